Context: an optimization exercise on an open-source flow, tuned for small area, a short achievable clock period and few clock cycles per item. The choices shown serve that exercise and are no tape-out recipe. RTL that was checked went through simulation tests only; none was proved equivalent to the original. Order is by start time. A run may have started before the one above it ended, and the first run may already hold edits. Some runs may be left out. An edit can pass the tests and still lose a function that they never use. No functional check of the RTL was part of runs 2, 6 to 9 and 22.

===== design/flow/config.mk =====
export PLATFORM = sky130hd
export DESIGN_NAME = winnow_key
export DESIGN_NICKNAME = winnow_key
export VERILOG_FILES = /design/flow/design.v
export SDC_FILE = /design/flow/constraint.sdc
export NUM_CORES = 4
export LEC_CHECK = 0
export CAP_MARGIN = 20
export CORE_MARGIN = 2
export CORE_UTILIZATION = 40
export SLEW_MARGIN = 20

===== design/flow/constraint.sdc =====
create_clock -name core_clock -period 25.0 [get_ports {clk}]
set_input_delay 5.0000 -clock core_clock [delete_from_list [all_inputs] [get_ports {clk}]]
set_output_delay 5.0000 -clock core_clock [all_outputs]
set_load 0.01 [all_outputs]

===== design/flow/design.v =====
module winnow_key (
    input  wire        clk,
    input  wire        rst,
    input  wire        req_valid,
    output wire        req_ready,
    input  wire [31:0] req_period,
    input  wire [9:0]  req_n_inst,
    input  wire [15:0] req_i_pred,
    input  wire        req_pol,
    input  wire [15:0] req_p_sw,
    input  wire [7:0]  req_k_th,
    input  wire [7:0]  req_th_code,
    input  wire        cell_valid,
    output wire        cell_ready,
    input  wire        cell_last,
    input  wire [15:0] cell_vcap,
    input  wire [18:0] cell_tau,
    input  wire [23:0] cell_cgain,
    input  wire [7:0]  cell_temp,
    input  wire        cell_ins,
    input  wire [9:0]  cell_pos,
    output reg         out_valid,
    output reg         out_last,
    output reg  [33:0] out_ck
);
    localparam [1:0] S_IDLE  = 2'd0;
    localparam [1:0] S_MOD   = 2'd1;
    localparam [1:0] S_CELLS = 2'd2;
    localparam [23:0] MAX24 = 24'hFF_FFFF;
    reg [1:0]  state;
    reg [4:0]  bit_cnt;
    reg [31:0] r_period;
    reg [9:0]  r_n_inst;
    reg [15:0] r_i_pred;
    reg        r_pol;
    reg [15:0] r_p_sw;
    reg [7:0]  r_k_th;
    reg [7:0]  r_th_code;
    reg [9:0]  rot;
    reg        s1_valid;
    reg        s1_last;
    reg [15:0] s1_vcap;
    reg [18:0] s1_tau;
    reg [23:0] s1_cgain;
    reg [7:0]  s1_temp;
    reg        s1_ins;
    reg [9:0]  s1_pos;
    assign req_ready  = (state == S_IDLE) && !s1_valid;
    assign cell_ready = (state == S_CELLS);
    wire [10:0] rem_shift = {rot, r_period[bit_cnt]};
    wire [10:0] rem_sub   = rem_shift - {1'b0, r_n_inst};
    wire [9:0]  rem_next  = rem_sub[10] ? rem_shift[9:0] : rem_sub[9:0];
    always @(posedge clk) begin
        if (rst) begin
            state    <= S_IDLE;
            bit_cnt  <= 5'd0;
            rot      <= 10'd0;
            s1_valid <= 1'b0;
        end else begin
            s1_valid <= 1'b0;
            case (state)
                S_IDLE: begin
                    if (req_valid && req_ready) begin
                        r_period  <= req_period;
                        r_n_inst  <= req_n_inst;
                        r_i_pred  <= req_i_pred;
                        r_pol     <= req_pol;
                        r_p_sw    <= req_p_sw;
                        r_k_th    <= req_k_th;
                        r_th_code <= req_th_code;
                        rot       <= 10'd0;
                        bit_cnt   <= 5'd31;
                        state     <= S_MOD;
                    end
                end
                S_MOD: begin
                    rot     <= rem_next;
                    bit_cnt <= bit_cnt - 5'd1;
                    if (bit_cnt == 5'd0)
                        state <= S_CELLS;
                end
                S_CELLS: begin
                    if (cell_valid) begin
                        s1_valid <= 1'b1;
                        s1_last  <= cell_last;
                        s1_vcap  <= cell_vcap;
                        s1_tau   <= cell_tau;
                        s1_cgain <= cell_cgain;
                        s1_temp  <= cell_temp;
                        s1_ins   <= cell_ins;
                        s1_pos   <= cell_pos;
                        if (cell_last)
                            state <= S_IDLE;
                    end
                end
                default: state <= S_IDLE;
            endcase
        end
    end
    wire signed [34:0] i_tau = $signed(r_i_pred) * $signed(s1_tau);
    wire signed [57:0] prod  = i_tau * $signed({1'b0, s1_cgain});
    wire        prod_neg = prod[57];
    wire [57:0] prod_abs = prod_neg ? -prod : prod;
    wire [25:0] mag      = (prod_abs + 58'h0_8000_0000) >> 32;
    wire signed [26:0] delta = prod_neg ? -$signed({1'b0, mag}) : $signed({1'b0, mag});
    wire signed [27:0] v_sum  = $signed({8'd0, s1_vcap, 4'd0}) + delta;
    wire [23:0]        v_pred = v_sum[27] ? 24'd0 :
                                (v_sum > $signed({4'd0, MAX24})) ? MAX24 : v_sum[23:0];
    wire i_eff_nonneg = r_pol ? (r_i_pred[15] || r_i_pred == 16'd0) : !r_i_pred[15];
    wire [23:0] key_v = i_eff_nonneg ? v_pred : MAX24 - v_pred;
    wire [7:0]  hot    = (s1_temp > r_th_code) ? s1_temp - r_th_code : 8'd0;
    wire [15:0] kt_hot = r_k_th * hot;
    wire [20:0] th_pen = {1'b0, kt_hot, 4'd0};
    wire [21:0] pen_sum = {6'd0, r_p_sw} + {1'b0, th_pen};
    wire [15:0] pen    = (pen_sum > 22'h00FFFF) ? 16'hFFFF : pen_sum[15:0];
    wire signed [25:0] key_adj = s1_ins ? $signed({2'b00, key_v}) - $signed({10'd0, pen})
                                        : $signed({2'b00, key_v}) + $signed({10'd0, pen});
    wire [23:0] key = key_adj[25] ? 24'd0 :
                      (key_adj > $signed({2'b00, MAX24})) ? MAX24 : key_adj[23:0];
    wire [9:0] tie = (s1_pos >= rot) ? s1_pos - rot : s1_pos + r_n_inst - rot;
    wire [33:0] ck = {key, !s1_ins, tie[8:0]};
    always @(posedge clk) begin
        if (rst) begin
            out_valid <= 1'b0;
            out_last  <= 1'b0;
            out_ck    <= 34'd0;
        end else begin
            out_valid <= s1_valid;
            out_last  <= s1_valid && s1_last;
            out_ck    <= s1_valid ? ck : 34'd0;
        end
    end
endmodule

===== design/flow/run.sh =====
#!/bin/bash
# synth_recipe.tcl (not shown) runs the flow's synth.tcl, then flattens the netlist and writes it again
# the make line also repeats each setting of config.mk as NAME=value (left out here)
make -C /OpenROAD-flow-scripts/flow DESIGN_CONFIG=/design/flow/config.mk WORK_HOME=/design/flow/orfs CLKGATE_MAP_FILE= SYNTH_SCRIPT=/design/flow/synth_recipe.tcl finish

==> impl.org, run 1 <==
** Outcome
- The flow ran to the end and the layout has no timing, DRC or antenna violations.

** Global routing
- Antenna violations before repair :: 7
- Global routing finished with a remaining overflow of 0.
- First-pass GRT wire length :: 251.7 mm
- Global routing used 21.34% of the available tracks across all layers.
- The number of global-route vias before repair was 46.43k.
- Maximum number of pins on one net before global-route repair :: 68

** Clock tree
- Clock Tree Root :: sky130_fd_sc_hd__clkbuf_16
- Clock net sink count :: 224
- Clock Latency Late Sink :: 0.67 ns
- In this run the number of H-tree levels came out at 1.
- The number of clock buffers added by TritonCTS is 29.
- TritonCTS clock tree :: done
- Maximum root-to-sink buffer count :: 3
- Clock transition time at the flip-flop clock pins of the worst setup and hold paths :: 0.07 ns

** Worst setup path
- In this run the worst setup path begins at s1_tau[8].
- Reg-to-reg setup timing slack :: 1.52 ns
- At the worst endpoint, the required time is 25.54 ns.
- CP Launch Type :: flop
- Worst setup EP type :: flop
- In this design, the stage delay of the slowest critical-path cell is 0.75 ns.
- In this run the critical register-to-register path is launched from s1_tau[8].
- Kind of cell adding the most delay to the critical path :: adder cells
- Counting cells, the worst reg-to-reg path comes to 97.
- Data arrival time at the worst-slack endpoint :: 24.02 ns
- Critical Setup Path Class :: flop to flop
- In this run the worst path has a maximum fanout of 24.
- The endpoint identified for the worst register-to-register timing path is out_ck[30].
- Together, buffers and inverters on the worst path number 7.
- The critical path ends at out_ck[30].
- In this design, the critical path's most frequently occurring cell is sky130_fd_sc_hd__fa_1.
- On the critical path, the stage with the largest delay is an instance of sky130_fd_sc_hd__edfxtp_1.
- Path length in cells of the critical path :: 97

** Timing
- Worst Hold Slack :: 0.4648 ns
- After layout, the worst path uses 93.92% of the clock period.
- Maximum frequency from static timing analysis :: 0.04259 GHz
- On the final layout, the worst clock skew is 0.02591 ns.
- Worst slew margin relative to its limit :: 32.08%
- Transition time at the pin with the least slew margin :: 1.019 ns
- Setup violations remaining at the end of the flow were counted as 0.
- Number of max-slew violations in the final report :: 0
- The final count of hold timing violations came to 0.
- Post-layout minimum cycle time :: 23.48 ns

** Floorplan
- From left edge to right edge, the die measures 385.3 um.
- The floorplan step defined a core boundary enclosing 0.1440 mm2.
- Row count :: 139
- Measured along the y axis, the die boundary spans 385.3 um.
- 212 I/O pins were placed.
- Initial core utilization :: 40.39%
- Full die area :: 0.1485 mm2

** Synthesis
- The synthesized design contains 224 register bits.
- Synth Cell Area :: 0.05816 mm2
- Sequential share of the synthesized area :: 10.64%
- In this run the biggest area consumer among cell types represents 41.03% of the synthesized area.
- The number of different library cells used by synthesis comes to 112.
- Fraction of registers with async set/reset :: 0%
- Yosys instantiated no cell more often than sky130_fd_sc_hd__inv_1.
- Synth cell count leaders :: 1362 x sky130_fd_sc_hd__inv_1, 1192 x sky130_fd_sc_hd__fa_1, 740 x sky130_fd_sc_hd__nand2_1
- Synth Area per Inst :: 9.148 um2
- Of all cell types, the one taking the most synthesized area is sky130_fd_sc_hd__fa_1.
- Counting flops with a built-in enable in the synthesized netlist gives 170.
- Main synth FF type :: sky130_fd_sc_hd__edfxtp_1
- Synth warnings :: 1
- Top cells by area in the synthesized netlist :: sky130_fd_sc_hd__fa_1 41%, sky130_fd_sc_hd__inv_1 8.8%, sky130_fd_sc_hd__edfxtp_1 8.8%, sky130_fd_sc_hd__ha_1 8.2%, sky130_fd_sc_hd__and2_1 5.9%
- Net count after synthesis :: 8106
- Post-synthesis instance total :: 6357

** Route
- Via count :: 43.38k
- DRC violation count after routing :: 0
- Before antenna repair, the detailed router went through 6 iterations.
- For this block, the routed nets add up to 154.1 mm of wire.
- Avg Vias per Cell :: 5.178
- The first routing iteration left 2642 violations.
- DRT antenna net count :: 0
- Average detailed-routed wire length per instance :: 18.40 um

** Cells and area
- Summing all multi-input logic gate instances after layout gives 0.04628 mm2.
- Area of all sequential standard cells :: 0.006186 mm2
- Compared with the post-synthesis result, the final layout area differs by 10.40%.
- In the final layout, the share of cells above drive strength 1 is 4.880%.
- Net count of the finished layout :: 8201
- Layout filler cell count :: 14.00k
- Diodes inserted :: 0
- Summing all non-filler instances in the final layout gives an area of 0.06421 mm2.

** Placed design
- IO buf count :: 211
- At the end of routability-driven placement, the weighted congestion stood at 0.8873.
- Placed Area :: 0.06257 mm2
- The HPWL after detailed placement is 126.0 mm.

** Run
- Max-capacitance violation count :: 0

** Worst hold path
- Min-delay worst type :: flop to flop
## through the flow
stage,setup WS (ns),std cells,utilization (%),setup TNS [ns]
5_1_grt,-0.04266,8378,44.59,-0.2431
6_report,1.520,8378,44.59,0
3_5_place_dp,-0.08470,8287,43.45,-0.1378
4_1_cts,0.01513,8342,44.20,0
2_1_floorplan,0.7857,6357,-,0
3_3_place_gp,0.3856,8287,43.45,0
## cell families after synthesis
family / count (synthesis) / share of synthesized area (%)
adders and majority gates: 1575 / 49.27
DFF: 224 / 10.64
muxes: 29 / 0.7250
xor gates and xnor gates: 269 / 4.135
AOI/OAI and AO/OA: 739 / 8.363
buffers and inverters: 1644 / 10.67
and+or+nand+nor: 1877 / 16.20
## state kept, by name, indices dropped and copies added, names as in the netlist, 2 cells and up
signal / count
bit_cnt: 5
out_ck: 34
r_i_pred: 16
r_k_th: 8
r_n_inst: 10
r_p_sw: 16
r_period: 32
r_th_code: 8
rot: 10
s1_cgain: 24
s1_pos: 10
s1_tau: 19
s1_temp: 8
s1_vcap: 16
state: 2
## layout by cell type, fill, tap and decap left out, types with 10 or more instances in the layout
| cell | count |
|---|---|
| sky130_fd_sc_hd__o21ai_0 | 118 |
| sky130_fd_sc_hd__nand4_1 | 29 |
| sky130_fd_sc_hd__buf_4 | 120 |
| sky130_fd_sc_hd__nor3_1 | 43 |
| sky130_fd_sc_hd__ha_2 | 11 |
| sky130_fd_sc_hd__clkbuf_16 | 33 |
| sky130_fd_sc_hd__nand2_1 | 740 |
| sky130_fd_sc_hd__o211ai_1 | 16 |
| sky130_fd_sc_hd__nand3_1 | 43 |
| sky130_fd_sc_hd__nor4_1 | 15 |
| sky130_fd_sc_hd__ha_1 | 370 |
| sky130_fd_sc_hd__clkdlybuf4s50_1 | 211 |
| sky130_fd_sc_hd__inv_1 | 1362 |
| sky130_fd_sc_hd__mux2i_1 | 13 |
| sky130_fd_sc_hd__or3_1 | 22 |
| sky130_fd_sc_hd__o21ai_1 | 32 |
| sky130_fd_sc_hd__o21bai_1 | 49 |
| sky130_fd_sc_hd__dfxtp_1 | 54 |
| sky130_fd_sc_hd__mux4_2 | 10 |
| sky130_fd_sc_hd__and3_1 | 48 |
| sky130_fd_sc_hd__o22ai_1 | 10 |
| sky130_fd_sc_hd__nor2_1 | 218 |
| sky130_fd_sc_hd__nor2b_1 | 35 |
| sky130_fd_sc_hd__a21o_1 | 71 |
| sky130_fd_sc_hd__o21a_1 | 18 |
| sky130_fd_sc_hd__xor2_1 | 77 |
| sky130_fd_sc_hd__nand2b_1 | 61 |
| sky130_fd_sc_hd__a211oi_1 | 10 |
| sky130_fd_sc_hd__fa_1 | 1192 |
| sky130_fd_sc_hd__a21oi_1 | 231 |
| sky130_fd_sc_hd__and2_1 | 543 |
| sky130_fd_sc_hd__a31oi_1 | 18 |
| sky130_fd_sc_hd__edfxtp_1 | 170 |
| sky130_fd_sc_hd__xnor2_1 | 167 |
| sky130_fd_sc_hd__o31ai_1 | 17 |
| sky130_fd_sc_hd__xnor2_2 | 11 |
## layer usage
metal	up-vias	GRT usage (%)	share of wire (%)
met5	-	0	0.051
met4	12	5.447	2.9
met3	232	3.248	5.8
met2	1152	36.81	50
met1	22317	27.99	42
li1	19671	-	-
## area by class of cell
type | count | share of cell area [%]
inverters | 1362 | 7.962
clock buffers | 39 | 1.337
multi-input cells | 4489 | 72.07
flip-flops and latches | 224 | 9.634
clock inverters | 15 | 0.3118
repair buffers | 346 | 4.971
well taps | 1903 | 3.708
## how the worst min path moves through the flow
stage / from / to / depth (start not counted)
after floorplan: s1_last / out_last / 1
after global placement: s1_last / out_last / 1
after global routing: s1_last / out_last / 1
final: s1_last / out_last / 1
after detailed placement: s1_last / out_last / 1
after CTS: s1_last / out_last / 1
## worst reg2reg max path, delay by kind of cell (launching register included)
kind | cells | cell delay [ns]
compound gates | 35 | 6.44
fa+ha+maj | 18 | 7.94
buf+inv | 7 | 0.51
mux | 1 | 0.40
xor+xnor | 4 | 0.62
simple gates | 32 | 6.65
flops | 1 | 0.75
## repair_timing
item	4_1_cts	5_1_grt
setup endpoints to repair	23	24
resized for setup	2	86
hold buffers	0	0
pin swaps	0	11
setup buffers	1	36
Testbench counts, summed over its fixed seeds: cycles 12,608, items 11,512.
Power of run 1 is left out: the tool's default activity adds up to more than one toggle a clock period on the data nets, which glitch-free logic cannot reach.
==> run 2: too many edits to list; what changed since run 1 <==
design/flow/design.v: 133 -> 1377 lines; modules unchanged: 0
  winnow_key: edited, 133 -> 1377 lines, shown in part
==> module winnow_key, changes in run 2, first 53 of 1449 lines <==
@@ -24,110 +24,1354 @@
     output reg  [33:0] out_ck
 );
-    localparam [1:0] S_IDLE  = 2'd0;
-    localparam [1:0] S_MOD   = 2'd1;
-    localparam [1:0] S_CELLS = 2'd2;
-    localparam [23:0] MAX24 = 24'hFF_FFFF;
-    reg [1:0]  state;
-    reg [4:0]  bit_cnt;
-    reg [31:0] r_period;
-    reg [9:0]  r_n_inst;
-    reg [15:0] r_i_pred;
-    reg        r_pol;
+    localparam integer MS = 2;               
+    localparam integer MOD_CYC = (32 + MS - 1) / MS;   
+    localparam [5:0] READY_AT = (MOD_CYC >= 3) ? MOD_CYC - 3 : 0;
+    reg        req_ready_r;
+    reg        cell_ready_r;
+    assign req_ready  = req_ready_r;
+    assign cell_ready = cell_ready_r;
+    reg [15:0] r_ip;
+    reg        r_flip;         
     reg [15:0] r_p_sw;
     reg [7:0]  r_k_th;
     reg [7:0]  r_th_code;
+    reg [9:0]  r_n;
     reg [9:0]  rot;
-    reg        s1_valid;
-    reg        s1_last;
-    reg [15:0] s1_vcap;
-    reg [18:0] s1_tau;
-    reg [23:0] s1_cgain;
-    reg [7:0]  s1_temp;
-    reg        s1_ins;
-    reg [9:0]  s1_pos;
-    assign req_ready  = (state == S_IDLE) && !s1_valid;
-    assign cell_ready = (state == S_CELLS);
-    wire [10:0] rem_shift = {rot, r_period[bit_cnt]};
-    wire [10:0] rem_sub   = rem_shift - {1'b0, r_n_inst};
-    wire [9:0]  rem_next  = rem_sub[10] ? rem_shift[9:0] : rem_sub[9:0];
+    reg [31:0] r_per;          
+    reg [5:0]  mcnt;
+    reg        mod_run;
+    wire req_fire  = req_valid && req_ready_r;
+    wire cell_fire = cell_valid && cell_ready_r;
+    reg [9:0]  rem_c [0:MS];
+    reg [10:0] rsh, rsub;
+    integer mi;
+    always @(*) begin
+        rem_c[0] = rot;
+        for (mi = 0; mi < MS; mi = mi + 1) begin
+            rsh  = {rem_c[mi], r_per[31 - mi]};
+            rsub = rsh - {1'b0, r_n};
==> run 2 against run 1 <==
Against the previous run:
- cell count rose by 0.70%
- synthesized cell count grew 9.6%
- maximum frequency increased by 97%
- global-route usage up 4.2 points
- via count increased by 16%
==> impl.org, run 2 <==
** Worst hold path
- Number of cells traversed by the worst hold path :: 0 (-1)
- Hold path startpoint :: a_temp[5]
- Min-delay worst type :: flop to flop
- Hold worst-path end :: b_temp[5]

** Cells and area
- Layout area overhead :: 8.494%
- The number of nets at the end of the flow was 7652 (-6.7%).
- Largest register FFs :: 43 (+26%)
- In the layout the commonest cells are 823 x sky130_fd_sc_hd__nor2_1, 802 x sky130_fd_sc_hd__a21oi_1, 766 x sky130_fd_sc_hd__inv_1, 487 x sky130_fd_sc_hd__nand2_1, 486 x sky130_fd_sc_hd__fa_1.
- The largest registers in the layout are a_t x43, out_ck x34, r_per x32.
- The total area of multi-input combinational cells came to 0.03893 mm2 (-16%).
- Area of all sequential standard cells :: 0.007714 mm2 (+25%)
- The library cell used most frequently in the layout, excluding fill and tap cells, is sky130_fd_sc_hd__nor2_1.
- Counting flops per register, the top entry is a_t.
- Diodes inserted :: 0 (unchanged)
- Share of final-layout standard cells stronger than drive strength 1 :: 5.228% (+0.35 points)
- The count of filler cells inserted in the layout is 13.15k (-6.1%).

** Global routing
- Maximum number of pins on one net before global-route repair :: 147 (+120%)
- Antenna violations before repair :: 2 (-5)
- The global-route usage over all layers came to 25.53% (+4.2 points).
- The number of global-route vias before repair came to 47.35k (+2.0%).
- The global-route wire length before repair was 272.9 mm (+8.4%).
- Leftover overflow at the end of global routing :: 0 (unchanged)

** Worst setup path
- The count of cells along the worst register-to-register path is 43 (-56%).
- Critical Path RT :: 25.50 ns (-0.04 ns)
- The internal reg-to-reg setup slack was 13.05 ns (+11.53 ns).
- End of the worst register-to-register path :: out_ck[29]
- The arrival time of data at the critical path endpoint is 12.45 ns (-11.57 ns).
- Critical Setup Path Class :: flop to flop
- The worst setup path is launched from a flop.
- Maximum fanout along the worst path :: 26 (+8.3%)
- Library cell contributing the largest single delay on the critical path :: sky130_fd_sc_hd__nor3_1
- The startpoint identified for the worst register-to-register timing path is r_th_code[0].
- Among the stages of the critical path, the cell type that occurs most often is sky130_fd_sc_hd__fa_1.
- Worst setup EP type :: flop
- The peak per-stage delay on the critical path came to 0.80 ns (+0.05 ns).

** Synthesis
- Net count after synthesis :: 7960 (-1.8%)
- The number of enable flip-flop cells after synthesis came to 59 (-65%).
- The total of warnings raised by yosys came to 2 (+1).
- The total of flip-flops plus latches after synthesis was 355 (+58%).
- Synth Area per Inst :: 7.489 um2 (-18%)
- The area of the mapped netlist came to 0.05217 mm2 (-10%).
- Fraction of registers with async set/reset :: 0% (unchanged)
- Sequential share of the synthesized area :: 14.75% (+4.1 points)
- Post-synthesis instance total :: 6967 (+9.6%)
- Top cells by area in the synthesized netlist :: sky130_fd_sc_hd__fa_1 19%, sky130_fd_sc_hd__dfxtp_1 11%, sky130_fd_sc_hd__ha_1 8.0%, sky130_fd_sc_hd__a21oi_1 7.7%, sky130_fd_sc_hd__nor2_1 6.0%
- Distinct cell type count of the synthesized netlist :: 100 (-11%)
- The share of the synthesized area in the top cell type was 18.65% (-22 points).
- The commonest cells after synthesis are 836 x sky130_fd_sc_hd__nor2_1, 802 x sky130_fd_sc_hd__a21oi_1, 767 x sky130_fd_sc_hd__inv_1.
- For this run, the leading register cell type out of synthesis is sky130_fd_sc_hd__dfxtp_1.
- Of all cell types, the one taking the most synthesized area is sky130_fd_sc_hd__fa_1.
- In the post-synthesis netlist, the cell with the most instances is sky130_fd_sc_hd__nor2_1.

** Clock tree
- Hold Buf Count CTS :: 0 (unchanged)
- The number of post-CTS setup repair buffers was 0 (-1).
- The maximum level of the CTS H-tree was 2 (+1).
- TritonCTS clock tree :: done
- The maximum number of buffers from clock root to sink was 3 (unchanged).
- Post-CTS sizing :: 0 (-2)
- The clock latency of the later-clocked register in the worst-skew pair is 0.68 ns (about the same).
- Clock Tree Root :: sky130_fd_sc_hd__clkbuf_16
- Clock net sink count :: 355 (+58%)
- The CTS buffer count was 45 (+55%).
- Clock transition time at the flip-flop clock pins of the worst setup and hold paths :: 0.06 ns (about the same)

** Outcome
- Outcome :: no timing/DRC/antenna violations

** Floorplan
- The die boundary height is 365.2 um (-5.2%).
- IO Pins :: 212 (unchanged)
- Row count :: 132 (-5.0%)
- Core region area :: 0.1295 mm2 (-10%)
- Initial core utilization :: 40.29% (-0.092 points)
- The floorplan die width came to 365.2 um (-5.2%).
- Full die area :: 0.1333 mm2 (-10%)

** Route
- The remaining antenna violation count after routing is 0 (unchanged).
- The first-pass detailed-route iteration total is 8 (+2).
- Average detailed-routed wire length per instance :: 20.62 um (+12%)
- Avg Vias per Cell :: 5.942 (+15%)
- Total wirelength of the detailed-routed design :: 173.9 mm (+13%)
- Iteration-0 DRC count of the detailed router :: 6194 (+130%)
- Via count :: 50.14k (+16%)
- DRC violation count after routing :: 0 (unchanged)

** Timing
- Setup repair after global routing left no endpoint under its margin.
- The final worst hold slack was 0.3247 ns (-0.1401 ns).
- Setup TNS after final layout :: 0 ns (unchanged)
- The worst clock skew came to 0.06383 ns (+0.03793 ns).
- The post-route clock period utilization came to 47.79% (-46 points).
- Worst slew margin relative to its limit :: 17.20% (-15 points)
- The final count of negative-setup-slack endpoints came to 0 (unchanged).
- The number of slew-limit violations in the final report came to 0 (unchanged).
- Transition time at the pin with the least slew margin :: 1.225 ns (+0.2060 ns)
- The minimum clock period was 11.95 ns (-11.53 ns).
- Maximum frequency from static timing analysis :: 0.08371 GHz (+97%)
- The final count of hold timing violations is 0 (unchanged).

** Run
- The number of violations of the max-capacitance limit was 0 (unchanged).

** Placed design
- The quantity of I/O buffers inserted on ports was 211 (unchanged).
- The last weighted congestion value of the routability-driven placer is 0.8991 (+1.3%).
- Hpwl dp :: 120.0 mm (-4.8%)
-- run 2: final cells by class --
type                    instances  share of cell area (%)
inverters                     772                   5.124
clock inverters                30                  0.6808
clock buffers                  53                   2.135
well taps                    1742                   3.850
flip-flops and latches        355                   13.63
repair buffers                364                   5.804
multi-input cells            5121                   68.78
-- run 2: worst max-delay path, delay by kind of cell, from the launching register on --
family	cells	cell delay, ns
fa+ha+maj	9	3.78
xor+xnor	1	0.12
compound gates	18	3.75
simple gates	12	3.50
flops	1	0.40
buf+inv	3	0.21
-- run 2: cells by family (layout without fill, tap and decap cells) --
family	count (synthesis)	count (layout)	share of synthesized area (%)
compound gates	2228	2228	27.23
xor+xnor	230	230	3.861
fa+ha+maj	885	885	27.91
buf+inv	1491	1219	10.76
flops	355	355	14.75
mux	65	65	1.360
simple gates	1713	1713	14.12
-- run 2: per-stage QoR --
step	std cells	area, um2	utilization, %	setup WS, ns
floorplan	6967	52170	-	14.34
global placement	8354	55010	42.48	12.94
detailed placement	8354	55010	42.48	12.77
CTS	8437	56600	43.71	12.71
global route	8437	56610	43.72	12.18
finish	8437	56610	43.72	13.05
-- run 2: how the worst max path moves through the flow --
stage / from / endpoint / slack, ns
floorplan: r_th_code[2] / out_ck[29] / 14.34
global placement: r_th_code[2] / out_ck[29] / 12.94
detailed placement: r_th_code[2] / out_ck[29] / 12.77
CTS: r_th_code[2] / out_ck[29] / 12.71
global route: r_th_code[0] / out_ck[29] / 12.18
finish: r_th_code[0] / out_ck[29] / 13.05
-- run 2: layer usage --
layer / vias to the layer above / GRT usage (%) / share of wire, %
li1: 23368 / - / -
met1: 23959 / 36.34 / 44
met2: 2499 / 39.69 / 44
met3: 309 / 3.703 / 9.3
met4: 0 / 8.045 / 2.9
met5: - / 0 / 0
Power of run 2 is left out for the same reason.
==> run 3: too many edits to list; what changed since run 2 <==
design/flow/design.v: 1377 -> 1951 lines; modules unchanged: 0
  winnow_key: edited, 1377 -> 1951 lines, shown in part
==> module winnow_key, changes in run 3, first 52 of 1978 lines <==
@@ -28,9 +28,10 @@
     localparam [5:0] READY_AT = (MOD_CYC >= 3) ? MOD_CYC - 3 : 0;
     reg        req_ready_r;
+    reg        req_nld;        
     reg        cell_ready_r;
     assign req_ready  = req_ready_r;
     assign cell_ready = cell_ready_r;
-    reg [15:0] r_ip;
-    reg        r_flip;         
+    reg [7:0]  r_one, r_two, r_neg;    
+    reg        r_ip_sign, r_pol;
     reg [15:0] r_p_sw;
     reg [7:0]  r_k_th;
@@ -54,8 +55,20 @@
         end
     end
+    reg [7:0] ip_one, ip_two, ip_neg;
+    reg [2:0] ipb;
+    integer bi;
+    always @(*) begin
+        for (bi = 0; bi < 8; bi = bi + 1) begin
+            ipb = {req_i_pred[2 * bi + 1], req_i_pred[2 * bi], (bi == 0) ? 1'b0 : req_i_pred[2 * bi - 1]};
+            ip_one[bi] = ipb[1] ^ ipb[0];
+            ip_two[bi] = (ipb[2] & ~ipb[1] & ~ipb[0]) | (~ipb[2] & ipb[1] & ipb[0]);
+            ip_neg[bi] = ipb[2] & ~(ipb[1] & ipb[0]);
+        end
+    end
     reg        a_v, a_last;
     always @(posedge clk) begin
         if (rst) begin
             req_ready_r  <= 1'b1;
+            req_nld      <= 1'b0;
             cell_ready_r <= 1'b0;
             mod_run      <= 1'b0;
@@ -64,4 +77,5 @@
             if (req_fire) begin
                 req_ready_r <= 1'b0;
+                req_nld     <= 1'b1;
                 mod_run     <= 1'b1;
                 mcnt        <= 6'd0;
@@ -70,4 +84,5 @@
             end else if (a_v && a_last) begin
                 req_ready_r <= 1'b1;
+                req_nld     <= 1'b0;
             end
             if (mod_run) begin
@@ -83,7 +98,10 @@
     end
     always @(posedge clk) begin
-        if (req_fire) begin
-            r_ip      <= req_i_pred;
-            r_flip    <= req_pol ? (!req_i_pred[15] && req_i_pred != 16'd0) : req_i_pred[15];
==> run 3 against run 2 <==
Against the previous run:
- critical path depth fell by 21
- cell count is 20% lower
- cell area decreased by 10%
- maximum frequency up 55%
- count of clock-buffer cells in the layout increased by 7
- routed wire length shrank 22%
- non-clock buffer count shrank 75
- via count down 25%
==> impl.org, run 3 <==
** Clock tree
- The number of buffers inserted for hold repair after clock tree synthesis is 0 (unchanged).
- The clock transition at the registers of the reported paths was 0.06 ns (about the same).
- Clock net sink count :: 373 (+5.1%)
- The maximum level of the CTS H-tree was 2 (unchanged).
- The CTS buffer count was 48 (+6.7%).
- Post-CTS sizing :: 0 (unchanged)
- Maximum root-to-sink buffer count :: 3 (unchanged)
- TritonCTS clock tree :: done
- Number of post-CTS setup repair buffers :: 0 (unchanged)
- The clock latency of the later-clocked register in the worst-skew pair came to 0.63 ns (-0.05 ns).
- Clock Tree Root :: sky130_fd_sc_hd__clkbuf_16

** Synthesis
- The number of enable flip-flop cells after synthesis is 68 (+15%).
- The count of cell types in the netlist was 88 (-12%).
- The share of the synthesized area in the top cell type came to 21.49% (+2.8 points).
- The area of the mapped netlist came to 0.04611 mm2 (-12%).
- Fraction of registers with async set/reset :: 0% (unchanged)
- Most instantiated library cell after synthesis :: sky130_fd_sc_hd__inv_1
- The share of the yosys chip area belonging to registers came to 17.67% (+2.9 points).
- Synth warnings :: 2 (unchanged)
- Post-synthesis instance total :: 5252 (-25%)
- Synth cell count leaders :: 724 x sky130_fd_sc_hd__inv_1, 495 x sky130_fd_sc_hd__fa_1, 435 x sky130_fd_sc_hd__nor2_1
- The net count after synthesis came to 6265 (-21%).
- Cell type contributing the most total cell area after synthesis :: sky130_fd_sc_hd__fa_1
- Top cells by area in the synthesized netlist :: sky130_fd_sc_hd__fa_1 21%, sky130_fd_sc_hd__dfxtp_1 13%, sky130_fd_sc_hd__ha_1 9.3%, sky130_fd_sc_hd__xor2_1 6.5%, sky130_fd_sc_hd__inv_1 5.9%
- The mean area per synthesized cell is 8.779 um2 (+17%).
- The total of flip-flops plus latches after synthesis is 373 (+5.1%).
- Main synth FF type :: sky130_fd_sc_hd__dfxtp_1

** Timing
- The final count of negative-setup-slack endpoints is 0 (unchanged).
- Worst slew margin relative to its limit :: 25.59% (+8.4 points)
- Final hold violations :: 0 (unchanged)
- The timing-limited maximum frequency was 0.1300 GHz (+55%).
- The least setup slack across all paths after layout was 17.31 ns (+4.256 ns).
- The sum of negative setup slack is 0 ns (unchanged).
- Post-layout minimum cycle time :: 7.690 ns (-4.256 ns)
- The post-route clock period utilization was 30.76% (-17 points).
- The transition time of the tightest slew-check pin came to 1.115 ns (-0.1101 ns).
- The worst clock skew is 0.04333 ns (-0.02050 ns).
- Setup repair after global routing left no endpoint under its margin.
- The number of slew-limit violations in the final report is 0 (unchanged).

** Route
- In this run the top signal layer used is met5.
- The number of vias per cell after detailed routing came to 5.588 (-6.0%).
- Total wirelength of the detailed-routed design :: 135.0 mm (-22%)
- DRT antenna net count :: 0 (unchanged)
- First-pass DRT Iterations :: 8 (unchanged)
- The sum of met2 wire segment lengths after detailed routing was 60.94 mm (-21%).
- DRC violation count after routing :: 0 (unchanged)
- Iteration-0 DRC count of the detailed router :: 3191 (-48%)
- Average detailed-routed wire length per instance :: 20.00 um (-3.0%)
- The routed length on met1 was 59.05 mm (-22%).
- The detailed-route via count came to 37.72k (-25%).
- The met3 wire length was 11.03 mm (-32%).

** Floorplan
- Chip height :: 343.5 um (-5.9%)
- The die area is 0.1180 mm2 (-11%).
- Row count :: 124 (-6.1%)
- The floorplan die width was 343.5 um (-5.9%).
- The starting utilization of the core area came to 40.32% (about the same).
- The number of top-level pins is 212 (unchanged).
- Core region area :: 0.1143 mm2 (-12%)

** Cells and area
- The library cell used most frequently in the layout, excluding fill and tap cells, is sky130_fd_sc_hd__inv_1.
- The ratio of cells with drive above 1 in the final layout is 6.034% (+0.81 points).
- Most flops, register :: a_t
- Layout filler cell count :: 11.13k (-15%)
- Net count of the finished layout :: 6212 (-19%)
- Final cell count without fillers :: 6750 (-20%)
- Top library cells by usage in the layout, fill and taps aside :: 723 x sky130_fd_sc_hd__inv_1, 495 x sky130_fd_sc_hd__fa_1, 433 x sky130_fd_sc_hd__nor2_1, 344 x sky130_fd_sc_hd__ha_1, 341 x sky130_fd_sc_hd__xor2_1
- Largest register FFs :: 43 (unchanged)
- The register area came to 0.008150 mm2 (+5.7%).
- Layout area overhead :: 10.43%
- Area of the multi-input gates :: 0.03371 mm2 (-13%)
- Regs by FF count :: a_t x43, out_ck x34, r_per x32

** Placed design
- The placed cell count came to 6661 (-20%).
- Setup Slack @ Placement :: 17.51 ns (+4.739 ns)
- The post-DP HPWL was 101.3 mm (-16%).
- The last weighted congestion value of the routability-driven placer came to 0.9032 (+0.46%).
- IO buf count :: 211 (unchanged)

** Worst setup path
- The maximum fanout encountered on the critical timing path came to 46 (+77%).
- Library cell contributing the largest single delay on the critical path :: sky130_fd_sc_hd__o311ai_1
- The worst setup path is of the flop to flop kind.
- The cell that appears most often on the critical path is sky130_fd_sc_hd__fa_1.
- The required time at the endpoint of the critical path was 25.49 ns (about the same).
- The signal on the critical path passes through buf_4, clkinv_1, buf_4, nor2_1, nor2_1, ha_1, inv_1, fa_1, inv_1, fa_1, fa_1, fa_1, ha_1, a21oi_1, o21ai_0, a2111oi_0, o21ai_0, o311ai_1, nand2_1, a21oi_1, o21a_1, o311ai_0.
- CP Launch Type :: flop
- Worst setup EP type :: flop
- The arrival time of data at the critical path endpoint is 8.18 ns (-4.27 ns).
- The peak per-stage delay on the critical path is 0.77 ns (-0.03 ns).

** Global routing
- First-pass GRT wire length :: 211.0 mm (-23%)
- The largest net degree at the start of global routing was 89 (-39%).
- The number of global-route vias before repair is 36.96k (-22%).
- The global-route congestion overflow total is 0 (unchanged).
- Antenna violations before repair :: 5 (+3)
- The global-route usage over all layers was 22.58% (-2.9 points).

** Outcome
- Outcome :: no timing/DRC/antenna violations

** Worst hold path
- Min-delay worst type :: flop to flop

** Run
- Max-capacitance violation count :: 0 (unchanged)
-- run 3: stage by stage --
step                      utilization [%]  instance area (um2)  hold WS [ns]
final                               44.53                50920        0.2855
after global routing                44.53                50920        0.3079
after CTS                           44.53                50920        0.2761
after detailed placement            43.05                49220        0.3121
after global placement              43.04                49210        0.3103
after floorplan                         -                46110        0.3096
-- run 3: kinds of logic (layout without fill, tap and decap cells) --
kind of cell / count (synthesis) / after routing / synth area share [%]
adder cells (fa/ha/maj): 846 / 846 / 30.98
XOR/XNOR: 569 / 569 / 10.81
buffers and inverters: 1129 / 1114 / 9.275
AND/OR/NAND/NOR: 980 / 980 / 9.647
flip-flops: 373 / 373 / 17.67
AO/OA/AOI/OAI: 1307 / 1307 / 20.48
other: 0 / 1 / 0
multiplexers: 48 / 48 / 1.137
-- run 3: path summary, 6_finish.rpt --
check,start,to,slack [ns],cells past startpoint
min,s0_vcap[3],a_vcap[3],0.29,0
max,r_neg[1],b_vs[17],17.31,22
min reg2reg,s0_vcap[3],a_vcap[3],0.29,0
max reg2reg,r_neg[1],b_vs[17],17.31,22
-- run 3: routing by layer --
layer | vias up | track usage (%)
li1 | 17766 | -
met1 | 18197 | 31.03
met2 | 1531 | 35.94
met3 | 224 | 4.344
met4 | 4 | 6.823
met5 | - | 0
-- run 3: critical path, delay by kind of cell, from the launching register on --
kind	cells	cell delay, ns
fa+ha+maj	6	2.59
compound gates	8	2.66
buf+inv	5	1.56
flops	1	0.32
simple gates	3	0.40
-- run 3: cell type report --
cell class,instances,area share [%]
multi-input combinational,3750,66.20
sequential,373,16.01
inverter,737,5.436
timing repair buffer,289,5.303
tap,1512,3.715
clock buffer,60,2.649
clock inverter,28,0.6807
antenna,1,0.004915
Testbench counts for the RTL of run 3, summed over its fixed seeds: cycles 12,040, items 11,512.
Power of run 3 is left out for the same reason.
==> run 4, diff against run 3 <==
--- a/design/flow/config.mk
+++ b/design/flow/config.mk
@@ -6,4 +6,5 @@
 export NUM_CORES = 4
 export LEC_CHECK = 0
+export ABC_AREA = 1
 export CAP_MARGIN = 20
 export CORE_MARGIN = 2
==> run 4 against run 3 <==
Against the previous run:
- synthesized cell count is 7.9% higher
- cell area is 0.50% lower
- first-iteration DRC count is 0.60% higher
- synthesized area is 0.50% lower
- sequential share of layout area is 0.078 points higher
- via count is 1.8% higher
- worst hold slack better by 0.024 ns
- worst setup slack better by 1.1 ns
- critical path depth is 2 higher
- non-clock buffer count is 42 lower
- global-route usage is 1.4 points higher
- critical endpoint is now a_t[36]
- highest routed layer is now met4
==> impl.org, run 4 <==
** Outcome
- Outcome :: no timing/DRC/antenna violations

** Worst setup path
- The peak per-stage delay on the critical path was 0.55 ns (-0.22 ns).
- Worst setup EP type :: flop
- The most critical setup path has its startpoint at s0_tau[1].
- CP Launch Type :: flop
- Data arrival time at the worst-slack endpoint :: 7.08 ns (-1.10 ns)
- Maximum fanout along the worst path :: 30 (-35%)
- Cell Chain, Critical Path :: buf_4, inv_1, o21ai_0, nand2_1, o22ai_1, inv_1, fa_1, fa_1, fa_1, inv_1, fa_1, inv_1, fa_1, inv_1, ha_1, a21oi_1, o21ai_0, a21oi_1, nand2_1, a21oi_2, o21bai_2, a21oi_1, o21bai_1, xor2_1
- Critical Path RT :: 25.49 ns (about the same)
- In this run the critical register-to-register path is launched from s0_tau[1].
- Critical Setup Path Class :: flop to flop
- Among all stages on the critical path, the largest delay is contributed by sky130_fd_sc_hd__nand2_1.

** Cells and area
- The post-route core utilization is 44.43% (-0.10 points).
- Regs by FF count :: a_t x43, out_ck x34, r_per x32
- Counting flops per register, the top entry is a_t.
- Top library cells by usage in the layout, fill and taps aside :: 1194 x sky130_fd_sc_hd__inv_1, 590 x sky130_fd_sc_hd__nand2_1, 547 x sky130_fd_sc_hd__o22ai_1, 495 x sky130_fd_sc_hd__fa_1, 421 x sky130_fd_sc_hd__xnor2_1
- Area of all sequential standard cells :: 0.008149 mm2 (about the same)
- Layout filler cell count :: 11.41k (+2.5%)
- The design area came to 0.05066 mm2 (-0.50%).
- Commonest non-fill, non-tap cell in the layout :: sky130_fd_sc_hd__inv_1
- The ratio of cells with drive above 1 in the final layout was 3.817% (-2.2 points).
- Area of the multi-input gates :: 0.03198 mm2 (-5.1%)
- The layout-stage area growth over the synthesis result came to 10.43% (about the same).
- The number of nets at the end of the flow was 6713 (+8.1%).
- The flip-flop count of the largest register after layout was 43 (unchanged).

** Route
- Total wirelength of the detailed-routed design :: 141.8 mm (+5.1%)
- The detailed-route via count was 38.39k (+1.8%).
- The first-pass detailed-route iteration total was 6 (-2).
- Average detailed-routed wire length per instance :: 19.56 um (-2.2%)
- The detailed-route DRC error count is 0 (unchanged).
- The remaining antenna violation count after routing was 0 (unchanged).
- The starting DRC count in detailed routing is 3210 (+0.60%).
- Avg Vias per Cell :: 5.295 (-5.3%)

** Placed design
- The quantity of I/O buffers inserted on ports was 211 (unchanged).
- The post-DP HPWL was 114.0 mm (+13%).
- Last weighted congestion value of the routability-driven placer :: 0.9827 (+8.8%)
- The post-place setup slack was 18.47 ns (+0.9583 ns).
- The cell area reported after detailed placement was 0.04908 mm2 (-0.28%).

** Global routing
- The largest net degree at the start of global routing came to 70 (-21%).
- Antenna violations before repair :: 2 (-3)
- The global-route congestion overflow total was 0 (unchanged).
- The global-route wire length before repair came to 220.1 mm (+4.3%).
- The number of global-route vias before repair came to 38.53k (+4.3%).
- GRT Overall Usage :: 24.01% (+1.4 points)

** Timing
- The timing-limited maximum frequency came to 0.1517 GHz (+17%).
- Post-layout minimum cycle time :: 6.590 ns (-1.100 ns)
- Final Skew :: 0.02960 ns (-0.01373 ns)
- The final count of negative-setup-slack endpoints was 0 (unchanged).
- Unrepaired setup endpoints after global routing :: false
- The transition time of the tightest slew-check pin came to 1.111 ns (-0.003589 ns).
- Fraction of the cycle the final worst path needs :: 26.36% (-4.4 points)
- The sum of negative setup slack is 0 ns (unchanged).
- Number of max-slew violations in the final report :: 0 (unchanged)
- Final hold violations :: 0 (unchanged)
- Post-layout worst setup margin :: 18.41 ns (+1.100 ns)
- Worst slew margin relative to its limit :: 25.47% (-0.12 points)

** Synthesis
- By area the synthesized netlist is led by sky130_fd_sc_hd__fa_1 22%, sky130_fd_sc_hd__dfxtp_1 13%, sky130_fd_sc_hd__inv_1 9.8%, sky130_fd_sc_hd__ha_1 9.4%, sky130_fd_sc_hd__xnor2_1 8.0%.
- Synth Area per Inst :: 8.094 um2 (-7.8%)
- Sequential share of the synthesized area :: 17.76% (+0.090 points)
- The share of the synthesized area in the top cell type was 21.60% (+0.11 points).
- The async set-or-reset flop fraction in the synthesized netlist came to 0% (unchanged).
- The most used flip-flop cell after synthesis is sky130_fd_sc_hd__dfxtp_1.
- The number of enable flip-flop cells after synthesis came to 68 (unchanged).
- Ranked by instance count, the synthesized netlist is headed by 1195 x sky130_fd_sc_hd__inv_1, 590 x sky130_fd_sc_hd__nand2_1, 547 x sky130_fd_sc_hd__o22ai_1.
- The number of cells produced by synthesis came to 5668 (+7.9%).
- The count of cell types in the netlist is 64 (-27%).
- The total of warnings raised by yosys is 2 (unchanged).
- sky130_fd_sc_hd__fa_1 takes more of the synthesized area than any other cell.
- The total of flip-flops plus latches after synthesis was 373 (unchanged).
- The net count after synthesis is 6681 (+6.6%).
- Most instantiated library cell after synthesis :: sky130_fd_sc_hd__inv_1
- The area of the mapped netlist is 0.04588 mm2 (-0.50%).

** Clock tree
- Maximum root-to-sink buffer count :: 3 (unchanged)
- Clock Tree Root :: sky130_fd_sc_hd__clkbuf_16
- Clock transition time at the flip-flop clock pins of the worst setup and hold paths :: 0.06 ns (about the same)
- The clock latency of the later-clocked register in the worst-skew pair came to 0.63 ns (about the same).
- The maximum level of the CTS H-tree was 2 (unchanged).
- Post-CTS sizing :: 0 (unchanged)
- Number of post-CTS setup repair buffers :: 0 (unchanged)
- Hold Buf Count CTS :: 0 (unchanged)
- Clock net sink count :: 373 (unchanged)
- TritonCTS clock tree :: done
- Total clock buffers created by CTS :: 45 (-6.3%)

** Worst hold path
- Min-delay worst type :: flop to flop
- Hold path startpoint :: a_ins

** Floorplan
- The floorplan row count is 124 (unchanged).
- Chip height :: 342.7 um (-0.25%)
- The floorplan die width was 342.7 um (-0.25%).
- Full die area :: 0.1174 mm2 (-0.50%)
- IO Pins :: 212 (unchanged)
- Initial core utilization :: 40.23% (-0.094 points)
- Core region area :: 0.1140 mm2 (-0.27%)

** Run
- The number of violations of the max-capacitance limit came to 0 (unchanged).
[run 4: worst paths after layout]
path,end,slack [ns],cells past startpoint
max,a_t[36],18.41,24
min,b_ins,0.31,0
min reg2reg,b_ins,0.31,0
max reg2reg,a_t[36],18.41,24
[run 4: per-stage QoR]
step / hold slack (ns) / std cells
floorplan: 0.3096 / 5668
finish: 0.3098 / 7250
CTS: 0.2973 / 7249
global route: 0.3297 / 7249
global placement: 0.3109 / 7165
detailed placement: 0.3121 / 7165
[run 4: routing by layer]
layer / GRT usage, % / share of wire [%] / vias to the layer above
li1: - / - / 18265
met1: 31.93 / 43 / 18444
met2: 39.09 / 45 / 1413
met3: 4.438 / 7.6 / 265
met4: 8.342 / 3.7 / 0
met5: 0 / 0 / -
[run 4: cell families after synthesis]
group | count (synthesis) | share of synthesized area [%]
and+or+nand+nor | 1047 | 9.666
DFF | 373 | 17.76
xor gates and xnor gates | 716 | 13.70
buffers and inverters | 1508 | 12.55
AOI/OAI and AO/OA | 1185 | 15.34
adders and majority gates | 839 | 30.98
[run 4: cell type report]
type / instances / area share (%)
Multi-Input combinational cell: 3787 / 63.12
Sequential cell: 373 / 16.09
Inverter: 1246 / 9.242
Timing Repair Buffer: 247 / 4.702
Tap cell: 1512 / 3.734
Clock buffer: 56 / 2.551
Clock inverter: 28 / 0.5631
Antenna cell: 1 / 0.004939
[run 4: critical path, delay by kind of cell (launching register included)]
kind	cells	cell delay [ns]
xor+xnor	1	0.16
fa+ha+maj	6	2.78
simple gates	2	0.63
buf+inv	6	0.89
flops	1	0.31
compound gates	9	1.64
Power of run 4 is left out for the same reason.
==> run 5, diff against run 4 <==
==> design/flow/flow/run.sh (new file) <==
#!/bin/bash
set -euo pipefail
bash standard.sh "BUFFER_PORTS_ARGS=-buffer_cell sky130_fd_sc_hd__buf_4" finish > flow_make.log 2>&1
==> design/flow/standard.sh (new file) <==
#!/bin/bash
# synth_recipe.tcl (not shown) runs the flow's synth.tcl, then flattens the netlist and writes it again
# the make line also repeats each setting of config.mk as NAME=value (left out here)
make -C /OpenROAD-flow-scripts/flow DESIGN_CONFIG=/design/flow/config.mk WORK_HOME=/design/flow/orfs CLKGATE_MAP_FILE= SYNTH_SCRIPT=/design/flow/synth_recipe.tcl "${@:-finish}"
removed: design/flow/run.sh
==> run 5 against run 4 <==
Against the previous run:
- still clean on timing, DRC and antenna
- non-clock buffer count did not move
- die area did not move
- cell area fell by 1.0%
- worst setup slack improved by 0.029 ns
- synthesized area did not move
- global-route usage fell by 0.90 points
- register-to-register slack improved by 0.03 ns
- first-iteration DRC count fell by 14%
- via count fell by 0.71%
- sequential share of layout area rose by 0.17 points
- maximum frequency rose by 0.44%
- critical path type unchanged
- largest cell class unchanged
==> impl.org, run 5 <==
** Synthesis
- Cell type contributing the most total cell area after synthesis :: sky130_fd_sc_hd__fa_1
- By count the netlist is led by 1195 x sky130_fd_sc_hd__inv_1, 590 x sky130_fd_sc_hd__nand2_1, 547 x sky130_fd_sc_hd__o22ai_1.
- Number of enable-type register cells in the synthesized netlist :: 68 (unchanged)
- The share of the yosys chip area belonging to registers came to 17.76% (unchanged).
- The area of the mapped netlist is 0.04588 mm2 (unchanged).
- Net count after synthesis :: 6681 (unchanged)
- The share of the synthesized area in the top cell type was 21.60% (unchanged).
- Top cells by area in the synthesized netlist :: sky130_fd_sc_hd__fa_1 22%, sky130_fd_sc_hd__dfxtp_1 13%, sky130_fd_sc_hd__inv_1 9.8%, sky130_fd_sc_hd__ha_1 9.4%, sky130_fd_sc_hd__xnor2_1 8.0%
- The total of warnings raised by yosys is 2 (unchanged).
- Fraction of registers with async set/reset :: 0% (unchanged)
- Distinct cell type count of the synthesized netlist :: 64 (unchanged)
- Post-synthesis instance total :: 5668 (unchanged)
- Main synth FF type :: sky130_fd_sc_hd__dfxtp_1
- Most instantiated library cell after synthesis :: sky130_fd_sc_hd__inv_1
- The mean area per synthesized cell is 8.094 um2 (unchanged).
- #FFs+latches synth :: 373 (unchanged)

** Route
- First-pass DRT Iterations :: 7 (+1)
- The detailed-route DRC error count came to 0 (unchanged).
- Iteration-0 DRC count of the detailed router :: 2757 (-14%)
- Avg Vias per Cell :: 5.254 (-0.77%)
- The remaining antenna violation count after routing was 0 (unchanged).
- The average routed wire per standard cell is 18.83 um (-3.8%).
- Total wirelength of the detailed-routed design :: 136.6 mm (-3.7%)
- The detailed-route via count is 38.12k (-0.71%).

** Timing
- The worst clock skew came to 0.03099 ns (+0.001392 ns).
- Final setup fails :: 0 (unchanged)
- Worst Hold Slack :: 0.3210 ns (+0.01111 ns)
- The sum of negative setup slack came to 0 ns (unchanged).
- The timing-limited maximum frequency was 0.1524 GHz (+0.44%).
- The post-route clock period utilization was 26.24% (-0.11 points).
- The final count of hold timing violations is 0 (unchanged).
- The worst-case headroom to the max-slew limit came to 27.43% (+2.0 points).
- The transition time of the tightest slew-check pin is 1.089 ns (-0.02254 ns).
- Setup repair after global routing left no endpoint under its margin.
- The number of slew-limit violations in the final report was 0 (unchanged).
- Post-layout minimum cycle time :: 6.561 ns (-0.02870 ns)
- Post-layout worst setup margin :: 18.44 ns (+0.02870 ns)

** Floorplan
- Chip height :: 342.7 um (unchanged)
- The floorplan die width was 342.7 um (unchanged).
- IO Pins :: 212 (unchanged)
- The starting utilization of the core area came to 40.23% (unchanged).
- Core region area :: 0.1140 mm2 (unchanged)
- The die area was 0.1174 mm2 (unchanged).
- Row count :: 124 (unchanged)

** Worst setup path
- Critical Path RT :: 25.51 ns (+0.02 ns)
- STA classifies the critical path startpoint as a flop.
- The maximum fanout encountered on the critical timing path was 30 (unchanged).
- Reg-to-reg setup timing slack :: 18.44 ns (+0.03 ns)
- The count of cells along the worst register-to-register path came to 24 (unchanged).
- The arrival time of data at the critical path endpoint was 7.07 ns (about the same).
- STA classifies the critical path endpoint as a flop.
- The worst setup path is of the flop to flop kind.
- The worst register-to-register path begins at s0_tau[1].
- The endpoint identified for the worst register-to-register timing path is a_t[40].

** Cells and area
- The flip-flop count of the largest register after layout was 43 (unchanged).
- The number of nets at the end of the flow is 6715 (+0.030%).
- Commonest non-fill, non-tap cell in the layout :: sky130_fd_sc_hd__inv_1
- Share of final-layout standard cells stronger than drive strength 1 :: 7.455% (+3.6 points)
- The largest registers in the layout are a_t x43, out_ck x34, r_per x32.
- Layout filler cell count :: 11.46k (+0.46%)
- Top library cells by usage in the layout, fill and taps aside :: 1194 x sky130_fd_sc_hd__inv_1, 590 x sky130_fd_sc_hd__nand2_1, 547 x sky130_fd_sc_hd__o22ai_1, 495 x sky130_fd_sc_hd__fa_1, 421 x sky130_fd_sc_hd__xnor2_1
- Most flops, register :: a_t
- Layout area overhead :: 9.284%

** Global routing
- The global-route usage over all layers was 23.11% (-0.90 points).
- The largest net degree at the start of global routing is 73 (+4.3%).
- Number of global-route vias before repair :: 38.31k (-0.58%)
- The global-route congestion overflow total is 0 (unchanged).
- Antenna violations before repair :: 1 (-1)
- The global-route wire length before repair is 214.0 mm (-2.8%).

** Clock tree
- Number of post-CTS setup repair buffers :: 0 (unchanged)
- The clock transition at the registers of the reported paths came to 0.06 ns (about the same).
- The CTS buffer count was 47 (+4.4%).
- The maximum number of buffers from clock root to sink is 3 (unchanged).
- Clock Latency Late Sink :: 0.63 ns (about the same)
- The maximum level of the CTS H-tree is 2 (unchanged).
- The tree is rooted in a sky130_fd_sc_hd__clkbuf_16.
- TritonCTS built the clock tree.
- The clock net sink count is 373 (unchanged).
- Hold Buf Count CTS :: 0 (unchanged)
- Post-CTS sizing :: 0 (unchanged)

** Placed design
- The post-DP HPWL is 110.3 mm (-3.3%).
- The quantity of I/O buffers inserted on ports is 211 (unchanged).
- Setup Slack @ Placement :: 18.43 ns (-0.03670 ns)
- Last weighted congestion value of the routability-driven placer :: 0.9499 (-3.3%)

** Run
- Max-capacitance violation count :: 0 (unchanged)

** Outcome
- The flow ran to the end and the layout has no timing, DRC or antenna violations.

** Worst hold path
- Min-delay worst type :: flop to flop
- Hold worst-path end :: b_pos[7]
- Hold path startpoint :: a_pos[7]
- The worst hold path depth was 0 (unchanged).
## run 5: cell count changes in the layout (fill, tap and decap cells not counted), sizes merged
cell,previous run,this run
clkdlybuf4s50,211,0
clkinv,30,29
bufinv,4,1
diode,1,2
clkinvlp,4,5
buf,36,247
clkbuf,56,63
## run 5: routing by layer
metal	vias up	global-route usage, %	share of wire (%)
met5	-	0	0
li1	18254	-	-
met4	0	8.717	3.7
met2	1379	36.87	45
met3	242	4.095	7.9
met1	18241	31.23	43
## run 5: logic make-up after synthesis
logic type	share of synthesized area (%)
AO/OA/AOI/OAI	15.34
AND/OR/NAND/NOR	9.666
buffers and inverters	12.55
XOR/XNOR	13.70
adder cells (fa/ha/maj)	30.98
flip-flops	17.76
## run 5: cell type report
cell class | count | area [um2] | share of cell area [%]
Clock buffer | 63 | 1344 | 2.680
Timing Repair Buffer | 247 | 1854 | 3.699
Clock inverter | 25 | 232.7 | 0.4642
Tap cell | 1512 | 1892 | 3.773
Antenna cell | 2 | 5.005 | 0.009983
Multi-Input combinational cell | 3787 | 31980 | 63.78
Sequential cell | 373 | 8149 | 16.25
Inverter | 1246 | 4682 | 9.339
## run 5: stage by stage
step / cell area (um2) / cells / utilization, %
global route: 50130 / 7253 / 43.96
detailed placement: 48550 / 7165 / 42.58
floorplan: 45880 / 5668 / -
finish: 50140 / 7255 / 43.97
CTS: 50130 / 7253 / 43.96
global placement: 48550 / 7165 / 42.58
## run 5: worst max path at each step
stage | endpoint | start | cells past startpoint
floorplan | a_t[36] | s0_tau[2] | 24
global placement | a_t[40] | s0_tau[1] | 24
detailed placement | a_t[36] | s0_tau[1] | 24
CTS | a_t[36] | s0_tau[1] | 24
global route | a_t[36] | s0_tau[1] | 24
finish | a_t[40] | s0_tau[1] | 24
## run 5: critical path, cell delays in order (launching register included)
cell and delay, ns:
sky130_fd_sc_hd__dfxtp_2 0.32, sky130_fd_sc_hd__buf_4 0.41, sky130_fd_sc_hd__inv_1 0.26, sky130_fd_sc_hd__o21ai_0 0.13, sky130_fd_sc_hd__nand2_1 0.56, sky130_fd_sc_hd__o22ai_1 0.31, sky130_fd_sc_hd__inv_1 0.09, sky130_fd_sc_hd__fa_1 0.48
sky130_fd_sc_hd__fa_1 0.44, sky130_fd_sc_hd__fa_1 0.54, sky130_fd_sc_hd__inv_1 0.05, sky130_fd_sc_hd__fa_1 0.47, sky130_fd_sc_hd__inv_1 0.05, sky130_fd_sc_hd__fa_1 0.49, sky130_fd_sc_hd__inv_1 0.04, sky130_fd_sc_hd__ha_1 0.34
sky130_fd_sc_hd__a21oi_1 0.21, sky130_fd_sc_hd__o21ai_0 0.12, sky130_fd_sc_hd__a21oi_1 0.12, sky130_fd_sc_hd__nand2_1 0.08, sky130_fd_sc_hd__a21oi_2 0.22, sky130_fd_sc_hd__o21bai_2 0.11, sky130_fd_sc_hd__a21oi_1 0.31, sky130_fd_sc_hd__o21ai_1 0.12
sky130_fd_sc_hd__xor2_1 0.16
Power of run 5 is left out for the same reason.
## Run 6: large edit since run 5, in outline
design/flow/design.v: 1951 -> 1927 lines; modules unchanged: 0
  winnow_key: edited, 1951 -> 1927 lines, shown in part
==> module winnow_key, changes in run 6, first 47 of 1829 lines <==
@@ -116,7 +116,20 @@
         end
     end
+    reg [9:0] tau_one, tau_two, tau_neg;
+    reg [2:0] tb;
+    integer ti;
+    always @(*) begin
+        for (ti = 0; ti < 10; ti = ti + 1) begin
+            tb = {cell_tau[(2 * ti + 1 > 18) ? 18 : 2 * ti + 1], cell_tau[2 * ti],
+                  (ti == 0) ? 1'b0 : cell_tau[2 * ti - 1]};
+            tau_one[ti] = tb[1] ^ tb[0];
+            tau_two[ti] = (tb[2] & ~tb[1] & ~tb[0]) | (~tb[2] & tb[1] & tb[0]);
+            tau_neg[ti] = tb[2] & ~(tb[1] & tb[0]);
+        end
+    end
     reg        s0_v, s0_last, s0_ins;
     reg [15:0] s0_vcap;
-    reg [18:0] s0_tau;
+    reg [9:0]  s0_tone, s0_ttwo, s0_tneg;
+    reg        s0_tsign;
     reg [23:0] s0_cgain;
     reg [7:0]  s0_temp;
@@ -126,5 +139,8 @@
         s0_last  <= cell_last;
         s0_vcap  <= cell_vcap;
-        s0_tau   <= cell_tau;
+        s0_tone  <= tau_one;
+        s0_ttwo  <= tau_two;
+        s0_tneg  <= tau_neg;
+        s0_tsign <= cell_tau[18];
         s0_cgain <= cell_cgain;
         s0_temp  <= cell_temp;
@@ -132,486 +148,446 @@
         s0_pos   <= cell_pos;
     end
-    wire [2:0] tb0 = {s0_tau[1], s0_tau[0], 1'b0};
-    wire tone0 = tb0[1] ^ tb0[0];
-    wire ttwo0 = (tb0[2] & ~tb0[1] & ~tb0[0]) | (~tb0[2] & tb0[1] & tb0[0]);
-    wire tneg0 = tb0[2] & ~(tb0[1] & tb0[0]);
-    wire [2:0] tb1 = {s0_tau[3], s0_tau[2], s0_tau[1]};
-    wire tone1 = tb1[1] ^ tb1[0];
-    wire ttwo1 = (tb1[2] & ~tb1[1] & ~tb1[0]) | (~tb1[2] & tb1[1] & tb1[0]);
-    wire tneg1 = tb1[2] & ~(tb1[1] & tb1[0]);
-    wire [2:0] tb2 = {s0_tau[5], s0_tau[4], s0_tau[3]};
-    wire tone2 = tb2[1] ^ tb2[0];
-    wire ttwo2 = (tb2[2] & ~tb2[1] & ~tb2[0]) | (~tb2[2] & tb2[1] & tb2[0]);
-    wire tneg2 = tb2[2] & ~(tb2[1] & tb2[0]);
==> run 6 against run 5 <==
Against the previous run:
- die area is 0.12% higher
- synthesized area is 0.12% higher
- via count is 0.35% lower
- critical endpoint is now b_vs[15]
==> impl.org, run 6 <==
** Synthesis
- Net count after synthesis :: 6672 (-0.13%)
- Synth Cell Area :: 0.04593 mm2 (+0.12%)
- The mean area per synthesized cell is 8.115 um2 (+0.26%).
- #FFs+latches synth :: 384 (+2.9%)
- The share of the synthesized area in the top cell type was 21.58% (-0.025 points).
- Cell type contributing the most total cell area after synthesis :: sky130_fd_sc_hd__fa_1
- Number of enable-type register cells in the synthesized netlist :: 68 (unchanged)
- The async set-or-reset flop fraction in the synthesized netlist is 0% (unchanged).
- Main combinational cell family by area after synthesis :: adder cells
- The synthesized-area fraction occupied by xor and xnor cells came to 13.90% (+0.20 points).
- Main synth FF type :: sky130_fd_sc_hd__dfxtp_1
- The arithmetic-cell share of the synthesized area counting full adders, half adders and majority gates came to 30.92% (-0.064 points).
- Distinct cell type count of the synthesized netlist :: 62 (-3.1%)
- The total of warnings raised by yosys came to 2 (unchanged).
- Sequential share of the synthesized area :: 18.22% (+0.46 points)
- In the synthesized netlist, the cells that appear most often are 1131 x sky130_fd_sc_hd__inv_1, 627 x sky130_fd_sc_hd__nand2_1, 615 x sky130_fd_sc_hd__xnor2_1.
- Post-synthesis instance total :: 5660 (-0.14%)
- The post-synthesis share of cell area spent on and, or, nand and nor gates was 10.21% (+0.54 points).
- Most instantiated library cell after synthesis :: sky130_fd_sc_hd__inv_1
- Synthesized-area fraction occupied by ao, oa, aoi and oai cells :: 14.72% (-0.61 points)
- Top cells by area in the synthesized netlist :: sky130_fd_sc_hd__fa_1 22%, sky130_fd_sc_hd__dfxtp_1 14%, sky130_fd_sc_hd__xnor2_1 12%, sky130_fd_sc_hd__ha_1 9.3%, sky130_fd_sc_hd__inv_1 9.2%
- Multiplexer share of the synthesized area :: 0% (unchanged)

** Outcome
- The flow ran to the end and the layout has no timing, DRC or antenna violations.

** Timing
- The number of slew-limit violations in the final report is 0 (unchanged).
- The worst-case headroom to the max-slew limit is 28.60% (+1.2 points).
- Final Skew :: 0.02358 ns (-0.007414 ns)
- The final count of hold timing violations was 0 (unchanged).
- Final setup fails :: 0 (unchanged)
- Transition time at the pin with the least slew margin :: 1.070 ns (-0.01896 ns)
- Setup repair after global routing left no endpoint under its margin.
- Post-layout minimum cycle time :: 6.433 ns (-0.1281 ns)
- The sum of negative setup slack is 0 ns (unchanged).
- The timing-limited maximum frequency came to 0.1554 GHz (+2.0%).
- The post-route clock period utilization was 25.73% (-0.51 points).

** Clock tree
- The clock net sink count came to 384 (+2.9%).
- The CTS buffer count was 48 (+2.1%).
- Clock tree synthesis selected as its root buffer the cell sky130_fd_sc_hd__clkbuf_16.
- Number of H-tree levels :: 2 (unchanged)
- Post-CTS sizing :: 0 (unchanged)
- TritonCTS clock tree :: done
- The maximum number of buffers from clock root to sink was 3 (unchanged).
- The clock transition at the registers of the reported paths was 0.06 ns (about the same).
- Hold Buf Count CTS :: 0 (unchanged)
- Number of post-CTS setup repair buffers :: 0 (unchanged)
- The clock latency of the later-clocked register in the worst-skew pair was 0.62 ns (about the same).

** Global routing
- Busiest layer in global routing :: met2
- GRT Overall Usage :: 23.28% (+0.17 points)
- The global-route track usage on met1 came to 31.04% (-0.19 points).
- Antenna violations before repair :: 3 (+2)
- The largest net degree at the start of global routing was 73 (unchanged).
- Number of global-route vias before repair :: 37.95k (-0.93%)
- Global routing usage on met3 :: 4.200% (+0.11 points)
- The global-route wire length before repair came to 214.9 mm (+0.43%).
- The met2 capacity usage during global routing is 37.53% (+0.66 points).
- The global-route congestion overflow total was 0 (unchanged).

** Worst hold path
- Min-delay worst type :: flop to flop

** Worst setup path
- Critical R2R Launch :: r_one[5]
- Number of cell instances on the worst register-to-register path :: 21 (-13%)
- The required time at the endpoint of the critical path is 25.52 ns (about the same).
- Data arrival time at the worst-slack endpoint :: 6.95 ns (-0.12 ns)
- The internal reg-to-reg setup slack is 18.57 ns (+0.13 ns).
- Worst setup EP type :: flop
- Traced cell by cell, the critical path runs through clkinv_1, buf_4, o22ai_1, fa_1, fa_1, inv_1, fa_1, fa_1, inv_1, ha_1, nand2_1, nor2_1, inv_1, nor2_1, inv_1, nor2_1, nand4_1, nand3_1, a21oi_1, o21ai_1, xor2_1.
- CP startpoint :: r_one[5]
- The worst setup path is of the flop to flop kind.
- CP Launch Type :: flop
- Delay of the slowest cell on the worst path :: 0.57 ns (about the same)
- The largest individual stage delay along the critical path comes from the cell sky130_fd_sc_hd__fa_1.
- The critical path ends at b_vs[15].
- The maximum fanout encountered on the critical timing path was 23 (-23%).
- End of the worst register-to-register path :: b_vs[15]

** Placed design
- Last weighted congestion value of the routability-driven placer :: 0.9452 (-0.49%)
- Hpwl dp :: 112.9 mm (+2.4%)
- The cell area reported after detailed placement is 0.04856 mm2 (about the same).
- The quantity of I/O buffers inserted on ports came to 211 (unchanged).
- Count of placed standard cells including taps :: 7141 (-0.33%)

** Cells and area
- Regs by FF count :: a_t x43, out_ck x34, r_per x32
- Largest register FFs :: 43 (unchanged)
- The area growth from synthesis to layout is 9.510%.
- Final standard cell area without fillers :: 0.05030 mm2 (+0.32%)
- Share of final-layout standard cells stronger than drive strength 1 :: 6.561% (-0.89 points)
- Net count of the finished layout :: 6691 (-0.36%)
- The register with the most flip-flops in the final layout is a_t.
- Commonest non-fill, non-tap cell in the layout :: sky130_fd_sc_hd__inv_1
- The count of filler cells inserted in the layout is 11.44k (-0.21%).
- Top library cells by usage in the layout, fill and taps aside :: 1130 x sky130_fd_sc_hd__inv_1, 627 x sky130_fd_sc_hd__nand2_1, 615 x sky130_fd_sc_hd__xnor2_1, 559 x sky130_fd_sc_hd__o22ai_1, 495 x sky130_fd_sc_hd__fa_1
- Final cell count without fillers :: 7231 (-0.33%)

** Floorplan
- Row count :: 124 (unchanged)
- Chip height :: 342.9 um (about the same)
- IO Pins :: 212 (unchanged)
- Die Width :: 342.9 um (about the same)
- The starting utilization of the core area was 40.22% (about the same).
- Full die area :: 0.1176 mm2 (+0.12%)
- Core region area :: 0.1142 mm2 (+0.14%)

** Route
- The remaining antenna violation count after routing is 0 (unchanged).
- Via count :: 37.98k (-0.35%)
- The total length of routed wires came to 138.2 mm (+1.2%).
- The number of vias per cell after detailed routing was 5.253 (about the same).
- Iteration-0 DRC count of the detailed router :: 2781 (+0.87%)
- DRC violation count after routing :: 0 (unchanged)
- The first-pass detailed-route iteration total is 7 (unchanged).
- Average detailed-routed wire length per instance :: 19.11 um (+1.5%)

** Run
- Max-capacitance violation count :: 0 (unchanged)
[run 6: cell count changes in the layout (fill, tap and decap cells not counted), sizes merged, moves of 9 or more]
cell,previous run,this run
xnor2,422,616
xor2,294,112
inv,1236,1137
nand2,603,638
o21ai,223,191
a21oi,275,245
nor2,238,265
nand3,115,138
o22ai,548,560
dfxtp,305,316
a21o,32,22
a31oi,38,28
clkinv,29,39
nand4,30,21
[run 6: cell type report]
| class | count | area (um2) | share of cell area [%] |
|---|---|---|---|
| clock inverter | 20 | 309.0 | 0.6144 |
| antenna | 3 | 7.507 | 0.01493 |
| multi-input combinational | 3828 | 32040 | 63.69 |
| timing repair buffer | 252 | 1892 | 3.761 |
| tap | 1512 | 1892 | 3.761 |
| clock buffer | 67 | 1418 | 2.818 |
| inverter | 1165 | 4375 | 8.699 |
| sequential | 384 | 8368 | 16.64 |
[run 6: worst min path at each step]
| stage | from | endpoint | cells after the start |
|---|---|---|---|
| final | a_pos[2] | b_pos[2] | 0 |
| after global placement | s0_last | a_last | 0 |
| after global routing | a_pos[2] | b_pos[2] | 0 |
| after CTS | a_pos[2] | b_pos[2] | 0 |
| after detailed placement | s0_ins | a_ins | 0 |
| after floorplan | s0_ins | a_ins | 0 |
[run 6: layer usage]
layer	wire length, um	vias up
met5	11	-
met4	5509	2
met3	10380	238
met2	62300	1333
met1	59980	18145
li1	-	18264
[run 6: kinds of logic after synthesis]
family          after synthesis
buf+inv                    1448
compound gates             1135
simple gates               1127
fa+ha+maj                   838
xor+xnor                    728
flops                       384
[run 6: per-stage QoR]
step	utilization, %	hold WS (ns)	worst slack [ns]
after floorplan	-	0.3096	19.48
after global placement	42.53	0.3102	18.61
after detailed placement	42.53	0.3121	18.59
after CTS	44.04	0.3077	18.58
after global routing	44.05	0.3189	18.28
final	44.05	0.3171	18.57
[run 6: worst max-delay path, delay by kind of cell, from the launching register on]
| family | cells | cell delay [ns] |
|---|---|---|
| adder cells (fa/ha/maj) | 5 | 2.29 |
| AND/OR/NAND/NOR | 6 | 1.51 |
| buffers and inverters | 6 | 1.32 |
| AO/OA/AOI/OAI | 3 | 0.57 |
| flip-flops | 1 | 0.40 |
| XOR/XNOR | 1 | 0.24 |
Power of run 6 is left out for the same reason.
==> run 7: too many edits to list; what changed since run 6 <==
design/flow/design.v: 1927 -> 1927 lines; modules unchanged: 0
  winnow_key: edited, 1927 -> 1927 lines, shown in part
==> module winnow_key as of run 7, first 54 of 1927 lines <==
module winnow_key (
    input  wire        clk,
    input  wire        rst,
    input  wire        req_valid,
    output wire        req_ready,
    input  wire [31:0] req_period,
    input  wire [9:0]  req_n_inst,
    input  wire [15:0] req_i_pred,
    input  wire        req_pol,
    input  wire [15:0] req_p_sw,
    input  wire [7:0]  req_k_th,
    input  wire [7:0]  req_th_code,
    input  wire        cell_valid,
    output wire        cell_ready,
    input  wire        cell_last,
    input  wire [15:0] cell_vcap,
    input  wire [18:0] cell_tau,
    input  wire [23:0] cell_cgain,
    input  wire [7:0]  cell_temp,
    input  wire        cell_ins,
    input  wire [9:0]  cell_pos,
    output reg         out_valid,
    output reg         out_last,
    output reg  [33:0] out_ck
);
    localparam integer MS = 2;               
    localparam integer MOD_CYC = (32 + MS - 1) / MS;   
    localparam [5:0] READY_AT = (MOD_CYC >= 3) ? MOD_CYC - 3 : 0;
    reg        req_ready_r;
    reg        req_nld;        
    reg        cell_ready_r;
    assign req_ready  = req_ready_r;
    assign cell_ready = cell_ready_r;
    reg [7:0]  r_one, r_two, r_neg;    
    reg        r_ip_sign, r_pol;
    reg [15:0] r_p_sw;
    reg [7:0]  r_k_th;
    reg [7:0]  r_th_code;
    reg [9:0]  r_n;
    reg [9:0]  rot;
    reg [31:0] r_per;          
    reg [5:0]  mcnt;
    reg        mod_run;
    wire req_fire  = req_valid && req_ready_r;
    wire cell_fire = cell_valid && cell_ready_r;
    reg [9:0]  rem_c [0:MS];
    reg [10:0] rsh, rsub;
    integer mi;
    always @(*) begin
        rem_c[0] = rot;
        for (mi = 0; mi < MS; mi = mi + 1) begin
            rsh  = {rem_c[mi], r_per[31 - mi]};
            rsub = rsh - {1'b0, r_n};
            rem_c[mi + 1] = rsub[10] ? rsh[9:0] : rsub[9:0];
==> run 7 against run 6 <==
Against the previous run:
- still clean
- worst setup slack better by 0.082 ns
- synthesized area up 2.0%
- non-clock buffer count down 3
- clock skew up 0.020 ns
- worst hold slack worse by 0.017 ns
- critical endpoint is now b_vs[16]
- largest cell class unchanged
- highest routed layer is now met4
==> impl.org, run 7 <==
** Outcome
- Outcome :: no timing/DRC/antenna violations

** Timing
- The timing-limited maximum frequency was 0.1575 GHz (+1.3%).
- Fraction of the cycle the final worst path needs :: 25.40% (-0.33 points)
- The final count of negative-setup-slack endpoints was 0 (unchanged).
- The worst clock skew is 0.04399 ns (+0.02041 ns).
- Transition time at the pin with the least slew margin :: 1.045 ns (-0.02464 ns)
- Final hold violations :: 0 (unchanged)
- Number of max-slew violations in the final report :: 0 (unchanged)
- Worst slew margin relative to its limit :: 29.60% (+1.0 points)
- Unrepaired setup endpoints after global routing :: false
- The minimum clock period came to 6.351 ns (-0.08250 ns).
- Setup TNS after final layout :: 0 ns (unchanged)

** Cells and area
- Commonest non-fill, non-tap cell in the layout :: sky130_fd_sc_hd__inv_1
- Net count of the finished layout :: 6942 (+3.8%)
- The count of filler cells inserted in the layout was 11.77k (+2.9%).
- More flip-flops sit in one register than any other, and that register is a_t.
- Largest register FFs :: 43 (unchanged)
- Diodes inserted :: 0 (-3)
- Share of final-layout standard cells stronger than drive strength 1 :: 6.568% (+0.0078 points)
- Layout area overhead :: 9.127%
- Regs by FF count :: a_t x43, out_ck x34, r_per x32
- The top cell types in the final layout, fill and taps aside, are 1352 x sky130_fd_sc_hd__inv_1, 634 x sky130_fd_sc_hd__nand2_1, 613 x sky130_fd_sc_hd__xnor2_1, 559 x sky130_fd_sc_hd__o22ai_1, 495 x sky130_fd_sc_hd__fa_1.

** Floorplan
- Full die area :: 0.1199 mm2 (+2.0%)
- Initial core utilization :: 40.32% (+0.10 points)
- The floorplan die width came to 346.3 um (+0.99%).
- Row count :: 125 (+0.81%)
- Chip height :: 346.3 um (+0.99%)
- The floorplan core area is 0.1162 mm2 (+1.8%).
- The number of top-level pins came to 212 (unchanged).

** Synthesis
- The share of the synthesized area in the top cell type came to 21.15% (-0.43 points).
- Synth Area per Inst :: 7.919 um2 (-2.4%)
- Sequential share of the synthesized area :: 17.86% (-0.36 points)
- Number of enable-type register cells in the synthesized netlist :: 68 (unchanged)
- The area of the mapped netlist is 0.04686 mm2 (+2.0%).
- Main synth FF type :: sky130_fd_sc_hd__dfxtp_1
- The total of warnings raised by yosys came to 2 (unchanged).
- The commonest cells after synthesis are 1353 x sky130_fd_sc_hd__inv_1, 634 x sky130_fd_sc_hd__nand2_1, 613 x sky130_fd_sc_hd__xnor2_1.
- The biggest area contributor in the post-synthesis netlist is sky130_fd_sc_hd__fa_1.
- The count of cell types in the netlist is 64 (+3.2%).
- Net count after synthesis :: 6929 (+3.9%)
- The total of flip-flops plus latches after synthesis was 384 (unchanged).
- Most instantiated library cell after synthesis :: sky130_fd_sc_hd__inv_1
- The async set-or-reset flop fraction in the synthesized netlist is 0% (unchanged).
- Post-synthesis instance total :: 5917 (+4.5%)
- After synthesis, the cell types taking the most area are sky130_fd_sc_hd__fa_1 21%, sky130_fd_sc_hd__dfxtp_1 14%, sky130_fd_sc_hd__xnor2_1 11%, sky130_fd_sc_hd__inv_1 11%, sky130_fd_sc_hd__ha_1 9.2%.

** Clock tree
- Clock Latency Late Sink :: 0.63 ns (about the same)
- The maximum number of buffers from clock root to sink came to 3 (unchanged).
- TritonCTS built the clock tree.
- The CTS buffer count is 46 (-4.2%).
- Clock net sink count :: 384 (unchanged)
- Clock Tree Root :: sky130_fd_sc_hd__clkbuf_16
- Clock transition time at the flip-flop clock pins of the worst setup and hold paths :: 0.07 ns (about the same)
- Hold Buf Count CTS :: 0 (unchanged)
- Number of post-CTS setup repair buffers :: 0 (unchanged)
- Post-CTS sizing :: 0 (unchanged)
- The maximum level of the CTS H-tree is 2 (unchanged).

** Global routing
- The number of global-route vias before repair is 39.32k (+3.6%).
- The global-route congestion overflow total is 0 (unchanged).
- GRT Overall Usage :: 22.85% (-0.43 points)
- Antenna violations before repair :: 0 (-3)
- Maximum number of pins on one net before global-route repair :: 63 (-14%)
- First-pass GRT wire length :: 218.9 mm (+1.9%)

** Route
- Average detailed-routed wire length per instance :: 18.46 um (-3.4%)
- The first-pass detailed-route iteration total came to 5 (-2).
- DRT antenna net count :: 0 (unchanged)
- The detailed-route via count came to 38.96k (+2.6%).
- Avg Vias per Cell :: 5.200 (-1.0%)
- The detailed-route DRC error count came to 0 (unchanged).
- Total wirelength of the detailed-routed design :: 138.3 mm (about the same)
- The starting DRC count in detailed routing is 2972 (+6.9%).

** Worst setup path
- The arrival time of data at the critical path endpoint is 6.86 ns (-0.09 ns).
- Critical Path RT :: 25.51 ns (about the same)
- Kind of cell adding the most delay to the critical path :: adder cells
- STA classifies the critical path startpoint as a flop.
- Library cell contributing the largest single delay on the critical path :: sky130_fd_sc_hd__edfxtp_1
- The maximum fanout encountered on the critical timing path is 31 (+35%).
- Delay of the slowest cell on the worst path :: 0.86 ns (+0.29 ns)
- The setup path with the least slack is of type flop to flop.
- The worst setup path is captured at a flop.
- Cell Chain, Critical Path :: buf_4, xnor2_1, o22ai_1, inv_1, fa_1, fa_1, inv_1, fa_1, inv_1, fa_1, inv_1, ha_1, a21oi_1, o21ai_0, o21bai_1, a21oi_1, nand3_1, a21oi_1, o21ai_1, xor2_1
- The count of buffer and inverter cells on the critical path came to 5 (-1).

** Placed design
- The post-DP HPWL was 114.4 mm (+1.4%).
- Last weighted congestion value of the routability-driven placer :: 1.001 (+5.9%)
- The quantity of I/O buffers inserted on ports is 211 (unchanged).

** Run
- Max-capacitance violation count :: 0 (unchanged)

** Worst hold path
- Min-delay worst type :: flop to flop
-- run 7: kinds of logic (layout without fill, tap and decap cells) --
kind of cell	Yosys count	count (layout)	share of synthesized area, %
buf+inv	1692	1743	13.73
simple gates	1145	1145	10.15
flops	384	384	17.86
compound gates	1135	1135	14.44
fa+ha+maj	838	838	30.31
xor+xnor	723	723	13.51
-- run 7: path summary, 6_finish.rpt --
path / from / end / slack, ns / cells past startpoint
max: r_neg[2] / b_vs[16] / 18.65 / 20
min: s0_vcap[7] / a_vcap[7] / 0.30 / 0
min reg2reg: s0_vcap[7] / a_vcap[7] / 0.30 / 0
max reg2reg: r_neg[2] / b_vs[16] / 18.65 / 20
-- run 7: stage by stage --
step                      hold WS, ns  utilization [%]  setup slack [ns]  cell area, um2  std cells
after global routing           0.3025            44.00             18.55           51140       7492
after CTS                      0.2883            44.00             18.76           51130       7492
after global placement         0.3113            42.59             18.88           49490       7406
final                          0.3004            44.00             18.65           51140       7492
after detailed placement       0.3121            42.59             18.86           49490       7406
after floorplan                0.3096                -             19.48           46860       5917
-- run 7: final cells by class --
class                   count  area, um2  area share (%)
inverters                1408       5288           10.34
well taps                1524       1907           3.729
flip-flops and latches    384       8369           16.37
multi-input cells        3841      32060           62.70
clock buffers              62       1350           2.640
clock inverters            24      290.3          0.5677
repair buffers            249       1869           3.656
-- run 7: layer usage --
| layer | track usage, % | part of all wire, % | vias up |
|---|---|---|---|
| li1 | - | - | 18769 |
| met1 | 30.96 | 45 | 18718 |
| met2 | 37.92 | 46 | 1257 |
| met3 | 2.874 | 6.1 | 215 |
| met4 | 7.023 | 3.1 | 0 |
| met5 | 0 | 0 | - |
-- run 7: worst reg2reg max path, delay by kind of cell (launching register included) --
family / cells / cell delay, ns
adders and majority gates: 5 / 2.30
AOI/OAI and AO/OA: 7 / 1.57
DFF: 1 / 0.86
buffers and inverters: 5 / 0.81
xor gates and xnor gates: 2 / 0.40
and+or+nand+nor: 1 / 0.29
Power of run 7 is left out for the same reason.
--- run 8: outline of the changes from run 7 ---
design/flow/design.v: 1927 -> 1933 lines; modules unchanged: 0
  winnow_key: edited, 1927 -> 1933 lines, shown in part
==> module winnow_key as of run 8, first 54 of 1933 lines <==
module winnow_key (
    input  wire        clk,
    input  wire        rst,
    input  wire        req_valid,
    output wire        req_ready,
    input  wire [31:0] req_period,
    input  wire [9:0]  req_n_inst,
    input  wire [15:0] req_i_pred,
    input  wire        req_pol,
    input  wire [15:0] req_p_sw,
    input  wire [7:0]  req_k_th,
    input  wire [7:0]  req_th_code,
    input  wire        cell_valid,
    output wire        cell_ready,
    input  wire        cell_last,
    input  wire [15:0] cell_vcap,
    input  wire [18:0] cell_tau,
    input  wire [23:0] cell_cgain,
    input  wire [7:0]  cell_temp,
    input  wire        cell_ins,
    input  wire [9:0]  cell_pos,
    output reg         out_valid,
    output reg         out_last,
    output reg  [33:0] out_ck
);
    localparam integer MS = 2;               
    localparam integer MOD_CYC = (32 + MS - 1) / MS;   
    localparam [5:0] READY_AT = (MOD_CYC >= 3) ? MOD_CYC - 3 : 0;
    reg        req_ready_r;
    reg        req_nld;        
    reg        cell_ready_r;
    assign req_ready  = req_ready_r;
    assign cell_ready = cell_ready_r;
    reg [7:0]  r_one, r_two, r_neg;    
    reg        r_ip_sign, r_pol;
    reg [15:0] r_p_sw;
    reg [7:0]  r_k_th;
    reg [7:0]  r_th_code;
    reg [9:0]  r_n;
    reg [9:0]  rot;
    reg [31:0] r_per;          
    reg [5:0]  mcnt;
    reg        mod_run;
    wire req_fire  = req_valid && req_ready_r;
    wire cell_fire = cell_valid && cell_ready_r;
    reg [9:0]  rem_c [0:MS];
    reg [10:0] rsh, rsub;
    integer mi;
    always @(*) begin
        rem_c[0] = rot;
        for (mi = 0; mi < MS; mi = mi + 1) begin
            rsh  = {rem_c[mi], r_per[31 - mi]};
            rsub = rsh - {1'b0, r_n};
            rem_c[mi + 1] = rsub[10] ? rsh[9:0] : rsub[9:0];
==> run 8 against run 7 <==
Against the previous run:
- still clean on timing, DRC and antenna
- cell area is 3.5% lower
- worst hold slack improved by 0.024 ns
- count of clock-buffer cells in the layout increased by 3
- clock skew is 0.020 ns lower
- via count down 9.3%
- synthesized cell count down 9.8%
- worst setup slack gained 0.21 ns
- routed wire length down 13%
- utilization up 0.41 points
- sequential share of layout area increased by 1.6 points
- critical path depth decreased by 19
- register-to-register slack improved by 0.60 ns
- critical endpoint is now cell_ready
==> impl.org, run 8 <==
** Outcome
- Outcome :: no timing/DRC/antenna violations

** Timing
- Final setup fails :: 0 (unchanged)
- Fraction of the cycle the final worst path needs :: 24.55% (-0.86 points)
- The final worst hold slack came to 0.3240 ns (+0.02359 ns).
- Setup repair after global routing left no endpoint under its margin.
- Worst slew margin relative to its limit :: 35.93% (+6.3 points)
- Maximum frequency from static timing analysis :: 0.1630 GHz (+3.5%)
- Final hold violations :: 0 (unchanged)
- Number of max-slew violations in the final report :: 0 (unchanged)
- The sum of negative setup slack is 0 ns (unchanged).
- Final Skew :: 0.02413 ns (-0.01986 ns)
- Post-layout minimum cycle time :: 6.137 ns (-0.2140 ns)
- The transition time of the tightest slew-check pin came to 0.9611 ns (-0.08388 ns).

** Synthesis
- The mean area per synthesized cell was 8.423 um2 (+6.4%).
- Synth warnings :: 2 (unchanged)
- Sequential share of the synthesized area :: 19.78% (+1.9 points)
- Counting instances in the post-synthesis netlist gives the leading cell types as 1122 x sky130_fd_sc_hd__inv_1, 607 x sky130_fd_sc_hd__xnor2_1, 561 x sky130_fd_sc_hd__o22ai_1.
- The async set-or-reset flop fraction in the synthesized netlist is 0% (unchanged).
- Synth Cell Area :: 0.04494 mm2 (-4.1%)
- The total of flip-flops plus latches after synthesis came to 410 (+6.8%).
- The number of enable flip-flop cells after synthesis was 68 (unchanged).
- The net count after synthesis came to 6348 (-8.4%).
- The most used flip-flop cell after synthesis is sky130_fd_sc_hd__dfxtp_1.
- After synthesis, the cell types taking the most area are sky130_fd_sc_hd__fa_1 22%, sky130_fd_sc_hd__dfxtp_1 15%, sky130_fd_sc_hd__xnor2_1 12%, sky130_fd_sc_hd__ha_1 9.5%, sky130_fd_sc_hd__inv_1 9.4%.
- The share of the synthesized area in the top cell type came to 22.14% (+0.99 points).
- Cell type contributing the most total cell area after synthesis :: sky130_fd_sc_hd__fa_1
- By instance count, the leading cell after synthesis is sky130_fd_sc_hd__inv_1.
- The number of cells produced by synthesis was 5335 (-9.8%).
- The count of cell types in the netlist is 59 (-7.8%).

** Route
- The starting DRC count in detailed routing was 2880 (-3.1%).
- The first-pass detailed-route iteration total was 6 (+1).
- The detailed-route via count was 35.34k (-9.3%).
- DRC violation count after routing :: 0 (unchanged)
- Avg Vias per Cell :: 5.128 (-1.4%)
- The remaining antenna violation count after routing came to 0 (unchanged).
- The average routed wire per standard cell was 17.52 um (-5.1%).
- The total length of routed wires came to 120.7 mm (-13%).

** Cells and area
- Net count of the finished layout :: 6377 (-8.1%)
- Most flops, register :: a_t
- Share of final-layout standard cells stronger than drive strength 1 :: 8.312% (+1.7 points)
- Leaving out fill and tap cells, the most frequent cell in the layout is sky130_fd_sc_hd__inv_1.
- The top cell types in the final layout, fill and taps aside, are 1121 x sky130_fd_sc_hd__inv_1, 607 x sky130_fd_sc_hd__xnor2_1, 561 x sky130_fd_sc_hd__o22ai_1, 519 x sky130_fd_sc_hd__nand2_1, 497 x sky130_fd_sc_hd__fa_1.
- Layout area overhead :: 9.831%
- Layout filler cell count :: 11.15k (-5.3%)
- Regs by FF count :: a_t x43, out_ck x34, r_per x32
- The flip-flop count of the largest register after layout is 43 (unchanged).

** Run
- Max-capacitance violation count :: 0 (unchanged)

** Placed design
- The post-DP HPWL came to 96.69 mm (-15%).
- The quantity of I/O buffers inserted on ports was 211 (unchanged).
- Last weighted congestion value of the routability-driven placer :: 0.9248 (-7.6%)

** Clock tree
- The clock net sink count is 410 (+6.8%).
- Clock Tree Root :: sky130_fd_sc_hd__clkbuf_16
- TritonCTS built the clock tree.
- The clock transition at the registers of the reported paths came to 0.06 ns (about the same).
- The number of buffers inserted for hold repair after clock tree synthesis was 0 (unchanged).
- Post-CTS sizing :: 0 (unchanged)
- Clock Latency Late Sink :: 0.63 ns (about the same)
- Maximum root-to-sink buffer count :: 3 (unchanged)
- The maximum level of the CTS H-tree came to 2 (unchanged).
- Total clock buffers created by CTS :: 47 (+2.2%)
- Number of post-CTS setup repair buffers :: 0 (unchanged)

** Global routing
- Antenna violations before repair :: 1 (+1)
- The global-route congestion overflow total is 0 (unchanged).
- The global-route usage over all layers was 20.89% (-2.0 points).
- The largest net degree at the start of global routing came to 68 (+7.9%).
- Number of global-route vias before repair :: 35.17k (-11%)
- The met2 capacity usage during global routing was 33.09% (-4.8 points).
- The met3 global-route usage was 3.461% (+0.59 points).
- Busiest layer in global routing :: met2
- The global-route wire length before repair is 193.6 mm (-12%).
- The global-route track usage on met1 came to 29.09% (-1.9 points).

** Worst setup path
- On the critical path, the stage with the largest delay is an instance of sky130_fd_sc_hd__dfxtp_1.
- STA classifies the critical path startpoint as a flop.
- The worst setup path is captured at a primary output.
- Critical R2R Launch :: s0_ttwo[0]
- End of the worst register-to-register path :: a_t[38]
- The count of buffer and inverter cells on the critical path came to 1 (-4).
- The required time at the endpoint of the critical path was 20.00 ns (-5.51 ns).
- Delay of the slowest cell on the worst path :: 0.38 ns (-0.48 ns)
- Reg-to-reg setup timing slack :: 19.25 ns (+0.60 ns)
- The critical path goes through buf_4.
- The maximum fanout encountered on the critical timing path was 4 (-87%).
- Number of cell instances on the worst register-to-register path :: 21 (+5.0%)
- The arrival time of data at the critical path endpoint was 1.14 ns (-5.72 ns).
- Critical Setup Path Class :: flop to primary output
- Kind of cell adding the most delay to the critical path :: flip-flops

** Floorplan
- The floorplan core area came to 0.1111 mm2 (-4.4%).
- Row count :: 122 (-2.4%)
- Initial core utilization :: 40.44% (+0.12 points)
- Full die area :: 0.1150 mm2 (-4.0%)
- The number of top-level pins is 212 (unchanged).
- Die Width :: 339.2 um (-2.0%)
- Chip height :: 339.2 um (-2.0%)

** Worst hold path
- Number of cells traversed by the worst hold path :: 0 (unchanged)
- The min-delay analysis places its worst path in the category flop to flop.
- The startpoint identified for the worst hold timing path is s0_pos[9].
- The path with the worst hold slack has its endpoint at a_pos[9].
-- run 8: final cells by class --
type / instances / area (um2) / area share [%]
clock inverters: 22 / 231.5 / 0.4690
multi-input cells: 3480 / 30590 / 61.98
inverters: 1161 / 4360 / 8.834
diodes: 1 / 2.502 / 0.005070
well taps: 1488 / 1862 / 3.772
flip-flops and latches: 410 / 8889 / 18.01
clock buffers: 65 / 1440 / 2.918
repair buffers: 264 / 1982 / 4.015
-- run 8: layer usage --
metal	part of all wire, %	wire, um
met4	3.1	3748
met5	0	0
met2	44	53560
met1	45	54650
met3	7.2	8743
-- run 8: cell families (layout without fill, tap and decap cells) --
logic type | after synthesis | after routing | share of synthesized area (%)
other | 0 | 1 | 0
adders and majority gates | 839 | 839 | 31.66
AOI/OAI and AO/OA | 1033 | 1033 | 13.97
xor gates and xnor gates | 726 | 726 | 14.15
buffers and inverters | 1445 | 1512 | 12.15
DFF | 410 | 410 | 19.78
and+or+nand+nor | 882 | 882 | 8.286
-- run 8: worst max-delay path by stage --
stage / start / to / slack, ns / depth (start not counted)
after floorplan: req_i_pred[1] / r_one[1] / 19.48 / 1
after global placement: req_i_pred[5] / r_two[2] / 18.97 / 5
after detailed placement: req_i_pred[5] / r_two[2] / 19.04 / 5
after CTS: cell_ready_r / cell_ready / 18.80 / 1
after global routing: cell_ready_r / cell_ready / 18.80 / 1
final: cell_ready_r / cell_ready / 18.86 / 1
-- run 8: stage by stage --
stage | instances | setup slack (ns) | utilization [%] | area (um2)
6_report | 6891 | 18.86 | 44.42 | 49360
5_1_grt | 6890 | 18.80 | 44.41 | 49350
4_1_cts | 6890 | 18.80 | 44.41 | 49350
3_5_place_dp | 6803 | 19.04 | 42.91 | 47680
3_3_place_gp | 6803 | 18.97 | 42.91 | 47680
2_1_floorplan | 5335 | 19.48 | - | 44940
Power of run 8 is left out for the same reason.
==> run 9, diff against run 8 <==
--- a/design/flow/design.v
+++ b/design/flow/design.v
@@ -24,10 +24,12 @@
     output reg  [33:0] out_ck
 );
-    localparam integer MS = 2;               
+    localparam integer MS = 3;               
     localparam integer MOD_CYC = (32 + MS - 1) / MS;   
+    localparam integer PW = MOD_CYC * MS;              
     localparam [5:0] READY_AT = (MOD_CYC >= 3) ? MOD_CYC - 3 : 0;
     reg        req_ready_r;
     reg        req_nld;        
     reg        cell_ready_r;
+    reg        cell_nrdy;      
     assign req_ready  = req_ready_r;
     assign cell_ready = cell_ready_r;
@@ -39,9 +41,9 @@
     reg [9:0]  r_n;
     reg [9:0]  rot;
-    reg [31:0] r_per;          
+    reg [PW-1:0] r_per;        
     reg [5:0]  mcnt;
     reg        mod_run;
-    wire req_fire  = req_valid && req_ready_r;
-    wire cell_fire = cell_valid && cell_ready_r;
+    wire req_fire  = req_valid && !req_nld;
+    wire cell_fire = cell_valid && !cell_nrdy;
     reg [9:0]  rem_c [0:MS];
     reg [10:0] rsh, rsub;
@@ -50,5 +52,5 @@
         rem_c[0] = rot;
         for (mi = 0; mi < MS; mi = mi + 1) begin
-            rsh  = {rem_c[mi], r_per[31 - mi]};
+            rsh  = {rem_c[mi], r_per[PW - 1 - mi]};
             rsub = rsh - {1'b0, r_n};
             rem_c[mi + 1] = rsub[10] ? rsh[9:0] : rsub[9:0];
@@ -72,4 +74,5 @@
             req_nld      <= 1'b0;
             cell_ready_r <= 1'b0;
+            cell_nrdy    <= 1'b1;
             mod_run      <= 1'b0;
             mcnt         <= 6'd0;
@@ -80,6 +83,8 @@
                 mod_run     <= 1'b1;
                 mcnt        <= 6'd0;
-                if (READY_AT == 0)
+                if (READY_AT == 0) begin
                     cell_ready_r <= 1'b1;
+                    cell_nrdy    <= 1'b0;
+                end
             end else if (a_v && a_last) begin
                 req_ready_r <= 1'b1;
@@ -88,11 +93,15 @@
             if (mod_run) begin
                 mcnt <= mcnt + 6'd1;
-                if (mcnt + 6'd1 == READY_AT)
+                if (mcnt + 6'd1 == READY_AT) begin
                     cell_ready_r <= 1'b1;
+                    cell_nrdy    <= 1'b0;
+                end
                 if (mcnt + 6'd1 == MOD_CYC)
                     mod_run <= 1'b0;
             end
-            if (cell_fire && cell_last)
+            if (cell_fire && cell_last) begin
                 cell_ready_r <= 1'b0;
+                cell_nrdy    <= 1'b1;
+            end
         end
     end
@@ -108,5 +117,5 @@
             r_th_code <= req_th_code;
             r_n       <= req_n_inst;
-            r_per     <= req_period;
+            r_per     <= {{(PW - 32){1'b0}}, req_period};
             rot       <= 10'd0;
         end else begin
==> run 9 against run 8 <==
Against the previous run:
- still clean on timing, DRC and antenna
- count of clock-buffer cells in the layout unchanged
- synthesized area up 0.74%
- cell count is 1.4% higher
- routed wire length grew 0.63%
- synthesized cell count increased by 1.5%
- flip-flop and latch count increased by 2
- critical path type is now flop to flop
==> impl.org, run 9 <==
** Timing
- Number of max-slew violations in the final report :: 0 (unchanged)
- Worst slew margin relative to its limit :: 34.38% (-1.5 points)
- Fraction of the cycle the final worst path needs :: 27.30% (+2.8 points)
- The timing-limited maximum frequency was 0.1465 GHz (-10%).
- Final Skew :: 0.02978 ns (+0.005651 ns)
- The final count of hold timing violations is 0 (unchanged).
- The least setup slack across all paths after layout came to 18.17 ns (-0.6893 ns).
- Setup repair after global routing left no endpoint under its margin.
- Setup TNS after final layout :: 0 ns (unchanged)
- Transition time at the pin with the least slew margin :: 0.9830 ns (+0.02190 ns)
- Final setup fails :: 0 (unchanged)
- The minimum clock period is 6.826 ns (+0.6893 ns).

** Worst setup path
- Critical Path End :: rot[9]
- By startpoint and endpoint, the worst setup path is classified as flop to flop.
- End of the worst register-to-register path :: rot[9]
- The count of cells along the worst register-to-register path came to 34 (+62%).
- Maximum fanout along the worst path :: 17 (+13)
- CP Launch Type :: flop
- Critical R2R Launch :: r_n[1]
- Data arrival time at the worst-slack endpoint :: 7.32 ns (+6.18 ns)
- The peak per-stage delay on the critical path came to 0.60 ns (+0.22 ns).
- The cell that appears most often on the critical path is sky130_fd_sc_hd__nand2_1.
- Reg-to-reg setup timing slack :: 18.17 ns (-1.08 ns)
- The worst setup path is captured at a flop.
- The largest individual stage delay along the critical path comes from the cell sky130_fd_sc_hd__xor2_1.
- The required time at the endpoint of the critical path came to 25.49 ns (+5.49 ns).
- CP startpoint :: r_n[1]

** Synthesis
- For this run, the leading register cell type out of synthesis is sky130_fd_sc_hd__dfxtp_1.
- Synth Cell Area :: 0.04527 mm2 (+0.74%)
- The async set-or-reset flop fraction in the synthesized netlist is 0% (unchanged).
- The number of enable flip-flop cells after synthesis came to 68 (unchanged).
- Synth Area per Inst :: 8.358 um2 (-0.78%)
- Share of the synthesized netlist area taken by xor and xnor gates :: 14.38% (+0.23 points)
- sky130_fd_sc_hd__inv_1 is the most common cell in the netlist.
- Post-synth top area share :: 22.02% (-0.12 points)
- Post-synthesis instance total :: 5417 (+1.5%)
- The total of flip-flops plus latches after synthesis was 412 (+0.49%).
- Top cells by area in the synthesized netlist :: sky130_fd_sc_hd__fa_1 22%, sky130_fd_sc_hd__dfxtp_1 15%, sky130_fd_sc_hd__xnor2_1 12%, sky130_fd_sc_hd__ha_1 9.7%, sky130_fd_sc_hd__inv_1 9.4%
- Net count after synthesis :: 6441 (+1.5%)
- Sequential share of the synthesized area :: 19.72% (-0.058 points)
- Synth warnings :: 2 (unchanged)
- Synthesized-area fraction occupied by and/or/nand/nor cells :: 8.512% (+0.23 points)
- The arithmetic-cell share of the synthesized area counting full adders, half adders and majority gates is 31.75% (+0.087 points).
- The count of cell types in the netlist was 52 (-12%).
- Of all cell types, the one taking the most synthesized area is sky130_fd_sc_hd__fa_1.
- Main combinational cell family by area after synthesis :: adder cells
- Sorting the synthesized cells by how often they occur yields 1129 x sky130_fd_sc_hd__inv_1, 613 x sky130_fd_sc_hd__xnor2_1, 576 x sky130_fd_sc_hd__nand2_1.
- The mux contribution to synthesized area came to 0% (unchanged).
- The fraction of the mapped netlist area in compound gates came to 13.59% (-0.38 points).

** Cells and area
- The count of filler cells inserted in the layout came to 11.24k (+0.84%).
- The flip-flop count of the largest register after layout is 43 (unchanged).
- Compared with the post-synthesis result, the final layout area differs by 10.06%.
- Share of final-layout standard cells stronger than drive strength 1 :: 7.112% (-1.2 points)
- The design area came to 0.04983 mm2 (+0.96%).
- In the layout the commonest cells are 1128 x sky130_fd_sc_hd__inv_1, 613 x sky130_fd_sc_hd__xnor2_1, 576 x sky130_fd_sc_hd__nand2_1, 563 x sky130_fd_sc_hd__o22ai_1, 498 x sky130_fd_sc_hd__fa_1.
- Most flops, register :: a_t
- Regs by FF count :: a_t x43, out_ck x34, r_per x33
- Leaving out fill and tap cells, the most frequent cell in the layout is sky130_fd_sc_hd__inv_1.
- The number of nets at the end of the flow is 6467 (+1.4%).

** Outcome
- The flow ran to the end and the layout has no timing, DRC or antenna violations.

** Clock tree
- The clock net sink count was 412 (+0.49%).
- The number of buffers inserted for hold repair after clock tree synthesis is 0 (unchanged).
- The clock latency of the later-clocked register in the worst-skew pair came to 0.64 ns (about the same).
- Maximum root-to-sink buffer count :: 3 (unchanged)
- The maximum level of the CTS H-tree is 2 (unchanged).
- Total clock buffers created by CTS :: 50 (+6.4%)
- TritonCTS built the clock tree.
- Post-CTS sizing :: 0 (unchanged)
- The root buffer cell chosen for the clock tree is sky130_fd_sc_hd__clkbuf_16.
- The number of post-CTS setup repair buffers is 0 (unchanged).
- The clock transition at the registers of the reported paths was 0.06 ns (about the same).

** Placed design
- Setup Slack @ Placement :: 18.22 ns (-0.8152 ns)
- The last weighted congestion value of the routability-driven placer is 0.9337 (+0.96%).
- Placed Area :: 0.04799 mm2 (+0.65%)
- The quantity of I/O buffers inserted on ports was 211 (unchanged).
- Hpwl dp :: 96.60 mm (about the same)

** Floorplan
- IO Pins :: 212 (unchanged)
- Row count :: 123 (+0.82%)
- The die boundary height is 340.4 um (+0.37%).
- Initial core utilization :: 40.30% (-0.14 points)
- The floorplan core area is 0.1123 mm2 (+1.1%).
- The die area was 0.1159 mm2 (+0.73%).
- Die Width :: 340.4 um (+0.37%)

** Global routing
- GR met1 Demand/Resource :: 29.10% (about the same)
- Met2 track utilization from global routing :: 33.38% (+0.30 points)
- The number of antenna violations at the first check in global routing was 2 (+1).
- The met3 global-route usage was 3.508% (+0.047 points).
- GRT Overall Usage :: 20.91% (about the same)
- The number of global-route vias before repair came to 35.56k (+1.1%).
- First-pass GRT wire length :: 195.1 mm (+0.77%)
- met2 is the most crowded layer.
- The largest net degree at the start of global routing is 62 (-8.8%).
- Leftover overflow at the end of global routing :: 0 (unchanged)

** Route
- Total wirelength of the detailed-routed design :: 121.5 mm (+0.63%)
- The remaining antenna violation count after routing came to 0 (unchanged).
- The first-pass detailed-route iteration total came to 6 (unchanged).
- The detailed-route DRC error count came to 0 (unchanged).
- Avg Vias per Cell :: 5.140 (+0.24%)
- Average detailed-routed wire length per instance :: 17.39 um (-0.72%)
- Via count :: 35.91k (+1.6%)
- Iteration-0 DRC count of the detailed router :: 2832 (-1.7%)

** Run
- The number of violations of the max-capacitance limit came to 0 (unchanged).

** Worst hold path
- Min-delay worst type :: flop to flop
[run 9: cell types whose count changed after synthesis, sizes merged, moves of 10 or more]
cell	change
nand2	+38
buf	+19
clkbuf	-19
nand3	+18
o211ai	-12
ha	+10
o21a	+10
[run 9: cells by family (layout without fill, tap and decap cells)]
group,count (synthesis),in the layout
XOR/XNOR,741,741
AO/OA/AOI/OAI,1033,1033
flip-flops,412,412
adder cells (fa/ha/maj),850,850
other,0,1
buffers and inverters,1445,1512
AND/OR/NAND/NOR,936,936
[run 9: how the worst min path moves through the flow]
| stage | from | to | cells after the start |
|---|---|---|---|
| after global placement | a_pos[2] | b_pos[2] | 0 |
| after floorplan | s0_ins | a_ins | 0 |
| after global routing | s0_vcap[7] | a_vcap[7] | 0 |
| after detailed placement | s0_pos[2] | a_pos[2] | 0 |
| final | a_pos[3] | b_pos[3] | 0 |
| after CTS | a_pos[3] | b_pos[3] | 0 |
[run 9: per-stage QoR]
stage	hold WS [ns]	instances	util (%)
2_1_floorplan	0.3096	5417	-
3_3_place_gp	0.3105	6891	42.72
3_5_place_dp	0.3121	6891	42.72
4_1_cts	0.3048	6984	44.35
5_1_grt	0.3209	6985	44.35
6_report	0.3076	6985	44.35
[run 9: layout make-up]
cell class / instances / area [um2] / share of cell area, %
Multi-Input combinational cell: 3560 / 30890 / 61.99
Sequential cell: 412 / 8929 / 17.92
Inverter: 1161 / 4360 / 8.751
Timing Repair Buffer: 258 / 1937 / 3.887
Tap cell: 1500 / 1877 / 3.766
Clock buffer: 65 / 1420 / 2.850
Clock inverter: 28 / 412.9 / 0.8286
Antenna cell: 1 / 2.502 / 0.005022
[run 9: worst max-delay path: cells and delay by family, from the launching register on]
kind	cells	cell delay [ns]
adder cells (fa/ha/maj)	3	1.31
buffers and inverters	3	0.43
XOR/XNOR	1	0.60
AND/OR/NAND/NOR	15	1.52
flip-flops	1	0.51
AO/OA/AOI/OAI	12	2.28
[run 9: per-layer routing]
layer  wire [um]  up-vias
met3        9214      176
met2       54660     1303
met5          13        -
li1            -    17381
met4        3310        2
met1       54260    17044
Power of run 9 is left out for the same reason.
==> run 10, diff against run 9 <==
--- a/design/flow/design.v
+++ b/design/flow/design.v
@@ -24,5 +24,5 @@
     output reg  [33:0] out_ck
 );
-    localparam integer MS = 3;               
+    localparam integer MS = 2;               
     localparam integer MOD_CYC = (32 + MS - 1) / MS;   
     localparam integer PW = MOD_CYC * MS;              
==> run 10 against run 9 <==
Against the previous run:
- via count fell by 2.4%
- worst hold slack improved by 0.015 ns
- synthesized cell count is 1.9% lower
- routed wire length is 1.7% lower
- register-to-register slack improved by 1.0 ns
- die area down 1.1%
- utilization about the same
- critical endpoint is now cell_ready
==> impl.org, run 10 <==
** Timing
- The transition time of the tightest slew-check pin was 0.9518 ns (-0.03120 ns).
- The worst clock skew was 0.05353 ns (+0.02375 ns).
- Final hold violations :: 0 (unchanged)
- Number of max-slew violations in the final report :: 0 (unchanged)
- The sum of negative setup slack was 0 ns (unchanged).
- The post-route clock period utilization was 24.61% (-2.7 points).
- The minimum clock period came to 6.153 ns (-0.6729 ns).
- Unrepaired setup endpoints after global routing :: false
- Final setup fails :: 0 (unchanged)
- Maximum frequency from static timing analysis :: 0.1625 GHz (+11%)
- Worst slew margin relative to its limit :: 36.55% (+2.2 points)

** Run
- The number of violations of the max-capacitance limit was 0 (unchanged).

** Worst hold path
- Min-delay worst type :: flop to flop
- The startpoint identified for the worst hold timing path is a_pos[7].

** Clock tree
- The maximum level of the CTS H-tree is 2 (unchanged).
- The clock latency of the later-clocked register in the worst-skew pair was 0.65 ns (about the same).
- Clock net sink count :: 411 (-0.24%)
- TritonCTS built the clock tree.
- Clock tree synthesis selected as its root buffer the cell sky130_fd_sc_hd__clkbuf_16.
- The quantity of gates resized following cts is 0 (unchanged).
- Clock transition time at the flip-flop clock pins of the worst setup and hold paths :: 0.06 ns (about the same)
- The number of post-CTS setup repair buffers came to 0 (unchanged).
- The number of buffers inserted for hold repair after clock tree synthesis was 0 (unchanged).
- The maximum number of buffers from clock root to sink is 3 (unchanged).
- Total clock buffers created by CTS :: 50 (unchanged)

** Cells and area
- In the final layout, the registers with the most flip-flops are a_t x43, out_ck x34, r_per x32.
- The ratio of cells with drive above 1 in the final layout came to 7.941% (+0.83 points).
- Diodes inserted :: 0 (-1)
- Commonest non-fill, non-tap cell in the layout :: sky130_fd_sc_hd__inv_1
- Top library cells by usage in the layout, fill and taps aside :: 1127 x sky130_fd_sc_hd__inv_1, 609 x sky130_fd_sc_hd__xnor2_1, 561 x sky130_fd_sc_hd__o22ai_1, 512 x sky130_fd_sc_hd__nand2_1, 497 x sky130_fd_sc_hd__fa_1
- From synthesis to final layout, the design area changed by 9.840%.
- The number of nets at the end of the flow came to 6348 (-1.8%).
- Most flops, register :: a_t
- Final cell count without fillers :: 6865 (-1.7%)
- Largest register FFs :: 43 (unchanged)
- Layout filler cell count :: 11.03k (-1.9%)

** Worst setup path
- Traced cell by cell, the critical path runs through buf_4.
- Data arrival time at the worst-slack endpoint :: 1.15 ns (-6.17 ns)
- STA classifies the critical path endpoint as a primary output.
- The required time at the endpoint of the critical path came to 20.00 ns (-5.49 ns).
- Delay of the slowest cell on the worst path :: 0.38 ns (-0.22 ns)
- Critical Setup Path Class :: flop to primary output
- Kind of cell adding the most delay to the critical path :: flip-flops
- CP startpoint :: cell_ready_r
- Maximum fanout along the worst path :: 2 (-15)
- The startpoint identified for the worst register-to-register timing path is s0_tone[2].
- Buffers plus inverters on the worst setup path :: 1 (-2)
- Library cell contributing the largest single delay on the critical path :: sky130_fd_sc_hd__dfxtp_1
- CP Launch Type :: flop

** Route
- DRC violation count after routing :: 0 (unchanged)
- Iteration-0 DRC count of the detailed router :: 2588 (-8.6%)
- Avg Vias per Cell :: 5.104 (-0.72%)
- The remaining antenna violation count after routing is 0 (unchanged).
- Total wirelength of the detailed-routed design :: 119.4 mm (-1.7%)
- The detailed-route via count is 35.04k (-2.4%).
- The first-pass detailed-route iteration total came to 6 (unchanged).
- Average detailed-routed wire length per instance :: 17.39 um (about the same)

** Synthesis
- Main synth FF type :: sky130_fd_sc_hd__dfxtp_1
- Synthesized-area fraction occupied by and/or/nand/nor cells :: 7.850% (-0.66 points)
- The largest total area in the synthesized netlist belongs to sky130_fd_sc_hd__fa_1.
- The area of the mapped netlist came to 0.04477 mm2 (-1.1%).
- The number of enable flip-flop cells after synthesis is 68 (unchanged).
- The mux contribution to synthesized area is 0% (unchanged).
- Synth cell count leaders :: 1127 x sky130_fd_sc_hd__inv_1, 609 x sky130_fd_sc_hd__xnor2_1, 561 x sky130_fd_sc_hd__o22ai_1
- Most instantiated library cell after synthesis :: sky130_fd_sc_hd__inv_1
- Fraction of registers with async set/reset :: 0% (unchanged)
- The synthesized-area fraction occupied by xor and xnor cells came to 14.24% (-0.13 points).
- The total of warnings raised by yosys was 2 (unchanged).
- Synthesized-area fraction occupied by ao, oa, aoi and oai cells :: 14.04% (+0.45 points)
- Post-synth top area share :: 22.22% (+0.20 points)
- Net count after synthesis :: 6326 (-1.8%)
- The total of flip-flops plus latches after synthesis is 411 (-0.24%).
- Post-synthesis instance total :: 5313 (-1.9%)
- Fraction of the mapped netlist area in adder cells :: 31.78% (+0.033 points)
- Sorting the synthesized cells by area gives the leading types as sky130_fd_sc_hd__fa_1 22%, sky130_fd_sc_hd__dfxtp_1 15%, sky130_fd_sc_hd__xnor2_1 12%, sky130_fd_sc_hd__ha_1 9.6%, sky130_fd_sc_hd__inv_1 9.4%.
- The count of cell types in the netlist was 60 (+15%).
- Sequential share of the synthesized area :: 19.90% (+0.18 points)
- Synth Area per Inst :: 8.427 um2 (+0.82%)
- By area, the combinational part of the netlist is dominated by adder cells.

** Floorplan
- The starting utilization of the core area was 40.40% (+0.10 points).
- Die Width :: 338.6 um (-0.55%)
- Row count :: 122 (-0.81%)
- IO Pins :: 212 (unchanged)
- Core region area :: 0.1108 mm2 (-1.4%)
- Full die area :: 0.1146 mm2 (-1.1%)
- The die boundary height came to 338.6 um (-0.55%).

** Global routing
- Leftover overflow at the end of global routing :: 0 (unchanged)
- Antenna violations before repair :: 1 (-1)
- Maximum number of pins on one net before global-route repair :: 67 (+8.1%)
- First-pass GRT wire length :: 191.7 mm (-1.7%)
- Number of global-route vias before repair :: 35.27k (-0.82%)
- The global-route usage over all layers was 20.69% (-0.22 points).

** Outcome
- The flow ran to the end and the layout has no timing, DRC or antenna violations.

** Placed design
- Last weighted congestion value of the routability-driven placer :: 0.9177 (-1.7%)
- Hpwl dp :: 95.31 mm (-1.3%)
- The placed cell count is 6771 (-1.7%).
- IO buf count :: 211 (unchanged)
run 10: cell count changes in the layout (fill, tap and decap cells not counted), moves of 7 or more:
cell	change
sky130_fd_sc_hd__xor2_1	-8
sky130_fd_sc_hd__nand3_1	-23
sky130_fd_sc_hd__o21ai_1	+9
sky130_fd_sc_hd__o211ai_1	+11
sky130_fd_sc_hd__a21oi_2	+7
sky130_fd_sc_hd__nand2_1	-64
sky130_fd_sc_hd__o21ai_0	-8
sky130_fd_sc_hd__inv_2	+12
sky130_fd_sc_hd__clkinv_1	-8
sky130_fd_sc_hd__o21a_1	-14
sky130_fd_sc_hd__ha_1	-10
run 10: metal layers:
layer  up-vias  routed length (um)  track usage [%]
li1      17055                   -                -
met3       216                8148            3.359
met4         2                3630            6.259
met5         -                  16                0
met2      1156               52960            33.27
met1     16607               54600            28.53
run 10: cell families after synthesis:
group	Yosys count
AOI/OAI and AO/OA	1042
xor gates and xnor gates	728
adders and majority gates	839
buffers and inverters	1446
DFF	411
and+or+nand+nor	847
run 10: through the flow:
step	area [um2]	worst slack, ns	util [%]	hold WS (ns)
after floorplan	44770	19.48	-	0.3096
after global placement	47440	19.04	42.81	0.3105
after detailed placement	47440	19.06	42.81	0.3121
after CTS	49180	18.79	44.37	0.3238
after global routing	49180	18.73	44.37	0.3236
final	49180	18.85	44.37	0.3228
run 10: path summary, 6_finish.rpt:
| path | end | slack (ns) | depth (start not counted) |
|---|---|---|---|
| max | cell_ready | 18.85 | 1 |
| min | b_pos[7] | 0.32 | 0 |
| max reg2reg | a_t[40] | 19.21 | 20 |
| min reg2reg | b_pos[7] | 0.32 | 0 |
run 10: area by class of cell:
type,count,area (um2),share of cell area (%)
Multi-Input combinational cell,3456,30410,61.83
Sequential cell,411,8909,18.12
Clock buffer,60,1380,2.806
Timing Repair Buffer,252,1892,3.847
Clock inverter,34,355.3,0.7226
Tap cell,1488,1862,3.786
Inverter,1164,4372,8.890
Testbench counts for the RTL of run 10, summed over its fixed seeds: cycles 12,040, items 11,512.
Power of run 10 is left out for the same reason.
==> run 11, diff against run 10 <==
==> design/flow/flow/run.sh (replaced) <==
#!/bin/bash
set -euo pipefail
here=$(pwd)
bash standard.sh DONT_BUFFER_PORTS=1 "PRE_GLOBAL_PLACE_TCL=$here/flow/buffer_ports.tcl" finish > flow_make.log 2>&1
==> design/flow/flow/buffer_ports.tcl (new file) <==
# Port buffers: a small buffer on each input (the inputs have slack) and a
# strong one on each output (each drives the 0.01 pF output load).
buffer_ports -inputs -buffer_cell sky130_fd_sc_hd__buf_1
buffer_ports -outputs -buffer_cell sky130_fd_sc_hd__buf_4
--- a/design/flow/config.mk
+++ b/design/flow/config.mk
@@ -10,3 +10,5 @@
 export CORE_MARGIN = 2
 export CORE_UTILIZATION = 40
+export CTS_CLUSTER_DIAMETER = 100
+export CTS_CLUSTER_SIZE = 24
 export SLEW_MARGIN = 20
==> run 11 against run 10 <==
Against the previous run:
- still clean
- global-route usage about the same
- die area is the same
- cell count decreased by 3.6%
- synthesized area stayed put
- worst setup slack improved by 0.053 ns
- maximum frequency rose by 0.87%
- worst hold slack gained 0.0075 ns
- routed wire length grew 0.76%
- clock skew fell by 0.013 ns
- count of clock-buffer cells in the layout decreased by 25
- flip-flop and latch count is the same
- first-iteration DRC count grew 11%
==> impl.org, run 11 <==
** Outcome
- The run finished with no timing, DRC or antenna violations.

** Worst setup path
- The maximum fanout encountered on the critical timing path was 2 (unchanged).
- Critical Setup Path Class :: flop to primary output
- The required time at the endpoint of the critical path came to 20.00 ns (about the same).
- The arrival time of data at the critical path endpoint was 1.10 ns (-0.05 ns).
- The worst setup path is captured at a primary output.
- The worst setup path is launched from a flop.

** Clock tree
- The CTS buffer count is 27 (-46%).
- The maximum number of buffers from clock root to sink came to 3 (unchanged).
- The number of post-CTS setup repair buffers is 0 (unchanged).
- The clock net sink count is 411 (unchanged).
- Number of H-tree levels :: 1 (-1)
- TritonCTS clock tree :: done
- The clock transition at the registers of the reported paths was 0.10 ns (+0.04 ns).
- The number of buffers inserted for hold repair after clock tree synthesis came to 0 (unchanged).
- Clock Latency Late Sink :: 0.65 ns (about the same)
- Post-CTS sizing :: 0 (unchanged)
- The tree is rooted in a sky130_fd_sc_hd__clkbuf_16.

** Floorplan
- Initial core utilization :: 40.40% (unchanged)
- The die area was 0.1146 mm2 (unchanged).
- The floorplan core area was 0.1108 mm2 (unchanged).
- The die boundary height is 338.6 um (unchanged).
- The floorplan die width is 338.6 um (unchanged).
- The number of top-level pins came to 212 (unchanged).
- The floorplan row count was 122 (unchanged).

** Run
- The number of violations of the max-capacitance limit came to 0 (unchanged).

** Synthesis
- Sequential share of the synthesized area :: 19.90% (unchanged)
- Multiplexer share of the synthesized area :: 0% (unchanged)
- The total of warnings raised by yosys is 2 (unchanged).
- Post-synth top area share :: 22.22% (unchanged)
- The total of flip-flops plus latches after synthesis came to 411 (unchanged).
- Ranked by instance count, the synthesized netlist is headed by 1127 x sky130_fd_sc_hd__inv_1, 609 x sky130_fd_sc_hd__xnor2_1, 561 x sky130_fd_sc_hd__o22ai_1.
- Cell type contributing the most total cell area after synthesis :: sky130_fd_sc_hd__fa_1
- The fraction of the mapped netlist area in compound gates came to 14.04% (unchanged).
- For this run, the leading register cell type out of synthesis is sky130_fd_sc_hd__dfxtp_1.
- The net count after synthesis came to 6326 (unchanged).
- The post-synthesis share of cell area spent on and, or, nand and nor gates was 7.850% (unchanged).
- Distinct cell type count of the synthesized netlist :: 60 (unchanged)
- Synth Cell Area :: 0.04477 mm2 (unchanged)
- Among all cell types in the netlist, the one instantiated most often is sky130_fd_sc_hd__inv_1.
- The number of enable flip-flop cells after synthesis was 68 (unchanged).
- The arithmetic-cell share of the synthesized area counting full adders, half adders and majority gates came to 31.78% (unchanged).
- The number of cells produced by synthesis was 5313 (unchanged).
- Share of the synthesized netlist area taken by xor and xnor gates :: 14.24% (unchanged)
- Synth Area per Inst :: 8.427 um2 (unchanged)
- By area, the combinational part of the netlist is dominated by adder cells.
- Fraction of registers with async set/reset :: 0% (unchanged)
- Sorting the synthesized cells by area gives the leading types as sky130_fd_sc_hd__fa_1 22%, sky130_fd_sc_hd__dfxtp_1 15%, sky130_fd_sc_hd__xnor2_1 12%, sky130_fd_sc_hd__ha_1 9.6%, sky130_fd_sc_hd__inv_1 9.4%.

** Cells and area
- Largest register FFs :: 43 (unchanged)
- Most flops, register :: a_t
- In the layout the commonest cells are 1127 x sky130_fd_sc_hd__inv_1, 609 x sky130_fd_sc_hd__xnor2_1, 561 x sky130_fd_sc_hd__o22ai_1, 512 x sky130_fd_sc_hd__nand2_1, 497 x sky130_fd_sc_hd__fa_1.
- The number of nets at the end of the flow was 6122 (-3.6%).
- The post-route core utilization is 42.31% (-2.1 points).
- The ratio of cells with drive above 1 in the final layout is 3.432% (-4.5 points).
- Leaving out fill and tap cells, the most frequent cell in the layout is sky130_fd_sc_hd__inv_1.
- Compared with the post-synthesis result, the final layout area differs by 4.729%.
- The count of placed standard cells in the final layout, fillers left out is 6621 (-3.6%).
- The largest registers in the layout are a_t x43, out_ck x34, r_per x32.
- The design area was 0.04689 mm2 (-4.7%).

** Timing
- Unrepaired setup endpoints after global routing :: false
- Post-layout minimum cycle time :: 6.100 ns (-0.05310 ns)
- The post-route clock period utilization came to 24.40% (-0.21 points).
- The timing-limited maximum frequency came to 0.1639 GHz (+0.87%).
- Worst slew margin relative to its limit :: 37.42% (+0.87 points)
- Setup TNS after final layout :: 0 ns (unchanged)
- Final hold violations :: 0 (unchanged)
- The worst clock skew was 0.04049 ns (-0.01304 ns).
- The transition time of the tightest slew-check pin was 0.9373 ns (-0.01444 ns).
- The number of slew-limit violations in the final report came to 0 (unchanged).
- The final count of negative-setup-slack endpoints is 0 (unchanged).

** Route
- The remaining antenna violation count after routing is 0 (unchanged).
- Iteration-0 DRC count of the detailed router :: 2872 (+11%)
- The detailed-route via count is 34.32k (-2.0%).
- DRC violation count after routing :: 0 (unchanged)
- First-pass DRT Iterations :: 6 (unchanged)
- The average routed wire per standard cell came to 18.16 um (+4.5%).
- Total wirelength of the detailed-routed design :: 120.3 mm (+0.76%)
- The number of vias per cell after detailed routing is 5.184 (+1.6%).

** Global routing
- Maximum number of pins on one net before global-route repair :: 61 (-9.0%)
- First-pass GRT wire length :: 191.7 mm (about the same)
- Leftover overflow at the end of global routing :: 0 (unchanged)
- GRT Overall Usage :: 20.74% (+0.044 points)
- Number of global-route vias before repair :: 34.51k (-2.2%)
- Antenna violations before repair :: 7 (+6)

** Worst hold path
- The min-delay analysis places its worst path in the category flop to flop.

** Placed design
- The cell area reported after detailed placement was 0.04592 mm2 (-3.2%).
- The placed cell count is 6568 (-3.0%).
- IO buf count :: 211 (unchanged)
- Hpwl dp :: 96.72 mm (+1.5%)
- Last weighted congestion value of the routability-driven placer :: 0.9141 (-0.39%)
run 11: cell types whose count changed in the layout (fill, tap and decap cells not counted), moves of 5 or more:
cell / change
sky130_fd_sc_hd__buf_4: -203
sky130_fd_sc_hd__clkbuf_16: -23
sky130_fd_sc_hd__clkbuf_8: -5
sky130_fd_sc_hd__clkinv_2: -12
sky130_fd_sc_hd__clkinvlp_4: -6
sky130_fd_sc_hd__diode_2: +5
run 11: cells by family (layout without fill, tap and decap cells):
kind of cell / count (synthesis) / count (layout)
buffers and inverters: 1446 / 1261
AOI/OAI and AO/OA: 1042 / 1042
and+or+nand+nor: 847 / 847
adders and majority gates: 839 / 839
xor gates and xnor gates: 728 / 728
DFF: 411 / 411
other: 0 / 5
run 11: final cells by class:
class	instances	area, um2
inverter	1164	4372
sequential	411	8910
multi-input combinational	3456	30410
clock buffer	35	747.0
tap	1488	1862
clock inverter	13	210.2
antenna	5	12.51
fill	11178	63930
timing repair buffer	49	367.9
run 11: per-stage QoR:
step | hold slack (ns) | worst slack (ns)
CTS | 0.3297 | 18.83
global placement | 0.3118 | 19.18
detailed placement | 0.3121 | 19.13
floorplan | 0.3096 | 19.48
global route | 0.3359 | 18.73
finish | 0.3303 | 18.90
run 11: worst paths after layout:
path,from,to,slack [ns],cells after the start
worst min-delay path,s0_last,a_last,0.33,0
worst min register to register,s0_last,a_last,0.33,0
worst max-delay path,cell_ready_r,cell_ready,18.90,0
worst max register to register,s0_tone[0],a_t[40],19.12,21
run 11: per-layer routing:
layer  vias up  wire, um  global-route usage (%)  share of wire (%)
met3       190      7689                   3.034                6.4
met5         -        27                       0              0.022
li1      16571         -                       -                  -
met2      1131     53900                   33.47                 45
met1     16425     55370                   29.13                 46
met4         4      3277                   5.157                2.7
run 11: worst register-to-register path, delay by kind of cell, from the launching register on:
kind | cells | cell delay (ns)
AOI/OAI and AO/OA | 7 | 1.45
xor gates and xnor gates | 1 | 0.16
adders and majority gates | 6 | 2.79
buffers and inverters | 6 | 0.90
DFF | 1 | 0.34
and+or+nand+nor | 1 | 0.11
Power of run 11 is left out for the same reason.
==> run 12, diff against run 11 <==
==> design/flow/flow/run.sh (replaced) <==
#!/bin/bash
set -euo pipefail
here=$(pwd)
bash standard.sh "BUFFER_PORTS_ARGS=-buffer_cell sky130_fd_sc_hd__buf_4" \
    "POST_GLOBAL_PLACE_TCL=$here/flow/input_buffers.tcl" finish > flow_make.log 2>&1
==> design/flow/flow/input_buffers.tcl (new file) <==
# After global placement: the standard flow has buffered every port with
# sky130_fd_sc_hd__buf_4 (BUFFER_PORTS_ARGS in run.sh); the inputs have timing
# slack, so their buffers are made sky130_fd_sc_hd__buf_1. The output buffers,
# which drive the output load, stay buf_4.
set n 0
foreach inst [get_cells input*] {
  if { [get_property $inst ref_name] == "sky130_fd_sc_hd__buf_4" } {
    replace_cell $inst sky130_fd_sc_hd__buf_1
    incr n
  }
}
puts "input port buffers made sky130_fd_sc_hd__buf_1: $n"
removed: design/flow/flow/buffer_ports.tcl
==> run 12 against run 11 <==
Against the previous run:
- non-clock buffer count is 203 higher
- critical path depth is 1 higher
- still clean on timing, DRC and antenna
- highest routed layer unchanged
- critical path type unchanged
- first-iteration DRC count is 14% lower
==> impl.org, run 12 <==
** Timing
- Number of max-slew violations in the final report :: 0 (unchanged)
- The post-route clock period utilization came to 24.75% (+0.35 points).
- Transition time at the pin with the least slew margin :: 0.9390 ns (+0.001699 ns)
- Setup TNS after final layout :: 0 ns (unchanged)
- The timing-limited maximum frequency came to 0.1616 GHz (-1.4%).
- The worst-case headroom to the max-slew limit came to 36.74% (-0.68 points).
- The worst clock skew was 0.07452 ns (+0.03403 ns).
- Setup repair after global routing left no endpoint under its margin.
- The final count of negative-setup-slack endpoints is 0 (unchanged).
- Final hold violations :: 0 (unchanged)
- Post-layout minimum cycle time :: 6.188 ns (+0.08810 ns)

** Synthesis
- The net count after synthesis is 6326 (unchanged).
- Synth warnings :: 2 (unchanged)
- The count of cell types in the netlist was 60 (unchanged).
- Sequential share of the synthesized area :: 19.90% (unchanged)
- Post-synth top area share :: 22.22% (unchanged)
- The mean area per synthesized cell is 8.427 um2 (unchanged).
- Main synth FF type :: sky130_fd_sc_hd__dfxtp_1
- By count the netlist is led by 1127 x sky130_fd_sc_hd__inv_1, 609 x sky130_fd_sc_hd__xnor2_1, 561 x sky130_fd_sc_hd__o22ai_1.
- Most instantiated library cell after synthesis :: sky130_fd_sc_hd__inv_1
- The synthesized design spends more area on one cell type than any other, namely sky130_fd_sc_hd__fa_1.
- The number of cells produced by synthesis was 5313 (unchanged).
- Number of enable-type register cells in the synthesized netlist :: 68 (unchanged)
- The area of the mapped netlist came to 0.04477 mm2 (unchanged).
- By area the synthesized netlist is led by sky130_fd_sc_hd__fa_1 22%, sky130_fd_sc_hd__dfxtp_1 15%, sky130_fd_sc_hd__xnor2_1 12%, sky130_fd_sc_hd__ha_1 9.6%, sky130_fd_sc_hd__inv_1 9.4%.
- Fraction of registers with async set/reset :: 0% (unchanged)
- #FFs+latches synth :: 411 (unchanged)

** Cells and area
- Area of all sequential standard cells :: 0.008909 mm2 (about the same)
- The largest registers in the layout are a_t x43, out_ck x34, r_per x32.
- The antenna cell count came to 0 (-5).
- The flip-flop count of the largest register after layout was 43 (unchanged).
- The number of nets at the end of the flow was 6326 (+3.3%).
- Leaving out fill and tap cells, the most frequent cell in the layout is sky130_fd_sc_hd__inv_1.
- Most flops, register :: a_t
- Layout filler cell count :: 11.27k (+0.79%)
- The ratio of cells with drive above 1 in the final layout came to 3.900% (+0.47 points).
- In the layout the commonest cells are 1127 x sky130_fd_sc_hd__inv_1, 609 x sky130_fd_sc_hd__xnor2_1, 561 x sky130_fd_sc_hd__o22ai_1, 512 x sky130_fd_sc_hd__nand2_1, 497 x sky130_fd_sc_hd__fa_1.
- Layout area overhead :: 6.844%
- Area of the multi-input gates :: 0.03041 mm2 (unchanged)

** Clock tree
- TritonCTS built the clock tree.
- The clock latency of the later-clocked register in the worst-skew pair came to 0.66 ns (about the same).
- The clock transition at the registers of the reported paths is 0.10 ns (about the same).
- The number of buffers inserted for hold repair after clock tree synthesis came to 0 (unchanged).
- Clock net sink count :: 411 (unchanged)
- The maximum level of the CTS H-tree is 1 (unchanged).
- Clock Tree Root :: sky130_fd_sc_hd__clkbuf_16
- Maximum root-to-sink buffer count :: 3 (unchanged)
- The quantity of gates resized following cts was 0 (unchanged).
- The number of post-CTS setup repair buffers came to 0 (unchanged).
- Total clock buffers created by CTS :: 28 (+3.7%)

** Global routing
- Antenna violations before repair :: 3 (-4)
- Leftover overflow at the end of global routing :: 0 (unchanged)
- Maximum number of pins on one net before global-route repair :: 67 (+9.8%)
- The number of global-route vias before repair was 34.66k (+0.44%).
- The global-route usage over all layers was 20.44% (-0.30 points).
- First-pass GRT wire length :: 190.2 mm (-0.79%)

** Worst setup path
- CP startpoint :: req_ready_r
- Buffers plus inverters on the worst setup path :: 1
- Reg-to-reg setup timing slack :: 19.19 ns (+0.07 ns)
- CP Launch Type :: flop
- Maximum fanout along the worst path :: 2 (unchanged)
- Data arrival time at the worst-slack endpoint :: 1.19 ns (+0.09 ns)
- Library cell contributing the largest single delay on the critical path :: sky130_fd_sc_hd__dfxtp_1
- The count of cells along the worst register-to-register path is 19 (-9.5%).
- Following the worst setup path forward leads to its endpoint at req_ready.
- Critical Setup Path Class :: flop to primary output
- The worst setup path is captured at a primary output.
- The startpoint identified for the worst register-to-register timing path is s0_cgain[16].
- Grouping stages by cell kind, the critical path spends the most delay in flip-flops.
- Delay of the slowest cell on the worst path :: 0.38 ns
- The count of cell instances traversed by the critical path is 1 (+1).
- Critical Path RT :: 20.00 ns (about the same)
- End of the worst register-to-register path :: a_t[40]
- Cell Chain, Critical Path :: buf_4

** Floorplan
- The die area came to 0.1146 mm2 (unchanged).
- Row count :: 122 (unchanged)
- The number of top-level pins came to 212 (unchanged).
- The floorplan die width is 338.6 um (unchanged).
- The floorplan core area is 0.1108 mm2 (unchanged).
- Chip height :: 338.6 um (unchanged)
- Initial core utilization :: 40.40% (unchanged)

** Route
- The number of vias per cell after detailed routing came to 5.114 (-1.3%).
- DRT antenna net count :: 0 (unchanged)
- Via count :: 34.89k (+1.6%)
- The detailed-route DRC error count is 0 (unchanged).
- The starting DRC count in detailed routing came to 2466 (-14%).
- First-pass DRT Iterations :: 6 (unchanged)
- The total length of routed wires was 118.1 mm (-1.8%).
- The average routed wire per standard cell was 17.31 um (-4.7%).

** Worst hold path
- The min-delay analysis places its worst path in the category flop to flop.

** Placed design
- The quantity of I/O buffers inserted on ports is 211 (unchanged).
- The post-DP HPWL came to 95.10 mm (-1.7%).

** Outcome
- The run finished with no timing, DRC or antenna violations.

** Run
- The number of violations of the max-capacitance limit came to 0 (unchanged).
-- run 12: worst min path at each step --
stage,slack [ns],to,from,depth (start not counted)
after CTS,0.33,a_vcap[13],s0_vcap[13],0
final,0.33,a_vcap[5],s0_vcap[5],0
after detailed placement,0.31,a_pos[0],s0_pos[0],0
after global placement,0.31,a_last,s0_last,0
after global routing,0.34,a_vcap[6],s0_vcap[6],0
after floorplan,0.31,a_ins,s0_ins,0
-- run 12: cell type report --
| type | count | share of cell area [%] |
|---|---|---|
| flip-flops and latches | 411 | 18.62 |
| inverters | 1164 | 9.139 |
| repair buffers | 252 | 2.597 |
| well taps | 1488 | 3.892 |
| multi-input cells | 3456 | 63.57 |
| clock buffers | 35 | 1.585 |
| clock inverters | 16 | 0.5964 |
-- run 12: per-stage QoR --
step	worst slack, ns	instance area [um2]	hold slack (ns)	utilization [%]	std cells
CTS	18.75	47830	0.3343	43.16	6822
global route	18.71	47830	0.3364	43.16	6822
detailed placement	19.03	46790	0.3121	42.22	6771
finish	18.81	47830	0.3303	43.16	6822
global placement	19.04	47440	0.3105	42.81	6771
floorplan	19.48	44770	0.3096	-	5313
-- run 12: layer usage --
metal  vias up  track usage, %  wire length, um
li1      16987               -                -
met1     16591           28.91            55230
met2      1125           33.14            52740
met3       180           2.372             6929
met4         4           5.250             3196
met5         -               0               23
-- run 12: kinds of logic (layout without fill, tap and decap cells) --
kind of cell | count (synthesis) | count (layout) | share of synthesized area (%)
xor+xnor | 728 | 728 | 14.24
compound gates | 1042 | 1042 | 14.04
buf+inv | 1446 | 1467 | 12.18
flops | 411 | 411 | 19.90
simple gates | 847 | 847 | 7.850
fa+ha+maj | 839 | 839 | 31.78
Power of run 12 is left out for the same reason.
==> run 13, diff against run 12 <==
--- a/design/flow/design.v
+++ b/design/flow/design.v
@@ -69,39 +69,25 @@
     end
     reg        a_v, a_last;
+    wire req_rdy_nx  = rst || (!req_fire && ((a_v && a_last) || !req_nld));
+    wire cell_rdy_on = (req_fire && READY_AT == 0) || (mod_run && mcnt + 6'd1 == READY_AT);
+    wire cell_rdy_nx = !rst && !(cell_fire && cell_last) && (cell_rdy_on || !cell_nrdy);
     always @(posedge clk) begin
+        req_ready_r  <= req_rdy_nx;
+        req_nld      <= !req_rdy_nx;
+        cell_ready_r <= cell_rdy_nx;
+        cell_nrdy    <= !cell_rdy_nx;
         if (rst) begin
-            req_ready_r  <= 1'b1;
-            req_nld      <= 1'b0;
-            cell_ready_r <= 1'b0;
-            cell_nrdy    <= 1'b1;
             mod_run      <= 1'b0;
             mcnt         <= 6'd0;
         end else begin
             if (req_fire) begin
-                req_ready_r <= 1'b0;
-                req_nld     <= 1'b1;
                 mod_run     <= 1'b1;
                 mcnt        <= 6'd0;
-                if (READY_AT == 0) begin
-                    cell_ready_r <= 1'b1;
-                    cell_nrdy    <= 1'b0;
-                end
-            end else if (a_v && a_last) begin
-                req_ready_r <= 1'b1;
-                req_nld     <= 1'b0;
             end
             if (mod_run) begin
                 mcnt <= mcnt + 6'd1;
-                if (mcnt + 6'd1 == READY_AT) begin
-                    cell_ready_r <= 1'b1;
-                    cell_nrdy    <= 1'b0;
-                end
                 if (mcnt + 6'd1 == MOD_CYC)
                     mod_run <= 1'b0;
             end
-            if (cell_fire && cell_last) begin
-                cell_ready_r <= 1'b0;
-                cell_nrdy    <= 1'b1;
-            end
         end
     end
==> run 13 against run 12 <==
Against the previous run:
- still clean on timing, DRC and antenna
- global-route usage increased by 0.55 points
- maximum frequency increased by 1.2%
- cell area about the same
- non-clock buffer count increased by 4
- clock skew decreased by 0.048 ns
- sequential share of layout area about the same
- synthesized area about the same
- routed wire length increased by 2.4%
- via count increased by 0.60%
- synthesized cell count increased by 0.19%
- highest routed layer unchanged
==> impl.org, run 13 <==
** Global routing
- Number of global-route vias before repair :: 35.43k (+2.2%)
- Maximum number of pins on one net before global-route repair :: 59 (-12%)
- The global-route congestion overflow total came to 0 (unchanged).
- The number of antenna violations at the first check in global routing was 2 (-1).
- First-pass GRT wire length :: 195.4 mm (+2.7%)
- GRT Overall Usage :: 20.99% (+0.55 points)

** Route
- Total wirelength of the detailed-routed design :: 120.9 mm (+2.4%)
- DRC violation count after routing :: 0 (unchanged)
- Avg Vias per Cell :: 5.136 (+0.43%)
- The first-pass detailed-route iteration total was 6 (unchanged).
- The starting DRC count in detailed routing came to 2679 (+8.6%).
- The average routed wire per standard cell is 17.69 um (+2.2%).
- Via count :: 35.10k (+0.60%)
- The remaining antenna violation count after routing came to 0 (unchanged).

** Worst setup path
- The count of cells along the worst register-to-register path came to 21 (+2).
- The worst setup path is of the flop to primary output kind.
- Traced cell by cell, the critical path runs through buf_4.
- CP Launch Type :: flop
- The peak per-stage delay on the critical path was 0.34 ns (-0.04 ns).
- The most critical setup path has its startpoint at out_ck[1].
- The count of buffer and inverter cells on the critical path is 1 (unchanged).
- Library cell contributing the largest single delay on the critical path :: sky130_fd_sc_hd__dfxtp_1
- In this run the critical register-to-register path is launched from s0_tone[0].
- Maximum fanout along the worst path :: 1 (-1)
- The arrival time of data at the critical path endpoint came to 1.12 ns (-0.07 ns).
- Kind of cell adding the most delay to the critical path :: flip-flops
- Critical Path RT :: 20.00 ns (about the same)
- End of the worst register-to-register path :: a_t[42]
- The internal reg-to-reg setup slack was 18.92 ns (-0.27 ns).
- Worst setup EP type :: primary output

** Floorplan
- The die area came to 0.1146 mm2 (about the same).
- The number of top-level pins was 212 (unchanged).
- Row count :: 122 (unchanged)
- The floorplan core area came to 0.1108 mm2 (unchanged).
- The starting utilization of the core area came to 40.38% (about the same).
- The floorplan die width came to 338.5 um (about the same).
- Chip height :: 338.5 um (about the same)

** Clock tree
- Number of post-CTS setup repair buffers :: 0 (unchanged)
- The quantity of gates resized following cts is 0 (unchanged).
- TritonCTS clock tree :: done
- Clock Tree Root :: sky130_fd_sc_hd__clkbuf_16
- The maximum number of buffers from clock root to sink was 3 (unchanged).
- Clock transition time at the flip-flop clock pins of the worst setup and hold paths :: 0.10 ns (about the same)
- Hold Buf Count CTS :: 0 (unchanged)
- Clock Latency Late Sink :: 0.66 ns (about the same)
- The maximum level of the CTS H-tree is 1 (unchanged).
- Total clock buffers created by CTS :: 28 (unchanged)
- Clock net sink count :: 411 (unchanged)

** Cells and area
- The ratio of cells with drive above 1 in the final layout is 3.591% (-0.31 points).
- Diodes inserted :: 0 (unchanged)
- The register area is 0.008910 mm2 (about the same).
- Top library cells by usage in the layout, fill and taps aside :: 1113 x sky130_fd_sc_hd__inv_1, 606 x sky130_fd_sc_hd__xnor2_1, 563 x sky130_fd_sc_hd__o22ai_1, 517 x sky130_fd_sc_hd__nand2_1, 497 x sky130_fd_sc_hd__fa_1
- The largest registers in the layout are a_t x43, out_ck x34, r_per x32.
- Layout area overhead :: 6.831% (about the same)
- Final core utilization :: 43.14% (about the same)
- The total area of multi-input combinational cells came to 0.03043 mm2 (about the same).
- The count of filler cells inserted in the layout is 11.42k (+1.4%).
- Most flops, register :: a_t
- Commonest non-fill, non-tap cell in the layout :: sky130_fd_sc_hd__inv_1
- Net count of the finished layout :: 6337 (+0.17%)
- The flip-flop count of the largest register after layout came to 43 (unchanged).

** Synthesis
- The most used flip-flop cell after synthesis is sky130_fd_sc_hd__dfxtp_1.
- The share of the synthesized area in the top cell type was 22.23% (about the same).
- sky130_fd_sc_hd__inv_1 is the most common cell in the netlist.
- The area of the mapped netlist came to 0.04475 mm2 (about the same).
- Distinct cell type count of the synthesized netlist :: 58 (-3.3%)
- The total of flip-flops plus latches after synthesis was 411 (unchanged).
- By area the synthesized netlist is led by sky130_fd_sc_hd__fa_1 22%, sky130_fd_sc_hd__dfxtp_1 15%, sky130_fd_sc_hd__xnor2_1 12%, sky130_fd_sc_hd__ha_1 9.6%, sky130_fd_sc_hd__inv_1 9.3%.
- Counting instances in the post-synthesis netlist gives the leading cell types as 1113 x sky130_fd_sc_hd__inv_1, 606 x sky130_fd_sc_hd__xnor2_1, 563 x sky130_fd_sc_hd__o22ai_1.
- Summed over all instances, the cell type with the most area after synthesis is sky130_fd_sc_hd__fa_1.
- Post-synthesis instance total :: 5323 (+0.19%)
- The mean area per synthesized cell is 8.407 um2 (-0.24%).
- Synth warnings :: 2 (unchanged)
- The async set-or-reset flop fraction in the synthesized netlist was 0% (unchanged).
- The net count after synthesis was 6336 (+0.16%).
- Number of enable-type register cells in the synthesized netlist :: 68 (unchanged)
- The share of the yosys chip area belonging to registers came to 19.91% (about the same).

** Worst hold path
- Hold worst-path end :: a_last
- Hold path startpoint :: s0_last
- The worst hold path depth is 0 (unchanged).
- The tightest min-delay check is of the flop to flop type.

** Placed design
- The post-DP HPWL came to 96.85 mm (+1.8%).
- The quantity of I/O buffers inserted on ports is 211 (unchanged).

** Timing
- The final count of hold timing violations is 0 (unchanged).
- The minimum clock period came to 6.116 ns (-0.07180 ns).
- Final setup fails :: 0 (unchanged)
- Setup TNS after final layout :: 0 ns (unchanged)
- The number of slew-limit violations in the final report was 0 (unchanged).
- The post-route clock period utilization is 24.46% (-0.29 points).
- Final Skew :: 0.02669 ns (-0.04783 ns)
- Transition time at the pin with the least slew margin :: 0.9577 ns (+0.01864 ns)
- Unrepaired setup endpoints after global routing :: false
- The worst-case headroom to the max-slew limit came to 35.46% (-1.3 points).
- Maximum frequency from static timing analysis :: 0.1635 GHz (+1.2%)

** Outcome
- The run finished with no timing, DRC or antenna violations.

** Run
- The number of violations of the max-capacitance limit was 0 (unchanged).
==> run 13: cell type report <==
cell class / count / area share [%]
Timing Repair Buffer: 256 / 2.662
Sequential cell: 411 / 18.64
Inverter: 1150 / 9.035
Clock buffer: 36 / 1.549
Tap cell: 1488 / 3.894
Clock inverter: 16 / 0.5706
Multi-Input combinational cell: 3477 / 63.65
==> run 13: cell families after synthesis <==
logic type      count (synthesis)  share of synthesized area (%)
buf+inv                      1435                          12.11
compound gates               1043                          13.96
simple gates                  869                          8.013
fa+ha+maj                     839                          31.80
xor+xnor                      726                          14.21
flops                         411                          19.91
==> run 13: how the worst max path moves through the flow <==
stage                           end  slack [ns]  cells after the start
after floorplan             a_t[42]       19.30                     23
after detailed placement    a_t[42]       18.99                     21
after global routing        a_t[42]       18.48                     21
final                     out_ck[1]       18.88                      1
after CTS                 out_ck[0]       18.82                      1
after global placement     r_two[3]       19.05                      5
==> run 13: per-layer routing <==
metal,wire (um),share of wire (%),up-vias,global-route usage (%)
met2,54520,45,1171,34.08
met3,7956,6.6,160,3.068
met1,55220,46,16711,29.36
met4,3197,2.6,2,5.167
li1,-,-,17054,-
met5,11,0.0091,-,0
==> run 13: through the flow <==
stage / worst slack (ns) / instances / area, um2 / hold slack, ns
2_1_floorplan: 19.30 / 5323 / 44750 / 0.3096
3_3_place_gp: 19.05 / 6782 / 47440 / 0.3105
3_5_place_dp: 18.99 / 6782 / 46790 / 0.3128
4_1_cts: 18.82 / 6834 / 47800 / 0.3335
5_1_grt: 18.48 / 6834 / 47810 / 0.3374
6_report: 18.88 / 6834 / 47810 / 0.3258
Testbench counts for the RTL of run 13, summed over its fixed seeds: cycles 12,040, items 11,512.
Power of run 13 is left out for the same reason.
==> run 14, diff against run 13 <==
--- a/design/flow/config.mk
+++ b/design/flow/config.mk
@@ -10,5 +10,3 @@
 export CORE_MARGIN = 2
 export CORE_UTILIZATION = 40
-export CTS_CLUSTER_DIAMETER = 100
-export CTS_CLUSTER_SIZE = 24
 export SLEW_MARGIN = 20
==> run 14 against run 13 <==
Against the previous run:
- via count grew 0.71%
- routed wire length grew 0.66%
- synthesized cell count is the same
- worst hold slack lost 0.0020 ns
- cell area grew 1.4%
- register-to-register slack is essentially flat
- synthesized area is the same
- cell count grew 0.57%
- global-route usage grew 0.22 points
- first-iteration DRC count grew 5.5%
- flip-flop and latch count is the same
- critical endpoint unchanged
- largest cell class unchanged
==> impl.org, run 14 <==
** Synthesis
- The number of cells produced by synthesis was 5323 (unchanged).
- Post-synth top area share :: 22.23% (unchanged)
- Fraction of the mapped netlist area in adder cells :: 31.80% (unchanged)
- Main synth FF type :: sky130_fd_sc_hd__dfxtp_1
- Synthesized-area fraction occupied by and/or/nand/nor cells :: 8.013% (unchanged)
- The number of enable flip-flop cells after synthesis is 68 (unchanged).
- By area, the combinational part of the netlist is dominated by adder cells.
- The area of the mapped netlist came to 0.04475 mm2 (unchanged).
- Most instantiated library cell after synthesis :: sky130_fd_sc_hd__inv_1
- The fraction of the mapped netlist area in compound gates came to 13.96% (unchanged).
- The total of warnings raised by yosys came to 2 (unchanged).
- The mean area per synthesized cell is 8.407 um2 (unchanged).
- Multiplexer share of the synthesized area :: 0% (unchanged)
- After synthesis, the most frequently instantiated cells are 1113 x sky130_fd_sc_hd__inv_1, 606 x sky130_fd_sc_hd__xnor2_1, 563 x sky130_fd_sc_hd__o22ai_1.
- The async set-or-reset flop fraction in the synthesized netlist came to 0% (unchanged).
- The total of flip-flops plus latches after synthesis came to 411 (unchanged).
- After synthesis, the cell types taking the most area are sky130_fd_sc_hd__fa_1 22%, sky130_fd_sc_hd__dfxtp_1 15%, sky130_fd_sc_hd__xnor2_1 12%, sky130_fd_sc_hd__ha_1 9.6%, sky130_fd_sc_hd__inv_1 9.3%.
- Net count after synthesis :: 6336 (unchanged)
- The count of cell types in the netlist is 58 (unchanged).
- Share of the synthesized netlist area taken by xor and xnor gates :: 14.21% (unchanged)
- Cell type contributing the most total cell area after synthesis :: sky130_fd_sc_hd__fa_1
- The share of the yosys chip area belonging to registers was 19.91% (unchanged).

** Clock tree
- TritonCTS clock tree :: done
- Number of H-tree levels :: 2 (+1)
- Clock transition time at the flip-flop clock pins of the worst setup and hold paths :: 0.06 ns (-0.04 ns)
- The clock latency of the later-clocked register in the worst-skew pair is 0.66 ns (about the same).
- Clock net sink count :: 411 (unchanged)
- Maximum root-to-sink buffer count :: 3 (unchanged)
- Total clock buffers created by CTS :: 49 (+75%)
- The quantity of gates resized following cts is 0 (unchanged).
- Clock Tree Root :: sky130_fd_sc_hd__clkbuf_16
- Number of post-CTS setup repair buffers :: 0 (unchanged)
- Hold Buf Count CTS :: 0 (unchanged)

** Route
- Met3 WL post-DR :: 8.527 mm (+7.2%)
- The number of vias per cell after detailed routing came to 5.143 (+0.14%).
- First-pass DRT Iterations :: 6 (unchanged)
- Signal routing reaches up to met5.
- Total wirelength of the detailed-routed design :: 121.7 mm (+0.66%)
- Average detailed-routed wire length per instance :: 17.71 um (about the same)
- Iteration-0 DRC count of the detailed router :: 2826 (+5.5%)
- The remaining antenna violation count after routing is 0 (unchanged).
- DRC violation count after routing :: 0 (unchanged)
- The detailed-route via count was 35.35k (+0.71%).
- Met1 wire length :: 55.33 mm (+0.21%)
- The sum of met2 wire segment lengths after detailed routing was 54.55 mm (about the same).

** Timing
- Transition time at the pin with the least slew margin :: 0.9879 ns (+0.03028 ns)
- The worst-case headroom to the max-slew limit is 33.42% (-2.0 points).
- Post-layout minimum cycle time :: 6.098 ns (-0.01820 ns)
- The timing-limited maximum frequency came to 0.1640 GHz (+0.30%).
- The number of slew-limit violations in the final report was 0 (unchanged).
- Final hold violations :: 0 (unchanged)
- Setup TNS after final layout :: 0 ns (unchanged)
- The final count of negative-setup-slack endpoints is 0 (unchanged).
- The worst clock skew came to 0.04181 ns (+0.01512 ns).
- Setup repair after global routing left no endpoint under its margin.
- The post-route clock period utilization came to 24.39% (-0.073 points).

** Run
- Max-capacitance violation count :: 0 (unchanged)

** Cells and area
- Leaving out fill and tap cells, the most frequent cell in the layout is sky130_fd_sc_hd__inv_1.
- Regs by FF count :: a_t x43, out_ck x34, r_per x32
- Top library cells by usage in the layout, fill and taps aside :: 1113 x sky130_fd_sc_hd__inv_1, 606 x sky130_fd_sc_hd__xnor2_1, 563 x sky130_fd_sc_hd__o22ai_1, 517 x sky130_fd_sc_hd__nand2_1, 497 x sky130_fd_sc_hd__fa_1
- Share of final-layout standard cells stronger than drive strength 1 :: 4.271% (+0.68 points)
- The number of nets at the end of the flow was 6358 (+0.33%).
- Diodes inserted :: 0 (unchanged)
- Largest register FFs :: 43 (unchanged)
- The post-route core utilization is 43.76% (+0.62 points).
- Most flops, register :: a_t
- Final cell count without fillers :: 6873 (+0.57%)
- Compared with the post-synthesis result, the final layout area differs by 8.368%.

** Placed design
- IO buf count :: 211 (unchanged)
- The placed cell count is 6782 (unchanged).
- The post-DP HPWL came to 96.85 mm (unchanged).

** Global routing
- The global-route usage over all layers is 21.21% (+0.22 points).
- Number of global-route vias before repair :: 35.69k (+0.73%)
- Leftover overflow at the end of global routing :: 0 (unchanged)
- First-pass GRT wire length :: 196.6 mm (+0.61%)
- The largest net degree at the start of global routing is 59 (unchanged).
- Antenna violations before repair :: 2 (unchanged)

** Worst setup path
- Maximum fanout along the worst path :: 1 (unchanged)
- Buffers plus inverters on the worst setup path :: 1 (unchanged)
- STA classifies the critical path startpoint as a flop.
- Delay of the slowest cell on the worst path :: 0.33 ns (about the same)
- The arrival time of data at the critical path endpoint is 1.10 ns (-0.02 ns).
- By startpoint and endpoint, the worst setup path is classified as flop to primary output.
- Broken down by cell family, the worst path's largest delay share belongs to flip-flops.
- Cell Chain, Critical Path :: buf_4
- Critical Path RT :: 20.00 ns (about the same)
- STA classifies the critical path endpoint as a primary output.
- Reg-to-reg setup timing slack :: 18.91 ns (about the same)
- Library cell contributing the largest single delay on the critical path :: sky130_fd_sc_hd__dfxtp_1

** Floorplan
- The floorplan core area came to 0.1108 mm2 (unchanged).
- The die area was 0.1146 mm2 (unchanged).
- Initial core utilization :: 40.38% (unchanged)
- Row count :: 122 (unchanged)
- Die Width :: 338.5 um (unchanged)
- IO Pins :: 212 (unchanged)
- Chip height :: 338.5 um (unchanged)

** Outcome
- The run finished with no timing, DRC or antenna violations.

** Worst hold path
- Min-delay worst type :: flop to flop
run 14: cells by family (layout without fill, tap and decap cells):
family / Yosys count / count (layout)
buf+inv: 1435 / 1497
simple gates: 869 / 869
flops: 411 / 411
fa+ha+maj: 839 / 839
compound gates: 1043 / 1043
xor+xnor: 726 / 726
run 14: layer usage:
metal,track usage (%),vias up
li1,-,17110
met3,3.606,190
met1,29.43,16846
met2,34.06,1198
met5,0,-
met4,5.815,2
run 14: final timing paths:
| check | from | to | depth (start not counted) |
|---|---|---|---|
| min | a_pos[5] | b_pos[5] | 0 |
| min reg2reg | a_pos[5] | b_pos[5] | 0 |
| max | out_ck[1] | out_ck[1] | 1 |
| max reg2reg | s0_tone[0] | a_t[42] | 21 |
run 14: final cells by class:
cell class | count | area [um2]
well taps | 1488 | 1862
clock buffers | 61 | 1388
inverters | 1150 | 4319
repair buffers | 256 | 1272
clock inverters | 30 | 314.1
multi-input cells | 3477 | 30430
fillers | 11370 | 62330
flip-flops and latches | 411 | 8910
run 14: per-stage QoR:
step	hold slack [ns]	area (um2)	worst slack [ns]
floorplan	0.3096	44750	19.30
global placement	0.3105	47440	19.05
detailed placement	0.3128	46790	18.99
CTS	0.3259	48490	18.84
global route	0.3292	48490	18.49
finish	0.3239	48490	18.90
Power of run 14 is left out for the same reason.
==> run 15, diff against run 14 <==
--- a/design/flow/config.mk
+++ b/design/flow/config.mk
@@ -10,3 +10,5 @@
 export CORE_MARGIN = 2
 export CORE_UTILIZATION = 40
+export CTS_CLUSTER_DIAMETER = 80
+export CTS_CLUSTER_SIZE = 32
 export SLEW_MARGIN = 20
==> run 15 against run 14 <==
Against the previous run:
- global-route usage fell by 0.26 points
- worst setup slack got worse by 0.044 ns
- cell count is 0.51% lower
- critical endpoint unchanged
- cell area is 1.1% lower
- maximum frequency is 0.72% lower
- first-iteration DRC count shrank 6.9%
- critical path depth unchanged
- highest routed layer unchanged
- count of clock-buffer cells in the layout decreased by 30
==> impl.org, run 15 <==
** Outcome
- The flow ran to the end and the layout has no timing, DRC or antenna violations.

** Cells and area
- Leaving out fill and tap cells, the most frequent cell in the layout is sky130_fd_sc_hd__inv_1.
- Regs by FF count :: a_t x43, out_ck x34, r_per x32
- Diodes inserted :: 0 (unchanged)
- Layout area overhead :: 7.208%
- a_t holds more flip-flops than any other register.
- Leaving out fill and tap cells, the most frequent cells in the layout are 1113 x sky130_fd_sc_hd__inv_1, 606 x sky130_fd_sc_hd__xnor2_1, 563 x sky130_fd_sc_hd__o22ai_1, 517 x sky130_fd_sc_hd__nand2_1, 497 x sky130_fd_sc_hd__fa_1.
- The ratio of cells with drive above 1 in the final layout is 3.794% (-0.48 points).
- Largest register FFs :: 43 (unchanged)
- The count of placed standard cells in the final layout, fillers left out is 6838 (-0.51%).
- The number of nets at the end of the flow is 6339 (-0.30%).

** Worst setup path
- The required time at the endpoint of the critical path was 20.00 ns (about the same).
- The peak per-stage delay on the critical path was 0.34 ns (about the same).
- Maximum fanout along the worst path :: 1 (unchanged)
- STA classifies the critical path endpoint as a primary output.
- The internal reg-to-reg setup slack was 18.91 ns (about the same).
- The critical path is of the flop to primary output type.
- Library cell contributing the largest single delay on the critical path :: sky130_fd_sc_hd__dfxtp_1
- The worst setup path is launched from a flop.
- The cell family contributing the most delay on the critical path is flip-flops.
- The arrival time of data at the critical path endpoint came to 1.14 ns (+0.04 ns).
- Cell Chain, Critical Path :: buf_4
- Buffers plus inverters on the worst setup path :: 1 (unchanged)

** Floorplan
- Chip height :: 338.5 um (unchanged)
- The number of top-level pins is 212 (unchanged).
- Initial core utilization :: 40.38% (unchanged)
- The floorplan row count is 122 (unchanged).
- The die area is 0.1146 mm2 (unchanged).
- The floorplan core area was 0.1108 mm2 (unchanged).
- Die Width :: 338.5 um (unchanged)

** Global routing
- The number of global-route vias before repair was 35.45k (-0.68%).
- The number of antenna violations at the first check in global routing came to 2 (unchanged).
- The global-route usage over all layers came to 20.95% (-0.26 points).
- First-pass GRT wire length :: 195.1 mm (-0.75%)
- Leftover overflow at the end of global routing :: 0 (unchanged)
- The largest net degree at the start of global routing is 59 (unchanged).

** Timing
- The final count of negative-setup-slack endpoints was 0 (unchanged).
- The final count of hold timing violations came to 0 (unchanged).
- Setup TNS after final layout :: 0 ns (unchanged)
- Post-layout minimum cycle time :: 6.142 ns (+0.04410 ns)
- The worst-case headroom to the max-slew limit came to 34.88% (+1.5 points).
- The number of slew-limit violations in the final report is 0 (unchanged).
- Fraction of the cycle the final worst path needs :: 24.57% (+0.18 points)
- Maximum frequency from static timing analysis :: 0.1628 GHz (-0.72%)
- The transition time of the tightest slew-check pin came to 0.9663 ns (-0.02166 ns).
- Final Skew :: 0.03721 ns (-0.004600 ns)
- Unrepaired setup endpoints after global routing :: false

** Synthesis
- The area of the mapped netlist is 0.04475 mm2 (unchanged).
- Ranked by instance count, the synthesized netlist is headed by 1113 x sky130_fd_sc_hd__inv_1, 606 x sky130_fd_sc_hd__xnor2_1, 563 x sky130_fd_sc_hd__o22ai_1.
- The count of cell types in the netlist was 58 (unchanged).
- #FFs+latches synth :: 411 (unchanged)
- Main synth FF type :: sky130_fd_sc_hd__dfxtp_1
- Synth Area per Inst :: 8.407 um2 (unchanged)
- The net count after synthesis is 6336 (unchanged).
- Fraction of registers with async set/reset :: 0% (unchanged)
- Synth warnings :: 2 (unchanged)
- The number of enable flip-flop cells after synthesis was 68 (unchanged).
- By instance count, the leading cell after synthesis is sky130_fd_sc_hd__inv_1.
- The share of the yosys chip area belonging to registers is 19.91% (unchanged).
- Top cells by area in the synthesized netlist :: sky130_fd_sc_hd__fa_1 22%, sky130_fd_sc_hd__dfxtp_1 15%, sky130_fd_sc_hd__xnor2_1 12%, sky130_fd_sc_hd__ha_1 9.6%, sky130_fd_sc_hd__inv_1 9.3%
- The share of the synthesized area in the top cell type is 22.23% (unchanged).
- The number of cells produced by synthesis is 5323 (unchanged).
- Cell type contributing the most total cell area after synthesis :: sky130_fd_sc_hd__fa_1

** Placed design
- The placed cell count is 6782 (unchanged).
- Hpwl dp :: 96.85 mm (unchanged)
- The quantity of I/O buffers inserted on ports came to 211 (unchanged).

** Run
- Max-capacitance violation count :: 0 (unchanged)

** Clock tree
- The clock latency of the later-clocked register in the worst-skew pair is 0.67 ns (about the same).
- The quantity of gates resized following cts came to 0 (unchanged).
- Hold Buf Count CTS :: 0 (unchanged)
- The number of post-CTS setup repair buffers came to 0 (unchanged).
- The clock transition at the registers of the reported paths came to 0.10 ns (+0.04 ns).
- The CTS buffer count was 30 (-39%).
- Maximum root-to-sink buffer count :: 3 (unchanged)
- The clock net sink count was 411 (unchanged).
- TritonCTS clock tree :: done
- Number of H-tree levels :: 1 (-1)
- The tree is rooted in a sky130_fd_sc_hd__clkbuf_16.

** Route
- First-pass DRT Iterations :: 6 (unchanged)
- The total length of routed wires came to 120.6 mm (-0.88%).
- DRC violation count after routing :: 0 (unchanged)
- Iteration-0 DRC count of the detailed router :: 2631 (-6.9%)
- The remaining antenna violation count after routing was 0 (unchanged).
- The number of vias per cell after detailed routing is 5.146 (about the same).
- The average routed wire per standard cell was 17.64 um (-0.37%).
- The detailed-route via count was 35.19k (-0.44%).

** Worst hold path
- The worst hold path belongs to the class flop to flop.
-- run 15: cell counts after synthesis --
No cell type changed its count.
-- run 15: routing by layer --
layer	GRT usage [%]	vias to the layer above	part of all wire, %
met2	33.79	1172	45
met5	0	-	0.011
met1	29.39	16769	46
li1	-	17071	-
met4	5.417	2	2.8
met3	3.062	176	6.7
-- run 15: stage by stage --
stage | utilization (%) | cell area, um2 | worst slack, ns | hold WS, ns
after detailed placement | 42.22 | 46790 | 18.99 | 0.3128
after global routing | 43.29 | 47970 | 18.49 | 0.3395
after CTS | 43.29 | 47970 | 18.79 | 0.3326
final | 43.29 | 47970 | 18.86 | 0.3321
after global placement | 42.81 | 47440 | 19.05 | 0.3105
after floorplan | - | 44750 | 19.30 | 0.3096
-- run 15: worst paths after layout --
path | endpoint | startpoint | cells after the start
setup / recovery | out_ck[1] | out_ck[1] | 1
hold / removal | a_vcap[1] | s0_vcap[1] | 0
setup reg to reg | a_t[42] | s0_tone[0] | 21
hold reg to reg | a_vcap[1] | s0_vcap[1] | 0
-- run 15: kinds of logic (layout without fill, tap and decap cells) --
group / after synthesis / count (layout) / share of synthesized area [%]
compound gates: 1043 / 1043 / 13.96
xor+xnor: 726 / 726 / 14.21
fa+ha+maj: 839 / 839 / 31.80
buf+inv: 1435 / 1462 / 12.11
flops: 411 / 411 / 19.91
simple gates: 869 / 869 / 8.013
-- run 15: layout make-up --
type                    instances  area, um2
fillers                     11396      62850
multi-input cells            3477      30430
flip-flops and latches        411       8910
inverters                    1150       4319
well taps                    1488       1862
repair buffers                256       1272
clock buffers                  31      764.5
clock inverters                25      417.9
Power of run 15 is left out for the same reason.
==> run 16, diff against run 15 <==
--- a/design/flow/config.mk
+++ b/design/flow/config.mk
@@ -9,6 +9,6 @@
 export CAP_MARGIN = 20
 export CORE_MARGIN = 2
-export CORE_UTILIZATION = 40
-export CTS_CLUSTER_DIAMETER = 80
-export CTS_CLUSTER_SIZE = 32
+export CORE_UTILIZATION = 70
+export CTS_CLUSTER_DIAMETER = 100
+export CTS_CLUSTER_SIZE = 24
 export SLEW_MARGIN = 20
==> run 16 against run 15 <==
Against the previous run:
- global-route usage rose by 13 points
- critical endpoint is now a_t[42]
- non-clock buffer count is 5 lower
- synthesized area stayed put
- critical path depth increased by 20
- worst hold slack got worse by 0.0046 ns
- routed wire length is 6.1% lower
- synthesized cell count unchanged
- cell count is 9.6% lower
- clock skew down 0.0045 ns
- utilization increased by 31 points
- via count increased by 1.3%
- still clean on timing, DRC and antenna
- first-iteration DRC count up 17%
==> impl.org, run 16 <==
** Outcome
- Outcome :: no timing/DRC/antenna violations

** Cells and area
- Layout area overhead :: 4.714%
- Area of the multi-input gates :: 0.03043 mm2 (unchanged)
- Leaving out fill and tap cells, the most frequent cell in the layout is sky130_fd_sc_hd__inv_1.
- The number of nets at the end of the flow was 6330 (-0.14%).
- The register area is 0.008910 mm2 (unchanged).
- In the final layout, the registers with the most flip-flops are a_t x43, out_ck x34, r_per x32.
- The library cells used most frequently in the layout, excluding fill and tap cells, are 1113 x sky130_fd_sc_hd__inv_1, 606 x sky130_fd_sc_hd__xnor2_1, 563 x sky130_fd_sc_hd__o22ai_1, 517 x sky130_fd_sc_hd__nand2_1, 497 x sky130_fd_sc_hd__fa_1.
- The count of filler cells inserted in the layout came to 5043 (-56%).
- Share of final-layout standard cells stronger than drive strength 1 :: 3.393% (-0.40 points)
- Most flops, register :: a_t
- The flip-flop count of the largest register after layout came to 43 (unchanged).

** Synthesis
- Of all cell types, the one taking the most synthesized area is sky130_fd_sc_hd__fa_1.
- Synth Area per Inst :: 8.407 um2 (unchanged)
- Sequential share of the synthesized area :: 19.91% (unchanged)
- Main synth FF type :: sky130_fd_sc_hd__dfxtp_1
- Post-synth top area share :: 22.23% (unchanged)
- Distinct cell type count of the synthesized netlist :: 58 (unchanged)
- The async set-or-reset flop fraction in the synthesized netlist was 0% (unchanged).
- Top cells by area in the synthesized netlist :: sky130_fd_sc_hd__fa_1 22%, sky130_fd_sc_hd__dfxtp_1 15%, sky130_fd_sc_hd__xnor2_1 12%, sky130_fd_sc_hd__ha_1 9.6%, sky130_fd_sc_hd__inv_1 9.3%
- #FFs+latches synth :: 411 (unchanged)
- Post-synthesis instance total :: 5323 (unchanged)
- Number of enable-type register cells in the synthesized netlist :: 68 (unchanged)
- Net count after synthesis :: 6336 (unchanged)
- Synth warnings :: 2 (unchanged)
- Counting instances in the post-synthesis netlist gives the leading cell types as 1113 x sky130_fd_sc_hd__inv_1, 606 x sky130_fd_sc_hd__xnor2_1, 563 x sky130_fd_sc_hd__o22ai_1.
- In the post-synthesis netlist, the cell with the most instances is sky130_fd_sc_hd__inv_1.
- The area of the mapped netlist was 0.04475 mm2 (unchanged).

** Route
- DRC violation count after routing :: 0 (unchanged)
- Avg Vias per Cell :: 5.764 (+12%)
- Total wirelength of the detailed-routed design :: 113.2 mm (-6.1%)
- Via count :: 35.64k (+1.3%)
- The remaining antenna violation count after routing was 0 (unchanged).
- Average detailed-routed wire length per instance :: 18.32 um (+3.8%)
- First-pass DRT Iterations :: 6 (unchanged)
- The starting DRC count in detailed routing was 3073 (+17%).

** Worst setup path
- Worst setup EP type :: flop
- In this run the critical register-to-register path is captured at a_t[42].
- The count of cells along the worst register-to-register path is 21 (unchanged).
- Most Frequent Cell on Critical Path :: sky130_fd_sc_hd__fa_1
- Cell Chain, Critical Path :: clkinv_1, o22ai_1, inv_1, fa_1, inv_1, fa_1, fa_1, inv_1, fa_1, inv_1, fa_1, ha_1, nand2_1, nor4_1, and3_1, a21oi_1, o21ai_1, nand3_1, o211ai_1, a31oi_1, xor2_1
- The worst setup path is launched from a flop.
- Delay of the slowest cell on the worst path :: 0.57 ns (+0.23 ns)
- The critical path in this run is classified as flop to flop.
- Maximum fanout along the worst path :: 26 (+25)
- The internal reg-to-reg setup slack came to 18.87 ns (-0.04 ns).
- The required time at the endpoint of the critical path came to 25.49 ns (+5.49 ns).
- The arrival time of data at the critical path endpoint is 6.62 ns (+5.48 ns).
- The slowest stage of the critical path is the sky130_fd_sc_hd__fa_1 cell.
- In this run the critical register-to-register path is launched from s0_tone[0].

** Floorplan
- The die boundary height is 256.8 um (-24%).
- Die Width :: 256.8 um (-24%)
- The die area is 0.06597 mm2 (-42%).
- The starting utilization of the core area came to 70.81% (+30 points).
- The number of top-level pins was 212 (unchanged).
- Row count :: 92 (-25%)
- Core region area :: 0.06320 mm2 (-43%)

** Timing
- Setup repair after global routing left no endpoint under its margin.
- The final count of hold timing violations was 0 (unchanged).
- Transition time at the pin with the least slew margin :: 1.026 ns (+0.06007 ns)
- The worst clock skew is 0.03267 ns (-0.004543 ns).
- Final setup fails :: 0 (unchanged)
- Number of max-slew violations in the final report :: 0 (unchanged)
- The timing-limited maximum frequency is 0.1631 GHz (+0.17%).
- The post-route clock period utilization was 24.53% (-0.041 points).
- The worst-case headroom to the max-slew limit was 30.83% (-4.0 points).
- The minimum clock period was 6.132 ns (-0.01030 ns).
- The sum of negative setup slack is 0 ns (unchanged).

** Clock tree
- The maximum level of the CTS H-tree was 1 (unchanged).
- The clock net sink count came to 411 (unchanged).
- Clock tree synthesis selected as its root buffer the cell sky130_fd_sc_hd__clkbuf_16.
- Total clock buffers created by CTS :: 26 (-13%)
- Post-CTS sizing :: 0 (unchanged)
- The maximum number of buffers from clock root to sink is 3 (unchanged).
- TritonCTS built the clock tree.
- Number of post-CTS setup repair buffers :: 0 (unchanged)
- The clock latency of the later-clocked register in the worst-skew pair was 0.62 ns (-0.05 ns).
- Hold Buf Count CTS :: 0 (unchanged)
- Clock transition time at the flip-flop clock pins of the worst setup and hold paths :: 0.09 ns (about the same)

** Global routing
- The number of global-route vias before repair came to 35.21k (-0.66%).
- First-pass GRT wire length :: 181.5 mm (-7.0%)
- The largest net degree at the start of global routing came to 69 (+17%).
- The number of antenna violations at the first check in global routing was 1 (-1).
- GRT Overall Usage :: 34.21% (+13 points)
- Leftover overflow at the end of global routing :: 0 (unchanged)

** Worst hold path
- The worst hold path depth was 0 (unchanged).
- For hold timing, the worst endpoint is a_vcap[0].
- In this run the most critical hold path is launched from s0_vcap[0].
- The min-delay analysis places its worst path in the category flop to flop.

** Placed design
- The quantity of I/O buffers inserted on ports was 211 (unchanged).
- Hpwl dp :: 90.53 mm (-6.5%)

** Run
- The number of violations of the max-capacitance limit came to 0 (unchanged).
## run 16: how the worst max path moves through the flow
stage	startpoint	to	slack, ns	cells past startpoint
2_1_floorplan	s0_tneg[1]	a_t[42]	19.30	23
3_5_place_dp	rst	cell_ready_r	18.91	4
4_1_cts	cell_ready_r	cell_ready	18.88	1
6_report	s0_tone[0]	a_t[42]	18.87	21
5_1_grt	s0_ttwo[0]	a_t[42]	18.58	21
3_3_place_gp	req_valid	mcnt[2]	18.99	6
## run 16: kinds of logic after synthesis
| group | count (synthesis) | share of synthesized area, % |
|---|---|---|
| flip-flops | 411 | 19.91 |
| buffers and inverters | 1435 | 12.11 |
| XOR/XNOR | 726 | 14.21 |
| AND/OR/NAND/NOR | 869 | 8.013 |
| AO/OA/AOI/OAI | 1043 | 13.96 |
| adder cells (fa/ha/maj) | 839 | 31.80 |
## run 16: worst max-delay path: cells and delay by family, from the launching register on
| family | cells | cell delay (ns) |
|---|---|---|
| flip-flops | 1 | 0.33 |
| adder cells (fa/ha/maj) | 6 | 2.81 |
| AND/OR/NAND/NOR | 4 | 0.90 |
| buffers and inverters | 5 | 0.80 |
| XOR/XNOR | 1 | 0.15 |
| AO/OA/AOI/OAI | 5 | 1.03 |
## run 16: final cells by class
cell class | instances | area share [%]
Multi-Input combinational cell | 3477 | 64.94
Sequential cell | 411 | 19.01
Inverter | 1150 | 9.217
Timing Repair Buffer | 251 | 2.635
Tap cell | 846 | 2.259
Clock buffer | 36 | 1.581
Clock inverter | 10 | 0.3498
Antenna cell | 1 | 0.005340
## run 16: metrics by stage
step / utilization [%] / hold slack [ns] / cell area, um2 / cells / worst slack, ns
finish: 74.15 / 0.3275 / 46860 / 6182 / 18.87
global route: 74.14 / 0.3352 / 46860 / 6181 / 18.58
CTS: 74.14 / 0.3328 / 46860 / 6181 / 18.88
detailed placement: 72.71 / 0.3121 / 45950 / 6135 / 18.91
global placement: 73.74 / 0.3111 / 46600 / 6135 / 18.99
floorplan: - / 0.3096 / 44750 / 5323 / 19.30
## run 16: per-layer routing
metal	vias to the layer above	share of wire, %	global-route usage, %
met5	-	0	0
met4	0	4.6	14.28
met3	283	8.7	5.714
met2	1569	45	54.82
met1	16780	42	46.20
li1	17004	-	-
Power of run 16 is left out for the same reason.
==> run 17, diff against run 16 <==
--- a/design/flow/config.mk
+++ b/design/flow/config.mk
@@ -9,5 +9,5 @@
 export CAP_MARGIN = 20
 export CORE_MARGIN = 2
-export CORE_UTILIZATION = 70
+export CORE_UTILIZATION = 55
 export CTS_CLUSTER_DIAMETER = 100
 export CTS_CLUSTER_SIZE = 24
==> run 17 against run 16 <==
Against the previous run:
- critical path type is now flop to primary output
- non-clock buffer count increased by 5
- clock skew increased by 0.0047 ns
- global-route usage decreased by 5.3 points
- highest routed layer is now met5
- sequential share of layout area decreased by 0.13 points
- cell area increased by 0.69%
==> impl.org, run 17 <==
** Timing
- Maximum frequency from static timing analysis :: 0.1630 GHz (about the same)
- Fraction of the cycle the final worst path needs :: 24.54% (about the same)
- The minimum clock period is 6.134 ns (+0.002200 ns).
- Final setup fails :: 0 (unchanged)
- Final hold violations :: 0 (unchanged)
- The transition time of the tightest slew-check pin is 1.170 ns (+0.1434 ns).
- Final Skew :: 0.03740 ns (+0.004732 ns)
- Unrepaired setup endpoints after global routing :: false
- Setup TNS after final layout :: 0 ns (unchanged)
- The worst-case headroom to the max-slew limit came to 22.02% (-8.8 points).
- Number of max-slew violations in the final report :: 0 (unchanged)

** Route
- Avg Vias per Cell :: 5.452 (-5.4%)
- The detailed-route via count came to 34.91k (-2.0%).
- Iteration-0 DRC count of the detailed router :: 2345 (-24%)
- DRC violation count after routing :: 0 (unchanged)
- The first-pass detailed-route iteration total came to 6 (unchanged).
- Total wirelength of the detailed-routed design :: 120.0 mm (+5.9%)
- Average detailed-routed wire length per instance :: 18.73 um (+2.3%)
- The remaining antenna violation count after routing came to 0 (unchanged).

** Worst setup path
- Kind of cell adding the most delay to the critical path :: flip-flops
- The count of cells along the worst register-to-register path is 21 (unchanged).
- The required time at the endpoint of the critical path is 20.00 ns (-5.49 ns).
- Buffers plus inverters on the worst setup path :: 1 (-4)
- Worst setup EP type :: primary output
- The count of cell instances traversed by the critical path came to 1 (-95%).
- Critical Setup Path Class :: flop to primary output
- On the critical path, the stage with the largest delay is an instance of sky130_fd_sc_hd__dfxtp_1.
- Maximum fanout along the worst path :: 1 (-96%)
- STA classifies the critical path startpoint as a flop.
- The peak per-stage delay on the critical path was 0.36 ns (-0.21 ns).
- The arrival time of data at the critical path endpoint came to 1.13 ns (-5.49 ns).
- Cell Chain, Critical Path :: buf_4

** Synthesis
- sky130_fd_sc_hd__fa_1 takes more of the synthesized area than any other cell.
- Main synth FF type :: sky130_fd_sc_hd__dfxtp_1
- The count of cell types in the netlist was 58 (unchanged).
- Sequential share of the synthesized area :: 19.91% (unchanged)
- The net count after synthesis is 6336 (unchanged).
- By count the netlist is led by 1113 x sky130_fd_sc_hd__inv_1, 606 x sky130_fd_sc_hd__xnor2_1, 563 x sky130_fd_sc_hd__o22ai_1.
- The async set-or-reset flop fraction in the synthesized netlist came to 0% (unchanged).
- The area of the mapped netlist came to 0.04475 mm2 (unchanged).
- The share of the synthesized area in the top cell type is 22.23% (unchanged).
- Most instantiated library cell after synthesis :: sky130_fd_sc_hd__inv_1
- Number of enable-type register cells in the synthesized netlist :: 68 (unchanged)
- #FFs+latches synth :: 411 (unchanged)
- The total of warnings raised by yosys came to 2 (unchanged).
- The number of cells produced by synthesis was 5323 (unchanged).
- Synth Area per Inst :: 8.407 um2 (unchanged)
- Top cells by area in the synthesized netlist :: sky130_fd_sc_hd__fa_1 22%, sky130_fd_sc_hd__dfxtp_1 15%, sky130_fd_sc_hd__xnor2_1 12%, sky130_fd_sc_hd__ha_1 9.6%, sky130_fd_sc_hd__inv_1 9.3%

** Global routing
- The number of antenna violations at the first check in global routing is 7 (+6).
- Maximum number of pins on one net before global-route repair :: 70 (+1.4%)
- The number of global-route vias before repair is 35.20k (-0.026%).
- GRT Overall Usage :: 28.90% (-5.3 points)
- The global-route wire length before repair was 190.9 mm (+5.2%).
- The global-route congestion overflow total came to 0 (unchanged).

** Clock tree
- Post-CTS sizing :: 0 (unchanged)
- The clock latency of the later-clocked register in the worst-skew pair was 0.65 ns (+0.03 ns).
- The maximum number of buffers from clock root to sink is 3 (unchanged).
- TritonCTS built the clock tree.
- Clock transition time at the flip-flop clock pins of the worst setup and hold paths :: 0.10 ns (about the same)
- The cell sitting at the root of the clock tree is a sky130_fd_sc_hd__clkbuf_16.
- The clock net sink count came to 411 (unchanged).
- The number of post-CTS setup repair buffers came to 0 (unchanged).
- The maximum level of the CTS H-tree is 1 (unchanged).
- The CTS buffer count is 27 (+3.8%).
- The number of buffers inserted for hold repair after clock tree synthesis is 0 (unchanged).

** Worst hold path
- Number of cells traversed by the worst hold path :: 0 (unchanged)
- The min-delay analysis places its worst path in the category flop to flop.

** Floorplan
- Full die area :: 0.08366 mm2 (+27%)
- The floorplan row count was 104 (+13%).
- The floorplan die width was 289.2 um (+13%).
- Core region area :: 0.08055 mm2 (+27%)
- The number of top-level pins is 212 (unchanged).
- Initial core utilization :: 55.56% (-15 points)
- The die boundary height came to 289.2 um (+13%).

** Cells and area
- Share of final-layout standard cells stronger than drive strength 1 :: 3.519% (+0.13 points)
- The number of nets at the end of the flow was 6336 (+0.095%).
- Regs by FF count :: a_t x43, out_ck x34, r_per x32
- The post-route core utilization came to 58.58% (-16 points).
- Leaving out fill and tap cells, the most frequent cells in the layout are 1113 x sky130_fd_sc_hd__inv_1, 606 x sky130_fd_sc_hd__xnor2_1, 563 x sky130_fd_sc_hd__o22ai_1, 517 x sky130_fd_sc_hd__nand2_1, 497 x sky130_fd_sc_hd__fa_1.
- The design area was 0.04718 mm2 (+0.69%).
- Leaving out fill and tap cells, the most frequent cell in the layout is sky130_fd_sc_hd__inv_1.
- Most flops, register :: a_t
- Layout area overhead :: 5.435%
- Largest register FFs :: 43 (unchanged)

** Placed design
- Hpwl dp :: 96.82 mm (+6.9%)
- The quantity of I/O buffers inserted on ports came to 211 (unchanged).
- The cell area reported after detailed placement was 0.04626 mm2 (+0.66%).

** Outcome
- The flow ran to the end and the layout has no timing, DRC or antenna violations.

** Run
- The number of violations of the max-capacitance limit came to 0 (unchanged).
[run 17: cell count changes in the layout (fill, tap and decap cells not counted)]
cell                        previous run  this run
sky130_fd_sc_hd__buf_4                78        83
sky130_fd_sc_hd__diode_2               1         2
sky130_fd_sc_hd__inv_16                3         1
sky130_fd_sc_hd__clkinv_2              1         0
sky130_fd_sc_hd__dfxtp_1             342       343
sky130_fd_sc_hd__clkinv_16             1         2
sky130_fd_sc_hd__inv_8                 1         2
sky130_fd_sc_hd__inv_6                 1         4
sky130_fd_sc_hd__inv_4                 1         2
sky130_fd_sc_hd__dfxtp_2               1         0
sky130_fd_sc_hd__clkinv_8              1         2
sky130_fd_sc_hd__clkbuf_1              7         6
sky130_fd_sc_hd__clkbuf_16            28        27
[run 17: through the flow]
stage	hold slack, ns	setup slack (ns)	instances
2_1_floorplan	0.3096	19.30	5323
3_3_place_gp	0.3105	19.14	6354
3_5_place_dp	0.3121	18.90	6354
4_1_cts	0.3112	18.78	6402
5_1_grt	0.3092	18.67	6402
6_report	0.3086	18.87	6404
[run 17: final timing paths]
path | start | endpoint | slack (ns)
min reg2reg | a_pos[7] | b_pos[7] | 0.31
min | a_pos[7] | b_pos[7] | 0.31
max | req_ready_r | req_ready | 18.87
max reg2reg | s0_tone[1] | a_t[42] | 19.02
[run 17: cell type report]
| cell class | instances | area, um2 |
|---|---|---|
| Antenna cell | 2 | 5.005 |
| Clock buffer | 34 | 711.9 |
| Clock inverter | 14 | 209.0 |
| Fill cell | 7647 | 33370 |
| Inverter | 1150 | 4319 |
| Multi-Input combinational cell | 3477 | 30430 |
| Sequential cell | 411 | 8909 |
| Tap cell | 1060 | 1326 |
| Timing Repair Buffer | 256 | 1272 |
[run 17: cell families (layout without fill, tap and decap cells)]
kind of cell / after synthesis / count (layout) / share of synthesized area (%)
and+or+nand+nor: 869 / 869 / 8.013
buffers and inverters: 1435 / 1454 / 12.11
other: 0 / 2 / 0
DFF: 411 / 411 / 19.91
xor gates and xnor gates: 726 / 726 / 14.21
AOI/OAI and AO/OA: 1043 / 1043 / 13.96
adders and majority gates: 839 / 839 / 31.80
[run 17: routing by layer]
layer  up-vias  routed length [um]  global-route usage [%]
met4         2                4539                   9.897
li1      17003                   -                       -
met1     16561               52940                   39.48
met2      1117               54410                   46.84
met5         -                 113                  0.9659
met3       231                7965                   4.260
Power of run 17 is left out for the same reason.
==> run 18, diff against run 17 <==
==> design/flow/flow/run.sh (replaced) <==
#!/bin/bash
set -euo pipefail
here=$(pwd)
bash standard.sh "BUFFER_PORTS_ARGS=-buffer_cell sky130_fd_sc_hd__buf_4" \
    "POST_GLOBAL_PLACE_TCL=$here/flow/input_buffers.tcl" \
    "CTS_ARGS=-repair_clock_nets" finish > flow_make.log 2>&1
==> run 18 against run 17 <==
Against the previous run:
- clock skew is 0.0090 ns lower
- routed wire length is 0.47% higher
- cell count is 0.25% higher
- non-clock buffer count stayed put
- count of clock-buffer cells in the layout is 20 higher
- utilization is 0.54 points higher
- sequential share of layout area is 0.17 points lower
- flip-flop and latch count stayed put
- cell area is 0.92% higher
- first-iteration DRC count is 2.8% lower
- maximum frequency is 0.13% higher
- critical path depth stayed put
==> impl.org, run 18 <==
** Synthesis
- Distinct cell type count of the synthesized netlist :: 58 (unchanged)
- Synth Cell Area :: 0.04475 mm2 (unchanged)
- Synth Area per Inst :: 8.407 um2 (unchanged)
- Fraction of registers with async set/reset :: 0% (unchanged)
- Summed over all instances, the cell type with the most area after synthesis is sky130_fd_sc_hd__fa_1.
- Sequential share of the synthesized area :: 19.91% (unchanged)
- Among all flip-flop cells after synthesis, the most frequent one is sky130_fd_sc_hd__dfxtp_1.
- The number of cells produced by synthesis came to 5323 (unchanged).
- Most instantiated library cell after synthesis :: sky130_fd_sc_hd__inv_1
- Post-synth top area share :: 22.23% (unchanged)
- Synth cell count leaders :: 1113 x sky130_fd_sc_hd__inv_1, 606 x sky130_fd_sc_hd__xnor2_1, 563 x sky130_fd_sc_hd__o22ai_1
- Ranked by total cell area, the synthesized netlist is headed by sky130_fd_sc_hd__fa_1 22%, sky130_fd_sc_hd__dfxtp_1 15%, sky130_fd_sc_hd__xnor2_1 12%, sky130_fd_sc_hd__ha_1 9.6%, sky130_fd_sc_hd__inv_1 9.3%.
- #FFs+latches synth :: 411 (unchanged)
- Synth warnings :: 2 (unchanged)
- Number of enable-type register cells in the synthesized netlist :: 68 (unchanged)
- The net count after synthesis is 6336 (unchanged).

** Global routing
- GRT Overall Usage :: 29.35% (+0.45 points)
- Antenna violations before repair :: 5 (-2)
- The number of global-route vias before repair was 35.52k (+0.89%).
- Maximum number of pins on one net before global-route repair :: 70 (unchanged)
- The global-route congestion overflow total came to 0 (unchanged).
- First-pass GRT wire length :: 191.9 mm (+0.50%)

** Clock tree
- The number of buffers inserted for hold repair after clock tree synthesis came to 0 (unchanged).
- Maximum root-to-sink buffer count :: 3 (unchanged)
- The tree is rooted in a sky130_fd_sc_hd__clkbuf_16.
- Clock net sink count :: 411 (unchanged)
- The maximum level of the CTS H-tree came to 5 (+4).
- The number of post-CTS setup repair buffers came to 0 (unchanged).
- The clock latency of the later-clocked register in the worst-skew pair was 0.65 ns (about the same).
- Clock transition time at the flip-flop clock pins of the worst setup and hold paths :: 0.08 ns (-0.02 ns)
- TritonCTS clock tree :: done
- Total clock buffers created by CTS :: 49 (+81%)
- The quantity of gates resized following cts came to 0 (unchanged).

** Placed design
- Setup Slack @ Placement :: 18.90 ns (unchanged)
- The placed cell count is 6354 (unchanged).
- IO buf count :: 211 (unchanged)
- The post-DP HPWL is 96.82 mm (unchanged).

** Timing
- Post-layout minimum cycle time :: 6.126 ns (-0.008000 ns)
- Setup TNS after final layout :: 0 ns (unchanged)
- The post-route clock period utilization was 24.50% (-0.032 points).
- Transition time at the pin with the least slew margin :: 1.190 ns (+0.02060 ns)
- Final hold violations :: 0 (unchanged)
- The timing-limited maximum frequency is 0.1632 GHz (+0.13%).
- Setup repair after global routing left no endpoint under its margin.
- The least setup slack across all paths after layout is 18.87 ns (+0.008000 ns).
- The number of slew-limit violations in the final report is 0 (unchanged).
- Final setup fails :: 0 (unchanged)
- Final Skew :: 0.02836 ns (-0.009041 ns)
- Worst slew margin relative to its limit :: 20.64% (-1.4 points)

** Worst setup path
- The peak per-stage delay on the critical path was 0.35 ns (about the same).
- The count of cells along the worst register-to-register path was 19 (-9.5%).
- The required time at the endpoint of the critical path is 20.00 ns (about the same).
- Cell Chain, Critical Path :: buf_4
- The count of buffer and inverter cells on the critical path is 1 (unchanged).
- Among all stages on the critical path, the largest delay is contributed by sky130_fd_sc_hd__dfxtp_1.
- Kind of cell adding the most delay to the critical path :: flip-flops
- The arrival time of data at the critical path endpoint is 1.13 ns (about the same).
- Maximum fanout along the worst path :: 1 (unchanged)
- Path length in cells of the critical path :: 1 (unchanged)
- STA classifies the critical path startpoint as a flop.
- Critical Setup Path Class :: flop to primary output
- STA classifies the critical path endpoint as a primary output.

** Cells and area
- Regs by FF count :: a_t x43, out_ck x34, r_per x32
- Most flops, register :: a_t
- Leaving out fill and tap cells, the most frequent cells in the layout are 1113 x sky130_fd_sc_hd__inv_1, 606 x sky130_fd_sc_hd__xnor2_1, 563 x sky130_fd_sc_hd__o22ai_1, 517 x sky130_fd_sc_hd__nand2_1, 497 x sky130_fd_sc_hd__fa_1.
- The count of placed standard cells in the final layout, fillers left out came to 6420 (+0.25%).
- Final core utilization :: 59.11% (+0.54 points)
- The flip-flop count of the largest register after layout was 43 (unchanged).
- The total area of multi-input combinational cells is 0.03043 mm2 (unchanged).
- Layout area overhead :: 6.403%
- The number of nets at the end of the flow is 6358 (+0.35%).
- Area of all sequential standard cells :: 0.008909 mm2 (unchanged)
- Share of final-layout standard cells stronger than drive strength 1 :: 3.844% (+0.32 points)
- The count of filler cells inserted in the layout was 7588 (-0.77%).
- Commonest non-fill, non-tap cell in the layout :: sky130_fd_sc_hd__inv_1

** Run
- Max-capacitance violation count :: 0 (unchanged)

** Floorplan
- Initial core utilization :: 55.56% (unchanged)
- The floorplan row count is 104 (unchanged).
- The die boundary height is 289.2 um (unchanged).
- The die area was 0.08366 mm2 (unchanged).
- Core region area :: 0.08055 mm2 (unchanged)
- IO Pins :: 212 (unchanged)
- Die Width :: 289.2 um (unchanged)

** Worst hold path
- The min-delay analysis places its worst path in the category flop to flop.
- Number of cells traversed by the worst hold path :: 0 (unchanged)

** Route
- The average routed wire per standard cell came to 18.77 um (+0.22%).
- Iteration-0 DRC count of the detailed router :: 2279 (-2.8%)
- The number of vias per cell after detailed routing is 5.455 (about the same).
- The detailed-route via count is 35.02k (+0.31%).
- The first-pass detailed-route iteration total came to 6 (unchanged).
- Total wirelength of the detailed-routed design :: 120.5 mm (+0.47%)
- The remaining antenna violation count after routing came to 0 (unchanged).
- The detailed-route DRC error count is 0 (unchanged).

** Outcome
- Outcome :: no timing/DRC/antenna violations
==> run 18: logic make-up after synthesis <==
family	share of synthesized area [%]
and+or+nand+nor	8.013
buffers and inverters	12.11
xor gates and xnor gates	14.21
AOI/OAI and AO/OA	13.96
DFF	19.91
adders and majority gates	31.80
==> run 18: worst paths after layout <==
kind / start / endpoint / slack [ns]
worst max register to register: s0_tone[1] / a_t[42] / 19.01
worst max-delay path: req_ready_r / req_ready / 18.87
worst min register to register: a_pos[9] / b_pos[9] / 0.30
worst min-delay path: a_pos[9] / b_pos[9] / 0.30
==> run 18: area by class of cell <==
| type | instances | share of cell area, % |
|---|---|---|
| multi-input cells | 3477 | 63.91 |
| flip-flops and latches | 411 | 18.71 |
| diodes | 1 | 0.005256 |
| clock inverters | 11 | 0.2128 |
| inverters | 1150 | 9.071 |
| well taps | 1060 | 2.785 |
| repair buffers | 256 | 2.672 |
| clock buffers | 54 | 2.636 |
==> run 18: metal layers <==
layer  track usage, %  up-vias  part of all wire (%)  wire (um)
li1                 -    17051                     -          -
met1            39.52    16635                    44      53010
met2            47.38     1115                    46      55160
met3            5.094      219                   6.6       7995
met4            10.67        2                   3.5       4248
met5           0.9659        -                 0.095        114
==> run 18: through the flow <==
step / hold WS (ns) / area, um2
final: 0.3050 / 47610
after global routing: 0.3154 / 47610
after CTS: 0.3075 / 47610
after detailed placement: 0.3121 / 46260
after global placement: 0.3105 / 46910
after floorplan: 0.3096 / 44750
Power of run 18 is left out for the same reason.
==> run 19, diff against run 18 <==
==> design/flow/flow/run.sh (replaced) <==
#!/bin/bash
set -euo pipefail
here=$(pwd)
bash standard.sh "BUFFER_PORTS_ARGS=-buffer_cell sky130_fd_sc_hd__buf_4" \
    "POST_GLOBAL_PLACE_TCL=$here/flow/input_buffers.tcl" \
    "CTS_ARGS=-sink_clustering_enable -repair_clock_nets -sink_clustering_size 24 -sink_clustering_max_diameter 100 -sink_clustering_levels 1" finish > flow_make.log 2>&1
==> run 19 against run 18 <==
Against the previous run:
- synthesized cell count stayed put
- count of clock-buffer cells in the layout decreased by 20
- cell count fell by 0.25%
- highest routed layer unchanged
- die area is the same
==> impl.org, run 19 <==
** Route
- First-pass DRT Iterations :: 6 (unchanged)
- Total wirelength of the detailed-routed design :: 120.0 mm (-0.47%)
- The detailed-route via count came to 34.91k (-0.31%).
- DRT antenna net count :: 0 (unchanged)
- The average routed wire per standard cell was 18.73 um (-0.22%).
- The number of vias per cell after detailed routing was 5.452 (about the same).
- The detailed-route DRC error count came to 0 (unchanged).
- The starting DRC count in detailed routing was 2345 (+2.9%).

** Synthesis
- Synth cell count leaders :: 1113 x sky130_fd_sc_hd__inv_1, 606 x sky130_fd_sc_hd__xnor2_1, 563 x sky130_fd_sc_hd__o22ai_1
- #FFs+latches synth :: 411 (unchanged)
- Distinct cell type count of the synthesized netlist :: 58 (unchanged)
- The share of the yosys chip area belonging to registers was 19.91% (unchanged).
- The area of the mapped netlist was 0.04475 mm2 (unchanged).
- The share of the synthesized area in the top cell type is 22.23% (unchanged).
- Post-synthesis instance total :: 5323 (unchanged)
- Net count after synthesis :: 6336 (unchanged)
- sky130_fd_sc_hd__inv_1 is the most common cell in the netlist.
- The number of enable flip-flop cells after synthesis came to 68 (unchanged).
- Cell type contributing the most total cell area after synthesis :: sky130_fd_sc_hd__fa_1
- Synth Area per Inst :: 8.407 um2 (unchanged)
- Top cells by area in the synthesized netlist :: sky130_fd_sc_hd__fa_1 22%, sky130_fd_sc_hd__dfxtp_1 15%, sky130_fd_sc_hd__xnor2_1 12%, sky130_fd_sc_hd__ha_1 9.6%, sky130_fd_sc_hd__inv_1 9.3%
- The total of warnings raised by yosys is 2 (unchanged).
- The async set-or-reset flop fraction in the synthesized netlist came to 0% (unchanged).
- Main synth FF type :: sky130_fd_sc_hd__dfxtp_1

** Worst hold path
- Min-delay worst type :: flop to flop

** Placed design
- Setup Slack @ Placement :: 18.90 ns (unchanged)
- The placed cell count was 6354 (unchanged).
- IO buf count :: 211 (unchanged)
- The post-DP HPWL was 96.82 mm (unchanged).

** Global routing
- Leftover overflow at the end of global routing :: 0 (unchanged)
- Number of global-route vias before repair :: 35.20k (-0.89%)
- GRT Overall Usage :: 28.90% (-0.45 points)
- Maximum number of pins on one net before global-route repair :: 70 (unchanged)
- First-pass GRT wire length :: 190.9 mm (-0.50%)
- The number of antenna violations at the first check in global routing came to 7 (+2).

** Worst setup path
- The worst setup path is captured at a primary output.
- Library cell contributing the largest single delay on the critical path :: sky130_fd_sc_hd__dfxtp_1
- The count of buffer and inverter cells on the critical path came to 1 (unchanged).
- Cell Chain, Critical Path :: buf_4
- CP Launch Type :: flop
- Data arrival time at the worst-slack endpoint :: 1.13 ns (about the same)
- The peak per-stage delay on the critical path is 0.36 ns (about the same).
- Critical Path RT :: 20.00 ns (about the same)
- The maximum fanout encountered on the critical timing path was 1 (unchanged).
- The worst setup path is of the flop to primary output kind.
- Kind of cell adding the most delay to the critical path :: flip-flops

** Timing
- Unrepaired setup endpoints after global routing :: false
- The number of slew-limit violations in the final report is 0 (unchanged).
- Final setup fails :: 0 (unchanged)
- The least setup slack across all paths after layout is 18.87 ns (-0.008000 ns).
- The final count of hold timing violations came to 0 (unchanged).
- Worst slew margin relative to its limit :: 22.02% (+1.4 points)
- The minimum clock period came to 6.134 ns (+0.008000 ns).
- Final Skew :: 0.03740 ns (+0.009041 ns)
- Transition time at the pin with the least slew margin :: 1.170 ns (-0.02060 ns)
- Setup TNS after final layout :: 0 ns (unchanged)
- The post-route clock period utilization came to 24.54% (+0.032 points).
- Maximum frequency from static timing analysis :: 0.1630 GHz (-0.13%)
- The final worst hold slack is 0.3086 ns (+0.003644 ns).

** Cells and area
- Top library cells by usage in the layout, fill and taps aside :: 1113 x sky130_fd_sc_hd__inv_1, 606 x sky130_fd_sc_hd__xnor2_1, 563 x sky130_fd_sc_hd__o22ai_1, 517 x sky130_fd_sc_hd__nand2_1, 497 x sky130_fd_sc_hd__fa_1
- Area of all sequential standard cells :: 0.008909 mm2 (unchanged)
- The flip-flop count of the largest register after layout came to 43 (unchanged).
- The count of placed standard cells in the final layout, fillers left out is 6404 (-0.25%).
- a_t holds more flip-flops than any other register.
- Net count of the finished layout :: 6336 (-0.35%)
- The library cell used most frequently in the layout, excluding fill and tap cells, is sky130_fd_sc_hd__inv_1.
- From synthesis to final layout, the design area changed by 5.435%.
- Layout filler cell count :: 7647 (+0.78%)
- In the final layout, the registers with the most flip-flops are a_t x43, out_ck x34, r_per x32.
- The ratio of cells with drive above 1 in the final layout came to 3.519% (-0.32 points).
- The total area of multi-input combinational cells was 0.03043 mm2 (unchanged).

** Clock tree
- The maximum level of the CTS H-tree is 1 (-4).
- The quantity of gates resized following cts came to 0 (unchanged).
- Clock net sink count :: 411 (unchanged)
- The maximum number of buffers from clock root to sink came to 3 (unchanged).
- The CTS buffer count was 27 (-45%).
- The root buffer cell chosen for the clock tree is sky130_fd_sc_hd__clkbuf_16.
- TritonCTS clock tree :: done
- Number of post-CTS setup repair buffers :: 0 (unchanged)
- The clock transition at the registers of the reported paths is 0.10 ns (+0.02 ns).
- The number of buffers inserted for hold repair after clock tree synthesis was 0 (unchanged).
- The clock latency of the later-clocked register in the worst-skew pair is 0.65 ns (about the same).

** Run
- The number of violations of the max-capacitance limit is 0 (unchanged).

** Floorplan
- The number of top-level pins is 212 (unchanged).
- The floorplan core area is 0.08055 mm2 (unchanged).
- Full die area :: 0.08366 mm2 (unchanged)
- The floorplan row count is 104 (unchanged).
- Initial core utilization :: 55.56% (unchanged)
- The die boundary height came to 289.2 um (unchanged).
- Die Width :: 289.2 um (unchanged)

** Outcome
- The flow ran to the end and the layout has no timing, DRC or antenna violations.
[run 19: through the flow]
step	cell area [um2]	utilization, %
2_1_floorplan	44750	-
6_report	47180	58.58
4_1_cts	47180	58.57
5_1_grt	47180	58.57
3_5_place_dp	46260	57.43
3_3_place_gp	46910	58.23
[run 19: kinds of logic after synthesis]
kind of cell    count (synthesis)  synth area share (%)
compound gates               1043                 13.96
xor+xnor                      726                 14.21
fa+ha+maj                     839                 31.80
buf+inv                      1435                 12.11
flops                         411                 19.91
simple gates                  869                 8.013
[run 19: final timing paths]
path	start	cells past startpoint	end	slack, ns
worst max-delay path	req_ready_r	1	req_ready	18.87
worst min-delay path	a_pos[7]	0	b_pos[7]	0.31
worst max register to register	s0_tone[1]	21	a_t[42]	19.02
worst min register to register	a_pos[7]	0	b_pos[7]	0.31
[run 19: metal layers]
metal  wire length [um]  up-vias  GRT usage, %
met5                113        -        0.9659
met1              52940    16561         39.48
li1                   -    17003             -
met2              54410     1117         46.84
met4               4539        2         9.897
met3               7965      231         4.260
[run 19: cell type report]
cell class                      count  share of cell area [%]
Antenna cell                        2                 0.01061
Clock inverter                     14                  0.4429
Tap cell                         1060                   2.811
Inverter                         1150                   9.154
Multi-Input combinational cell   3477                   64.49
Clock buffer                       34                   1.509
Sequential cell                   411                   18.88
Timing Repair Buffer              256                   2.697
Power of run 19 is left out for the same reason.
==> run 20, diff against run 19 <==
==> design/flow/flow/run.sh (replaced) <==
#!/bin/bash
set -euo pipefail
here=$(pwd)
res=$here/orfs/results/${FLOW_PLATFORM:-sky130hd}/winnow_key/base
args=("BUFFER_PORTS_ARGS=-buffer_cell sky130_fd_sc_hd__buf_4"
      "POST_GLOBAL_PLACE_TCL=$here/flow/input_buffers.tcl")
bash standard.sh "${args[@]}" "$res/1_2_yosys.v" > flow_make_synth.log 2>&1
cp "$res/1_2_yosys.v" "$here/1_2_yosys.standard.v"
python3 "$here/flow/fa_polarity.py" "$here/1_2_yosys.standard.v" "$res/1_2_yosys.v" > fa_polarity.log 2>&1
bash standard.sh "${args[@]}" finish > flow_make.log 2>&1
==> design/flow/flow/fa_polarity.py (new file) <==
#!/usr/bin/env python3
"""Remove inverters around full adders in a flat sky130 netlist.

A full adder is self-dual: FA(~a, ~b, ~c) = (~sum, ~cout). Flipping an adder
(complementing its inputs and outputs) moves inverters from one side of it to
the other; this script flips adders, one at a time, wherever that lowers the
number of inverters, until no flip does. Registers and every other cell are
left as they are. Usage: fa_polarity.py in.v out.v
"""
import re, sys

FA = "sky130_fd_sc_hd__fa_1"
INV = "sky130_fd_sc_hd__inv_1"
OUTPINS = {"X", "Y", "Q", "SUM", "COUT", "HI", "LO", "Q_N"}

src = open(sys.argv[1]).read()
inst_re = re.compile(r"^  (sky130_fd_sc_hd__\w+) (\S+)\s+\((.*?)\n  \);\n", re.S | re.M)
pin_re = re.compile(r"\.(\w+)\(([^()]*)\)")

cells = {}          # name -> [type, {pin: net}]
order = []
first = None
for m in inst_re.finditer(src):
    if first is None:
        first = m.start()
    name = m.group(2)
    cells[name] = [m.group(1), {p: n.strip() for p, n in pin_re.findall(m.group(3))}]
    order.append(name)
last = max(m.end() for m in inst_re.finditer(src))
head, tail = src[:first], src[last:]
ports = set()
for m in re.finditer(r"^\s*(input|output)\s+(?:\[(\d+):(\d+)\]\s+)?(\S+);", head, re.M):
    if m.group(2):
        for i in range(int(m.group(3)), int(m.group(2)) + 1):
            ports.add("%s[%d]" % (m.group(4), i))
    else:
        ports.add(m.group(4))

drv, loads = {}, {}
def index():
    drv.clear(); loads.clear()
    for n, (t, pins) in cells.items():
        for p, net in pins.items():
            if p in OUTPINS:
                drv[net] = (n, p)
            else:
                loads.setdefault(net, set()).add((n, p))
index()

def connect(inst, pin, net):
    old = cells[inst][1][pin]
    if pin in OUTPINS:
        if drv.get(old) == (inst, pin):
            del drv[old]
        drv[net] = (inst, pin)
    else:
        loads[old].discard((inst, pin))
        loads.setdefault(net, set()).add((inst, pin))
    cells[inst][1][pin] = net

def remove(inst):
    t, pins = cells.pop(inst)
    for p, net in pins.items():
        if p in OUTPINS:
            if drv.get(net) == (inst, p):
                del drv[net]
        else:
            loads[net].discard((inst, p))

cnt = [0]
newnets = []
def newnet():
    cnt[0] += 1
    n = "_fapol%d_" % cnt[0]
    newnets.append(n)
    return n

def add_inv(a, y):
    cnt[0] += 1
    name = "_fapolinv%d_" % cnt[0]
    cells[name] = [INV, {"A": a, "Y": y}]
    drv[y] = (name, "Y")
    loads.setdefault(a, set()).add((name, "A"))

def is_inv(n):
    return n in cells and cells[n][0] == INV

def inv_of(net):
    """An inverter whose input is net, or None."""
    for (n, p) in loads.get(net, ()):
        if is_inv(n):
            return n
    return None

def free_net(net):
    return net not in ports and net.startswith("_")

def delta(fa):
    d = 0
    pins = cells[fa][1]
    for p in ("A", "B", "CIN"):
        net = pins[p]
        dr = drv.get(net)
        if dr and is_inv(dr[0]):
            if len(loads[net]) == 1 and free_net(net):
                d -= 1
        elif inv_of(net) is None:
            d += 1
    for p in ("SUM", "COUT"):
        net = pins[p]
        invs = [n for (n, q) in loads.get(net, ()) if is_inv(n)]
        others = [1 for (n, q) in loads.get(net, ()) if not is_inv(n)]
        if net in ports:
            others.append(1)
        invs_ok = [n for n in invs if free_net(cells[n][1]["Y"])]
        if invs_ok:
            if not others:
                d -= 1
            d -= len(invs_ok) - 1
        else:
            d += 1
    return d

def flip(fa):
    pins = cells[fa][1]
    for p in ("A", "B", "CIN"):
        net = pins[p]
        dr = drv.get(net)
        if dr and is_inv(dr[0]):
            i = dr[0]
            connect(fa, p, cells[i][1]["A"])
            if not loads[net] and free_net(net):
                remove(i)
        else:
            i = inv_of(net)
            if i is not None:
                connect(fa, p, cells[i][1]["Y"])
            else:
                nn = newnet()
                add_inv(net, nn)
                connect(fa, p, nn)
    for p in ("SUM", "COUT"):
        net = pins[p]
        invs = [n for (n, q) in list(loads.get(net, ())) if is_inv(n) and free_net(cells[n][1]["Y"])]
        others = [(n, q) for (n, q) in list(loads.get(net, ())) if n not in invs]
        if invs:
            keep = cells[invs[0]][1]["Y"]          # carries the flipped adder's output
            for i in invs[1:]:                      # the same signal: merge into keep
                y = cells[i][1]["Y"]
                for (n, q) in list(loads.get(y, ())):
                    connect(n, q, keep)
                remove(i)
            i0 = invs[0]
            remove(i0)
            connect(fa, p, keep)
            if others or net in ports:
                add_inv(keep, net)                  # the old net keeps its value
        else:
            nn = newnet()
            connect(fa, p, nn)
            add_inv(nn, net)

fas = [n for n in order if cells[n][0] == FA]
before = sum(1 for n in cells if is_inv(n))
nflips = 0
changed = True
passes = 0
while changed and passes < 20:
    changed = False
    passes += 1
    for fa in fas:
        if delta(fa) < 0:
            flip(fa)
            nflips += 1
            changed = True
after = sum(1 for n in cells if is_inv(n))
sys.stderr.write("fa_polarity: inverters %d -> %d in %d passes\n" % (before, after, passes))

# drop inverters left without loads (outputs on internal nets only)
for n in [n for n in cells if is_inv(n)]:
    y = cells[n][1]["Y"]
    if not loads.get(y) and free_net(y):
        remove(n)

out = [head.rstrip("\n") + "\n"]
for n in newnets:
    out.append("  wire %s;\n" % n)
for n, (t, pins) in cells.items():
    body = ",\n".join("    .%s(%s%s)" % (p, net, " " if net.startswith("\\") else "")
                       for p, net in pins.items())
    out.append("  %s %s (\n%s\n  );\n" % (t, n, body))
out.append(tail)
open(sys.argv[2], "w").write("".join(out))
==> run 20 against run 19 <==
Against the previous run:
- register-to-register slack got worse by 0.03 ns
- synthesized area is 4.3% lower
- via count shrank 4.7%
- non-clock buffer count rose by 2
- critical endpoint is now out_ck[5]
==> impl.org, run 20 <==
** Outcome
- Outcome :: no timing/DRC/antenna violations

** Floorplan
- The number of top-level pins was 212 (unchanged).
- Row count :: 102 (-1.9%)
- Core region area :: 0.07721 mm2 (-4.1%)
- Chip height :: 283.0 um (-2.1%)
- The die area is 0.08011 mm2 (-4.2%).
- The starting utilization of the core area is 55.46% (-0.094 points).
- The floorplan die width was 283.0 um (-2.1%).

** Worst setup path
- Path length in cells of the critical path :: 1 (unchanged)
- The worst setup path is of the flop to primary output kind.
- Worst setup EP type :: primary output
- The count of buffer and inverter cells on the critical path was 1 (unchanged).
- The arrival time of data at the critical path endpoint came to 1.04 ns (-0.09 ns).
- CP Launch Type :: flop
- Delay of the slowest cell on the worst path :: 0.32 ns (-0.04 ns)
- Walking the worst path, the cells encountered are buf_4.
- The required time at the endpoint of the critical path came to 20.00 ns (about the same).
- The count of cells along the worst register-to-register path came to 17 (-19%).
- Kind of cell adding the most delay to the critical path :: flip-flops
- Maximum fanout along the worst path :: 1 (unchanged)
- In this run the critical register-to-register path is launched from s0_tone[1].
- In this run the critical register-to-register path is captured at a_t[42].
- Reg-to-reg setup timing slack :: 18.99 ns (-0.03 ns)
- Library cell contributing the largest single delay on the critical path :: sky130_fd_sc_hd__dfxtp_1

** Run
- Max-capacitance violation count :: 0 (unchanged)

** Placed design
- The post-DP HPWL came to 91.05 mm (-6.0%).
- IO buf count :: 211 (unchanged)

** Global routing
- Leftover overflow at the end of global routing :: 0 (unchanged)
- Maximum number of pins on one net before global-route repair :: 62 (-11%)
- First-pass GRT wire length :: 184.2 mm (-3.5%)
- Number of global-route vias before repair :: 33.43k (-5.0%)
- The global-route usage over all layers is 28.52% (-0.38 points).
- Antenna violations before repair :: 4 (-3)

** Timing
- Final hold violations :: 0 (unchanged)
- Transition time at the pin with the least slew margin :: 0.9639 ns (-0.2059 ns)
- Number of max-slew violations in the final report :: 0 (unchanged)
- Post-layout minimum cycle time :: 6.043 ns (-0.09060 ns)
- Maximum frequency from static timing analysis :: 0.1655 GHz (+1.5%)
- Worst slew margin relative to its limit :: 35.66% (+14 points)
- Fraction of the cycle the final worst path needs :: 24.17% (-0.36 points)
- The final count of negative-setup-slack endpoints came to 0 (unchanged).
- Setup TNS after final layout :: 0 ns (unchanged)
- Final Skew :: 0.02829 ns (-0.009106 ns)
- Unrepaired setup endpoints after global routing :: false

** Clock tree
- Clock net sink count :: 411 (unchanged)
- The maximum level of the CTS H-tree is 1 (unchanged).
- Clock Tree Root :: sky130_fd_sc_hd__clkbuf_16
- Maximum root-to-sink buffer count :: 3 (unchanged)
- Clock transition time at the flip-flop clock pins of the worst setup and hold paths :: 0.09 ns (about the same)
- The CTS buffer count was 26 (-3.7%).
- TritonCTS built the clock tree.
- Clock Latency Late Sink :: 0.60 ns (-0.05 ns)
- Hold Buf Count CTS :: 0 (unchanged)
- The quantity of gates resized following cts came to 0 (unchanged).
- The number of post-CTS setup repair buffers is 0 (unchanged).

** Route
- Total wirelength of the detailed-routed design :: 113.9 mm (-5.0%)
- DRC violation count after routing :: 0 (unchanged)
- The starting DRC count in detailed routing is 2507 (+6.9%).
- The average routed wire per standard cell was 19.41 um (+3.6%).
- The remaining antenna violation count after routing came to 0 (unchanged).
- Avg Vias per Cell :: 5.666 (+3.9%)
- First-pass DRT Iterations :: 5 (-1)
- The detailed-route via count is 33.27k (-4.7%).

** Worst hold path
- Min-delay worst type :: flop to flop
- The worst hold path depth came to 0 (unchanged).
- Hold worst-path end :: a_vcap[13]
- The startpoint identified for the worst hold timing path is s0_vcap[13].

** Cells and area
- Top library cells by usage in the layout, fill and taps aside :: 606 x sky130_fd_sc_hd__xnor2_1, 600 x sky130_fd_sc_hd__inv_1, 563 x sky130_fd_sc_hd__o22ai_1, 517 x sky130_fd_sc_hd__nand2_1, 497 x sky130_fd_sc_hd__fa_1
- Share of final-layout standard cells stronger than drive strength 1 :: 3.893% (+0.37 points)
- The flip-flop count of the largest register after layout came to 43 (unchanged).
- Layout area overhead :: 5.642%
- Net count of the finished layout :: 5824 (-8.1%)
- Layout filler cell count :: 7077 (-7.5%)
- In the final layout, the registers with the most flip-flops are a_t x43, out_ck x34, r_per x32.
- The register with the most flip-flops in the final layout is a_t.
- Commonest non-fill, non-tap cell in the layout :: sky130_fd_sc_hd__xnor2_1

** Synthesis
- Post-synthesis instance total :: 4810 (-9.6%)
- The mean area per synthesized cell was 8.903 um2 (+5.9%).
- The area of the mapped netlist came to 0.04282 mm2 (-4.3%).
- The total of warnings raised by yosys came to 2 (unchanged).
- Net count after synthesis :: 5823 (-8.1%)
==> run 20: cell types whose count changed in the layout (fill, tap and decap cells not counted), moves of 2 or more <==
cell | previous run | this run
sky130_fd_sc_hd__inv_1 | 1113 | 600
sky130_fd_sc_hd__inv_6 | 4 | 1
sky130_fd_sc_hd__clkinv_16 | 2 | 0
sky130_fd_sc_hd__buf_4 | 83 | 85
==> run 20: cell type report <==
type / count / area [um2] / area share [%]
multi-input cells: 3477 / 30430 / 67.26
repair buffers: 258 / 1287 / 2.846
clock buffers: 34 / 723.2 / 1.599
inverters: 637 / 2394 / 5.291
clock inverters: 12 / 191.4 / 0.4232
diodes: 2 / 5.005 / 0.01106
well taps: 1040 / 1301 / 2.876
flip-flops and latches: 411 / 8909 / 19.69
==> run 20: through the flow <==
step	hold WS (ns)	utilization, %	worst slack [ns]	cell area (um2)	instances
floorplan	0.3096	-	19.39	42820	4810
global placement	0.3101	58.24	19.19	44970	5823
detailed placement	0.3121	57.40	19.03	44320	5823
CTS	0.3299	58.59	18.92	45230	5869
global route	0.3318	58.59	18.62	45240	5871
finish	0.3262	58.59	18.96	45240	5871
==> run 20: layer usage <==
layer	track usage [%]	part of all wire (%)	vias up
met2	46.70	46	1103
met5	0	0.011	-
li1	-	-	16005
met3	3.752	6.6	168
met4	7.327	2.8	2
met1	39.95	45	15988
==> run 20: worst max path at each step <==
stage,to,from
2_1_floorplan,mod_run,rst
3_3_place_gp,a_t[42],s0_tone[0]
3_5_place_dp,a_t[42],s0_tone[0]
4_1_cts,out_ck[18],out_ck[18]
5_1_grt,a_t[42],s0_ttwo[0]
6_report,out_ck[5],out_ck[5]
==> run 20: worst reg2reg max path, cell delays in order, from the launching register on <==
cell and delay [ns]:
sky130_fd_sc_hd__dfxtp_1 0.32, sky130_fd_sc_hd__clkinv_1 0.57, sky130_fd_sc_hd__o22ai_1 0.45, sky130_fd_sc_hd__fa_1 0.51, sky130_fd_sc_hd__fa_1 0.50, sky130_fd_sc_hd__fa_1 0.45, sky130_fd_sc_hd__fa_1 0.55, sky130_fd_sc_hd__fa_1 0.43
sky130_fd_sc_hd__ha_1 0.40, sky130_fd_sc_hd__nand2_1 0.15, sky130_fd_sc_hd__nor4_1 0.39, sky130_fd_sc_hd__and3_1 0.22, sky130_fd_sc_hd__a21oi_1 0.13, sky130_fd_sc_hd__o21ai_1 0.23, sky130_fd_sc_hd__nand3_1 0.11, sky130_fd_sc_hd__o211ai_1 0.15
sky130_fd_sc_hd__a31oi_1 0.15, sky130_fd_sc_hd__xor2_1 0.16
Power of run 20 is left out for the same reason.
## Run 21: large edit since run 20, in outline
design/flow/design.v: 1928 -> 1928 lines; modules unchanged: 0
  winnow_key: edited, 1928 -> 1928 lines, shown in part
==> module winnow_key as of run 21, first 54 of 1928 lines <==
module winnow_key (
    input  wire        clk,
    input  wire        rst,
    input  wire        req_valid,
    output wire        req_ready,
    input  wire [31:0] req_period,
    input  wire [9:0]  req_n_inst,
    input  wire [15:0] req_i_pred,
    input  wire        req_pol,
    input  wire [15:0] req_p_sw,
    input  wire [7:0]  req_k_th,
    input  wire [7:0]  req_th_code,
    input  wire        cell_valid,
    output wire        cell_ready,
    input  wire        cell_last,
    input  wire [15:0] cell_vcap,
    input  wire [18:0] cell_tau,
    input  wire [23:0] cell_cgain,
    input  wire [7:0]  cell_temp,
    input  wire        cell_ins,
    input  wire [9:0]  cell_pos,
    output reg         out_valid,
    output reg         out_last,
    output reg  [33:0] out_ck
);
    localparam integer MS = 2;               
    localparam integer MOD_CYC = (32 + MS - 1) / MS;   
    localparam integer PW = MOD_CYC * MS;              
    localparam [5:0] READY_AT = (MOD_CYC >= 3) ? MOD_CYC - 3 : 0;
    reg        req_ready_r;
    reg        req_nld;        
    reg        cell_ready_r;
    reg        cell_nrdy;      
    assign req_ready  = req_ready_r;
    assign cell_ready = cell_ready_r;
    reg [7:0]  r_one, r_two, r_neg;    
    reg        r_ip_sign, r_pol;
    reg [15:0] r_p_sw;
    reg [7:0]  r_k_th;
    reg [7:0]  r_th_code;
    reg [9:0]  r_n;
    reg [9:0]  rot;
    reg [PW-1:0] r_per;        
    reg [5:0]  mcnt;
    reg        mod_run;
    wire req_fire  = req_valid && !req_nld;
    wire cell_fire = cell_valid && !cell_nrdy;
    reg [9:0]  rem_c [0:MS];
    reg [10:0] rsh, rsub;
    integer mi;
    always @(*) begin
        rem_c[0] = rot;
        for (mi = 0; mi < MS; mi = mi + 1) begin
            rsh  = {rem_c[mi], r_per[PW - 1 - mi]};
==> run 21 against run 20 <==
Against the previous run:
- maximum frequency down 0.49%
- critical path depth is the same
- highest routed layer is now met4
- synthesized cell count is 1.8% lower
- cell count is 1.6% lower
- cell area fell by 0.75%
- via count is 2.1% lower
- worst hold slack got worse by 0.00094 ns
- largest cell class unchanged
- die area fell by 0.51%
==> impl.org, run 21 <==
** Clock tree
- Clock tree synthesis selected as its root buffer the cell sky130_fd_sc_hd__clkbuf_16.
- The number of buffers inserted for hold repair after clock tree synthesis was 0 (unchanged).
- The clock net sink count is 411 (unchanged).
- The maximum level of the CTS H-tree was 1 (unchanged).
- Post-CTS sizing :: 0 (unchanged)
- Maximum root-to-sink buffer count :: 3 (unchanged)
- Clock Latency Late Sink :: 0.62 ns (+0.02 ns)
- TritonCTS clock tree :: done
- Number of post-CTS setup repair buffers :: 0 (unchanged)
- The CTS buffer count was 25 (-3.8%).
- Clock transition time at the flip-flop clock pins of the worst setup and hold paths :: 0.10 ns (about the same)

** Cells and area
- The top cell types in the final layout, fill and taps aside, are 611 x sky130_fd_sc_hd__xnor2_1, 561 x sky130_fd_sc_hd__o22ai_1, 536 x sky130_fd_sc_hd__nand2_1, 506 x sky130_fd_sc_hd__inv_1, 497 x sky130_fd_sc_hd__fa_1.
- The flip-flop count of the largest register after layout is 43 (unchanged).
- The count of filler cells inserted in the layout was 7194 (+1.7%).
- The number of nets at the end of the flow was 5730 (-1.6%).
- Most flops, register :: a_t
- Commonest non-fill, non-tap cell in the layout :: sky130_fd_sc_hd__xnor2_1
- The antenna cell count was 0 (-2).
- Share of final-layout standard cells stronger than drive strength 1 :: 4.666% (+0.77 points)
- Layout area overhead :: 5.395%
- The largest registers in the layout are a_t x43, out_ck x34, r_per x32.

** Synthesis
- Synth Cell Area :: 0.04260 mm2 (-0.52%)
- The mean area per synthesized cell was 9.022 um2 (+1.3%).
- The number of cells produced by synthesis is 4722 (-1.8%).
- Net count after synthesis :: 5735 (-1.5%)
- Synth warnings :: 2 (unchanged)

** Route
- First-pass DRT Iterations :: 6 (+1)
- DRT antenna net count :: 0 (unchanged)
- The number of vias per cell after detailed routing is 5.641 (-0.44%).
- The starting DRC count in detailed routing is 2502 (-0.20%).
- Via count :: 32.58k (-2.1%)
- The average routed wire per standard cell came to 19.16 um (-1.2%).
- Total wirelength of the detailed-routed design :: 110.7 mm (-2.8%)
- DRC violation count after routing :: 0 (unchanged)

** Worst hold path
- Min-delay worst type :: flop to flop

** Run
- Max-capacitance violation count :: 0 (unchanged)

** Global routing
- The global-route congestion overflow total is 0 (unchanged).
- The global-route wire length before repair came to 177.1 mm (-3.9%).
- The number of antenna violations at the first check in global routing came to 0 (-4).
- The number of global-route vias before repair is 32.51k (-2.7%).
- Maximum number of pins on one net before global-route repair :: 67 (+8.1%)
- GRT Overall Usage :: 27.97% (-0.55 points)

** Timing
- Number of max-slew violations in the final report :: 0 (unchanged)
- The timing-limited maximum frequency came to 0.1647 GHz (-0.49%).
- Post-layout minimum cycle time :: 6.073 ns (+0.02980 ns)
- Final Skew :: 0.03469 ns (+0.006400 ns)
- The transition time of the tightest slew-check pin came to 1.060 ns (+0.09587 ns).
- The final worst hold slack is 0.3253 ns (-0.0009360 ns).
- Final hold violations :: 0 (unchanged)
- Setup TNS after final layout :: 0 ns (unchanged)
- The post-route clock period utilization came to 24.29% (+0.12 points).
- Final setup fails :: 0 (unchanged)
- Setup repair after global routing left no endpoint under its margin.
- The worst-case headroom to the max-slew limit was 28.70% (-7.0 points).

** Placed design
- The post-DP HPWL is 87.77 mm (-3.6%).
- IO buf count :: 211 (unchanged)

** Worst setup path
- STA classifies the critical path endpoint as a primary output.
- The peak per-stage delay on the critical path is 0.31 ns (about the same).
- Grouping stages by cell kind, the critical path spends the most delay in flip-flops.
- Cell Chain, Critical Path :: buf_4
- The arrival time of data at the critical path endpoint is 1.07 ns (+0.03 ns).
- Library cell contributing the largest single delay on the critical path :: sky130_fd_sc_hd__dfxtp_1
- The critical path is of the flop to primary output type.
- The maximum fanout encountered on the critical timing path is 1 (unchanged).
- The required time at the endpoint of the critical path is 20.00 ns (about the same).
- Buffers plus inverters on the worst setup path :: 1 (unchanged)
- STA classifies the critical path startpoint as a flop.

** Floorplan
- Core region area :: 0.07708 mm2 (-0.17%)
- Initial core utilization :: 55.27% (-0.20 points)
- Die Width :: 282.3 um (-0.25%)
- Full die area :: 0.07970 mm2 (-0.51%)
- The number of top-level pins was 212 (unchanged).
- Row count :: 102 (unchanged)
- The die boundary height is 282.3 um (-0.25%).

** Outcome
- Outcome :: no timing/DRC/antenna violations
run 21: final timing paths:
kind         cells past startpoint         start  slack (ns)          to
min reg2reg                      0      a_pos[4]        0.33    b_pos[4]
min                              0      a_pos[4]        0.33    b_pos[4]
max                              1  cell_ready_r       18.93  cell_ready
max reg2reg                     23      r_two[2]       19.31  out_ck[15]
run 21: area by class of cell:
type	count	area, um2	share of cell area (%)
clock inverter	10	177.7	0.3957
sequential	411	8909	19.84
inverter	548	2059	4.587
clock buffer	36	666.9	1.485
tap	1040	1301	2.898
timing repair buffer	252	1242	2.767
multi-input combinational	3479	30540	68.03
run 21: metal layers:
metal  part of all wire, %  GRT usage, %
met5                     0             0
met4                   3.0         7.475
met3                   6.8         3.386
met2                    45         45.39
met1                    45         39.58
run 21: metrics by stage:
step | utilization (%) | area [um2] | setup WS (ns) | instances
6_report | 58.25 | 44900 | 18.93 | 5776
5_1_grt | 58.25 | 44900 | 18.76 | 5776
4_1_cts | 58.25 | 44900 | 18.87 | 5776
3_5_place_dp | 57.15 | 44060 | 19.12 | 5730
3_3_place_gp | 58.00 | 44710 | 19.12 | 5730
2_1_floorplan | - | 42600 | 19.48 | 4722
Testbench counts for the RTL of run 21, summed over its fixed seeds: cycles 12,040, items 11,512.
Power of run 21 is left out for the same reason.
==> run 22, diff against run 21 <==
--- a/design/flow/design.v
+++ b/design/flow/design.v
@@ -1866,8 +1866,6 @@
     wire [58:0] tb_ra = {1'b1, tb_w684, tb_w682, tb_w680, tb_w678, tb_w676, tb_w674, tb_w672, tb_w670, tb_w668, tb_w666, tb_w664, tb_w662, tb_w660, tb_w658, tb_w656, tb_w654, tb_w652, tb_w650, tb_w648, tb_w646, tb_w644, tb_w642, tb_w640, tb_w638, tb_w636, tb_w634, tb_w632, tb_w630, tb_w628, tb_w626, tb_w624, tb_w622, tb_w620, tb_w618, tb_w616, tb_w614, tb_w612, tb_w610, tb_w608, tb_w606, tb_w604, tb_w602, tb_w600, tb_w598, tb_w596, tb_w594, tb_w592, tb_w590, tb_w588, tb_w586, tb_w584, tb_w582, tb_w580, tb_w578, tb_w576, tb_w574, tb_w572, tb_w571};
     wire [58:0] tb_rb = {1'b0, (~((r_one[7] & tb7_xn42) | (r_two[7] & tb7_xn42))), tb_w683, tb_w681, tb_w679, tb_w677, tb_w675, tb_w673, tb_w671, tb_w669, tb_w667, tb_w665, tb_w663, tb_w661, tb_w659, tb_w657, tb_w655, tb_w653, tb_w651, tb_w649, tb_w647, tb_w645, tb_w643, tb_w641, tb_w639, tb_w637, tb_w635, tb_w633, tb_w631, tb_w629, tb_w627, tb_w625, tb_w623, tb_w621, tb_w619, tb_w617, tb_w615, tb_w613, tb_w611, tb_w609, tb_w607, tb_w605, tb_w603, tb_w601, tb_w599, tb_w597, tb_w595, tb_w593, tb_w591, tb_w589, tb_w587, tb_w585, tb_w583, tb_w581, tb_w579, tb_w577, tb_w575, tb_w573, 1'b1};
-    wire [32:0] v_lo = {1'b0, tb_ra[31:0]} + {1'b0, tb_rb[31:0]};
-    wire        v_c32_next = v_lo[32];
-    wire [26:0] v_ha_next = tb_ra[58:32];
-    wire [26:0] v_hb_next = tb_rb[58:32];
+    wire [58:0] v_full = tb_ra + tb_rb;
+    wire [26:0] v_next = v_full[58:32];
     wire r_ip_nz  = |(r_one | r_two);
     wire r_ip_pos = r_ip_nz && !r_ip_sign;
@@ -1897,6 +1895,5 @@
     wire [15:0] pen    = (pen_lo[16] || kt_hot[15:12] != 4'd0) ? 16'hFFFF : pen_lo[15:0];
     reg        b_v, b_last, b_ins;
-    reg [26:0] b_ha, b_hb;     
-    reg        b_c32;
+    reg [26:0] b_vs;
     reg [15:0] b_pen;
     reg [9:0]  b_pos;
@@ -1904,12 +1901,9 @@
         b_v    <= !rst && a_v;
         b_last <= a_last;
-        b_ha   <= v_ha_next;
-        b_hb   <= v_hb_next;
-        b_c32  <= v_c32_next;
+        b_vs   <= v_next;
         b_pen  <= pen;
         b_ins  <= a_ins;
         b_pos  <= a_pos;
     end
-    wire [26:0] b_vs   = b_ha + b_hb + {26'd0, b_c32};
     wire        v_neg  = b_vs[26];
     wire        v_ovf  = !b_vs[26] && (b_vs[25:24] != 2'b00);
==> run 22 against run 21 <==
Against the previous run:
- maximum frequency is 5.1% lower
- global-route usage rose by 3.3 points
- utilization grew 0.20 points
- synthesized cell count rose by 7.6%
- count of clock-buffer cells in the layout fell by 3
- sequential share of layout area fell by 1.6 points
- synthesized area increased by 2.8%
- non-clock buffer count is 5 lower
- routed wire length is 15% higher
- via count up 9.3%
- largest cell class unchanged
==> impl.org, run 22 <==
** Outcome
- The flow ran to the end and the layout has no timing, DRC or antenna violations.

** Worst setup path
- Traced cell by cell, the critical path runs through clkinv_1, buf_4, o22ai_1, ha_1, fa_1, fa_1, fa_1, fa_1, ha_1, a21o_1, a21boi_1, o21ai_1, a21oi_1, nand3_1, a21oi_1, o21ai_1, xor2_1.
- STA classifies the critical path startpoint as a flop.
- Reg-to-reg setup timing slack :: 18.60 ns (-0.71 ns)
- The peak per-stage delay on the critical path came to 0.57 ns (+0.26 ns).
- Critical Path RT :: 25.51 ns (+5.51 ns)
- The critical path is of the flop to flop type.
- The arrival time of data at the critical path endpoint is 6.92 ns (+5.85 ns).
- The count of buffer and inverter cells on the critical path is 2 (+1).
- Library cell contributing the largest single delay on the critical path :: sky130_fd_sc_hd__fa_1
- Among the stages of the critical path, the cell type that occurs most often is sky130_fd_sc_hd__fa_1.
- The count of cells along the worst register-to-register path came to 17 (-26%).
- STA classifies the critical path endpoint as a flop.
- Maximum fanout along the worst path :: 25 (+24)
- In this run the critical register-to-register path is captured at b_vs[15].
- Critical R2R Launch :: r_one[0]
- The cell family contributing the most delay on the critical path is adder cells.

** Floorplan
- Initial core utilization :: 55.53% (+0.27 points)
- Chip height :: 286.2 um (+1.4%)
- Full die area :: 0.08191 mm2 (+2.8%)
- Die Width :: 286.2 um (+1.4%)
- Row count :: 103 (+0.98%)
- IO Pins :: 212 (unchanged)
- The floorplan core area came to 0.07887 mm2 (+2.3%).

** Placed design
- The post-DP HPWL was 103.6 mm (+18%).
- The post-place setup slack is 18.76 ns (-0.3624 ns).
- Placed Area :: 0.04517 mm2 (+2.5%)
- IO buf count :: 211 (unchanged)

** Synthesis
- The area of the mapped netlist came to 0.04380 mm2 (+2.8%).
- Net count after synthesis :: 6093 (+6.2%)
- The mean area per synthesized cell was 8.620 um2 (-4.5%).
- Synth warnings :: 2 (unchanged)
- Post-synthesis instance total :: 5081 (+7.6%)

** Route
- The detailed-route via count came to 35.63k (+9.3%).
- The first-pass detailed-route iteration total came to 6 (unchanged).
- The detailed router used layers up to and including met5.
- The sum of met2 wire segment lengths after detailed routing is 57.06 mm (+13%).
- Average detailed-routed wire length per instance :: 20.78 um (+8.5%)
- The routed length on met1 came to 55.94 mm (+13%).
- Iteration-0 DRC count of the detailed router :: 2682 (+7.2%)
- DRT antenna net count :: 0 (unchanged)
- The total length of routed wires was 127.6 mm (+15%).
- The met3 wire length is 9.480 mm (+26%).
- DRC violation count after routing :: 0 (unchanged)
- Avg Vias per Cell :: 5.802 (+2.8%)

** Run
- The number of violations of the max-capacitance limit came to 0 (unchanged).

** Cells and area
- Layout filler cell count :: 7441 (+3.4%)
- Relative to the synthesized area, the layout overhead comes to 5.250%.
- The number of nets at the end of the flow is 6084 (+6.2%).
- Largest register FFs :: 43 (unchanged)
- The ratio of cells with drive above 1 in the final layout was 3.556% (-1.1 points).
- Most flops, register :: a_t
- Final standard cell area without fillers :: 0.04610 mm2 (+2.7%)
- Regs by FF count :: a_t x43, out_ck x34, r_per x32
- Leaving out fill and tap cells, the most frequent cells in the layout are 628 x sky130_fd_sc_hd__xnor2_1, 618 x sky130_fd_sc_hd__nand2_1, 560 x sky130_fd_sc_hd__o22ai_1, 520 x sky130_fd_sc_hd__inv_1, 495 x sky130_fd_sc_hd__fa_1.
- Commonest non-fill, non-tap cell in the layout :: sky130_fd_sc_hd__xnor2_1

** Global routing
- First-pass GRT wire length :: 202.2 mm (+14%)
- Leftover overflow at the end of global routing :: 0 (unchanged)
- Maximum number of pins on one net before global-route repair :: 65 (-3.0%)
- The global-route usage over all layers came to 31.24% (+3.3 points).
- Number of global-route vias before repair :: 36.02k (+11%)
- The number of antenna violations at the first check in global routing is 1 (+1).

** Worst hold path
- The tightest min-delay check is of the flop to flop type.
- Number of cells traversed by the worst hold path :: 0 (unchanged)
- Hold worst-path end :: a_vcap[14]
- Hold path startpoint :: s0_vcap[14]

** Timing
- The worst clock skew is 0.03589 ns (+0.001200 ns).
- Transition time at the pin with the least slew margin :: 1.206 ns (+0.1461 ns)
- The least setup slack across all paths after layout was 18.60 ns (-0.3294 ns).
- The worst-case headroom to the max-slew limit was 18.87% (-9.8 points).
- Fraction of the cycle the final worst path needs :: 25.61% (+1.3 points)
- Number of max-slew violations in the final report :: 0 (unchanged)
- The minimum clock period came to 6.403 ns (+0.3294 ns).
- The final count of hold timing violations is 0 (unchanged).
- Final setup fails :: 0 (unchanged)
- Unrepaired setup endpoints after global routing :: false
- The sum of negative setup slack came to 0 ns (unchanged).
- The timing-limited maximum frequency was 0.1562 GHz (-5.1%).

** Clock tree
- Clock Tree Root :: sky130_fd_sc_hd__clkbuf_16
- Number of post-CTS setup repair buffers :: 0 (unchanged)
- Clock net sink count :: 385 (-6.3%)
- Clock Latency Late Sink :: 0.64 ns (+0.02 ns)
- TritonCTS clock tree :: done
- The quantity of gates resized following cts came to 0 (unchanged).
- The clock transition at the registers of the reported paths was 0.09 ns (about the same).
- Total clock buffers created by CTS :: 26 (+4.0%)
- The maximum level of the CTS H-tree was 1 (unchanged).
- The maximum number of buffers from clock root to sink was 3 (unchanged).
- Hold Buf Count CTS :: 0 (unchanged)
==> run 22: cell count changes in the layout (fill, tap and decap cells not counted), moves of 20 or more <==
| cell | before | now |
|---|---|---|
| sky130_fd_sc_hd__dfxtp_1 | 343 | 317 |
| sky130_fd_sc_hd__nor2_1 | 180 | 269 |
| sky130_fd_sc_hd__nand2_1 | 536 | 618 |
| sky130_fd_sc_hd__o21ai_1 | 8 | 43 |
| sky130_fd_sc_hd__o21ai_0 | 109 | 147 |
| sky130_fd_sc_hd__nand3_1 | 83 | 129 |
| sky130_fd_sc_hd__nand2_2 | 27 | 7 |
| sky130_fd_sc_hd__a21oi_1 | 213 | 249 |
==> run 22: cell type report <==
type                    instances  area (um2)  area share [%]
multi-input cells            3838       32110           69.66
clock buffers                  33       711.9           1.544
flip-flops and latches        385        8388           18.20
diodes                          1       2.502        0.005428
clock inverters                13       209.0          0.4532
inverters                     574        2157           4.679
well taps                    1050        1314           2.850
repair buffers                247        1205           2.614
==> run 22: routing by layer <==
| metal | GRT usage [%] | vias to the layer above |
|---|---|---|
| met5 | 0 | - |
| met4 | 10.82 | 2 |
| met3 | 5.302 | 207 |
| met2 | 50.10 | 1282 |
| met1 | 42.78 | 17107 |
| li1 | - | 17032 |
==> run 22: worst register-to-register path: stages, from the launching register on <==
cell and delay (ns):
sky130_fd_sc_hd__edfxtp_1 0.55, sky130_fd_sc_hd__clkinv_1 0.52, sky130_fd_sc_hd__buf_4 0.43, sky130_fd_sc_hd__o22ai_1 0.20, sky130_fd_sc_hd__ha_1 0.28, sky130_fd_sc_hd__fa_1 0.41, sky130_fd_sc_hd__fa_1 0.47, sky130_fd_sc_hd__fa_1 0.57
sky130_fd_sc_hd__fa_1 0.48, sky130_fd_sc_hd__ha_1 0.38, sky130_fd_sc_hd__a21o_1 0.20, sky130_fd_sc_hd__a21boi_1 0.24, sky130_fd_sc_hd__o21ai_1 0.12, sky130_fd_sc_hd__a21oi_1 0.46, sky130_fd_sc_hd__nand3_1 0.35, sky130_fd_sc_hd__a21oi_1 0.35
sky130_fd_sc_hd__o21ai_1 0.13, sky130_fd_sc_hd__xor2_1 0.15
==> run 22: worst max-delay path by stage <==
stage	startpoint	end	cells after the start	slack [ns]
after global routing	r_one[0]	b_vs[15]	17	18.44
final	r_one[0]	b_vs[15]	17	18.60
after floorplan	req_i_pred[1]	r_one[1]	1	19.48
after global placement	r_one[0]	b_vs[15]	17	18.70
after CTS	r_one[0]	b_vs[15]	17	18.75
after detailed placement	r_one[0]	b_vs[15]	17	18.76
==> run 22: through the flow <==
stage               hold slack, ns  utilization (%)  std cells
finish                      0.3243            58.45       6141
global route                0.3270            58.45       6141
CTS                         0.3310            58.44       6140
detailed placement          0.3128            57.28       6094
global placement            0.3103            58.10       6094
floorplan                   0.3096                -       5081
Power of run 22 is left out for the same reason.
==> run 23, diff against run 22 <==
--- a/design/flow/design.v
+++ b/design/flow/design.v
@@ -1866,6 +1866,8 @@
     wire [58:0] tb_ra = {1'b1, tb_w684, tb_w682, tb_w680, tb_w678, tb_w676, tb_w674, tb_w672, tb_w670, tb_w668, tb_w666, tb_w664, tb_w662, tb_w660, tb_w658, tb_w656, tb_w654, tb_w652, tb_w650, tb_w648, tb_w646, tb_w644, tb_w642, tb_w640, tb_w638, tb_w636, tb_w634, tb_w632, tb_w630, tb_w628, tb_w626, tb_w624, tb_w622, tb_w620, tb_w618, tb_w616, tb_w614, tb_w612, tb_w610, tb_w608, tb_w606, tb_w604, tb_w602, tb_w600, tb_w598, tb_w596, tb_w594, tb_w592, tb_w590, tb_w588, tb_w586, tb_w584, tb_w582, tb_w580, tb_w578, tb_w576, tb_w574, tb_w572, tb_w571};
     wire [58:0] tb_rb = {1'b0, (~((r_one[7] & tb7_xn42) | (r_two[7] & tb7_xn42))), tb_w683, tb_w681, tb_w679, tb_w677, tb_w675, tb_w673, tb_w671, tb_w669, tb_w667, tb_w665, tb_w663, tb_w661, tb_w659, tb_w657, tb_w655, tb_w653, tb_w651, tb_w649, tb_w647, tb_w645, tb_w643, tb_w641, tb_w639, tb_w637, tb_w635, tb_w633, tb_w631, tb_w629, tb_w627, tb_w625, tb_w623, tb_w621, tb_w619, tb_w617, tb_w615, tb_w613, tb_w611, tb_w609, tb_w607, tb_w605, tb_w603, tb_w601, tb_w599, tb_w597, tb_w595, tb_w593, tb_w591, tb_w589, tb_w587, tb_w585, tb_w583, tb_w581, tb_w579, tb_w577, tb_w575, tb_w573, 1'b1};
-    wire [58:0] v_full = tb_ra + tb_rb;
-    wire [26:0] v_next = v_full[58:32];
+    wire [32:0] v_lo = {1'b0, tb_ra[31:0]} + {1'b0, tb_rb[31:0]};
+    wire        v_c32_next = v_lo[32];
+    wire [26:0] v_ha_next = tb_ra[58:32];
+    wire [26:0] v_hb_next = tb_rb[58:32];
     wire r_ip_nz  = |(r_one | r_two);
     wire r_ip_pos = r_ip_nz && !r_ip_sign;
@@ -1895,5 +1897,6 @@
     wire [15:0] pen    = (pen_lo[16] || kt_hot[15:12] != 4'd0) ? 16'hFFFF : pen_lo[15:0];
     reg        b_v, b_last, b_ins;
-    reg [26:0] b_vs;
+    reg [26:0] b_ha, b_hb;     
+    reg        b_c32;
     reg [15:0] b_pen;
     reg [9:0]  b_pos;
@@ -1901,9 +1904,12 @@
         b_v    <= !rst && a_v;
         b_last <= a_last;
-        b_vs   <= v_next;
+        b_ha   <= v_ha_next;
+        b_hb   <= v_hb_next;
+        b_c32  <= v_c32_next;
         b_pen  <= pen;
         b_ins  <= a_ins;
         b_pos  <= a_pos;
     end
+    wire [26:0] b_vs   = b_ha + b_hb + {26'd0, b_c32};
     wire        v_neg  = b_vs[26];
     wire        v_ovf  = !b_vs[26] && (b_vs[25:24] != 2'b00);
--- a/design/flow/config.mk
+++ b/design/flow/config.mk
@@ -9,5 +9,5 @@
 export CAP_MARGIN = 20
 export CORE_MARGIN = 2
-export CORE_UTILIZATION = 55
+export CORE_UTILIZATION = 65
 export CTS_CLUSTER_DIAMETER = 100
 export CTS_CLUSTER_SIZE = 24
==> run 23 against run 22 <==
Against the previous run:
- non-clock buffer count is 2 higher
- worst hold slack worse by 0.00059 ns
- critical path depth is 16 lower
- maximum frequency is 5.3% higher
- synthesized cell count is 7.1% lower
- clock skew is 0.00087 ns lower
- worst setup slack better by 0.32 ns
- cell area is 3.0% lower
- sequential share of layout area is 1.7 points higher
- routed wire length is 15% lower
- highest routed layer is now met4
- critical path type is now flop to primary output
==> impl.org, run 23 <==
** Clock tree
- Clock Latency Late Sink :: 0.63 ns (about the same)
- The cell sitting at the root of the clock tree is a sky130_fd_sc_hd__clkbuf_16.
- Post-CTS sizing :: 0 (unchanged)
- The number of buffers inserted for hold repair after clock tree synthesis is 0 (unchanged).
- Clock net sink count :: 411 (+6.8%)
- The CTS buffer count came to 26 (unchanged).
- Number of H-tree levels :: 1 (unchanged)
- Maximum root-to-sink buffer count :: 3 (unchanged)
- Number of post-CTS setup repair buffers :: 0 (unchanged)
- Clock transition time at the flip-flop clock pins of the worst setup and hold paths :: 0.10 ns (about the same)
- TritonCTS built the clock tree.

** Global routing
- Antenna violations before repair :: 0 (-1)
- First-pass GRT wire length :: 175.8 mm (-13%)
- Number of global-route vias before repair :: 32.94k (-8.6%)
- The global-route congestion overflow total is 0 (unchanged).
- GRT Overall Usage :: 32.58% (+1.3 points)
- Maximum number of pins on one net before global-route repair :: 72 (+11%)

** Placed design
- The placed cell count is 5542 (-9.1%).
- IO buf count :: 211 (unchanged)
- Setup Slack @ Placement :: 19.09 ns (+0.3241 ns)
- The post-DP HPWL came to 85.28 mm (-18%).

** Run
- Max-capacitance violation count :: 0 (unchanged)

** Route
- DRC violation count after routing :: 0 (unchanged)
- The first-pass detailed-route iteration total came to 7 (+1).
- The average routed wire per standard cell came to 19.41 um (-6.6%).
- Iteration-0 DRC count of the detailed router :: 2696 (+0.52%)
- DRT antenna net count :: 0 (unchanged)
- Via count :: 33.19k (-6.8%)
- The number of vias per cell after detailed routing was 5.939 (+2.4%).
- The total length of routed wires was 108.5 mm (-15%).

** Floorplan
- Die Width :: 260.0 um (-9.2%)
- Row count :: 93 (-9.7%)
- The starting utilization of the core area came to 65.97% (+10 points).
- The number of top-level pins was 212 (unchanged).
- The die area came to 0.06761 mm2 (-17%).
- Core region area :: 0.06458 mm2 (-18%)
- Chip height :: 260.0 um (-9.2%)

** Worst setup path
- The internal reg-to-reg setup slack was 19.09 ns (+0.49 ns).
- The arrival time of data at the critical path endpoint was 1.08 ns (-5.84 ns).
- Among cell families on the critical path, the largest total delay comes from flip-flops.
- Walking the worst path, the cells encountered are buf_4.
- Library cell contributing the largest single delay on the critical path :: sky130_fd_sc_hd__dfxtp_1
- The count of buffer and inverter cells on the critical path came to 1 (-1).
- The endpoint identified for the worst register-to-register timing path is b_pen[13].
- Worst setup EP type :: primary output
- The critical path in this run is classified as flop to primary output.
- Maximum fanout along the worst path :: 1 (-96%)
- The count of cells along the worst register-to-register path is 19 (+2).
- Critical R2R Launch :: r_k_th[3]
- The worst setup path is launched from a flop.
- Critical Path RT :: 20.00 ns (-5.51 ns)
- The peak per-stage delay on the critical path is 0.32 ns (-0.25 ns).

** Cells and area
- Final cell count without fillers :: 5589 (-9.0%)
- Commonest non-fill, non-tap cell in the layout :: sky130_fd_sc_hd__xnor2_1
- The area growth from synthesis to layout is 4.916%.
- Layout filler cell count :: 5319 (-29%)
- Diodes inserted :: 0 (-1)
- The number of nets at the end of the flow is 5728 (-5.9%).
- The top cell types in the final layout, fill and taps aside, are 611 x sky130_fd_sc_hd__xnor2_1, 561 x sky130_fd_sc_hd__o22ai_1, 536 x sky130_fd_sc_hd__nand2_1, 506 x sky130_fd_sc_hd__inv_1, 497 x sky130_fd_sc_hd__fa_1.
- The flip-flop count of the largest register after layout was 43 (unchanged).
- The register with the most flip-flops in the final layout is a_t.
- The ratio of cells with drive above 1 in the final layout came to 4.647% (+1.1 points).
- The largest registers in the layout are a_t x43, out_ck x34, r_per x32.

** Synthesis
- Synth warnings :: 2 (unchanged)
- Net count after synthesis :: 5735 (-5.9%)
- The mean area per synthesized cell is 9.022 um2 (+4.7%).
- The area of the mapped netlist is 0.04260 mm2 (-2.7%).
- Post-synthesis instance total :: 4722 (-7.1%)

** Timing
- The least setup slack across all paths after layout is 18.92 ns (+0.3230 ns).
- The post-route clock period utilization is 24.32% (-1.3 points).
- The timing-limited maximum frequency is 0.1645 GHz (+5.3%).
- Transition time at the pin with the least slew margin :: 1.093 ns (-0.1124 ns)
- Unrepaired setup endpoints after global routing :: false
- Setup TNS after final layout :: 0 ns (unchanged)
- Number of max-slew violations in the final report :: 0 (unchanged)
- The final count of hold timing violations is 0 (unchanged).
- Final setup fails :: 0 (unchanged)
- Post-layout minimum cycle time :: 6.080 ns (-0.3230 ns)
- Final Skew :: 0.03502 ns (-0.0008728 ns)
- Worst slew margin relative to its limit :: 26.56% (+7.7 points)

** Worst hold path
- Min-delay worst type :: flop to flop
- In this run the most critical hold path is launched from s0_vcap[14].
- The worst hold path depth was 0 (unchanged).
- The path with the worst hold slack has its endpoint at a_vcap[14].

** Outcome
- The flow ran to the end and the layout has no timing, DRC or antenna violations.
## run 23: cell types whose count changed in the layout (fill, tap and decap cells not counted), sizes merged, moves of 14 or more
cell	previous run	this run
a21o	21	7
a21oi	253	228
dfxtp	317	343
inv	554	527
nand2	628	565
nand3	135	91
nand4	36	17
nor2	272	187
o21ai	193	126
xnor2	628	611
## run 23: stage by stage
stage	utilization, %	hold WS, ns	cell area (um2)
floorplan	-	0.3096	42600
finish	69.21	0.3238	44700
global route	69.21	0.3231	44700
CTS	69.21	0.3276	44700
global placement	68.83	0.3099	44450
detailed placement	67.83	0.3121	43800
## run 23: layout make-up
class                           instances  area [um2]  area share [%]
Clock inverter                         11       206.4          0.4619
Timing Repair Buffer                  249        1220           2.729
Sequential cell                       411        8909           19.93
Tap cell                              855        1070           2.393
Clock buffer                           36       688.2           1.540
Inverter                              548        2059           4.608
Multi-Input combinational cell       3479       30540           68.34
## run 23: worst max-delay path by stage
stage          cells after the start  slack [ns]    endpoint           start
6_report                           1       18.92   out_ck[6]       out_ck[6]
5_1_grt                           27       18.73  out_ck[29]         b_ha[0]
4_1_cts                            1       18.88  out_ck[17]      out_ck[17]
3_5_place_dp                      19       19.09   b_pen[13]       r_k_th[3]
3_3_place_gp                       5       19.14    r_two[6]  req_i_pred[13]
2_1_floorplan                      1       19.48    r_one[1]   req_i_pred[1]
## run 23: per-layer routing
metal | track usage, % | share of wire [%]
met5 | 0 | 0
met4 | 9.706 | 3.3
met3 | 5.838 | 8.6
met2 | 52.42 | 46
met1 | 45.02 | 43
## run 23: worst register-to-register path, stage by stage (launching register included)
cell                       delay (ns)
sky130_fd_sc_hd__edfxtp_1        0.51
sky130_fd_sc_hd__nand2_1         0.13
sky130_fd_sc_hd__fa_1            0.44
sky130_fd_sc_hd__fa_1            0.52
sky130_fd_sc_hd__inv_1           0.07
sky130_fd_sc_hd__fa_1            0.56
sky130_fd_sc_hd__fa_1            0.42
sky130_fd_sc_hd__ha_1            0.31
sky130_fd_sc_hd__inv_1           0.08
sky130_fd_sc_hd__o21bai_2        0.24
sky130_fd_sc_hd__xor2_1          0.16
sky130_fd_sc_hd__inv_1           0.08
sky130_fd_sc_hd__ha_1            0.35
sky130_fd_sc_hd__a21oi_1         0.15
sky130_fd_sc_hd__a21boi_2        0.23
sky130_fd_sc_hd__o21ai_2         0.10
sky130_fd_sc_hd__a21oi_1         0.14
sky130_fd_sc_hd__nor2_1          0.09
sky130_fd_sc_hd__nor4_4          0.95
sky130_fd_sc_hd__o21ai_0         0.21
Testbench counts for the RTL of run 23, summed over its fixed seeds: cycles 12,040, items 11,512.
Power of run 23 is left out for the same reason.

port drivers added, routing unchanged:
The flow's constraints put no driver on any port. The routed layouts listed below were extracted and timed again, unchanged, in two steps.
Step 1 (the two cells are an assumption about what drives the block):
set clk [get_ports {clk}]
set_driving_cell -lib_cell sky130_fd_sc_hd__clkbuf_16 $clk
set_driving_cell -lib_cell sky130_fd_sc_hd__buf_2 [delete_from_list [all_inputs] $clk]
Step 2 adds t to the input delays and takes it off the output delays; t is the mean of the earliest and latest rising clock arrival at the registers after step 1. Input paths then give back, and output paths get back, about the clock's delay inside the block.
a / b / c = ideal / step 1 / step 2; a / b = the first two.
run	t, ns	setup WS [ns]	worst setup path at the end	clock arrival spread, ns
run 1	0.741	1.520 / 1.520 / 1.520	register to register	0.030 / 0.030
run 2	0.718	13.053 / 13.053 / 13.053	register to register	0.064 / 0.064
run 3	0.680	17.310 / 17.310 / 17.310	register to register	0.045 / 0.046
run 4	0.685	18.410 / 18.385 / 18.410	register to register	0.032 / 0.032
run 5	0.697	18.439 / 18.439 / 18.439	register to register	0.039 / 0.039
run 6	0.680	18.567 / 18.567 / 18.567	register to register	0.030 / 0.030
run 7	0.690	18.649 / 18.649 / 18.649	register to register	0.045 / 0.045
run 8	0.683	18.863 / 18.796 / 19.028	input to register	0.026 / 0.026
run 9	0.702	18.174 / 18.174 / 18.174	register to register	0.034 / 0.035
run 10	0.696	18.847 / 18.777 / 18.995	input to register	0.058 / 0.058
run 11	0.704	18.900 / 18.834 / 19.121	register to register	0.047 / 0.047
run 12	0.694	18.812 / 18.745 / 18.997	input to register	0.079 / 0.079
run 13	0.710	18.884 / 18.817 / 18.921	register to register	0.029 / 0.029
run 14	0.707	18.902 / 18.834 / 18.914	register to register	0.047 / 0.048
run 15	0.725	18.858 / 18.791 / 18.906	register to register	0.045 / 0.044
run 16	0.675	18.868 / 18.856 / 18.859	input to register	0.035 / 0.035
run 17	0.697	18.866 / 18.798 / 18.979	input to register	0.039 / 0.039
run 18	0.702	18.874 / 18.808 / 18.965	input to register	0.038 / 0.037
run 19	0.697	18.866 / 18.798 / 18.979	input to register	0.039 / 0.039
run 20	0.657	18.957 / 18.889 / 18.994	register to register	0.028 / 0.028
run 21	0.670	18.927 / 18.859 / 19.147	input to register	0.037 / 0.036
run 22	0.692	18.597 / 18.597 / 18.597	register to register	0.039 / 0.039
run 23	0.679	18.920 / 18.849 / 19.092	register to register	0.035 / 0.035
After both steps every run listed still meets setup and hold. The setup slack of run 16, which loses most, moves by -0.012 ns with the drivers and by -0.009 ns with both steps.
